This is an optimization exercise on Yosys and OpenROAD, whose aim is small area, a short achievable clock period and few clock cycles per item, not a production implementation. RTL that was checked went through simulation tests only; none was proved equivalent to the original. Order is by start time. A run may have started before the one above it ended, and the first run may already hold edits. The series may have gaps, and a smaller design here may also do less where the tests do not look. For runs 3 to 5, only the layout was checked, not whether the RTL still works.

## flow/constraint.sdc

```tcl
create_clock -name core_clock -period 10.0 [get_ports {clk}]
set_input_delay 2.0000 -clock core_clock [delete_from_list [all_inputs] [get_ports {clk}]]
set_output_delay 2.0000 -clock core_clock [all_outputs]
set_load 0.01 [all_outputs]
```

## flow/config.mk

```make
export PLATFORM = sky130hd
export DESIGN_NAME = ring_locator
export DESIGN_NICKNAME = ring_locator
export VERILOG_FILES = /design/flow/design.v
export SDC_FILE = /design/flow/constraint.sdc
export NUM_CORES = 4
export LEC_CHECK = 0
export CAP_MARGIN = 20
export CORE_MARGIN = 2
export CORE_UTILIZATION = 40
export SLEW_MARGIN = 20
```

## flow/run.sh

```bash
#!/bin/bash
# synth_recipe.tcl (not shown) runs the flow's synth.tcl, then flattens the netlist and writes it again
# the make line also repeats each setting of config.mk as NAME=value (left out here)
make -C /OpenROAD-flow-scripts/flow DESIGN_CONFIG=/design/flow/config.mk WORK_HOME=/design/flow/orfs CLKGATE_MAP_FILE= SYNTH_SCRIPT=/design/flow/synth_recipe.tcl finish
```

## flow/design.v

```verilog
module ring_locator (
    input  wire         clk,
    input  wire         rst,
    input  wire         req_valid,
    output wire         req_ready,
    input  wire [31:0]  seed,
    input  wire [4:0]   n,
    input  wire [4:0]   k,
    input  wire [1:0]   m,
    input  wire [1:0]   s,
    input  wire [23:0]  displ,
    input  wire [119:0] dorder,
    input  wire [39:0]  rba,
    output wire         resp_valid,
    input  wire         resp_ready,
    output wire [19:0]  loc_mem,
    output wire [3:0]   loc_has,
    output wire [159:0] loc_mlba
);
    localparam [3:0] S_IDLE  = 4'd0,
                     S_DIVX  = 4'd1,    
                     S_DIVS  = 4'd2,    
                     S_SEED  = 4'd3,    
                     S_WARM  = 4'd4,    
                     S_STEP  = 4'd5,    
                     S_MOD   = 4'd6,    
                     S_SWAP  = 4'd7,    
                     S_SCAN  = 4'd8,    
                     S_FIN   = 4'd9,    
                     S_DONE  = 4'd10;   
    reg [3:0] state;
    reg [31:0]  r_seed;
    reg [4:0]   r_n, r_k;
    reg [1:0]   r_m, r_s;
    reg [23:0]  r_displ;
    reg [119:0] r_dorder;
    reg [3:0]   r_blk;
    wire [4:0] r_d = r_n - {3'd0, r_s};            
    wire [4:0] r_w = r_k + {3'd0, r_m};            
    reg [35:0] div_num;
    reg [4:0]  div_rem;
    reg [4:0]  div_den;
    reg [5:0]  div_cnt;
    wire [5:0] div_try = {div_rem, div_num[35]};
    wire       div_ge  = div_try >= {1'b0, div_den};
    wire [5:0] div_sub = div_try - {1'b0, div_den};
    reg [4:0]  c_r;       
    reg [4:0]  i_r;       
    reg [35:0] p_r;       
    reg [31:0] st;
    reg [4:0]  row [0:23];
    reg [4:0]  q_r;
    reg [2:0]  warm_cnt;
    function [31:0] xorshift;
        input [31:0] v;
        reg   [31:0] t;
        begin
            t = v ^ (v << 13);
            t = t ^ (t >> 17);
            t = t ^ (t << 5);
            xorshift = t;
        end
    endfunction
    wire [31:0] st_next = xorshift(st);
    wire [31:0] st_init = r_seed ^ ({20'd0, p_r[11:0]} * 32'h9E3779B9);
    reg  [4:0] pos  [0:3];
    reg  [4:0] home [0:3];
    reg  [4:0] cidx [0:3];    
    integer    ci;
    reg  [5:0] psum;
    always @(*) begin
        for (ci = 0; ci < 4; ci = ci + 1) begin
            if (ci == 0)
                cidx[ci] = c_r;
            else
                cidx[ci] = r_k + ci[4:0] - 5'd1;
            psum = {1'b0, i_r} + {1'b0, cidx[ci]};
            if (psum >= {1'b0, r_d})
                pos[ci] = psum[4:0] - r_d;
            else
                pos[ci] = psum[4:0];
            home[ci] = row[pos[ci]];
        end
    end
    reg [4:0] t_r;
    reg [4:0] rank [0:3];
    reg [4:0] sp0, sp1;
    reg [1:0] nsp;
    wire [4:0] scan_mbr   = row[t_r];
    wire       scan_disp  = r_displ[scan_mbr];
    wire [4:0] scan_order = r_dorder[scan_mbr*5 +: 5];
    reg [4:0]  o_mem  [0:3];
    reg [3:0]  o_has;
    reg [39:0] o_mlba [0:3];
    wire [39:0] slab_base = p_r * {35'd0, r_w};      
    assign req_ready  = (state == S_IDLE);
    assign resp_valid = (state == S_DONE);
    genvar g;
    generate
        for (g = 0; g < 4; g = g + 1) begin : g_out
            assign loc_mem[g*5 +: 5]    = o_mem[g];
            assign loc_mlba[g*40 +: 40] = o_mlba[g];
        end
    endgenerate
    assign loc_has = o_has;
    integer qi, ji;
    always @(posedge clk) begin
        if (rst) begin
            state <= S_IDLE;
        end else begin
            case (state)
            S_IDLE: begin
                if (req_valid) begin
                    r_seed   <= seed;
                    r_n      <= n;
                    r_k      <= k;
                    r_m      <= m;
                    r_s      <= s;
                    r_displ  <= displ;
                    r_dorder <= dorder;
                    r_blk    <= rba[3:0];
                    div_num  <= {rba[39:4]};
                    div_rem  <= 5'd0;
                    div_den  <= k;
                    div_cnt  <= 6'd36;
                    state    <= S_DIVX;
                end
            end
            S_DIVX, S_DIVS, S_MOD: begin
                div_num <= {div_num[34:0], div_ge};
                div_rem <= div_ge ? div_sub[4:0] : div_try[4:0];
                div_cnt <= div_cnt - 6'd1;
                if (div_cnt == 6'd1) begin
                    if (state == S_DIVX) begin
                        c_r     <= div_ge ? div_sub[4:0] : div_try[4:0];
                        div_rem <= 5'd0;
                        div_den <= r_d;
                        div_cnt <= 6'd36;
                        state   <= S_DIVS;
                    end else if (state == S_DIVS) begin
                        p_r   <= {div_num[34:0], div_ge};
                        i_r   <= div_ge ? div_sub[4:0] : div_try[4:0];
                        state <= S_SEED;
                    end else begin
                        state <= S_SWAP;
                    end
                end
            end
            S_SEED: begin
                st <= (st_init == 32'd0) ? 32'h6D2B79F5 : st_init;
                for (qi = 0; qi < 24; qi = qi + 1)
                    row[qi] <= qi[4:0];
                warm_cnt <= 3'd4;
                q_r      <= r_n - 5'd1;
                state    <= S_WARM;
            end
            S_WARM: begin
                st       <= st_next;
                warm_cnt <= warm_cnt - 3'd1;
                if (warm_cnt == 3'd1)
                    state <= S_STEP;
            end
            S_STEP: begin
                st      <= st_next;
                div_num <= {st_next, 4'd0};
                div_rem <= 5'd0;
                div_den <= q_r + 5'd1;
                div_cnt <= 6'd32;
                state   <= S_MOD;
            end
            S_SWAP: begin
                row[q_r]     <= row[div_rem];
                row[div_rem] <= row[q_r];
                if (q_r == 5'd1) begin
                    t_r   <= 5'd0;
                    nsp   <= 2'd0;
                    for (ji = 0; ji < 4; ji = ji + 1)
                        rank[ji] <= 5'd0;
                    state <= S_SCAN;
                end else begin
                    q_r   <= q_r - 5'd1;
                    state <= S_STEP;
                end
            end
            S_SCAN: begin
                if (t_r < r_d) begin
                    if (scan_disp) begin
                        for (ji = 0; ji < 4; ji = ji + 1)
                            if (scan_order < r_dorder[home[ji]*5 +: 5])
                                rank[ji] <= rank[ji] + 5'd1;
                    end
                end else begin
                    if (!scan_disp) begin
                        if (nsp == 2'd0)
                            sp0 <= scan_mbr;
                        else
                            sp1 <= scan_mbr;
                        nsp <= nsp + 2'd1;
                    end
                end
                t_r <= t_r + 5'd1;
                if (t_r == r_n - 5'd1)
                    state <= S_FIN;
            end
            S_FIN: begin
                for (ji = 0; ji < 4; ji = ji + 1) begin
                    if (!r_displ[home[ji]]) begin
                        o_mem[ji] <= home[ji];
                        o_has[ji] <= 1'b1;
                    end else if (rank[ji] < {3'd0, nsp}) begin
                        o_mem[ji] <= (rank[ji] == 5'd0) ? sp0 : sp1;
                        o_has[ji] <= 1'b1;
                    end else begin
                        o_mem[ji] <= home[ji];
                        o_has[ji] <= 1'b0;
                    end
                    o_mlba[ji] <= {slab_base[35:0] + {31'd0, cidx[ji]}, r_blk};
                end
                state <= S_DONE;
            end
            S_DONE: begin
                if (resp_ready)
                    state <= S_IDLE;
            end
            default: state <= S_IDLE;
            endcase
        end
    end
endmodule
```

==> summary.txt, run 1 <==
Run status
  • Status: complete, no violations

Yosys
  • Mapped Nets: ~6.6k
  • Ys flop type: edfxtp_1
  • Synth Instances: 5894
  • Synth unique cells: roughly 120
  • Most area-hungry cell type in the Yosys netlist: edfxtp_1
  • Yosys reg bits: 719
  • Compound-cell area share of the yosys netlist: between 10% and 20%
  • Ys Warns: 7
  • Post-synth EDFFs: 700
  • Sequential share of the synthesized area: around a third
  • Synth async-reset ratio: 0%
  • Mux contribution to synthesized area: approximately 17%
  • Share of the synthesized area in the top cell type: between 30% and 40%
  • Largest family of logic cells by synthesized area: multiplexers
  • Simple-Gate Fraction of Synth Area: about an eighth
  • Adder-Cell Fraction of Synth Area: roughly an eighth
  • Avg Synthesized Cell Area: roughly 10 sq um
  • Synthesized cell area: roughly 62000 sq um
  • Top cells by area, synth: edfxtp_1, mux4_2, fa_1, mux2i_1, ha_1
  • Post-synthesis xor/xnor area fraction: 5.20%

Drt
  • First drt pass iteration count: 8
  • DRC violations left: 0
  • Total number of vias: around 52k
  • Detail Route Antenna Nets: 0
  • Vias per cell: 6.29
  • Initial DRC count: approximately 7.3k
  • Detailed Route WL: about 250 mm
  • Routed WL per cell: 29.5 um

Worst setup path
  • Critical path launch point type: flip-flop
  • CP Data Arrival Time: roughly 9.3 ns
  • Required @ worst endpoint: 10.35 ns
  • FF-to-FF Start: i_r[1]
  • CP max-delay cell: a21oi_1
  • CP Class: flip-flop to flip-flop
  • Slowest stage delay, CP: approximately 0.78 ns
  • Most used cell along the critical path: a21oi_1
  • Worst reg-to-reg setup slack: around 1.1 ns
  • Worst r2r dst: rank[0][4]
  • Critical path fanouts, max: 24
  • Setup crit end kind: flip-flop
  • Reg2Reg Depth: 26

Timing
  • Final setup viols: 0
  • F_max: roughly 0.11 GHz
  • Hold Fails Final Rpt: 0
  • Final worst path period share: between 80% and 90%
  • Minimum clock period after layout: between 8 and 9 ns
  • RSZ-0062 raised after global routing: false
  • Max Transition Viols Final: 0
  • Setup tns final: 0 ns
  • Worst Skew: roughly 0.033 ns
  • Worst Tran Pin Value: between 1 and 1.5 ns
  • Worst hold slack: about 0.42 ns
  • Slew Limit Headroom: a little under a fifth

Clock network
  • Post-CTS Resized: 0
  • CTS Root Cell: clkbuf_16
  • Clock-pin slew on the worst setup and hold paths: about 0.060 ns
  • Postcts setup bufs: 0
  • CTS H-tree lvls: 3
  • CTS tree: built
  • TritonCTS Buffers: 86
  • Worst-case clock buffer depth: 3
  • Clk sinks: 719
  • Skew-Pair Late Insertion Delay: just over 0.7 ns
  • Post-CTS Hold Fix Bufs: 0

Floorplanning
  • Initial Util: around 40%
  • Die width: a little under 400 um
  • Rows: approximately 140
  • I/O pin cnt: 420
  • Die Area: ~160000 sq um
  • Core area: about 150000 sq um
  • Height of the die: between 300 and 400 um

GRT
  • Grt ovf: 0
  • Overall routing resource usage: a little under a third
  • Antenna violations before repair: 22
  • Vias in the first global route: 50.2k
  • First-pass GRT wire length: between 300 and 400 mm
  • Largest net degree at the start of global routing: 172

Worst hold path
  • Hold EP: o_mlba[1][2]
  • Hold path cells: 0
  • Hold Crit Class: flip-flop to flip-flop
  • Hold path startpoint: r_blk[2]

Finish
  • Sequential Area: roughly 21000 sq um
  • Area Overhead vs Synth: 15.8%
  • Final net count: 6902
  • Fill cells: about 14k
  • Area occupied by multi-input gates: approximately 37000 sq um
  • Share of layout cells above drive strength 1: around an eighth

Place
  • Gp weighted congestion: about 1
  • Detailed Place HPWL: between 150 and 200 mm
  • Port Buffers: between 400 and 500

Flow run
  • Total of max-cap violations: 0
layer usage:
layer / global-route usage [%] / vias to the layer above / wire length [um]
met3: 8.20 / 714 / 27500
met2: 45.4 / 3307 / 107000
met4: 14.8 / 12 / 13700
met1: 41.1 / 25900 / 98500
li1: - / 22500 / -
met5: 0 / - / 77
Yosys cell counts, types with 69 or more instances:
cell type  count
a211oi_1     108
edfxtp_1     700
nor3_1        69
nor2_1       307
mux2_2        92
mux4_2       217
nand3_1      160
xnor2_1      231
ha_1         229
xor2_1       136
buf_2         75
o22ai_1       93
and2_1       139
a22oi_1       87
mux2i_1      441
fa_1         221
nand2_1      605
o211ai_1      88
a21oi_1      212
o21ai_0      196
clkbuf_1     192
inv_1        415
critical path: cells and delay by family (launching register included):
kind	cells	cell delay, ns
buffers and inverters	1	0.30
multiplexers	1	0.33
AO/OA/AOI/OAI	10	2.77
flip-flops	1	0.50
AND/OR/NAND/NOR	11	3.75
adder cells (fa/ha/maj)	3	0.85
state kept, by name, indices dropped and copies added, names as in the netlist, 5 cells and up, named ones only:
| name | cells |
|---|---|
| st | 32 |
| sp1 | 5 |
| rank | 20 |
| r_n | 5 |
| o_mlba | 147 |
| q_r | 5 |
| o_mem | 20 |
| t_r | 5 |
| div_cnt | 6 |
| r_k | 5 |
| div_num | 36 |
| sp0 | 5 |
| div_den | 5 |
| r_displ | 24 |
| row | 160 |
| r_seed | 32 |
| div_rem | 5 |
| c_r | 5 |
| p_r | 36 |
| r_dorder | 120 |
| i_r | 5 |
area by class of cell:
| type | count | area share, % |
|---|---|---|
| antenna | 10 | 0.0350 |
| clock buffer | 99 | 3.16 |
| clock inverter | 59 | 1.03 |
| inverter | 418 | 2.19 |
| multi-input combinational | 4404 | 52.3 |
| sequential | 719 | 29.9 |
| tap | 2044 | 3.57 |
| timing repair buffer | 589 | 7.80 |
logic make-up after synthesis:
| logic type | after synthesis |
|---|---|
| AOI/OAI and AO/OA | 1191 |
| xor gates and xnor gates | 367 |
| adders and majority gates | 450 |
| buffers and inverters | 771 |
| DFF | 719 |
| muxes | 775 |
| and+or+nand+nor | 1621 |
cell usage in the layout, fill, tap and decap left out, types with 21 or more instances in the layout:
cell and n:
and3_1 50, a32oi_1 24, xor2_1 135, mux4_2 217
ha_1 229, or3_1 37, nor3_1 68, nor2b_1 55
inv_1 415, mux2_2 92, nand2_1 605, nand4_1 30
nor2_1 303, and2_1 139, edfxtp_1 700, a21oi_1 210
a311oi_1 21, clkbuf_16 87, fa_1 220, o211ai_1 88
a211oi_1 107, a31oi_1 30, xnor2_1 228, a22oi_1 87
clkdlybuf4s50_1 419, a21o_1 59, o21ai_0 196, buf_4 160
mux2i_1 427, nand2b_1 40, o22ai_1 93, nand3_1 160
nor4_1 26
metrics by stage:
stage,setup WS [ns],util [%],instances,instance area [sq um]
global placement,1.23,44.6,8170,68500
CTS,1.15,46.5,8330,71500
finish,1.07,46.6,8342,71600
detailed placement,1.15,44.6,8172,68500
floorplan,2.07,-,5894,61800
global route,0.581,46.6,8336,71600
worst max-delay path by stage:
stage	start	endpoint	slack [ns]
CTS	i_r[1]	rank[0][4]	1.15
global placement	i_r[1]	rank[0][1]	1.23
finish	i_r[1]	rank[0][4]	1.07
floorplan	rst	r_blk[0]	2.07
detailed placement	i_r[1]	rank[0][0]	1.15
global route	r_k[1]	rank[1][3]	0.58
Testbench counts, summed over its fixed seeds: cycles 1,950,672, items 3,072.
Power of run 1 is not shown: the default activity estimate is doubtful for this run.
==> run 2: changes to the inputs <==
==> flow/design.v (replaced) <==
module ring_locator (
    input  wire         clk,
    input  wire         rst,
    input  wire         req_valid,
    output wire         req_ready,
    input  wire [31:0]  seed,
    input  wire [4:0]   n,
    input  wire [4:0]   k,
    input  wire [1:0]   m,
    input  wire [1:0]   s,
    input  wire [23:0]  displ,
    input  wire [119:0] dorder,
    input  wire [39:0]  rba,
    output wire         resp_valid,
    input  wire         resp_ready,
    output wire [19:0]  loc_mem,
    output wire [3:0]   loc_has,
    output wire [159:0] loc_mlba
);
    localparam [2:0] P_START = 3'd0,
                     P_DIV   = 3'd1,
                     P_SEED  = 3'd2,
                     P_WARM  = 3'd3,
                     P_SHUF  = 3'd4,
                     P_FIN   = 3'd5,
                     P_ACC   = 3'd6;
    reg  [2:0] phase;
    reg  [3:0] cnt;
    reg        rv;                       
    wire adv = !rv || resp_ready;
    assign req_ready  = (phase == P_ACC) && adv;
    assign resp_valid = rv;
    function [159:0] resmask;
        input [4:0] m;
        begin
            case (m)
            5'd2: resmask = 160'h0000000000000000000000000000000000000001;
            5'd3: resmask = 160'h000000000000000000000000aaaaaaaa55555555;
            5'd4: resmask = 160'h0000000000000000000000000000000200000001;
            5'd5: resmask = 160'h000000000000000044444444aaaaaaaa99999999;
            5'd6: resmask = 160'h000000000000000055555554aaaaaaaa00000001;
            5'd7: resmask = 160'h0000000000000000249249249249249249249249;
            5'd8: resmask = 160'h0000000000000000000000040000000200000001;
            5'd9: resmask = 160'h000000000820820834d34d349249249271c71c71;
            5'd10: resmask = 160'h0000000088888888555555543333333200000001;
            5'd11: resmask = 160'h000000000681a068294a5294ba2e8ba25d1745d1;
            5'd12: resmask = 160'h00000000aaaaaaa8555555540000000200000001;
            5'd13: resmask = 160'h00000000c85c85c864a64a64b2cb2cb291b91b91;
            5'd14: resmask = 160'h0000000049249248249249249249249200000001;
            5'd15: resmask = 160'h0000000088888888444444442222222211111111;
            5'd16: resmask = 160'h0000000000000008000000040000000200000001;
            5'd17: resmask = 160'h10101010e8e8e8e86464646422222222e1e1e1e1;
            5'd18: resmask = 160'h1041041069a69a6824924924e38e38e200000001;
            5'd19: resmask = 160'h1840061066a299a82391c8e4eb0a7ac2f5853d61;
            5'd20: resmask = 160'h11111110aaaaaaa8666666640000000200000001;
            5'd21: resmask = 160'h1041041028a28a2804104104a28a28a261861861;
            5'd22: resmask = 160'h0d0340d05294a528745d1744ba2e8ba200000001;
            5'd23: resmask = 160'h140280502a2544a8a1342684d09a1342684d09a1;
            5'd24: resmask = 160'h55555550aaaaaaa8000000040000000200000001;
            default: resmask = 160'h0;
            endcase
        end
    endfunction
    function [31:0] xs;
        input [31:0] v;
        reg   [31:0] t;
        begin
            t  = v ^ (v << 13);
            t  = t ^ (t >> 17);
            xs = t ^ (t << 5);
        end
    endfunction
    function [5:0] popc;
        input [31:0] v;
        integer b;
        begin
            popc = 6'd0;
            for (b = 0; b < 32; b = b + 1)
                popc = popc + {5'd0, v[b]};
        end
    endfunction
    reg  [4:0] kreg, dreg, wreg;
    reg  [3:0]  xd;                      
    reg  [3:0]  ra;                      
    reg  [3:0]  sd;                      
    reg  [4:0]  rb;                      
    reg  [3:0]  pd;                      
    reg  [35:0] pw;                      
    reg  [31:0] st;                      
    reg  [3:0] xdig;
    always @(*) begin
        case (cnt)
        4'd0: xdig = rba[39:36];
        4'd1: xdig = rba[35:32];
        4'd2: xdig = rba[31:28];
        4'd3: xdig = rba[27:24];
        4'd4: xdig = rba[23:20];
        4'd5: xdig = rba[19:16];
        4'd6: xdig = rba[15:12];
        4'd7: xdig = rba[11:8];
        4'd8: xdig = rba[7:4];
        default: xdig = 4'd0;
        endcase
    end
    reg [3:0] a_q;  reg [3:0] a_r;
    reg [3:0] b_q;  reg [4:0] b_r;
    integer   di;
    reg [4:0] a_t;  reg [5:0] b_t;
    always @(*) begin
        a_r = ra;
        for (di = 3; di >= 0; di = di - 1) begin
            a_t = {a_r, xd[di]};
            if (a_t >= kreg) begin a_r = a_t - kreg; a_q[di] = 1'b1; end
            else begin a_r = a_t[3:0]; a_q[di] = 1'b0; end
        end
        b_r = rb;
        for (di = 3; di >= 0; di = di - 1) begin
            b_t = {b_r, sd[di]};
            if (b_t >= {1'b0, dreg}) begin b_r = b_t - {1'b0, dreg}; b_q[di] = 1'b1; end
            else begin b_r = b_t[4:0]; b_q[di] = 1'b0; end
        end
    end
    wire [31:0] gdig = {28'd0, pd} * 32'h9E3779B9;
    wire [8:0]  pwdig = {5'd0, pd} * {4'd0, wreg};
    reg        cvalid;
    reg [31:0] key_seed;
    reg [4:0]  key_n;
    reg [11:0] key_p;
    reg        pmatch;
    reg [4:0]  row [0:23];
    reg [4:0]  top1, top2;               
    reg [3:0] key_dig;
    always @(*) begin
        case (cnt)
        4'd9:    key_dig = key_p[11:8];
        4'd10:   key_dig = key_p[7:4];
        default: key_dig = key_p[3:0];
        endcase
    end
    wire dig_eq = (pd == key_dig);
    wire hit = cvalid && pmatch && dig_eq && (seed == key_seed) && (n == key_n);
    reg  [4:0] qf;                       
    reg        v1, v2, v3;
    reg  [4:0] q1, q2, q3;
    reg  [8:0] s1;
    reg  [6:0] s2;
    reg  [4:0] j3;
    wire [31:0] st_nx = xs(st);
    wire [31:0] st_fx = (seed ^ st) == 32'd0 ? 32'h6D2B79F5 : (seed ^ st);
    wire [4:0]   m1  = qf + 5'd1;
    wire [159:0] msk = resmask(m1);
    wire [8:0]  s1_n = {3'd0, popc(st_nx & msk[31:0])}
                     + {2'd0, popc(st_nx & msk[63:32]), 1'b0}
                     + {1'd0, popc(st_nx & msk[95:64]), 2'b0}
                     + {popc(st_nx & msk[127:96]), 3'b0}
                     + {popc(st_nx & msk[159:128]), 4'b0};
    wire [4:0] m2 = q1 + 5'd1;
    reg  [8:0] s2a;
    always @(*) begin
        s2a = s1;
        if (s2a >= {m2, 4'd0})       s2a = s2a - {m2, 4'd0};
        if (s2a >= {1'b0, m2, 3'd0}) s2a = s2a - {1'b0, m2, 3'd0};
        if (s2a >= {2'b0, m2, 2'd0}) s2a = s2a - {2'b0, m2, 2'd0};
    end
    wire [4:0] m3 = q2 + 5'd1;
    reg  [6:0] s2b;
    always @(*) begin
        s2b = s2;
        if (s2b >= {1'b0, m3, 1'b0}) s2b = s2b - {1'b0, m3, 1'b0};
        if (s2b >= {2'b0, m3})       s2b = s2b - {2'b0, m3};
    end
    reg  [1:0] hc;                       
    reg  [4:0] ci_c, pos_c;
    reg  [5:0] psum;
    always @(*) begin
        ci_c = (hc == 2'd0) ? {1'b0, ra} : kreg + {3'd0, hc} - 5'd1;
        psum = {1'b0, rb} + {1'b0, ci_c};
        pos_c = (psum >= {1'b0, dreg}) ? psum[4:0] - dreg : psum[4:0];
    end
    wire [4:0] raddr = (phase == P_SHUF) ? j3 : pos_c;
    wire [4:0] rdat  = row[raddr];
    wire [4:0] rq    = row[q3];
    reg        rk_pend;                  
    reg  [1:0] rk_h;
    reg  [4:0] rk_home;
    wire t1_in = (s != 2'd0);
    wire t2_in = (s == 2'd2);
    wire t1_ok = t1_in && !displ[top1];
    wire t2_ok = t2_in && !displ[top2];
    wire [4:0] b0 = t2_ok ? top2 : top1;
    wire       nb1 = t1_ok || t2_ok;
    wire       nb2 = t1_ok && t2_ok;
    wire [4:0] hd = dorder[rk_home*5 +: 5];
    reg  [23:0] lt;
    integer li;
    always @(*) begin
        for (li = 0; li < 24; li = li + 1)
            lt[li] = displ[li] && (li < n) &&
                     !(t1_in && top1 == li[4:0]) && !(t2_in && top2 == li[4:0]) &&
                     (dorder[li*5 +: 5] < hd);
    end
    wire lt_any = |lt;
    wire lt_two = |(lt & (lt - 24'd1));
    reg [4:0]  o_mem [0:3];
    reg [3:0]  o_has;
    reg [5:0]  o_lo  [0:3];
    reg [3:0]  o_blk;
    genvar g;
    generate
        for (g = 0; g < 4; g = g + 1) begin : g_out
            assign loc_mem[g*5 +: 5]    = o_mem[g];
            assign loc_mlba[g*40 +: 40] = {pw[35:5] + {30'd0, o_lo[g][5]}, o_lo[g][4:0], o_blk};
        end
    endgenerate
    assign loc_has = o_has;
    integer ti;
    always @(posedge clk) begin
        if (rst) begin
            phase   <= P_START;
            rv      <= 1'b0;
            cvalid  <= 1'b0;
            v1      <= 1'b0;
            v2      <= 1'b0;
            v3      <= 1'b0;
            rk_pend <= 1'b0;
            cnt     <= 4'd0;
        end else begin
            if (rv && resp_ready)
                rv <= 1'b0;
            if (adv) begin
                case (phase)
                P_START: begin
                    if (req_valid) begin
                        kreg  <= k;
                        dreg  <= n - {3'd0, s};
                        wreg  <= k + {3'd0, m};
                        xd    <= rba[39:36];
                        ra    <= 4'd0;
                        rb    <= 5'd0;
                        sd    <= 4'd0;
                        pd    <= 4'd0;
                        pw    <= 36'd0;
                        cnt   <= 4'd1;
                        phase <= P_DIV;
                    end
                end
                P_DIV: begin
                    xd <= xdig;
                    if (cnt <= 4'd9) begin
                        ra <= a_r;
                        sd <= a_q;
                    end
                    if (cnt <= 4'd10) begin
                        rb <= b_r;
                        pd <= b_q;
                    end
                    pw <= {pw[31:0], 4'd0} + {27'd0, pwdig};
                    if (cnt == 4'd9)
                        st <= gdig;
                    else
                        st <= {st[27:0], 4'd0} + gdig;
                    if (cnt == 4'd9)
                        pmatch <= dig_eq;
                    else
                        pmatch <= pmatch && dig_eq;
                    case (cnt)
                    4'd9:  key_p[11:8] <= pd;
                    4'd10: key_p[7:4]  <= pd;
                    4'd11: key_p[3:0]  <= pd;
                    default: ;
                    endcase
                    cnt <= cnt + 4'd1;
                    if (cnt == 4'd11) begin
                        hc    <= 2'd0;
                        phase <= hit ? P_FIN : P_SEED;
                    end
                end
                P_SEED: begin
                    st       <= xs(xs(st_fx));
                    key_seed <= seed;
                    key_n    <= n;
                    cvalid   <= 1'b0;
                    for (ti = 0; ti < 24; ti = ti + 1)
                        row[ti] <= ti[4:0];
                    phase    <= P_WARM;
                end
                P_WARM: begin
                    st    <= xs(st_nx);
                    qf    <= n - 5'd1;
                    phase <= P_SHUF;
                end
                P_SHUF: begin
                    v1 <= (qf != 5'd0);
                    if (qf != 5'd0) begin
                        st <= st_nx;
                        s1 <= s1_n;
                        q1 <= qf;
                        qf <= qf - 5'd1;
                    end
                    v2 <= v1;
                    s2 <= s2a[6:0];
                    q2 <= q1;
                    v3 <= v2;
                    j3 <= s2b[4:0];
                    q3 <= q2;
                    if (v3) begin
                        row[q3] <= rdat;
                        row[j3] <= rq;
                        if (q3 == n - 5'd1) top1 <= rdat;
                        if (q3 == n - 5'd2) top2 <= rdat;
                        if (q3 == 5'd1) begin
                            cvalid <= 1'b1;
                            v1     <= 1'b0;
                            v2     <= 1'b0;
                            v3     <= 1'b0;
                            phase  <= P_FIN;
                        end
                    end
                end
                P_FIN: begin
                    o_lo[hc] <= {1'b0, pw[4:0]} + {1'b0, ci_c};
                    o_mem[hc] <= rdat;
                    o_has[hc] <= !displ[rdat];
                    rk_pend <= displ[rdat];
                    rk_h    <= hc;
                    rk_home <= rdat;
                    hc <= hc + 2'd1;
                    if (hc == 2'd3)
                        phase <= P_ACC;
                end
                P_ACC: begin
                    rk_pend <= 1'b0;
                    if (req_valid) begin
                        rv    <= 1'b1;
                        o_blk <= rba[3:0];
                        phase <= P_START;
                    end
                end
                default: phase <= P_START;
                endcase
                if (rk_pend) begin
                    if (!lt_any && nb1) begin
                        o_mem[rk_h] <= b0;
                        o_has[rk_h] <= 1'b1;
                    end else if (lt_any && !lt_two && nb2) begin
                        o_mem[rk_h] <= top1;
                        o_has[rk_h] <= 1'b1;
                    end
                end
            end
        end
    end
endmodule
==> run 2 against run 1 <==
Against the previous run: the flow now stops in synthesis (1_2_yosys).
==> summary.txt, run 2 <==
Run status
  • Status: did not finish
  • Exit stage: synthesis (1_2_yosys)
  • Error msg: ERROR: TCL interpreter returned an error: Source files actually used in the design:

Yosys
  • Ys Warns: 1 (-6)
Testbench counts for the RTL of run 2, summed over its fixed seeds: cycles 86,160, items 3,072.
==> run 3: changes to the inputs <==
==> flow/design.v (replaced) <==
module ring_locator (
    input  wire         clk,
    input  wire         rst,
    input  wire         req_valid,
    output wire         req_ready,
    input  wire [31:0]  seed,
    input  wire [4:0]   n,
    input  wire [4:0]   k,
    input  wire [1:0]   m,
    input  wire [1:0]   s,
    input  wire [23:0]  displ,
    input  wire [119:0] dorder,
    input  wire [39:0]  rba,
    output wire         resp_valid,
    input  wire         resp_ready,
    output wire [19:0]  loc_mem,
    output wire [3:0]   loc_has,
    output wire [159:0] loc_mlba
);
    localparam [2:0] P_START = 3'd0,
                     P_DIV   = 3'd1,
                     P_SEED  = 3'd2,
                     P_SHUF  = 3'd3,
                     P_FIN   = 3'd4,
                     P_ACC   = 3'd5;
    reg  [2:0] phase;
    reg  [3:0] cnt;
    reg        rv;                       
    reg  [3:0] pend;                     
    wire adv = !rv || resp_ready;
    assign req_ready  = (phase == P_ACC) && adv && (pend == 4'd0);
    assign resp_valid = rv;
    function [31:0] xs;
        input [31:0] v;
        reg   [31:0] t;
        begin
            t  = v ^ (v << 13);
            t  = t ^ (t >> 17);
            xs = t ^ (t << 5);
        end
    endfunction
    reg  [4:0] kreg, dreg, wreg;
    reg  [5:0] k3;                       
    reg  [6:0] d3;                       
    wire [35:0] x = rba[39:4];
    reg  [3:0]  xd;                      
    reg  [3:0]  ra;                      
    reg  [3:0]  sd;                      
    reg  [4:0]  rb;                      
    reg  [3:0]  pd;                      
    reg  [35:0] pw;                      
    reg  [31:0] st;                      
    function [3:0] xdig;
        input [3:0] d;
        begin
            case (d)
            4'd0: xdig = rba[7:4];
            4'd1: xdig = rba[11:8];
            4'd2: xdig = rba[15:12];
            4'd3: xdig = rba[19:16];
            4'd4: xdig = rba[23:20];
            4'd5: xdig = rba[27:24];
            4'd6: xdig = rba[31:28];
            4'd7: xdig = rba[35:32];
            default: xdig = rba[39:36];
            endcase
        end
    endfunction
    reg [3:0] dtop;
    always @(*) begin
        if      (rba[39:36] != 4'd0) dtop = 4'd8;
        else if (rba[35:32] != 4'd0) dtop = 4'd7;
        else if (rba[31:28] != 4'd0) dtop = 4'd6;
        else if (rba[27:24] != 4'd0) dtop = 4'd5;
        else if (rba[23:20] != 4'd0) dtop = 4'd4;
        else if (rba[19:16] != 4'd0) dtop = 4'd3;
        else                         dtop = 4'd2;
    end
    function [5:0] r4a;                  
        input [3:0] r;
        input [1:0] b;
        reg   [5:0] t, d3a, d2a, d1a;
        begin
            t   = {r, b};
            d3a = t - k3;
            d2a = t - {kreg, 1'b0};
            d1a = t - {1'b0, kreg};
            if (t >= k3)                    r4a = {2'd3, d3a[3:0]};
            else if (t >= {kreg, 1'b0})     r4a = {2'd2, d2a[3:0]};
            else if (t >= {1'b0, kreg})     r4a = {2'd1, d1a[3:0]};
            else                            r4a = {2'd0, t[3:0]};
        end
    endfunction
    function [6:0] r4b;                  
        input [4:0] r;
        input [1:0] b;
        reg   [6:0] t, d3b, d2b, d1b;
        begin
            t   = {r, b};
            d3b = t - d3;
            d2b = t - {1'b0, dreg, 1'b0};
            d1b = t - {2'b0, dreg};
            if (t >= d3)                      r4b = {2'd3, d3b[4:0]};
            else if (t >= {1'b0, dreg, 1'b0}) r4b = {2'd2, d2b[4:0]};
            else if (t >= {2'b0, dreg})       r4b = {2'd1, d1b[4:0]};
            else                              r4b = {2'd0, t[4:0]};
        end
    endfunction
    wire [5:0] a_hi = r4a(ra, xd[3:2]);
    wire [5:0] a_lo = r4a(a_hi[3:0], xd[1:0]);
    wire [3:0] a_q  = {a_hi[5:4], a_lo[5:4]};
    wire [3:0] a_r  = a_lo[3:0];
    wire [6:0] b_hi = r4b(rb, sd[3:2]);
    wire [6:0] b_lo = r4b(b_hi[4:0], sd[1:0]);
    wire [3:0] b_q  = {b_hi[6:5], b_lo[6:5]};
    wire [4:0] b_r  = b_lo[4:0];
    wire [15:0] pde;
    genvar gp;
    generate for (gp = 0; gp < 16; gp = gp + 1) begin : g_pde
        assign pde[gp] = (pd == gp);
    end endgenerate
    wire [31:0] gdig;
    assign gdig[0] = pde[1] | pde[3] | pde[5] | pde[7] | pde[9] | pde[11] | pde[13] | pde[15];
    assign gdig[1] = pde[2] | pde[3] | pde[6] | pde[7] | pde[10] | pde[11] | pde[14] | pde[15];
    assign gdig[2] = pde[4] | pde[5] | pde[6] | pde[7] | pde[12] | pde[13] | pde[14] | pde[15];
    assign gdig[3] = pde[1] | pde[3] | pde[5] | pde[7] | pde[8] | pde[10] | pde[12] | pde[14];
    assign gdig[4] = pde[1] | pde[2] | pde[5] | pde[6] | pde[10] | pde[11] | pde[14] | pde[15];
    assign gdig[5] = pde[1] | pde[2] | pde[3] | pde[4] | pde[10] | pde[11] | pde[12] | pde[13];
    assign gdig[6] = pde[2] | pde[4] | pde[6] | pde[8] | pde[11] | pde[13] | pde[15];
    assign gdig[7] = pde[1] | pde[4] | pde[5] | pde[8] | pde[9] | pde[11] | pde[12] | pde[15];
    assign gdig[8] = pde[1] | pde[2] | pde[3] | pde[8] | pde[9] | pde[10] | pde[15];
    assign gdig[9] = pde[2] | pde[4] | pde[6] | pde[9] | pde[11] | pde[13];
    assign gdig[10] = pde[3] | pde[4] | pde[7] | pde[8] | pde[9] | pde[12] | pde[13];
    assign gdig[11] = pde[1] | pde[3] | pde[6] | pde[8] | pde[11] | pde[13] | pde[14];
    assign gdig[12] = pde[1] | pde[2] | pde[6] | pde[7] | pde[11] | pde[12];
    assign gdig[13] = pde[1] | pde[2] | pde[3] | pde[4] | pde[5] | pde[11] | pde[12] | pde[13] | pde[14] | pde[15];
    assign gdig[14] = pde[1] | pde[2] | pde[3] | pde[4] | pde[5] | pde[6] | pde[7] | pde[8] | pde[9] | pde[10];
    assign gdig[15] = pde[2] | pde[4] | pde[6] | pde[8] | pde[10] | pde[12] | pde[14];
    assign gdig[16] = pde[1] | pde[4] | pde[5] | pde[8] | pde[9] | pde[12] | pde[13];
    assign gdig[17] = pde[1] | pde[2] | pde[3] | pde[8] | pde[9] | pde[10] | pde[11];
    assign gdig[18] = pde[1] | pde[2] | pde[3] | pde[4] | pde[5] | pde[6] | pde[7];
    assign gdig[19] = pde[2] | pde[4] | pde[6] | pde[8] | pde[10] | pde[12] | pde[14];
    assign gdig[20] = pde[1] | pde[4] | pde[5] | pde[8] | pde[9] | pde[12] | pde[13];
    assign gdig[21] = pde[1] | pde[2] | pde[3] | pde[8] | pde[9] | pde[10] | pde[11];
    assign gdig[22] = pde[2] | pde[4] | pde[6] | pde[9] | pde[11] | pde[13] | pde[15];
    assign gdig[23] = pde[3] | pde[4] | pde[7] | pde[8] | pde[9] | pde[12] | pde[13];
    assign gdig[24] = pde[5] | pde[6] | pde[7] | pde[8] | pde[9] | pde[14] | pde[15];
    assign gdig[25] = pde[1] | pde[3] | pde[5] | pde[7] | pde[9] | pde[10] | pde[12] | pde[14];
    assign gdig[26] = pde[1] | pde[2] | pde[5] | pde[6] | pde[9] | pde[10] | pde[11] | pde[14] | pde[15];
    assign gdig[27] = pde[1] | pde[2] | pde[3] | pde[4] | pde[9] | pde[10] | pde[11] | pde[12] | pde[13];
    assign gdig[28] = pde[1] | pde[2] | pde[3] | pde[4] | pde[5] | pde[6] | pde[7] | pde[8];
    assign gdig[29] = pde[2] | pde[4] | pde[6] | pde[8] | pde[10] | pde[12] | pde[14];
    assign gdig[30] = pde[3] | pde[4] | pde[7] | pde[8] | pde[11] | pde[12] | pde[15];
    assign gdig[31] = pde[1] | pde[3] | pde[6] | pde[8] | pde[9] | pde[11] | pde[14];
    reg         lastv;
    reg  [35:0] x_old;
    wire [35:0] xdf   = x ^ x_old;
    wire        x_same = (xdf == 36'd0);
    wire        x_inc  = !x_same && ((xdf[35:1] & ~xdf[34:0]) == 35'd0) &&
                         ((x & xdf) == (xdf ^ {1'b0, xdf[35:1]}));
    wire        c_wrap = ({1'b0, ra} + 5'd1 == kreg);
    wire        i_wrap = (rb + 5'd1 == dreg);
    reg        cvalid;
    reg [31:0] key_seed;
    reg [4:0]  key_n;
    reg [11:0] key_p;
    reg        pmatch;
    reg [4:0]  rowu [0:23];              
    reg [4:0]  top1, top2;               
    wire ring_same = cvalid && (seed == key_seed) && (n == key_n);
    wire fast = lastv && ring_same && (k == kreg) && (n - {3'd0, s} == dreg) &&
                (k + {3'd0, m} == wreg) && (x_same || (x_inc && !(c_wrap && i_wrap)));
    reg [3:0] key_dig;
    always @(*) begin
        case (cnt)
        4'd2:    key_dig = key_p[11:8];
        4'd1:    key_dig = key_p[7:4];
        default: key_dig = key_p[3:0];
        endcase
    end
    wire dig_eq = (pd == key_dig);
    wire hit = pmatch && dig_eq && ring_same;
    reg  [4:0] qf;                       
    reg        v1, v2, v3;
    reg  [4:0] m1, m2, m3;               
    reg  [24:0] mh;                      
    reg  [8:0] c1a, c1b;
    reg  [7:0] s2;
    reg  [4:0] j3;
    wire [31:0] st_x5 = (st == 32'd0) ? xs(xs(xs(xs(xs(32'h6D2B79F5)))))
                                      : xs(xs(xs(xs(xs(st)))));
    wire [24:0] me = mh;
    wire rs_1 = st[0];
    wire rs_2 = st[2] & (me[3]);
    wire rs_3 = st[3] & (me[5] | me[7]);
    wire rs_4 = st[4] & (me[3] | me[5] | me[9] | me[11] | me[13] | me[15]);
    wire rs_5 = st[5] & (me[9] | me[17] | me[19] | me[21] | me[23]);
    wire rs_6 = st[6] & (me[3] | me[7] | me[9] | me[11] | me[17] | me[19] | me[21]);
    wire rs_7 = st[7] & (me[5] | me[11] | me[13] | me[17] | me[23]);
    wire rs_8 = st[8] & (me[3] | me[5] | me[11] | me[13] | me[15] | me[17] | me[19] | me[23]);
    wire rs_9 = st[9] & (me[7] | me[13]);
    wire rs_10 = st[10] & (me[3] | me[9] | me[11] | me[19]);
    wire rs_11 = st[11] & (me[5] | me[9] | me[13] | me[19] | me[21] | me[23]);
    wire rs_12 = st[12] & (me[3] | me[5] | me[7] | me[9] | me[13] | me[15] | me[19] | me[21]);
    wire rs_13 = st[13] & (me[17] | me[19]);
    wire rs_14 = st[14] & (me[3] | me[11] | me[17]);
    wire rs_15 = st[15] & (me[5] | me[7] | me[17]);
    wire rs_16 = st[16] & (me[3] | me[5] | me[9] | me[11] | me[13] | me[15] | me[17] | me[19] | me[23]);
    wire rs_17 = st[17] & (me[9] | me[11] | me[21]);
    wire rs_18 = st[18] & (me[3] | me[7] | me[9] | me[11] | me[19] | me[21] | me[23]);
    wire rs_19 = st[19] & (me[5] | me[13] | me[23]);
    wire rs_20 = st[20] & (me[3] | me[5] | me[11] | me[13] | me[15]);
    wire rs_21 = st[21] & (me[7] | me[13] | me[17]);
    wire rs_22 = st[22] & (me[3] | me[9] | me[17] | me[23]);
    wire rs_23 = st[23] & (me[5] | me[9] | me[13] | me[17] | me[19] | me[21]);
    wire rs_24 = st[24] & (me[3] | me[5] | me[7] | me[9] | me[11] | me[13] | me[15] | me[17] | me[19] | me[21]);
    wire rs_25 = st[26] & (me[3] | me[11] | me[19]);
    wire rs_26 = st[27] & (me[5] | me[7] | me[11] | me[23]);
    wire rs_27 = st[28] & (me[3] | me[5] | me[9] | me[11] | me[13] | me[15] | me[19]);
    wire rs_28 = st[29] & (me[9] | me[17] | me[19] | me[21] | me[23]);
    wire rs_29 = st[30] & (me[3] | me[7] | me[9] | me[11] | me[17] | me[19] | me[21] | me[23]);
    wire rs_30 = st[31] & (me[5] | me[13] | me[17] | me[19]);
    wire rs_31 = st[1] & (me[3] | me[4] | me[5] | me[6] | me[7] | me[8] | me[9] | me[10] | me[11] | me[12] | me[13] | me[14] | me[15] | me[16] | me[17] | me[18] | me[19] | me[20] | me[21] | me[22] | me[23] | me[24]);
    wire rs_32 = st[3] & (me[3] | me[5] | me[6]);
    wire rs_33 = st[4] & (me[7] | me[9] | me[10] | me[13] | me[14]);
    wire rs_34 = st[5] & (me[3] | me[5] | me[6] | me[10] | me[11] | me[13] | me[15] | me[17] | me[18] | me[21] | me[22]);
    wire rs_35 = st[6] & (me[18] | me[19] | me[23]);
    wire rs_36 = st[7] & (me[3] | me[5] | me[6] | me[7] | me[9] | me[11] | me[13] | me[14] | me[18] | me[19] | me[21] | me[22]);
    wire rs_37 = st[8] & (me[10] | me[11] | me[22] | me[23]);
    wire rs_38 = st[9] & (me[3] | me[5] | me[6] | me[10] | me[11] | me[15] | me[17] | me[19] | me[22] | me[23]);
    wire rs_39 = st[10] & (me[7] | me[9] | me[13] | me[14]);
    wire rs_40 = st[11] & (me[3] | me[5] | me[6] | me[11] | me[13] | me[18] | me[19] | me[21] | me[22]);
    wire rs_41 = st[12] & (me[10] | me[18] | me[19] | me[23]);
    wire rs_42 = st[13] & (me[3] | me[5] | me[6] | me[7] | me[9] | me[10] | me[13] | me[14] | me[15] | me[17] | me[18] | me[19] | me[21]);
    wire rs_43 = st[14] & (me[19]);
    wire rs_44 = st[15] & (me[3] | me[5] | me[6] | me[11] | me[22]);
    wire rs_45 = st[16] & (me[7] | me[9] | me[10] | me[13] | me[14]);
    wire rs_46 = st[17] & (me[3] | me[5] | me[6] | me[10] | me[11] | me[13] | me[15] | me[17] | me[18] | me[19] | me[21] | me[22] | me[23]);
    wire rs_47 = st[18] & (me[11] | me[18] | me[22]);
    wire rs_48 = st[19] & (me[3] | me[5] | me[6] | me[7] | me[9] | me[11] | me[13] | me[14] | me[18] | me[19] | me[21] | me[22] | me[23]);
    wire rs_49 = st[20] & (me[10] | me[23]);
    wire rs_50 = st[21] & (me[3] | me[5] | me[6] | me[10] | me[11] | me[15] | me[17] | me[22]);
    wire rs_51 = st[22] & (me[7] | me[9] | me[13] | me[14]);
    wire rs_52 = st[23] & (me[3] | me[5] | me[6] | me[13] | me[18] | me[21] | me[23]);
    wire rs_53 = st[24] & (me[10] | me[18] | me[19]);
    wire rs_54 = st[25] & (me[3] | me[5] | me[6] | me[7] | me[9] | me[10] | me[11] | me[13] | me[14] | me[15] | me[17] | me[18] | me[19] | me[21] | me[22]);
    wire rs_55 = st[27] & (me[3] | me[5] | me[6] | me[11] | me[19] | me[22]);
    wire rs_56 = st[28] & (me[7] | me[9] | me[10] | me[11] | me[13] | me[14] | me[22] | me[23]);
    wire rs_57 = st[29] & (me[3] | me[5] | me[6] | me[10] | me[11] | me[13] | me[15] | me[17] | me[18] | me[19] | me[21] | me[22]);
    wire rs_58 = st[30] & (me[18] | me[19] | me[23]);
    wire rs_59 = st[31] & (me[3] | me[5] | me[6] | me[7] | me[9] | me[11] | me[13] | me[14] | me[18] | me[19] | me[21] | me[22] | me[23]);
    wire rs_60 = st[2] & (me[5] | me[6] | me[7] | me[8] | me[9] | me[10] | me[11] | me[12] | me[13] | me[14] | me[15] | me[16] | me[17] | me[18] | me[19] | me[20] | me[21] | me[22] | me[23] | me[24]);
    wire rs_61 = st[4] & (me[6] | me[9] | me[10] | me[11] | me[12]);
    wire rs_62 = st[5] & (me[7] | me[9] | me[13] | me[14] | me[17] | me[18] | me[19] | me[20]);
    wire rs_63 = st[6] & (me[5] | me[6] | me[10] | me[12] | me[13] | me[15] | me[17] | me[19] | me[20] | me[22]);
    wire rs_64 = st[7] & (me[11] | me[19] | me[23]);
    wire rs_65 = st[8] & (me[6] | me[7] | me[9] | me[10] | me[12] | me[14] | me[18] | me[21] | me[22]);
    wire rs_66 = st[9] & (me[11] | me[13] | me[20] | me[22] | me[23]);
    wire rs_67 = st[10] & (me[5] | me[6] | me[9] | me[10] | me[12] | me[15] | me[17] | me[20] | me[22] | me[23]);
    wire rs_68 = st[11] & (me[7] | me[9] | me[13] | me[14] | me[18] | me[19]);
    wire rs_69 = st[12] & (me[6] | me[10] | me[11] | me[12] | me[22]);
    wire rs_70 = st[13] & (me[17] | me[20] | me[23]);
    wire rs_71 = st[14] & (me[5] | me[6] | me[7] | me[9] | me[10] | me[11] | me[12] | me[13] | me[14] | me[15] | me[17] | me[18] | me[19] | me[20] | me[21]);
    wire rs_72 = st[15] & (me[19]);
    wire rs_73 = st[16] & (me[6] | me[9] | me[10] | me[12] | me[19] | me[22]);
    wire rs_74 = st[17] & (me[7] | me[9] | me[11] | me[13] | me[14] | me[18] | me[20]);
    wire rs_75 = st[18] & (me[5] | me[6] | me[10] | me[12] | me[13] | me[15] | me[17] | me[20] | me[22] | me[23]);
    wire rs_76 = st[19] & (me[11] | me[22]);
    wire rs_77 = st[20] & (me[6] | me[7] | me[9] | me[10] | me[12] | me[14] | me[18] | me[19] | me[21] | me[22] | me[23]);
    wire rs_78 = st[21] & (me[13] | me[17] | me[20] | me[23]);
    wire rs_79 = st[22] & (me[5] | me[6] | me[9] | me[10] | me[11] | me[12] | me[15] | me[17] | me[20] | me[22]);
    wire rs_80 = st[23] & (me[7] | me[9] | me[13] | me[14] | me[18] | me[19]);
    wire rs_81 = st[24] & (me[6] | me[10] | me[11] | me[12] | me[19] | me[23]);
    wire rs_82 = st[25] & (me[19] | me[20]);
    wire rs_83 = st[26] & (me[5] | me[6] | me[7] | me[9] | me[10] | me[12] | me[13] | me[14] | me[15] | me[17] | me[18] | me[20] | me[21] | me[22]);
    wire rs_84 = st[27] & (me[11]);
    wire rs_85 = st[28] & (me[6] | me[9] | me[10] | me[12] | me[22]);
    wire rs_86 = st[29] & (me[7] | me[9] | me[11] | me[13] | me[14] | me[17] | me[18] | me[19] | me[20] | me[22] | me[23]);
    wire rs_87 = st[30] & (me[5] | me[6] | me[10] | me[12] | me[13] | me[15] | me[17] | me[20] | me[22]);
    wire rs_88 = st[31] & (me[23]);
    wire rs_89 = st[3] & (me[9] | me[10] | me[11] | me[12] | me[13] | me[14] | me[15] | me[16] | me[17] | me[18] | me[19] | me[20] | me[21] | me[22] | me[23] | me[24]);
    wire rs_90 = st[5] & (me[11] | me[12] | me[17] | me[18] | me[19] | me[20] | me[21] | me[22] | me[23] | me[24]);
    wire rs_91 = st[6] & (me[11] | me[13] | me[14] | me[17] | me[18]);
    wire rs_92 = st[7] & (me[10] | me[12] | me[13] | me[15] | me[17] | me[19] | me[20] | me[23] | me[24]);
    wire rs_93 = st[8] & (me[13] | me[19] | me[22]);
    wire rs_94 = st[9] & (me[9] | me[12] | me[14] | me[18] | me[20] | me[21] | me[24]);
    wire rs_95 = st[10] & (me[13] | me[22] | me[23]);
    wire rs_96 = st[11] & (me[10] | me[12] | me[15] | me[17] | me[18] | me[19] | me[20] | me[21] | me[24]);
    wire rs_97 = st[12] & (me[14] | me[18] | me[19]);
    wire rs_98 = st[13] & (me[11] | me[12] | me[17] | me[20] | me[22] | me[24]);
    wire rs_99 = st[14] & (me[17] | me[23]);
    wire rs_100 = st[15] & (me[9] | me[10] | me[11] | me[12] | me[13] | me[14] | me[15] | me[17] | me[18] | me[19] | me[20] | me[21] | me[22] | me[24]);
    wire rs_101 = st[16] & (me[11] | me[23]);
    wire rs_102 = st[17] & (me[12] | me[18] | me[19] | me[20] | me[21] | me[24]);
    wire rs_103 = st[18] & (me[13] | me[14] | me[18] | me[22] | me[23]);
    wire rs_104 = st[19] & (me[10] | me[12] | me[13] | me[15] | me[17] | me[20] | me[24]);
    wire rs_105 = st[20] & (me[13] | me[22]);
    wire rs_106 = st[21] & (me[9] | me[12] | me[14] | me[17] | me[18] | me[19] | me[20] | me[21] | me[23] | me[24]);
    wire rs_107 = st[22] & (me[13] | me[17]);
    wire rs_108 = st[23] & (me[10] | me[11] | me[12] | me[15] | me[17] | me[18] | me[19] | me[20] | me[21] | me[22] | me[24]);
    wire rs_109 = st[24] & (me[14] | me[18]);
    wire rs_110 = st[25] & (me[11] | me[12] | me[19] | me[20] | me[22] | me[23] | me[24]);
    wire rs_111 = st[26] & (me[11] | me[19]);
    wire rs_112 = st[27] & (me[9] | me[10] | me[12] | me[13] | me[14] | me[15] | me[17] | me[18] | me[20] | me[21] | me[23] | me[24]);
    wire rs_113 = st[28] & (me[22]);
    wire rs_114 = st[29] & (me[12] | me[17] | me[18] | me[19] | me[20] | me[21] | me[23] | me[24]);
    wire rs_115 = st[30] & (me[13] | me[14] | me[17] | me[18] | me[19] | me[22]);
    wire rs_116 = st[31] & (me[10] | me[12] | me[13] | me[15] | me[17] | me[20] | me[24]);
    wire rs_117 = st[4] & (me[17] | me[18] | me[19] | me[20] | me[21] | me[22] | me[23] | me[24]);
    wire rs_118 = st[6] & (me[22] | me[23] | me[24]);
    wire rs_119 = st[7] & (me[22]);
    wire rs_120 = st[8] & (me[20] | me[24]);
    wire rs_121 = st[9] & (me[19]);
    wire rs_122 = st[10] & (me[18] | me[19] | me[21] | me[24]);
    wire rs_123 = st[12] & (me[17] | me[20] | me[24]);
    wire rs_124 = st[14] & (me[22] | me[24]);
    wire rs_125 = st[15] & (me[23]);
    wire rs_126 = st[16] & (me[18] | me[20] | me[21] | me[22] | me[24]);
    wire rs_127 = st[17] & (me[22] | me[23]);
    wire rs_128 = st[18] & (me[24]);
    wire rs_129 = st[20] & (me[17] | me[20] | me[24]);
    wire rs_130 = st[22] & (me[18] | me[19] | me[21] | me[24]);
    wire rs_131 = st[24] & (me[20] | me[22] | me[24]);
    wire rs_132 = st[26] & (me[22] | me[23] | me[24]);
    wire rs_133 = st[27] & (me[19] | me[22]);
    wire rs_134 = st[28] & (me[17] | me[18] | me[19] | me[20] | me[21] | me[23] | me[24]);
    wire rs_135 = st[30] & (me[24]);
    wire rs_136 = rs_1 ^ rs_2 ^ rs_3;
    wire rs_137 = (rs_1 & rs_2) | (rs_1 & rs_3) | (rs_2 & rs_3);
    wire rs_138 = rs_4 ^ rs_5 ^ rs_6;
    wire rs_139 = (rs_4 & rs_5) | (rs_4 & rs_6) | (rs_5 & rs_6);
    wire rs_140 = rs_7 ^ rs_8 ^ rs_9;
    wire rs_141 = (rs_7 & rs_8) | (rs_7 & rs_9) | (rs_8 & rs_9);
    wire rs_142 = rs_10 ^ rs_11 ^ rs_12;
    wire rs_143 = (rs_10 & rs_11) | (rs_10 & rs_12) | (rs_11 & rs_12);
    wire rs_144 = rs_13 ^ rs_14 ^ rs_15;
    wire rs_145 = (rs_13 & rs_14) | (rs_13 & rs_15) | (rs_14 & rs_15);
    wire rs_146 = rs_16 ^ rs_17 ^ rs_18;
    wire rs_147 = (rs_16 & rs_17) | (rs_16 & rs_18) | (rs_17 & rs_18);
    wire rs_148 = rs_19 ^ rs_20 ^ rs_21;
    wire rs_149 = (rs_19 & rs_20) | (rs_19 & rs_21) | (rs_20 & rs_21);
    wire rs_150 = rs_22 ^ rs_23 ^ rs_24;
    wire rs_151 = (rs_22 & rs_23) | (rs_22 & rs_24) | (rs_23 & rs_24);
    wire rs_152 = rs_25 ^ rs_26 ^ rs_27;
    wire rs_153 = (rs_25 & rs_26) | (rs_25 & rs_27) | (rs_26 & rs_27);
    wire rs_154 = rs_28 ^ rs_29 ^ rs_30;
    wire rs_155 = (rs_28 & rs_29) | (rs_28 & rs_30) | (rs_29 & rs_30);
    wire rs_156 = rs_31 ^ rs_32 ^ rs_33;
    wire rs_157 = (rs_31 & rs_32) | (rs_31 & rs_33) | (rs_32 & rs_33);
    wire rs_158 = rs_34 ^ rs_35 ^ rs_36;
    wire rs_159 = (rs_34 & rs_35) | (rs_34 & rs_36) | (rs_35 & rs_36);
    wire rs_160 = rs_37 ^ rs_38 ^ rs_39;
    wire rs_161 = (rs_37 & rs_38) | (rs_37 & rs_39) | (rs_38 & rs_39);
    wire rs_162 = rs_40 ^ rs_41 ^ rs_42;
    wire rs_163 = (rs_40 & rs_41) | (rs_40 & rs_42) | (rs_41 & rs_42);
    wire rs_164 = rs_43 ^ rs_44 ^ rs_45;
    wire rs_165 = (rs_43 & rs_44) | (rs_43 & rs_45) | (rs_44 & rs_45);
    wire rs_166 = rs_46 ^ rs_47 ^ rs_48;
    wire rs_167 = (rs_46 & rs_47) | (rs_46 & rs_48) | (rs_47 & rs_48);
    wire rs_168 = rs_49 ^ rs_50 ^ rs_51;
    wire rs_169 = (rs_49 & rs_50) | (rs_49 & rs_51) | (rs_50 & rs_51);
    wire rs_170 = rs_52 ^ rs_53 ^ rs_54;
    wire rs_171 = (rs_52 & rs_53) | (rs_52 & rs_54) | (rs_53 & rs_54);
    wire rs_172 = rs_55 ^ rs_56 ^ rs_57;
    wire rs_173 = (rs_55 & rs_56) | (rs_55 & rs_57) | (rs_56 & rs_57);
    wire rs_174 = rs_58 ^ rs_59;
    wire rs_175 = rs_58 & rs_59;
    wire rs_176 = rs_60 ^ rs_61 ^ rs_62;
    wire rs_177 = (rs_60 & rs_61) | (rs_60 & rs_62) | (rs_61 & rs_62);
    wire rs_178 = rs_63 ^ rs_64 ^ rs_65;
    wire rs_179 = (rs_63 & rs_64) | (rs_63 & rs_65) | (rs_64 & rs_65);
    wire rs_180 = rs_66 ^ rs_67 ^ rs_68;
    wire rs_181 = (rs_66 & rs_67) | (rs_66 & rs_68) | (rs_67 & rs_68);
    wire rs_182 = rs_69 ^ rs_70 ^ rs_71;
    wire rs_183 = (rs_69 & rs_70) | (rs_69 & rs_71) | (rs_70 & rs_71);
    wire rs_184 = rs_72 ^ rs_73 ^ rs_74;
    wire rs_185 = (rs_72 & rs_73) | (rs_72 & rs_74) | (rs_73 & rs_74);
    wire rs_186 = rs_75 ^ rs_76 ^ rs_77;
    wire rs_187 = (rs_75 & rs_76) | (rs_75 & rs_77) | (rs_76 & rs_77);
    wire rs_188 = rs_78 ^ rs_79 ^ rs_80;
    wire rs_189 = (rs_78 & rs_79) | (rs_78 & rs_80) | (rs_79 & rs_80);
    wire rs_190 = rs_81 ^ rs_82 ^ rs_83;
    wire rs_191 = (rs_81 & rs_82) | (rs_81 & rs_83) | (rs_82 & rs_83);
    wire rs_192 = rs_84 ^ rs_85 ^ rs_86;
    wire rs_193 = (rs_84 & rs_85) | (rs_84 & rs_86) | (rs_85 & rs_86);
    wire rs_194 = rs_87 ^ rs_88;
    wire rs_195 = rs_87 & rs_88;
    wire rs_196 = rs_89 ^ rs_90 ^ rs_91;
    wire rs_197 = (rs_89 & rs_90) | (rs_89 & rs_91) | (rs_90 & rs_91);
    wire rs_198 = rs_92 ^ rs_93 ^ rs_94;
    wire rs_199 = (rs_92 & rs_93) | (rs_92 & rs_94) | (rs_93 & rs_94);
    wire rs_200 = rs_95 ^ rs_96 ^ rs_97;
    wire rs_201 = (rs_95 & rs_96) | (rs_95 & rs_97) | (rs_96 & rs_97);
    wire rs_202 = rs_98 ^ rs_99 ^ rs_100;
    wire rs_203 = (rs_98 & rs_99) | (rs_98 & rs_100) | (rs_99 & rs_100);
    wire rs_204 = rs_101 ^ rs_102 ^ rs_103;
    wire rs_205 = (rs_101 & rs_102) | (rs_101 & rs_103) | (rs_102 & rs_103);
    wire rs_206 = rs_104 ^ rs_105 ^ rs_106;
    wire rs_207 = (rs_104 & rs_105) | (rs_104 & rs_106) | (rs_105 & rs_106);
    wire rs_208 = rs_107 ^ rs_108 ^ rs_109;
    wire rs_209 = (rs_107 & rs_108) | (rs_107 & rs_109) | (rs_108 & rs_109);
    wire rs_210 = rs_110 ^ rs_111 ^ rs_112;
    wire rs_211 = (rs_110 & rs_111) | (rs_110 & rs_112) | (rs_111 & rs_112);
    wire rs_212 = rs_113 ^ rs_114 ^ rs_115;
    wire rs_213 = (rs_113 & rs_114) | (rs_113 & rs_115) | (rs_114 & rs_115);
    wire rs_214 = rs_117 ^ rs_118 ^ rs_119;
    wire rs_215 = (rs_117 & rs_118) | (rs_117 & rs_119) | (rs_118 & rs_119);
    wire rs_216 = rs_120 ^ rs_121 ^ rs_122;
    wire rs_217 = (rs_120 & rs_121) | (rs_120 & rs_122) | (rs_121 & rs_122);
    wire rs_218 = rs_123 ^ rs_124 ^ rs_125;
    wire rs_219 = (rs_123 & rs_124) | (rs_123 & rs_125) | (rs_124 & rs_125);
    wire rs_220 = rs_126 ^ rs_127 ^ rs_128;
    wire rs_221 = (rs_126 & rs_127) | (rs_126 & rs_128) | (rs_127 & rs_128);
    wire rs_222 = rs_129 ^ rs_130 ^ rs_131;
    wire rs_223 = (rs_129 & rs_130) | (rs_129 & rs_131) | (rs_130 & rs_131);
    wire rs_224 = rs_132 ^ rs_133 ^ rs_134;
    wire rs_225 = (rs_132 & rs_133) | (rs_132 & rs_134) | (rs_133 & rs_134);
    wire rs_226 = rs_136 ^ rs_138 ^ rs_140;
    wire rs_227 = (rs_136 & rs_138) | (rs_136 & rs_140) | (rs_138 & rs_140);
    wire rs_228 = rs_142 ^ rs_144 ^ rs_146;
    wire rs_229 = (rs_142 & rs_144) | (rs_142 & rs_146) | (rs_144 & rs_146);
    wire rs_230 = rs_148 ^ rs_150 ^ rs_152;
    wire rs_231 = (rs_148 & rs_150) | (rs_148 & rs_152) | (rs_150 & rs_152);
    wire rs_232 = rs_137 ^ rs_139 ^ rs_141;
    wire rs_233 = (rs_137 & rs_139) | (rs_137 & rs_141) | (rs_139 & rs_141);
    wire rs_234 = rs_143 ^ rs_145 ^ rs_147;
    wire rs_235 = (rs_143 & rs_145) | (rs_143 & rs_147) | (rs_145 & rs_147);
    wire rs_236 = rs_149 ^ rs_151 ^ rs_153;
    wire rs_237 = (rs_149 & rs_151) | (rs_149 & rs_153) | (rs_151 & rs_153);
    wire rs_238 = rs_155 ^ rs_156 ^ rs_158;
    wire rs_239 = (rs_155 & rs_156) | (rs_155 & rs_158) | (rs_156 & rs_158);
    wire rs_240 = rs_160 ^ rs_162 ^ rs_164;
    wire rs_241 = (rs_160 & rs_162) | (rs_160 & rs_164) | (rs_162 & rs_164);
    wire rs_242 = rs_166 ^ rs_168 ^ rs_170;
    wire rs_243 = (rs_166 & rs_168) | (rs_166 & rs_170) | (rs_168 & rs_170);
    wire rs_244 = rs_172 ^ rs_174;
    wire rs_245 = rs_172 & rs_174;
    wire rs_246 = rs_157 ^ rs_159 ^ rs_161;
    wire rs_247 = (rs_157 & rs_159) | (rs_157 & rs_161) | (rs_159 & rs_161);
    wire rs_248 = rs_163 ^ rs_165 ^ rs_167;
    wire rs_249 = (rs_163 & rs_165) | (rs_163 & rs_167) | (rs_165 & rs_167);
    wire rs_250 = rs_169 ^ rs_171 ^ rs_173;
    wire rs_251 = (rs_169 & rs_171) | (rs_169 & rs_173) | (rs_171 & rs_173);
    wire rs_252 = rs_175 ^ rs_176 ^ rs_178;
    wire rs_253 = (rs_175 & rs_176) | (rs_175 & rs_178) | (rs_176 & rs_178);
    wire rs_254 = rs_180 ^ rs_182 ^ rs_184;
    wire rs_255 = (rs_180 & rs_182) | (rs_180 & rs_184) | (rs_182 & rs_184);
    wire rs_256 = rs_186 ^ rs_188 ^ rs_190;
    wire rs_257 = (rs_186 & rs_188) | (rs_186 & rs_190) | (rs_188 & rs_190);
    wire rs_258 = rs_192 ^ rs_194;
    wire rs_259 = rs_192 & rs_194;
    wire rs_260 = rs_177 ^ rs_179 ^ rs_181;
    wire rs_261 = (rs_177 & rs_179) | (rs_177 & rs_181) | (rs_179 & rs_181);
    wire rs_262 = rs_183 ^ rs_185 ^ rs_187;
    wire rs_263 = (rs_183 & rs_185) | (rs_183 & rs_187) | (rs_185 & rs_187);
    wire rs_264 = rs_189 ^ rs_191 ^ rs_193;
    wire rs_265 = (rs_189 & rs_191) | (rs_189 & rs_193) | (rs_191 & rs_193);
    wire rs_266 = rs_195 ^ rs_196 ^ rs_198;
    wire rs_267 = (rs_195 & rs_196) | (rs_195 & rs_198) | (rs_196 & rs_198);
    wire rs_268 = rs_200 ^ rs_202 ^ rs_204;
    wire rs_269 = (rs_200 & rs_202) | (rs_200 & rs_204) | (rs_202 & rs_204);
    wire rs_270 = rs_206 ^ rs_208 ^ rs_210;
    wire rs_271 = (rs_206 & rs_208) | (rs_206 & rs_210) | (rs_208 & rs_210);
    wire rs_272 = rs_212 ^ rs_116;
    wire rs_273 = rs_212 & rs_116;
    wire rs_274 = rs_197 ^ rs_199 ^ rs_201;
    wire rs_275 = (rs_197 & rs_199) | (rs_197 & rs_201) | (rs_199 & rs_201);
    wire rs_276 = rs_203 ^ rs_205 ^ rs_207;
    wire rs_277 = (rs_203 & rs_205) | (rs_203 & rs_207) | (rs_205 & rs_207);
    wire rs_278 = rs_209 ^ rs_211 ^ rs_213;
    wire rs_279 = (rs_209 & rs_211) | (rs_209 & rs_213) | (rs_211 & rs_213);
    wire rs_280 = rs_214 ^ rs_216 ^ rs_218;
    wire rs_281 = (rs_214 & rs_216) | (rs_214 & rs_218) | (rs_216 & rs_218);
    wire rs_282 = rs_220 ^ rs_222 ^ rs_224;
    wire rs_283 = (rs_220 & rs_222) | (rs_220 & rs_224) | (rs_222 & rs_224);
    wire rs_284 = rs_215 ^ rs_217 ^ rs_219;
    wire rs_285 = (rs_215 & rs_217) | (rs_215 & rs_219) | (rs_217 & rs_219);
    wire rs_286 = rs_221 ^ rs_223 ^ rs_225;
    wire rs_287 = (rs_221 & rs_223) | (rs_221 & rs_225) | (rs_223 & rs_225);
    wire rs_288 = rs_226 ^ rs_228 ^ rs_230;
    wire rs_289 = (rs_226 & rs_228) | (rs_226 & rs_230) | (rs_228 & rs_230);
    wire rs_290 = rs_227 ^ rs_229 ^ rs_231;
    wire rs_291 = (rs_227 & rs_229) | (rs_227 & rs_231) | (rs_229 & rs_231);
    wire rs_292 = rs_232 ^ rs_234 ^ rs_236;
    wire rs_293 = (rs_232 & rs_234) | (rs_232 & rs_236) | (rs_234 & rs_236);
    wire rs_294 = rs_238 ^ rs_240 ^ rs_242;
    wire rs_295 = (rs_238 & rs_240) | (rs_238 & rs_242) | (rs_240 & rs_242);
    wire rs_296 = rs_233 ^ rs_235 ^ rs_237;
    wire rs_297 = (rs_233 & rs_235) | (rs_233 & rs_237) | (rs_235 & rs_237);
    wire rs_298 = rs_239 ^ rs_241 ^ rs_243;
    wire rs_299 = (rs_239 & rs_241) | (rs_239 & rs_243) | (rs_241 & rs_243);
    wire rs_300 = rs_245 ^ rs_246 ^ rs_248;
    wire rs_301 = (rs_245 & rs_246) | (rs_245 & rs_248) | (rs_246 & rs_248);
    wire rs_302 = rs_250 ^ rs_252 ^ rs_254;
    wire rs_303 = (rs_250 & rs_252) | (rs_250 & rs_254) | (rs_252 & rs_254);
    wire rs_304 = rs_256 ^ rs_258;
    wire rs_305 = rs_256 & rs_258;
    wire rs_306 = rs_247 ^ rs_249 ^ rs_251;
    wire rs_307 = (rs_247 & rs_249) | (rs_247 & rs_251) | (rs_249 & rs_251);
    wire rs_308 = rs_253 ^ rs_255 ^ rs_257;
    wire rs_309 = (rs_253 & rs_255) | (rs_253 & rs_257) | (rs_255 & rs_257);
    wire rs_310 = rs_259 ^ rs_260 ^ rs_262;
    wire rs_311 = (rs_259 & rs_260) | (rs_259 & rs_262) | (rs_260 & rs_262);
    wire rs_312 = rs_264 ^ rs_266 ^ rs_268;
    wire rs_313 = (rs_264 & rs_266) | (rs_264 & rs_268) | (rs_266 & rs_268);
    wire rs_314 = rs_270 ^ rs_272;
    wire rs_315 = rs_270 & rs_272;
    wire rs_316 = rs_261 ^ rs_263 ^ rs_265;
    wire rs_317 = (rs_261 & rs_263) | (rs_261 & rs_265) | (rs_263 & rs_265);
    wire rs_318 = rs_267 ^ rs_269 ^ rs_271;
    wire rs_319 = (rs_267 & rs_269) | (rs_267 & rs_271) | (rs_269 & rs_271);
    wire rs_320 = rs_273 ^ rs_274 ^ rs_276;
    wire rs_321 = (rs_273 & rs_274) | (rs_273 & rs_276) | (rs_274 & rs_276);
    wire rs_322 = rs_278 ^ rs_280 ^ rs_282;
    wire rs_323 = (rs_278 & rs_280) | (rs_278 & rs_282) | (rs_280 & rs_282);
    wire rs_324 = rs_275 ^ rs_277 ^ rs_279;
    wire rs_325 = (rs_275 & rs_277) | (rs_275 & rs_279) | (rs_277 & rs_279);
    wire rs_326 = rs_281 ^ rs_283 ^ rs_284;
    wire rs_327 = (rs_281 & rs_283) | (rs_281 & rs_284) | (rs_283 & rs_284);
    wire rs_328 = rs_289 ^ rs_290 ^ rs_292;
    wire rs_329 = (rs_289 & rs_290) | (rs_289 & rs_292) | (rs_290 & rs_292);
    wire rs_330 = rs_294 ^ rs_244;
    wire rs_331 = rs_294 & rs_244;
    wire rs_332 = rs_291 ^ rs_293 ^ rs_295;
    wire rs_333 = (rs_291 & rs_293) | (rs_291 & rs_295) | (rs_293 & rs_295);
    wire rs_334 = rs_296 ^ rs_298 ^ rs_300;
    wire rs_335 = (rs_296 & rs_298) | (rs_296 & rs_300) | (rs_298 & rs_300);
    wire rs_336 = rs_302 ^ rs_304;
    wire rs_337 = rs_302 & rs_304;
    wire rs_338 = rs_297 ^ rs_299 ^ rs_301;
    wire rs_339 = (rs_297 & rs_299) | (rs_297 & rs_301) | (rs_299 & rs_301);
    wire rs_340 = rs_303 ^ rs_305 ^ rs_306;
    wire rs_341 = (rs_303 & rs_305) | (rs_303 & rs_306) | (rs_305 & rs_306);
    wire rs_342 = rs_308 ^ rs_310 ^ rs_312;
    wire rs_343 = (rs_308 & rs_310) | (rs_308 & rs_312) | (rs_310 & rs_312);
    wire rs_344 = rs_307 ^ rs_309 ^ rs_311;
    wire rs_345 = (rs_307 & rs_309) | (rs_307 & rs_311) | (rs_309 & rs_311);
    wire rs_346 = rs_313 ^ rs_315 ^ rs_316;
    wire rs_347 = (rs_313 & rs_315) | (rs_313 & rs_316) | (rs_315 & rs_316);
    wire rs_348 = rs_318 ^ rs_320 ^ rs_322;
    wire rs_349 = (rs_318 & rs_320) | (rs_318 & rs_322) | (rs_320 & rs_322);
    wire rs_350 = rs_317 ^ rs_319 ^ rs_321;
    wire rs_351 = (rs_317 & rs_319) | (rs_317 & rs_321) | (rs_319 & rs_321);
    wire rs_352 = rs_323 ^ rs_324 ^ rs_326;
    wire rs_353 = (rs_323 & rs_324) | (rs_323 & rs_326) | (rs_324 & rs_326);
    wire rs_354 = rs_325 ^ rs_327 ^ rs_285;
    wire rs_355 = (rs_325 & rs_327) | (rs_325 & rs_285) | (rs_327 & rs_285);
    wire rs_356 = rs_329 ^ rs_331 ^ rs_332;
    wire rs_357 = (rs_329 & rs_331) | (rs_329 & rs_332) | (rs_331 & rs_332);
    wire rs_358 = rs_334 ^ rs_336;
    wire rs_359 = rs_334 & rs_336;
    wire rs_360 = rs_333 ^ rs_335 ^ rs_337;
    wire rs_361 = (rs_333 & rs_335) | (rs_333 & rs_337) | (rs_335 & rs_337);
    wire rs_362 = rs_338 ^ rs_340 ^ rs_342;
    wire rs_363 = (rs_338 & rs_340) | (rs_338 & rs_342) | (rs_340 & rs_342);
    wire rs_364 = rs_339 ^ rs_341 ^ rs_343;
    wire rs_365 = (rs_339 & rs_341) | (rs_339 & rs_343) | (rs_341 & rs_343);
    wire rs_366 = rs_344 ^ rs_346 ^ rs_348;
    wire rs_367 = (rs_344 & rs_346) | (rs_344 & rs_348) | (rs_346 & rs_348);
    wire rs_368 = rs_345 ^ rs_347 ^ rs_349;
    wire rs_369 = (rs_345 & rs_347) | (rs_345 & rs_349) | (rs_347 & rs_349);
    wire rs_370 = rs_350 ^ rs_352 ^ rs_286;
    wire rs_371 = (rs_350 & rs_352) | (rs_350 & rs_286) | (rs_352 & rs_286);
    wire rs_372 = rs_351 ^ rs_353 ^ rs_354;
    wire rs_373 = (rs_351 & rs_353) | (rs_351 & rs_354) | (rs_353 & rs_354);
    wire rs_374 = rs_357 ^ rs_359 ^ rs_360;
    wire rs_375 = (rs_357 & rs_359) | (rs_357 & rs_360) | (rs_359 & rs_360);
    wire rs_376 = rs_362 ^ rs_314;
    wire rs_377 = rs_362 & rs_314;
    wire rs_378 = rs_361 ^ rs_363 ^ rs_364;
    wire rs_379 = (rs_361 & rs_363) | (rs_361 & rs_364) | (rs_363 & rs_364);
    wire rs_380 = rs_366 ^ rs_135;
    wire rs_381 = rs_366 & rs_135;
    wire rs_382 = rs_365 ^ rs_367 ^ rs_368;
    wire rs_383 = (rs_365 & rs_367) | (rs_365 & rs_368) | (rs_367 & rs_368);
    wire rs_384 = rs_369 ^ rs_371 ^ rs_372;
    wire rs_385 = (rs_369 & rs_371) | (rs_369 & rs_372) | (rs_371 & rs_372);
    wire rs_386 = rs_375 ^ rs_377 ^ rs_378;
    wire rs_387 = (rs_375 & rs_377) | (rs_375 & rs_378) | (rs_377 & rs_378);
    wire rs_388 = rs_379 ^ rs_381 ^ rs_382;
    wire rs_389 = (rs_379 & rs_381) | (rs_379 & rs_382) | (rs_381 & rs_382);
    wire rs_390 = rs_383 ^ rs_384 ^ rs_287;
    wire rs_391 = (rs_383 & rs_384) | (rs_383 & rs_287) | (rs_384 & rs_287);
    wire rs_392 = rs_385 ^ rs_373 ^ rs_355;
    wire rs_393 = (rs_385 & rs_373) | (rs_385 & rs_355) | (rs_373 & rs_355);
    wire rs_394 = rs_387 ^ rs_388 ^ rs_370;
    wire rs_395 = (rs_387 & rs_388) | (rs_387 & rs_370) | (rs_388 & rs_370);
    wire rs_396 = rs_395 ^ rs_389 ^ rs_390;
    wire rs_397 = (rs_395 & rs_389) | (rs_395 & rs_390) | (rs_389 & rs_390);
    wire rs_398 = rs_397 ^ rs_391 ^ rs_392;
    wire rs_399 = (rs_397 & rs_391) | (rs_397 & rs_392) | (rs_391 & rs_392);
    wire [8:0] rs_a = {rs_399, rs_398, rs_396, rs_394, rs_386, rs_374, rs_356, rs_328, rs_288};
    wire [8:0] rs_b = {rs_393, 1'b0, 1'b0, 1'b0, rs_380, rs_376, rs_358, rs_330, rs_154};
    reg  [8:0] s2a;
    always @(*) begin
        s2a = c1a + c1b;
        if (s2a >= {m1, 4'd0})       s2a = s2a - {m1, 4'd0};
        if (s2a >= {1'b0, m1, 3'd0}) s2a = s2a - {1'b0, m1, 3'd0};
    end
    reg  [7:0] s2b;
    always @(*) begin
        s2b = s2;
        if (s2b >= {1'b0, m2, 2'd0}) s2b = s2b - {1'b0, m2, 2'd0};
        if (s2b >= {2'b0, m2, 1'b0}) s2b = s2b - {2'b0, m2, 1'b0};
        if (s2b >= {3'b0, m2})       s2b = s2b - {3'b0, m2};
    end
    wire [4:0] sw_a   = m3 + ~j3;            
    wire [4:0] sw_pos = (sw_a == 5'd0) ? 5'd0 : 5'd24 - sw_a;
    reg        hc;                       
    wire [4:0] kp1 = kreg + 5'd1;
    wire [4:0] kp2 = kreg + 5'd2;
    function [4:0] posof;                
        input [4:0] ci;
        reg   [5:0] ps;
        begin
            ps    = {1'b0, rb} + {1'b0, ci};
            posof = (ps >= {1'b0, dreg}) ? ps[4:0] - dreg : ps[4:0];
        end
    endfunction
    wire [4:0] rowp [0:23];
    genvar gr;
    generate
        for (gr = 0; gr < 24; gr = gr + 1) begin : g_rowp
            assign rowp[gr] = rowu[(gr == 0) ? 0 : 24 - gr];
        end
    endgenerate
    reg  [4:0] pr [0:3];
    wire [4:0] dm1 = dreg - 5'd1;
    function [4:0] incm;                 
        input [4:0] p;
        begin
            incm = (p == dm1) ? 5'd0 : p + 5'd1;
        end
    endfunction
    wire [4:0] addr_a = (phase == P_SHUF) ? sw_pos : pr[{hc, 1'b0}];
    wire [4:0] addr_b = pr[{hc, 1'b1}];
    wire [4:0] code_a = rowp[addr_a];
    wire [4:0] code_b = rowp[addr_b];
    wire [4:0] nm1    = key_n - 5'd1;
    wire [4:0] mem_a  = nm1 - code_a;
    wire [4:0] mem_b  = nm1 - code_b;
    wire t1_in = (s != 2'd0);
    wire t2_in = (s == 2'd2);
    wire t1_ok = t1_in && !displ[top1];
    wire t2_ok = t2_in && !displ[top2];
    wire [4:0] b0 = t2_ok ? top2 : top1;
    wire       nb1 = t1_ok || t2_ok;
    wire       nb2 = t1_ok && t2_ok;
    wire [1:0] rh = pend[0] ? 2'd0 : pend[1] ? 2'd1 : pend[2] ? 2'd2 : 2'd3;
    reg  [4:0] o_mem [0:3];
    reg  [3:0] o_has;
    reg  [3:0] o_cy;                     
    reg  [3:0] o_blk;
    reg        r2v;
    reg  [1:0] r2h;
    reg  [23:0] lt;
    wire [4:0] rk_home = o_mem[rh];
    wire [4:0] hd_n = dorder[rk_home*5 +: 5];
    reg  [23:0] lt_n;
    integer li;
    always @(*) begin
        for (li = 0; li < 24; li = li + 1)
            lt_n[li] = displ[li] && (li < n) &&
                       !(t1_in && top1 == li[4:0]) && !(t2_in && top2 == li[4:0]) &&
                       (dorder[li*5 +: 5] < hd_n);
    end
    function [1:0] atl;                  
        input [2:0] v;
        begin
            atl = {(v[0] & v[1]) | (v[0] & v[2]) | (v[1] & v[2]), |v};
        end
    endfunction
    reg [7:0] g_any, g_two;
    reg [1:0] g_t;
    integer gi;
    always @(*) begin
        for (gi = 0; gi < 8; gi = gi + 1) begin
            g_t = atl(lt[gi*3 +: 3]);
            g_any[gi] = g_t[0];
            g_two[gi] = g_t[1];
        end
    end
    wire lt_any = |g_any;
    wire lt_two = (|g_two) || ((g_any & (g_any - 8'd1)) != 8'd0);
    wire [3:0] pend_clr = (pend == 4'd0) ? 4'd0 : (4'd1 << rh);
    wire [5:0] lo_sum [0:3];
    assign lo_sum[0] = {1'b0, pw[4:0]} + {2'b0, ra};
    assign lo_sum[1] = {1'b0, pw[4:0]} + {1'b0, kreg};
    assign lo_sum[2] = {1'b0, pw[4:0]} + {1'b0, kp1};
    assign lo_sum[3] = {1'b0, pw[4:0]} + {1'b0, kp2};
    genvar g;
    generate
        for (g = 0; g < 4; g = g + 1) begin : g_out
            assign loc_mem[g*5 +: 5]    = o_mem[g];
            assign loc_mlba[g*40 +: 40] = {pw[35:5] + {30'd0, o_cy[g]}, lo_sum[g][4:0], o_blk};
        end
    endgenerate
    assign loc_has = o_has;
    integer ti;
    always @(posedge clk) begin
        c1a <= rs_a;                     
        c1b <= rs_b;
        m1  <= qf + 5'd1;
        s2  <= s2a[7:0];                 
        m2  <= m1;
        j3  <= s2b[4:0];                 
        m3  <= m2;
        r2h <= rh;                       
        lt  <= lt_n;
    end
    always @(posedge clk) begin
        if (rst) begin
            phase   <= P_START;
            rv      <= 1'b0;
            cvalid  <= 1'b0;
            lastv   <= 1'b0;
            v1      <= 1'b0;
            v2      <= 1'b0;
            v3      <= 1'b0;
            pend    <= 4'd0;
            r2v     <= 1'b0;
            cnt     <= 4'd0;
        end else begin
            if (rv && resp_ready)
                rv <= 1'b0;
            begin
                case (phase)
                P_START: begin
                    hc <= 1'b0;
                    if (req_valid && adv) begin
                        if (fast) begin
                            if (x_inc) begin
                                ra <= c_wrap ? 4'd0 : ra + 4'd1;
                                if (c_wrap) begin
                                    rb    <= rb + 5'd1;
                                    pr[0] <= rb + 5'd1;
                                    pr[1] <= incm(pr[1]);
                                    pr[2] <= incm(pr[2]);
                                    pr[3] <= incm(pr[3]);
                                end else
                                    pr[0] <= incm(pr[0]);
                            end
                            phase <= P_FIN;
                        end else begin
                            kreg  <= k;
                            dreg  <= n - {3'd0, s};
                            wreg  <= k + {3'd0, m};
                            k3    <= {1'b0, k} + {k, 1'b0};
                            d3    <= {2'b0, n - {3'd0, s}} + {1'b0, n - {3'd0, s}, 1'b0};
                            xd    <= xdig(dtop);
                            cnt   <= dtop + 4'd2;
                            ra    <= 4'd0;
                            rb    <= 5'd0;
                            sd    <= 4'd0;
                            pd    <= 4'd0;
                            pw    <= 36'd0;
                            st    <= 32'd0;
                            phase <= P_DIV;
                        end
                    end
                end
                P_DIV: begin
                    xd <= xdig(cnt - 4'd3);
                    if (cnt >= 4'd2) begin
                        ra <= a_r;
                        sd <= a_q;
                    end
                    if (cnt >= 4'd1) begin
                        rb <= b_r;
                        pd <= b_q;
                    end
                    pw <= {pw[31:0], 4'd0} + (pd[0] ? {31'd0, wreg} : 36'd0)
                                           + (pd[1] ? {30'd0, wreg, 1'b0} : 36'd0)
                                           + (pd[2] ? {29'd0, wreg, 2'b0} : 36'd0)
                                           + (pd[3] ? {28'd0, wreg, 3'b0} : 36'd0);
                    if (cnt == 4'd0)
                        st <= seed ^ ({st[27:0], 4'd0} + gdig);
                    else if (cnt <= 4'd2)
                        st <= {st[27:0], 4'd0} + gdig;
                    if (cnt == 4'd2)
                        pmatch <= dig_eq;
                    else
                        pmatch <= pmatch && dig_eq;
                    case (cnt)
                    4'd2: key_p[11:8] <= pd;
                    4'd1: key_p[7:4]  <= pd;
                    4'd0: key_p[3:0]  <= pd;
                    default: ;
                    endcase
                    cnt <= cnt - 4'd1;
                    if (cnt == 4'd0) begin
                        pr[0] <= posof({1'b0, ra});
                        pr[1] <= posof(kreg);
                        pr[2] <= posof(kp1);
                        pr[3] <= posof(kp2);
                        phase <= hit ? P_FIN : P_SEED;
                    end
                end
                P_SEED: begin
                    st       <= st_x5;
                    mh       <= 25'd1 << n;
                    key_seed <= seed;
                    key_n    <= n;
                    cvalid   <= 1'b0;
                    for (ti = 0; ti < 24; ti = ti + 1)
                        rowu[ti] <= ti[4:0];
                    qf       <= n - 5'd1;
                    phase    <= P_SHUF;
                end
                P_SHUF: begin
                    v1 <= (qf != 5'd0);
                    if (qf != 5'd0) begin
                        st  <= xs(st);
                        mh  <= {1'b0, mh[24:1]};
                        qf  <= qf - 5'd1;
                    end
                    v2 <= v1;
                    v3 <= v2;
                    if (v3) begin
                        for (ti = 0; ti < 23; ti = ti + 1)
                            rowu[ti] <= (sw_a == ti + 1) ? rowu[0] : rowu[ti+1];
                        rowu[23] <= code_a;
                        if (m3 == key_n - 5'd1)  top1 <= nm1 - rowu[23];
                        if (m3 == key_n - 5'd2)  top2 <= nm1 - rowu[23];
                        if (m3 == 5'd2) begin
                            cvalid <= 1'b1;
                            v1     <= 1'b0;
                            v2     <= 1'b0;
                            v3     <= 1'b0;
                            phase  <= P_FIN;
                        end
                    end
                end
                P_FIN: begin
                    o_mem[{hc, 1'b0}] <= mem_a;
                    o_has[{hc, 1'b0}] <= !displ[mem_a];
                    o_cy[{hc, 1'b0}]  <= lo_sum[{hc, 1'b0}][5];
                    o_mem[{hc, 1'b1}] <= mem_b;
                    o_has[{hc, 1'b1}] <= !displ[mem_b];
                    o_cy[{hc, 1'b1}]  <= lo_sum[{hc, 1'b1}][5];
                    hc <= 1'b1;
                    if (hc)
                        phase <= P_ACC;
                end
                P_ACC: begin
                    if (req_valid && pend == 4'd0) begin
                        rv    <= 1'b1;
                        o_blk <= rba[3:0];
                        x_old <= x;
                        lastv <= 1'b1;
                        phase <= P_START;
                    end
                end
                default: phase <= P_START;
                endcase
                if (r2v) begin
                    if (!lt_any && nb1) begin
                        o_mem[r2h] <= b0;
                        o_has[r2h] <= 1'b1;
                    end else if (lt_any && !lt_two && nb2) begin
                        o_mem[r2h] <= top1;
                        o_has[r2h] <= 1'b1;
                    end
                end
                r2v <= (pend != 4'd0);
                if (phase == P_FIN)
                    pend <= (pend & ~pend_clr) |
                            (hc ? {displ[mem_b], displ[mem_a], 2'b00}
                                : {2'b00, displ[mem_b], displ[mem_a]});
                else
                    pend <= pend & ~pend_clr;
            end
        end
    end
endmodule
==> run 3 against run 2 <==
Against the previous run: now clean on timing, DRC and antenna.
==> summary.txt, run 3 <==
Run status
  • Status: complete, no violations

GRT
  • Vias in the first global route: 42.0k
  • Grt ovf: 0
  • First-pass GRT wire length: around 270 mm
  • Antenna violations before repair: 11
  • Overall routing resource usage: approximately 28%
  • Largest net degree at the start of global routing: 91

Floorplanning
  • I/O pin cnt: 420
  • Rows: 130
  • Core area: 125000 sq um
  • Initial Util: around two fifths
  • Height of the die: roughly 360 um
  • Die width: ~360 um
  • Die Area: roughly 130000 sq um

Yosys
  • Most numerous cell in the Yosys netlist: xnor2_1
  • Top cells by count, synth: xnor2_1, ha_1, nand2_1, edfxtp_1, inv_1
  • Synth async-reset ratio: 0%
  • Ys flop type: edfxtp_1
  • Synthesized cell area: 50200 sq um
  • Top cells by area, synth: edfxtp_1, ha_1, xnor2_1, fa_1, xor2_1
  • Sequential share of the synthesized area: between 20% and 30%
  • Ys Warns: 3 (+2)
  • Avg Synthesized Cell Area: around 9.4 sq um
  • Most area-hungry cell type in the Yosys netlist: edfxtp_1
  • Yosys reg bits: 498
  • Synth unique cells: 91
  • Mapped Nets: 6149
  • Synth Instances: approximately 5.3k
  • Share of the synthesized area in the top cell type: 24.6%
  • Post-synth EDFFs: ~400

Finish
  • Commonest non-fill, non-tap cell in the layout: xnor2_1
  • Max reg flops: 120
  • Final std cell area, no fill: around 58000 sq um
  • Register bank with the most flops: rowu
  • Share of layout cells above drive strength 1: between 6 and 7%
  • Area Overhead vs Synth: 16.0%
  • Most frequent cells in the layout: xnor2_1, ha_1, clkdlybuf4s50_1, nand2_1, edfxtp_1
  • Largest regs: rowu: 120 flops, pw: 36 flops, x_old: 36 flops
  • Final net count: ~6.5k

Clock network
  • Postcts setup bufs: 0
  • Post-CTS Hold Fix Bufs: 0
  • Skew-Pair Late Insertion Delay: roughly 0.67 ns
  • Post-CTS Resized: 0
  • Clk sinks: 498
  • TritonCTS Buffers: 66
  • Worst-case clock buffer depth: 3
  • Clock-pin slew on the worst setup and hold paths: about 0.060 ns
  • CTS Root Cell: clkbuf_16
  • CTS tree: built
  • CTS H-tree lvls: 3

Timing
  • Final worst path period share: around 73%
  • Slew Limit Headroom: a little over a quarter
  • Minimum clock period after layout: slightly above 7 ns
  • Worst Skew: between 0.03 and 0.04 ns
  • RSZ-0062 raised after global routing: false
  • Worst Tran Pin Value: between 1 and 1.5 ns
  • Setup tns final: 0 ns
  • Worst hold slack: roughly 0.35 ns
  • Hold Fails Final Rpt: 0
  • Final setup viols: 0
  • Max Transition Viols Final: 0
  • F_max: roughly 0.14 GHz

Place
  • Placement Cell Area: 56100 sq um
  • Detailed Place HPWL: 142 mm
  • Port Buffers: 419
  • Gp weighted congestion: 1.01

Worst setup path
  • Crit path launch: mh[19]
  • Required @ worst endpoint: approximately 11 ns
  • Worst r2r dst: c1a[7]
  • Setup crit end kind: flip-flop
  • Critical path fanouts, max: 27
  • CP Data Arrival Time: between 7 and 8 ns
  • FF-to-FF Start: mh[19]
  • Reg2Reg Depth: 19
  • Critical path launch point type: flip-flop
  • CP Class: flip-flop to flip-flop
  • Worst reg-to-reg setup slack: about 2.7 ns

Flow run
  • Total of max-cap violations: 0

Worst hold path
  • Hold Crit Class: flip-flop to flip-flop
  • Hold EP: m3[2]
  • Hold path startpoint: m2[2]
  • Hold path cells: 0

Drt
  • Total number of vias: 43.0k
  • Detailed Route WL: around 180 mm
  • Detail Route Antenna Nets: 0
  • Routed WL per cell: approximately 25 um
  • Initial DRC count: 4388
  • Vias per cell: about 6
  • First drt pass iteration count: 8
  • DRC violations left: 0
[run 3: how the worst max path moves through the flow]
stage                 endpoint  slack [ns]
detailed placement      c1a[7]        2.81
global placement        c1a[7]        2.82
finish                  c1a[7]        2.74
CTS                     c1a[7]        2.77
global route            c1a[7]        2.42
floorplan           rowu[0][0]        2.27
[run 3: logic make-up after synthesis]
| logic type | synth area share [%] |
|---|---|
| adders and majority gates | 17.4 |
| AOI/OAI and AO/OA | 14.0 |
| muxes | 6.39 |
| and+or+nand+nor | 13.8 |
| buffers and inverters | 5.20 |
| DFF | 28.0 |
| xor gates and xnor gates | 15.3 |
[run 3: layout make-up]
cell class	instances	area [sq um]
clock inverter	36	357
tap	1650	2060
fill	11900	66800
clock buffer	83	1810
inverter	390	1460
antenna	4	10.0
sequential	498	14100
timing repair buffer	502	4830
multi-input combinational	4164	33700
[run 3: layer usage]
layer	wire length, um	up-vias	global-route usage [%]	part of all wire (%)
li1	-	19600	-	-
met1	76900	20800	37.7	42
met2	80600	2141	43.0	44
met3	16000	443	4.93	8.8
met4	8050	4	11.3	4.4
met5	30	-	0	0.017
[run 3: worst max-delay path, cell delays in order, from the launching register on]
cell	delay, ns
edfxtp_1	0.38
buf_4	0.25
or2_2	0.36
nor3_1	0.28
nor3b_1	0.33
nand4_1	0.24
o31ai_1	0.36
fa_1	0.47
fa_1	0.51
inv_1	0.05
fa_1	0.44
fa_1	0.56
inv_1	0.05
fa_1	0.42
fa_1	0.50
fa_1	0.50
inv_1	0.05
fa_1	0.44
fa_1	0.46
fa_1	0.47
[run 3: stage by stage]
step           std cells  setup WS (ns)  util, %
2_1_floorplan       5321           2.27        -
3_3_place_gp        7202           2.82     44.8
3_5_place_dp        7202           2.81     44.8
4_1_cts             7321           2.77     46.5
5_1_grt             7323           2.42     46.6
6_report            7327           2.74     46.6
Power of run 3 is not shown: default switching activity piles up to over one toggle a cycle in this logic, so the estimate is an artifact.
==> run 4: changes to the inputs <==
--- a/flow/config.mk
+++ b/flow/config.mk
@@ -8,4 +8,5 @@
 export CAP_MARGIN = 20
 export CORE_MARGIN = 2
 export CORE_UTILIZATION = 40
+export SETUP_SLACK_MARGIN = 4.5
 export SLEW_MARGIN = 20
==> run 4 against run 3 <==
Against the previous run: still clean; first-iteration DRC count is 6.1% lower; via count is 1.8% higher; global-route usage is 1.1 points higher; clock-buffer cell count is 5 lower; clock skew is 0.0095 ns lower; maximum frequency is 8.6% higher; synthesized cell count stayed put; worst hold slack better by 0.0030 ns; flip-flop and latch count stayed put; routed wire length is 4.2% higher; sequential share of layout area is 0.56 points lower.
==> summary.txt, run 4 <==
Run status
  • Status: complete, no violations

Worst setup path
  • Required @ worst endpoint: 10.54 ns (about the same)
  • Slowest stage delay, CP: 0.59 ns (+0.03 ns)
  • CP Buf/Inv Count: 5 (+1)
  • Crit path cell chain: buf_12 > or4_4 > or4_4 > o41a_1 > fa_1 > inv_2 > fa_2 > inv_2 > fa_1 > fa_2 > inv_2 > fa_2 > fa_1 > fa_1 > inv_2 > fa_2 > fa_2 > fa_1
  • CP max-delay cell: fa_2
  • Critical path launch point type: flip-flop
  • CP delay by family, top: adder cells
  • Critical path fanouts, max: 4 (-85%)
  • Worst reg-to-reg setup slack: 3.31 ns (+0.57 ns)
  • CP Class: flip-flop to flip-flop
  • Setup crit end kind: flip-flop
  • CP Data Arrival Time: 7.23 ns (-0.57 ns)

GRT
  • First-pass GRT wire length: 279 mm (+3.9%)
  • GR Layer Usage met2: 45.3% (+2.3 points)
  • GRT met1 Usage: 39.5% (+1.7 points)
  • Grt ovf: 0 (unchanged)
  • Routing usage on met3: 4.60% (-0.34 points)
  • Largest net degree at the start of global routing: 85 (-6.6%)
  • GRT busiest layer: met2
  • Overall routing resource usage: 28.7% (+1.1 points)
  • Antenna violations before repair: 6 (-5)
  • Vias in the first global route: 42.8k (+1.8%)

Timing
  • RSZ-0062 raised after global routing: true
  • Setup tns final: 0 ns (unchanged)
  • Final worst path period share: 66.9% (-5.7 points)
  • Final setup viols: 0 (unchanged)
  • Worst Tran Pin Value: 1.10 ns (-0.00464 ns)
  • Slew Limit Headroom: 26.7% (+0.31 points)
  • Worst Skew: 0.0251 ns (-0.00947 ns)
  • Minimum clock period after layout: 6.69 ns (-0.574 ns)
  • Hold Fails Final Rpt: 0 (unchanged)
  • Max Transition Viols Final: 0 (unchanged)
  • F_max: 0.149 GHz (+8.6%)

Clock network
  • CTS H-tree lvls: 2 (-1)
  • Clock-pin slew on the worst setup and hold paths: 0.06 ns (about the same)
  • TritonCTS Buffers: 59 (-11%)
  • Skew-Pair Late Insertion Delay: 0.68 ns (about the same)
  • Post-CTS Hold Fix Bufs: 0 (unchanged)
  • CTS tree: built
  • Clk sinks: 498 (unchanged)
  • CTS Root Cell: clkbuf_16
  • Worst-case clock buffer depth: 3 (unchanged)

Yosys
  • Ys Warns: 3 (unchanged)
  • Top cells by area, synth: edfxtp_1, ha_1, xnor2_1, fa_1, xor2_1
  • Synth async-reset ratio: 0% (unchanged)
  • Sequential share of the synthesized area: 28.0% (unchanged)
  • Most numerous cell in the Yosys netlist: xnor2_1
  • Mapped Nets: 6149 (unchanged)
  • Yosys reg bits: 498 (unchanged)
  • Synth unique cells: 91 (unchanged)
  • Most area-hungry cell type in the Yosys netlist: edfxtp_1
  • Avg Synthesized Cell Area: 9.44 sq um (unchanged)
  • Share of the synthesized area in the top cell type: 24.6% (unchanged)
  • Synthesized cell area: 50200 sq um (unchanged)
  • Top cells by count, synth: xnor2_1, ha_1, nand2_1, edfxtp_1, inv_1
  • Post-synth EDFFs: 411 (unchanged)
  • Ys flop type: edfxtp_1
  • Synth Instances: 5321 (unchanged)

Floorplanning
  • Die Area: 128000 sq um (unchanged)
  • Core area: 125000 sq um (unchanged)
  • Height of the die: 358 um (unchanged)
  • Initial Util: 40.1% (unchanged)
  • I/O pin cnt: 420 (unchanged)
  • Die width: 358 um (unchanged)
  • Rows: 130 (unchanged)

Finish
  • Final net count: 6558 (+1.7%)
  • Area Overhead vs Synth: 18.9%
  • Share of layout cells above drive strength 1: 10.6% (+4.0 points)
  • Largest regs: rowu: 120 flops, pw: 36 flops, x_old: 36 flops
  • Final std cell area, no fill: 59700 sq um (+2.5%)
  • Layout Utilization: 47.7% (+1.2 points)
  • Most frequent cells in the layout: xnor2_1, ha_1, clkdlybuf4s50_1, edfxtp_1, nand2_1
  • Max reg flops: 120 (unchanged)
  • Register bank with the most flops: rowu
  • Commonest non-fill, non-tap cell in the layout: xnor2_1

Drt
  • Detailed Route WL: 189 mm (+4.2%)
  • Initial DRC count: 4120 (-6.1%)
  • DRC violations left: 0 (unchanged)
  • Routed WL per cell: 25.4 um (+2.7%)
  • Detail Route Antenna Nets: 0 (unchanged)
  • Vias per cell: 5.89 (+0.39%)
  • First drt pass iteration count: 7 (-1)
  • Total number of vias: 43.8k (+1.8%)

Place
  • Gp weighted congestion: 1.01 (about the same)
  • Port Buffers: 419 (unchanged)
  • Placement Cell Area: 56000 sq um (about the same)
  • Detailed Place HPWL: 145 mm (+2.5%)

Flow run
  • Total of max-cap violations: 0 (unchanged)

Worst hold path
  • Hold Crit Class: flip-flop to flip-flop
-- run 4: cell count changes in the layout (fill, tap and decap cells not counted), moves of 7 or more --
cell / change
buf_4: +103
nor2_1: -15
fa_1: -12
fa_2: +12
nor2_2: +11
inv_1: -10
nor3_1: -10
a21oi_1: -9
clkbuf_16: -8
dfxtp_1: -7
inv_2: +7
o21ai_0: -7
-- run 4: final cells by class --
cell class | instances | area, sq um
fill | 11800 | 65400
multi-input combinational | 4167 | 34400
sequential | 498 | 14100
timing repair buffer | 614 | 5750
tap | 1650 | 2060
clock buffer | 78 | 1650
inverter | 390 | 1480
clock inverter | 33 | 295
antenna | 3 | 7.51
-- run 4: worst reg2reg max path, stage by stage (launching register included) --
cell      delay (ns)
edfxtp_1        0.43
buf_12          0.16
or4_4           0.50
or4_4           0.48
o41a_1          0.37
fa_1            0.50
inv_2           0.04
fa_2            0.37
inv_2           0.06
fa_1            0.45
fa_2            0.59
inv_2           0.04
fa_2            0.33
fa_1            0.49
fa_1            0.51
inv_2           0.04
fa_2            0.37
fa_2            0.35
fa_1            0.47
-- run 4: stage by stage --
stage	std cells	setup WS [ns]	hold WS, ns
after floorplan	5321	3.60	0.331
after global placement	7195	2.15	0.343
after detailed placement	7195	2.34	0.345
after CTS	7402	3.34	0.357
after global routing	7430	3.13	0.369
final	7433	3.31	0.355
-- run 4: routing by layer --
metal	share of wire, %	routed length (um)
met5	0.012	23
met4	4.4	8380
met3	8.8	16600
met2	45	84400
met1	42	79600
-- run 4: final timing paths --
check | from | to | cells past startpoint
worst max-delay path | mh[19] | c1a[7] | 18
worst min-delay path | m2[4] | m3[4] | 0
worst max register to register | mh[19] | c1a[7] | 18
worst min register to register | m2[4] | m3[4] | 0
-- run 4: repair_timing --
action	4_1_cts	5_1_grt
setup buffers	92	27
gates cloned	4	0
pin swaps	30	26
endpoints found under the setup margin	265	147
resized for setup	121	76
-- run 4: kinds of logic after synthesis --
kind of cell | after synthesis | share of synthesized area, %
and+or+nand+nor | 1458 | 13.8
AOI/OAI and AO/OA | 1052 | 14.0
xor gates and xnor gates | 812 | 15.3
buffers and inverters | 659 | 5.20
adders and majority gates | 597 | 17.4
DFF | 498 | 28.0
muxes | 245 | 6.39
Power of run 4 is left out for the same reason.
==> run 5: changes to the inputs <==
--- a/flow/design.v
+++ b/flow/design.v
@@ -28,7 +28,7 @@
     reg        rv;                       
     reg  [3:0] pend;                     
     wire adv = !rv || resp_ready;
-    assign req_ready  = (phase == P_ACC) && adv && (pend == 4'd0);
+    assign req_ready  = (phase == P_ACC) && (pend == 4'd0);
     assign resp_valid = rv;
     function [31:0] xs;
         input [31:0] v;
@@ -184,9 +184,12 @@
     reg        v1, v2, v3;
     reg  [4:0] m1, m2, m3;               
     reg  [24:0] mh;                      
-    reg  [8:0] c1a, c1b;
-    reg  [7:0] s2;
-    reg  [4:0] j3;
+    reg  [8:0] c1r0, c1r1, c1r2, c1r3;   
+    reg  [8:0] m12;                      
+    reg  [6:0] s2;                       
+    reg  [6:0] m3x;                      
+    reg  [4:0] sw_a;                     
+    reg  [4:0] sw_pos;                   
     wire [31:0] st_x5 = (st == 32'd0) ? xs(xs(xs(xs(xs(32'h6D2B79F5)))))
                                       : xs(xs(xs(xs(xs(st)))));
     wire [24:0] me = mh;
@@ -477,135 +480,131 @@
     wire rs_285 = (rs_215 & rs_217) | (rs_215 & rs_219) | (rs_217 & rs_219);
     wire rs_286 = rs_221 ^ rs_223 ^ rs_225;
     wire rs_287 = (rs_221 & rs_223) | (rs_221 & rs_225) | (rs_223 & rs_225);
-    wire rs_288 = rs_226 ^ rs_228 ^ rs_230;
-    wire rs_289 = (rs_226 & rs_228) | (rs_226 & rs_230) | (rs_228 & rs_230);
-    wire rs_290 = rs_227 ^ rs_229 ^ rs_231;
-    wire rs_291 = (rs_227 & rs_229) | (rs_227 & rs_231) | (rs_229 & rs_231);
-    wire rs_292 = rs_232 ^ rs_234 ^ rs_236;
-    wire rs_293 = (rs_232 & rs_234) | (rs_232 & rs_236) | (rs_234 & rs_236);
-    wire rs_294 = rs_238 ^ rs_240 ^ rs_242;
-    wire rs_295 = (rs_238 & rs_240) | (rs_238 & rs_242) | (rs_240 & rs_242);
-    wire rs_296 = rs_233 ^ rs_235 ^ rs_237;
-    wire rs_297 = (rs_233 & rs_235) | (rs_233 & rs_237) | (rs_235 & rs_237);
-    wire rs_298 = rs_239 ^ rs_241 ^ rs_243;
-    wire rs_299 = (rs_239 & rs_241) | (rs_239 & rs_243) | (rs_241 & rs_243);
-    wire rs_300 = rs_245 ^ rs_246 ^ rs_248;
-    wire rs_301 = (rs_245 & rs_246) | (rs_245 & rs_248) | (rs_246 & rs_248);
-    wire rs_302 = rs_250 ^ rs_252 ^ rs_254;
-    wire rs_303 = (rs_250 & rs_252) | (rs_250 & rs_254) | (rs_252 & rs_254);
-    wire rs_304 = rs_256 ^ rs_258;
-    wire rs_305 = rs_256 & rs_258;
-    wire rs_306 = rs_247 ^ rs_249 ^ rs_251;
-    wire rs_307 = (rs_247 & rs_249) | (rs_247 & rs_251) | (rs_249 & rs_251);
-    wire rs_308 = rs_253 ^ rs_255 ^ rs_257;
-    wire rs_309 = (rs_253 & rs_255) | (rs_253 & rs_257) | (rs_255 & rs_257);
-    wire rs_310 = rs_259 ^ rs_260 ^ rs_262;
-    wire rs_311 = (rs_259 & rs_260) | (rs_259 & rs_262) | (rs_260 & rs_262);
-    wire rs_312 = rs_264 ^ rs_266 ^ rs_268;
-    wire rs_313 = (rs_264 & rs_266) | (rs_264 & rs_268) | (rs_266 & rs_268);
-    wire rs_314 = rs_270 ^ rs_272;
-    wire rs_315 = rs_270 & rs_272;
-    wire rs_316 = rs_261 ^ rs_263 ^ rs_265;
-    wire rs_317 = (rs_261 & rs_263) | (rs_261 & rs_265) | (rs_263 & rs_265);
-    wire rs_318 = rs_267 ^ rs_269 ^ rs_271;
-    wire rs_319 = (rs_267 & rs_269) | (rs_267 & rs_271) | (rs_269 & rs_271);
-    wire rs_320 = rs_273 ^ rs_274 ^ rs_276;
-    wire rs_321 = (rs_273 & rs_274) | (rs_273 & rs_276) | (rs_274 & rs_276);
-    wire rs_322 = rs_278 ^ rs_280 ^ rs_282;
-    wire rs_323 = (rs_278 & rs_280) | (rs_278 & rs_282) | (rs_280 & rs_282);
-    wire rs_324 = rs_275 ^ rs_277 ^ rs_279;
-    wire rs_325 = (rs_275 & rs_277) | (rs_275 & rs_279) | (rs_277 & rs_279);
-    wire rs_326 = rs_281 ^ rs_283 ^ rs_284;
-    wire rs_327 = (rs_281 & rs_283) | (rs_281 & rs_284) | (rs_283 & rs_284);
-    wire rs_328 = rs_289 ^ rs_290 ^ rs_292;
-    wire rs_329 = (rs_289 & rs_290) | (rs_289 & rs_292) | (rs_290 & rs_292);
-    wire rs_330 = rs_294 ^ rs_244;
-    wire rs_331 = rs_294 & rs_244;
-    wire rs_332 = rs_291 ^ rs_293 ^ rs_295;
-    wire rs_333 = (rs_291 & rs_293) | (rs_291 & rs_295) | (rs_293 & rs_295);
-    wire rs_334 = rs_296 ^ rs_298 ^ rs_300;
-    wire rs_335 = (rs_296 & rs_298) | (rs_296 & rs_300) | (rs_298 & rs_300);
-    wire rs_336 = rs_302 ^ rs_304;
-    wire rs_337 = rs_302 & rs_304;
-    wire rs_338 = rs_297 ^ rs_299 ^ rs_301;
-    wire rs_339 = (rs_297 & rs_299) | (rs_297 & rs_301) | (rs_299 & rs_301);
-    wire rs_340 = rs_303 ^ rs_305 ^ rs_306;
-    wire rs_341 = (rs_303 & rs_305) | (rs_303 & rs_306) | (rs_305 & rs_306);
-    wire rs_342 = rs_308 ^ rs_310 ^ rs_312;
-    wire rs_343 = (rs_308 & rs_310) | (rs_308 & rs_312) | (rs_310 & rs_312);
-    wire rs_344 = rs_307 ^ rs_309 ^ rs_311;
-    wire rs_345 = (rs_307 & rs_309) | (rs_307 & rs_311) | (rs_309 & rs_311);
-    wire rs_346 = rs_313 ^ rs_315 ^ rs_316;
-    wire rs_347 = (rs_313 & rs_315) | (rs_313 & rs_316) | (rs_315 & rs_316);
-    wire rs_348 = rs_318 ^ rs_320 ^ rs_322;
-    wire rs_349 = (rs_318 & rs_320) | (rs_318 & rs_322) | (rs_320 & rs_322);
-    wire rs_350 = rs_317 ^ rs_319 ^ rs_321;
-    wire rs_351 = (rs_317 & rs_319) | (rs_317 & rs_321) | (rs_319 & rs_321);
-    wire rs_352 = rs_323 ^ rs_324 ^ rs_326;
-    wire rs_353 = (rs_323 & rs_324) | (rs_323 & rs_326) | (rs_324 & rs_326);
-    wire rs_354 = rs_325 ^ rs_327 ^ rs_285;
-    wire rs_355 = (rs_325 & rs_327) | (rs_325 & rs_285) | (rs_327 & rs_285);
-    wire rs_356 = rs_329 ^ rs_331 ^ rs_332;
-    wire rs_357 = (rs_329 & rs_331) | (rs_329 & rs_332) | (rs_331 & rs_332);
-    wire rs_358 = rs_334 ^ rs_336;
-    wire rs_359 = rs_334 & rs_336;
-    wire rs_360 = rs_333 ^ rs_335 ^ rs_337;
-    wire rs_361 = (rs_333 & rs_335) | (rs_333 & rs_337) | (rs_335 & rs_337);
-    wire rs_362 = rs_338 ^ rs_340 ^ rs_342;
-    wire rs_363 = (rs_338 & rs_340) | (rs_338 & rs_342) | (rs_340 & rs_342);
-    wire rs_364 = rs_339 ^ rs_341 ^ rs_343;
-    wire rs_365 = (rs_339 & rs_341) | (rs_339 & rs_343) | (rs_341 & rs_343);
-    wire rs_366 = rs_344 ^ rs_346 ^ rs_348;
-    wire rs_367 = (rs_344 & rs_346) | (rs_344 & rs_348) | (rs_346 & rs_348);
-    wire rs_368 = rs_345 ^ rs_347 ^ rs_349;
-    wire rs_369 = (rs_345 & rs_347) | (rs_345 & rs_349) | (rs_347 & rs_349);
-    wire rs_370 = rs_350 ^ rs_352 ^ rs_286;
-    wire rs_371 = (rs_350 & rs_352) | (rs_350 & rs_286) | (rs_352 & rs_286);
-    wire rs_372 = rs_351 ^ rs_353 ^ rs_354;
-    wire rs_373 = (rs_351 & rs_353) | (rs_351 & rs_354) | (rs_353 & rs_354);
-    wire rs_374 = rs_357 ^ rs_359 ^ rs_360;
-    wire rs_375 = (rs_357 & rs_359) | (rs_357 & rs_360) | (rs_359 & rs_360);
-    wire rs_376 = rs_362 ^ rs_314;
-    wire rs_377 = rs_362 & rs_314;
-    wire rs_378 = rs_361 ^ rs_363 ^ rs_364;
-    wire rs_379 = (rs_361 & rs_363) | (rs_361 & rs_364) | (rs_363 & rs_364);
-    wire rs_380 = rs_366 ^ rs_135;
-    wire rs_381 = rs_366 & rs_135;
-    wire rs_382 = rs_365 ^ rs_367 ^ rs_368;
-    wire rs_383 = (rs_365 & rs_367) | (rs_365 & rs_368) | (rs_367 & rs_368);
-    wire rs_384 = rs_369 ^ rs_371 ^ rs_372;
-    wire rs_385 = (rs_369 & rs_371) | (rs_369 & rs_372) | (rs_371 & rs_372);
-    wire rs_386 = rs_375 ^ rs_377 ^ rs_378;
-    wire rs_387 = (rs_375 & rs_377) | (rs_375 & rs_378) | (rs_377 & rs_378);
-    wire rs_388 = rs_379 ^ rs_381 ^ rs_382;
-    wire rs_389 = (rs_379 & rs_381) | (rs_379 & rs_382) | (rs_381 & rs_382);
-    wire rs_390 = rs_383 ^ rs_384 ^ rs_287;
-    wire rs_391 = (rs_383 & rs_384) | (rs_383 & rs_287) | (rs_384 & rs_287);
-    wire rs_392 = rs_385 ^ rs_373 ^ rs_355;
-    wire rs_393 = (rs_385 & rs_373) | (rs_385 & rs_355) | (rs_373 & rs_355);
-    wire rs_394 = rs_387 ^ rs_388 ^ rs_370;
-    wire rs_395 = (rs_387 & rs_388) | (rs_387 & rs_370) | (rs_388 & rs_370);
-    wire rs_396 = rs_395 ^ rs_389 ^ rs_390;
-    wire rs_397 = (rs_395 & rs_389) | (rs_395 & rs_390) | (rs_389 & rs_390);
-    wire rs_398 = rs_397 ^ rs_391 ^ rs_392;
-    wire rs_399 = (rs_397 & rs_391) | (rs_397 & rs_392) | (rs_391 & rs_392);
-    wire [8:0] rs_a = {rs_399, rs_398, rs_396, rs_394, rs_386, rs_374, rs_356, rs_328, rs_288};
-    wire [8:0] rs_b = {rs_393, 1'b0, 1'b0, 1'b0, rs_380, rs_376, rs_358, rs_330, rs_154};
-    reg  [8:0] s2a;
-    always @(*) begin
-        s2a = c1a + c1b;
-        if (s2a >= {m1, 4'd0})       s2a = s2a - {m1, 4'd0};
-        if (s2a >= {1'b0, m1, 3'd0}) s2a = s2a - {1'b0, m1, 3'd0};
-    end
-    reg  [7:0] s2b;
-    always @(*) begin
-        s2b = s2;
-        if (s2b >= {1'b0, m2, 2'd0}) s2b = s2b - {1'b0, m2, 2'd0};
-        if (s2b >= {2'b0, m2, 1'b0}) s2b = s2b - {2'b0, m2, 1'b0};
-        if (s2b >= {3'b0, m2})       s2b = s2b - {3'b0, m2};
-    end
-    wire [4:0] sw_a   = m3 + ~j3;            
-    wire [4:0] sw_pos = (sw_a == 5'd0) ? 5'd0 : 5'd24 - sw_a;
+    wire rs_288 = rs_227 ^ rs_229 ^ rs_231;
+    wire rs_289 = (rs_227 & rs_229) | (rs_227 & rs_231) | (rs_229 & rs_231);
+    wire rs_290 = rs_232 ^ rs_234 ^ rs_236;
+    wire rs_291 = (rs_232 & rs_234) | (rs_232 & rs_236) | (rs_234 & rs_236);
+    wire rs_292 = rs_238 ^ rs_240 ^ rs_242;
+    wire rs_293 = (rs_238 & rs_240) | (rs_238 & rs_242) | (rs_240 & rs_242);
+    wire rs_294 = rs_233 ^ rs_235 ^ rs_237;
+    wire rs_295 = (rs_233 & rs_235) | (rs_233 & rs_237) | (rs_235 & rs_237);
+    wire rs_296 = rs_239 ^ rs_241 ^ rs_243;
+    wire rs_297 = (rs_239 & rs_241) | (rs_239 & rs_243) | (rs_241 & rs_243);
+    wire rs_298 = rs_245 ^ rs_246 ^ rs_248;
+    wire rs_299 = (rs_245 & rs_246) | (rs_245 & rs_248) | (rs_246 & rs_248);
+    wire rs_300 = rs_250 ^ rs_252 ^ rs_254;
+    wire rs_301 = (rs_250 & rs_252) | (rs_250 & rs_254) | (rs_252 & rs_254);
+    wire rs_302 = rs_256 ^ rs_258;
+    wire rs_303 = rs_256 & rs_258;
+    wire rs_304 = rs_247 ^ rs_249 ^ rs_251;
+    wire rs_305 = (rs_247 & rs_249) | (rs_247 & rs_251) | (rs_249 & rs_251);
+    wire rs_306 = rs_253 ^ rs_255 ^ rs_257;
+    wire rs_307 = (rs_253 & rs_255) | (rs_253 & rs_257) | (rs_255 & rs_257);
+    wire rs_308 = rs_259 ^ rs_260 ^ rs_262;
+    wire rs_309 = (rs_259 & rs_260) | (rs_259 & rs_262) | (rs_260 & rs_262);
+    wire rs_310 = rs_264 ^ rs_266 ^ rs_268;
+    wire rs_311 = (rs_264 & rs_266) | (rs_264 & rs_268) | (rs_266 & rs_268);
+    wire rs_312 = rs_270 ^ rs_272;
+    wire rs_313 = rs_270 & rs_272;
+    wire rs_314 = rs_261 ^ rs_263 ^ rs_265;
+    wire rs_315 = (rs_261 & rs_263) | (rs_261 & rs_265) | (rs_263 & rs_265);
+    wire rs_316 = rs_267 ^ rs_269 ^ rs_271;
+    wire rs_317 = (rs_267 & rs_269) | (rs_267 & rs_271) | (rs_269 & rs_271);
+    wire rs_318 = rs_273 ^ rs_274 ^ rs_276;
+    wire rs_319 = (rs_273 & rs_274) | (rs_273 & rs_276) | (rs_274 & rs_276);
+    wire rs_320 = rs_278 ^ rs_280 ^ rs_282;
+    wire rs_321 = (rs_278 & rs_280) | (rs_278 & rs_282) | (rs_280 & rs_282);
+    wire rs_322 = rs_275 ^ rs_277 ^ rs_279;
+    wire rs_323 = (rs_275 & rs_277) | (rs_275 & rs_279) | (rs_277 & rs_279);
+    wire rs_324 = rs_281 ^ rs_283 ^ rs_284;
+    wire rs_325 = (rs_281 & rs_283) | (rs_281 & rs_284) | (rs_283 & rs_284);
+    wire rs_326 = rs_289 ^ rs_291 ^ rs_293;
+    wire rs_327 = (rs_289 & rs_291) | (rs_289 & rs_293) | (rs_291 & rs_293);
+    wire rs_328 = rs_294 ^ rs_296 ^ rs_298;
+    wire rs_329 = (rs_294 & rs_296) | (rs_294 & rs_298) | (rs_296 & rs_298);
+    wire rs_330 = rs_295 ^ rs_297 ^ rs_299;
+    wire rs_331 = (rs_295 & rs_297) | (rs_295 & rs_299) | (rs_297 & rs_299);
+    wire rs_332 = rs_301 ^ rs_303 ^ rs_304;
+    wire rs_333 = (rs_301 & rs_303) | (rs_301 & rs_304) | (rs_303 & rs_304);
+    wire rs_334 = rs_306 ^ rs_308 ^ rs_310;
+    wire rs_335 = (rs_306 & rs_308) | (rs_306 & rs_310) | (rs_308 & rs_310);
+    wire rs_336 = rs_305 ^ rs_307 ^ rs_309;
+    wire rs_337 = (rs_305 & rs_307) | (rs_305 & rs_309) | (rs_307 & rs_309);
+    wire rs_338 = rs_311 ^ rs_313 ^ rs_314;
+    wire rs_339 = (rs_311 & rs_313) | (rs_311 & rs_314) | (rs_313 & rs_314);
+    wire rs_340 = rs_316 ^ rs_318 ^ rs_320;
+    wire rs_341 = (rs_316 & rs_318) | (rs_316 & rs_320) | (rs_318 & rs_320);
+    wire rs_342 = rs_315 ^ rs_317 ^ rs_319;
+    wire rs_343 = (rs_315 & rs_317) | (rs_315 & rs_319) | (rs_317 & rs_319);
+    wire rs_344 = rs_321 ^ rs_322 ^ rs_324;
+    wire rs_345 = (rs_321 & rs_322) | (rs_321 & rs_324) | (rs_322 & rs_324);
+    wire rs_346 = rs_323 ^ rs_325 ^ rs_285;
+    wire rs_347 = (rs_323 & rs_325) | (rs_323 & rs_285) | (rs_325 & rs_285);
+    wire rs_348 = rs_327 ^ rs_329 ^ rs_330;
+    wire rs_349 = (rs_327 & rs_329) | (rs_327 & rs_330) | (rs_329 & rs_330);
+    wire rs_350 = rs_331 ^ rs_333 ^ rs_335;
+    wire rs_351 = (rs_331 & rs_333) | (rs_331 & rs_335) | (rs_333 & rs_335);
+    wire rs_352 = rs_336 ^ rs_338 ^ rs_340;
+    wire rs_353 = (rs_336 & rs_338) | (rs_336 & rs_340) | (rs_338 & rs_340);
+    wire rs_354 = rs_337 ^ rs_339 ^ rs_341;
+    wire rs_355 = (rs_337 & rs_339) | (rs_337 & rs_341) | (rs_339 & rs_341);
+    wire rs_356 = rs_342 ^ rs_344 ^ rs_286;
+    wire rs_357 = (rs_342 & rs_344) | (rs_342 & rs_286) | (rs_344 & rs_286);
+    wire rs_358 = rs_343 ^ rs_345 ^ rs_346;
+    wire rs_359 = (rs_343 & rs_345) | (rs_343 & rs_346) | (rs_345 & rs_346);
+    wire [8:0] rsr_0 = {1'b0, rs_359, rs_355, rs_351, rs_349, rs_348, rs_326, rs_288, rs_226};
+    wire [8:0] rsr_1 = {1'b0, rs_347, rs_357, rs_353, rs_350, rs_332, rs_328, rs_290, rs_228};
+    wire [8:0] rsr_2 = {1'b0, 1'b0, rs_358, rs_354, rs_352, rs_334, rs_300, rs_292, rs_230};
+    wire [8:0] rsr_3 = {1'b0, 1'b0, rs_287, rs_356, rs_135, rs_312, rs_302, rs_244, rs_154};
+    wire rs_360 = c1r0[0] ^ c1r1[0] ^ c1r2[0];
+    wire rs_361 = (c1r0[0] & c1r1[0]) | (c1r0[0] & c1r2[0]) | (c1r1[0] & c1r2[0]);
+    wire rs_362 = c1r0[1] ^ c1r1[1] ^ c1r2[1];
+    wire rs_363 = (c1r0[1] & c1r1[1]) | (c1r0[1] & c1r2[1]) | (c1r1[1] & c1r2[1]);
+    wire rs_364 = c1r0[2] ^ c1r1[2] ^ c1r2[2];
+    wire rs_365 = (c1r0[2] & c1r1[2]) | (c1r0[2] & c1r2[2]) | (c1r1[2] & c1r2[2]);
+    wire rs_366 = c1r0[3] ^ c1r1[3] ^ c1r2[3];
+    wire rs_367 = (c1r0[3] & c1r1[3]) | (c1r0[3] & c1r2[3]) | (c1r1[3] & c1r2[3]);
+    wire rs_368 = c1r0[4] ^ c1r1[4] ^ c1r2[4];
+    wire rs_369 = (c1r0[4] & c1r1[4]) | (c1r0[4] & c1r2[4]) | (c1r1[4] & c1r2[4]);
+    wire rs_370 = c1r0[5] ^ c1r1[5] ^ c1r2[5];
+    wire rs_371 = (c1r0[5] & c1r1[5]) | (c1r0[5] & c1r2[5]) | (c1r1[5] & c1r2[5]);
+    wire rs_372 = c1r0[6] ^ c1r1[6] ^ c1r2[6];
+    wire rs_373 = (c1r0[6] & c1r1[6]) | (c1r0[6] & c1r2[6]) | (c1r1[6] & c1r2[6]);
+    wire rs_374 = c1r0[7] ^ c1r1[7] ^ c1r2[7];
+    wire rs_375 = (c1r0[7] & c1r1[7]) | (c1r0[7] & c1r2[7]) | (c1r1[7] & c1r2[7]);
+    wire rs_376 = c1r0[8] ^ c1r1[8] ^ c1r2[8];
+    wire rs_377 = (c1r0[8] & c1r1[8]) | (c1r0[8] & c1r2[8]) | (c1r1[8] & c1r2[8]);
+    wire rs_378 = rs_361 ^ rs_362 ^ c1r3[1];
+    wire rs_379 = (rs_361 & rs_362) | (rs_361 & c1r3[1]) | (rs_362 & c1r3[1]);
+    wire rs_380 = rs_363 ^ rs_364 ^ c1r3[2];
+    wire rs_381 = (rs_363 & rs_364) | (rs_363 & c1r3[2]) | (rs_364 & c1r3[2]);
+    wire rs_382 = rs_365 ^ rs_366 ^ c1r3[3];
+    wire rs_383 = (rs_365 & rs_366) | (rs_365 & c1r3[3]) | (rs_366 & c1r3[3]);
+    wire rs_384 = rs_367 ^ rs_368 ^ c1r3[4];
+    wire rs_385 = (rs_367 & rs_368) | (rs_367 & c1r3[4]) | (rs_368 & c1r3[4]);
+    wire rs_386 = rs_369 ^ rs_370 ^ c1r3[5];
+    wire rs_387 = (rs_369 & rs_370) | (rs_369 & c1r3[5]) | (rs_370 & c1r3[5]);
+    wire rs_388 = rs_371 ^ rs_372 ^ c1r3[6];
+    wire rs_389 = (rs_371 & rs_372) | (rs_371 & c1r3[6]) | (rs_372 & c1r3[6]);
+    wire rs_390 = rs_373 ^ rs_374 ^ c1r3[7];
+    wire rs_391 = (rs_373 & rs_374) | (rs_373 & c1r3[7]) | (rs_374 & c1r3[7]);
+    wire rs_392 = rs_375 ^ rs_376 ^ c1r3[8];
+    wire rs_393 = (rs_375 & rs_376) | (rs_375 & c1r3[8]) | (rs_376 & c1r3[8]);
+    wire [8:0] rs2_a = {rs_391, rs_389, rs_387, rs_385, rs_383, rs_381, rs_379, rs_378, rs_360};
+    wire [8:0] rs2_b = {rs_392, rs_390, rs_388, rs_386, rs_384, rs_382, rs_380, 1'b0, c1r3[0]};
+    wire [8:0] s2s = rs2_a + rs2_b;
+    wire [9:0] d16 = {1'b0, s2s} - {1'b0, m1, 4'd0};
+    wire [9:0] d12 = {1'b0, s2s} - {1'b0, m12};
+    wire [9:0] d8  = {1'b0, s2s} - {2'b0, m1, 3'd0};
+    wire [9:0] d4  = {1'b0, s2s} - {3'b0, m1, 2'd0};
+    wire [6:0] s2n = !d16[9] ? d16[6:0] : !d12[9] ? d12[6:0] :
+                     !d8[9]  ? d8[6:0]  : !d4[9]  ? d4[6:0]  : s2s[6:0];
+    wire [7:0] e3 = {1'b0, s2} - {1'b0, m3x};
+    wire [7:0] e2 = {1'b0, s2} - {2'b0, m2, 1'b0};
+    wire [7:0] e1 = {1'b0, s2} - {3'b0, m2};
+    wire [4:0] j_n = !e3[7] ? e3[4:0] : !e2[7] ? e2[4:0] : !e1[7] ? e1[4:0] : s2[4:0];
+    wire [4:0] a_n = m2 + ~j_n;              
+    wire [4:0] p_n = (a_n == 5'd0) ? 5'd0 : 5'd24 - a_n;
     reg        hc;                       
     wire [4:0] kp1 = kreg + 5'd1;
     wire [4:0] kp2 = kreg + 5'd2;
@@ -643,9 +642,8 @@
     wire t2_in = (s == 2'd2);
     wire t1_ok = t1_in && !displ[top1];
     wire t2_ok = t2_in && !displ[top2];
-    wire [4:0] b0 = t2_ok ? top2 : top1;
-    wire       nb1 = t1_ok || t2_ok;
-    wire       nb2 = t1_ok && t2_ok;
+    reg  [4:0] b0;                       
+    reg        nb1, nb2;                 
     wire [1:0] rh = pend[0] ? 2'd0 : pend[1] ? 2'd1 : pend[2] ? 2'd2 : 2'd3;
     reg  [4:0] o_mem [0:3];
     reg  [3:0] o_has;
@@ -698,15 +696,23 @@
     assign loc_has = o_has;
     integer ti;
     always @(posedge clk) begin
-        c1a <= rs_a;                     
-        c1b <= rs_b;
-        m1  <= qf + 5'd1;
-        s2  <= s2a[7:0];                 
-        m2  <= m1;
-        j3  <= s2b[4:0];                 
-        m3  <= m2;
+        c1r0   <= rsr_0;                  
+        c1r1   <= rsr_1;
+        c1r2   <= rsr_2;
+        c1r3   <= rsr_3;
+        m1     <= qf + 5'd1;
+        m12    <= {qf + 5'd1, 3'd0} + {1'b0, qf + 5'd1, 2'd0};
+        s2     <= s2n;                   
+        m2     <= m1;
+        m3x    <= {2'b0, m1} + {1'b0, m1, 1'b0};
+        sw_a   <= a_n;                   
+        sw_pos <= p_n;
+        m3     <= m2;
         r2h <= rh;                       
         lt  <= lt_n;
+        b0  <= t2_ok ? top2 : top1;
+        nb1 <= t1_ok || t2_ok;
+        nb2 <= t1_ok && t2_ok;
     end
     always @(posedge clk) begin
         if (rst) begin
--- a/flow/config.mk
+++ b/flow/config.mk
@@ -8,5 +8,5 @@
 export CAP_MARGIN = 20
 export CORE_MARGIN = 2
 export CORE_UTILIZATION = 40
-export SETUP_SLACK_MARGIN = 4.5
+export SETUP_SLACK_MARGIN = 5
 export SLEW_MARGIN = 20
==> run 5 against run 4 <==
Against the previous run: maximum frequency increased by 34%; first-iteration DRC count is 10% higher; critical path depth is 3 lower; largest cell class unchanged; critical path type is now input pin to flip-flop; highest routed layer unchanged; global-route usage fell by 0.29 points; clock skew grew 0.0018 ns.
==> summary.txt, run 5 <==
Run status
  • Status: complete, no violations

Timing
  • Worst Tran Pin Value: 1.11 ns (+0.0160 ns)
  • Max Transition Viols Final: 0 (unchanged)
  • Final worst path period share: 49.9% (-17 points)
  • Final worst slack: 5.01 ns (+1.70 ns)
  • Final setup viols: 0 (unchanged)
  • RSZ-0062 raised after global routing: true
  • Hold Fails Final Rpt: 0 (unchanged)
  • Setup tns final: 0 ns (unchanged)
  • Minimum clock period after layout: 4.99 ns (-1.70 ns)
  • Worst Skew: 0.0269 ns (+0.00182 ns)
  • Slew Limit Headroom: 25.6% (-1.1 points)
  • F_max: 0.200 GHz (+34%)

Yosys
  • Most area-hungry cell type in the Yosys netlist: edfxtp_1
  • Mux contribution to synthesized area: 5.45% (-0.94 points)
  • Synthesized cell area: 52000 sq um (+3.6%)
  • Simple-Gate Fraction of Synth Area: 13.7% (-0.065 points)
  • Most numerous cell in the Yosys netlist: xnor2_1
  • Ys Warns: 3 (unchanged)
  • Adder-Cell Fraction of Synth Area: 17.2% (-0.16 points)
  • Synth Instances: 5493 (+3.2%)
  • Synth unique cells: 86 (-5.5%)
  • Ys flop type: edfxtp_1
  • Top cells by count, synth: xnor2_1, nand2_1, ha_1, edfxtp_1, inv_1
  • Synth async-reset ratio: 0% (unchanged)
  • Top cells by area, synth: edfxtp_1, ha_1, xnor2_1, fa_1, dfxtp_1
  • Yosys reg bits: 536 (+7.6%)
  • Largest family of logic cells by synthesized area: adder cells
  • Sequential share of the synthesized area: 28.5% (+0.50 points)
  • Post-synth EDFFs: 411 (unchanged)
  • Post-synthesis xor/xnor area fraction: 15.4% (+0.15 points)
  • Mapped Nets: 6341 (+3.1%)
  • Avg Synthesized Cell Area: 9.47 sq um (+0.33%)
  • Compound-cell area share of the yosys netlist: 14.7% (+0.72 points)
  • Share of the synthesized area in the top cell type: 23.7% (-0.85 points)

Worst setup path
  • Worst reg-to-reg setup slack: 5.05 ns (+1.74 ns)
  • Critical path launch point type: input pin
  • CP max-delay cell: or4_4
  • Slowest stage delay, CP: 0.51 ns (-0.08 ns)
  • Critical path fanouts, max: 8 (+4)
  • CP Class: input pin to flip-flop
  • Setup crit end kind: flip-flop
  • Reg2Reg Depth: 9 (-9)
  • CP Buf/Inv Count: 3 (-2)
  • Crit path cell chain: buf_8 > ha_4 > ha_4 > xor2_4 > nand2b_4 > or4_4 > or4_4 > nor4_4 > inv_2 > o21ai_2 > nand2_2 > nor2_1 > o221a_2 > a21boi_4 > buf_12
  • Required @ worst endpoint: 10.36 ns (-0.18 ns)
  • CP delay by family, top: simple AND/OR/NAND/NOR gates
  • FF-to-FF Start: st[4]
  • CP Data Arrival Time: 5.35 ns (-1.88 ns)
  • Worst r2r dst: st[9]

Finish
  • Fill cells: 11.9k (+0.73%)
  • Commonest non-fill, non-tap cell in the layout: xnor2_1
  • Post-Layout Cell Count: 7767 (+4.5%)
  • Share of layout cells above drive strength 1: 12.9% (+2.4 points)
  • Area occupied by multi-input gates: 36200 sq um (+5.4%)
  • Max reg flops: 120 (unchanged)
  • Final net count: 6814 (+3.9%)
  • Sequential Area: 14900 sq um (+5.4%)
  • Largest regs: rowu: 120 flops, pw: 36 flops, x_old: 36 flops
  • Register bank with the most flops: rowu
  • Most frequent cells in the layout: xnor2_1, nand2_1, edfxtp_1, ha_1, inv_1
  • Area Overhead vs Synth: 22.2%
  • Final std cell area, no fill: 63600 sq um (+6.4%)

GRT
  • Largest net degree at the start of global routing: 74 (-13%)
  • Grt ovf: 0 (unchanged)
  • Overall routing resource usage: 28.4% (-0.29 points)
  • Antenna violations before repair: 13 (+7)
  • Vias in the first global route: 43.9k (+2.4%)
  • First-pass GRT wire length: 285 mm (+2.3%)

Place
  • # placed instances: 7445 (+3.5%)
  • Setup WS pre-CTS: 3.14 ns (+0.802 ns)
  • Port Buffers: 419 (unchanged)
  • Detailed Place HPWL: 147 mm (+1.1%)
  • Gp weighted congestion: 0.987 (-2.2%)
  • Placement Cell Area: 58100 sq um (+3.7%)

Worst hold path
  • Hold path cells: 0 (unchanged)
  • Hold path startpoint: m2[4]
  • Hold Crit Class: flip-flop to flip-flop
  • Hold EP: m3[4]

Clock network
  • Worst-case clock buffer depth: 3 (unchanged)
  • Skew-Pair Late Insertion Delay: 0.65 ns (-0.03 ns)
  • CTS H-tree lvls: 3 (+1)
  • Clk sinks: 536 (+7.6%)
  • CTS Root Cell: clkbuf_16
  • Clock-pin slew on the worst setup and hold paths: 0.06 ns (about the same)
  • CTS tree: built
  • TritonCTS Buffers: 66 (+12%)
  • Post-CTS Hold Fix Bufs: 0 (unchanged)

Drt
  • Routed WL per cell: 25.1 um (-1.4%)
  • Initial DRC count: 4543 (+10%)
  • Detailed Route WL: 195 mm (+3.1%)
  • Total number of vias: 45.4k (+3.7%)
  • Vias per cell: 5.84 (-0.79%)
  • First drt pass iteration count: 9 (+2)
  • DRC violations left: 0 (unchanged)
  • Detail Route Antenna Nets: 0 (unchanged)

Flow run
  • Total of max-cap violations: 0 (unchanged)

Floorplanning
  • Rows: 132 (+1.5%)
  • Initial Util: 40.2% (+0.071 points)
  • Core area: 129000 sq um (+3.4%)
  • Die Area: 133000 sq um (+3.5%)
  • I/O pin cnt: 420 (unchanged)
  • Die width: 365 um (+1.7%)
  • Height of the die: 365 um (+1.7%)
## run 5: cell types whose count changed in the layout (fill, tap and decap cells not counted), sizes merged, moves of 19 or more
| cell | change |
|---|---|
| nand2 | +67 |
| dlymetal6s2s | +30 |
| nor3 | -39 |
| buf | +81 |
| nor2 | -44 |
| mux2i | -35 |
| a32oi | +21 |
| clkbuf | +26 |
| a21o | +25 |
| dfxtp | +38 |
| clkdlybuf4s50 | -71 |
| ha | +19 |
## run 5: kinds of logic after synthesis
group                    after synthesis
multiplexers                         208
AND/OR/NAND/NOR                     1491
XOR/XNOR                             840
buffers and inverters                670
AO/OA/AOI/OAI                       1134
flip-flops                           536
adder cells (fa/ha/maj)              614
## run 5: layout make-up
type / count / area share [%]
clock inverter: 40 / 0.754
tap: 1742 / 3.43
multi-input combinational: 4289 / 57.0
timing repair buffer: 695 / 10.3
clock buffer: 79 / 2.82
antenna: 8 / 0.0315
sequential: 536 / 23.4
inverter: 378 / 2.27
## run 5: routing by layer
layer	wire length, um	up-vias	track usage [%]
li1	-	20600	-
met1	81900	22200	38.5
met2	89400	2177	46.1
met3	17400	378	5.22
met4	5940	10	8.30
met5	61	-	0
## run 5: stage by stage
step / hold slack, ns / util [%]
floorplan: 0.331 / -
global placement: 0.379 / 44.9
detailed placement: 0.370 / 44.9
CTS: 0.374 / 48.0
global route: 0.385 / 49.1
finish: 0.371 / 49.2
## run 5: what timing repair did
| item | in CTS | in global routing |
|---|---|---|
| setup buffers | 93 | 93 |
| gates resized for setup | 222 | 236 |
| gates cloned | 4 | 4 |
| pin swaps | 25 | 59 |
| endpoints found under the setup margin | 289 | 249 |
## run 5: worst max-delay path by stage
| stage | from | depth (start not counted) | slack [ns] | to |
|---|---|---|---|---|
| after global placement | rba[5] | 14 | 3.30 | pr[3][1] |
| after global routing | hc | 16 | 4.90 | o_has[2] |
| after CTS | phase[0] | 16 | 4.85 | o_has[2] |
| after floorplan | n[0] | 15 | 4.62 | pr[1][0] |
| final | rba[7] | 15 | 5.01 | pr[3][2] |
| after detailed placement | phase[2] | 15 | 3.14 | o_has[0] |
Power of run 5 is left out for the same reason.
==> run 6: changes to the inputs <==
--- a/flow/design.v
+++ b/flow/design.v
@@ -28,7 +28,9 @@
     reg        rv;                       
     reg  [3:0] pend;                     
     wire adv = !rv || resp_ready;
-    assign req_ready  = (phase == P_ACC) && (pend == 4'd0);
+    reg  nd_zero;
+    wire acc_now = ((phase == P_ACC) && (pend == 4'd0)) || ((phase == P_FIN) && hc && nd_zero);
+    assign req_ready  = acc_now;
     assign resp_valid = rv;
     function [31:0] xs;
         input [31:0] v;
@@ -181,15 +183,13 @@
     wire dig_eq = (pd == key_dig);
     wire hit = pmatch && dig_eq && ring_same;
     reg  [4:0] qf;                       
-    reg        v1, v2, v3;
-    reg  [4:0] m1, m2, m3;               
+    reg        v1, v2;
+    reg  [4:0] m1, m2;                   
     reg  [24:0] mh;                      
     reg  [8:0] c1r0, c1r1, c1r2, c1r3;   
     reg  [8:0] m12;                      
     reg  [6:0] s2;                       
-    reg  [6:0] m3x;                      
-    reg  [4:0] sw_a;                     
-    reg  [4:0] sw_pos;                   
+    reg  [6:0] m2x3;                     
     wire [31:0] st_x5 = (st == 32'd0) ? xs(xs(xs(xs(xs(32'h6D2B79F5)))))
                                       : xs(xs(xs(xs(xs(st)))));
     wire [24:0] me = mh;
@@ -599,12 +599,11 @@
     wire [9:0] d4  = {1'b0, s2s} - {3'b0, m1, 2'd0};
     wire [6:0] s2n = !d16[9] ? d16[6:0] : !d12[9] ? d12[6:0] :
                      !d8[9]  ? d8[6:0]  : !d4[9]  ? d4[6:0]  : s2s[6:0];
-    wire [7:0] e3 = {1'b0, s2} - {1'b0, m3x};
-    wire [7:0] e2 = {1'b0, s2} - {2'b0, m2, 1'b0};
-    wire [7:0] e1 = {1'b0, s2} - {3'b0, m2};
-    wire [4:0] j_n = !e3[7] ? e3[4:0] : !e2[7] ? e2[4:0] : !e1[7] ? e1[4:0] : s2[4:0];
-    wire [4:0] a_n = m2 + ~j_n;              
-    wire [4:0] p_n = (a_n == 5'd0) ? 5'd0 : 5'd24 - a_n;
+    wire [7:0] u0 = {3'b0, m2}       + {1'b1, ~s2};
+    wire [7:0] u1 = {2'b0, m2, 1'b0} + {1'b1, ~s2};
+    wire [7:0] u2 = {1'b0, m2x3}     + {1'b1, ~s2};
+    wire [7:0] u3 = {1'b0, m2, 2'b0} + {1'b1, ~s2};
+    wire [4:0] sw_a = !u0[7] ? u0[4:0] : !u1[7] ? u1[4:0] : !u2[7] ? u2[4:0] : u3[4:0];
     reg        hc;                       
     wire [4:0] kp1 = kreg + 5'd1;
     wire [4:0] kp2 = kreg + 5'd2;
@@ -616,25 +615,24 @@
             posof = (ps >= {1'b0, dreg}) ? ps[4:0] - dreg : ps[4:0];
         end
     endfunction
-    wire [4:0] rowp [0:23];
-    genvar gr;
-    generate
-        for (gr = 0; gr < 24; gr = gr + 1) begin : g_rowp
-            assign rowp[gr] = rowu[(gr == 0) ? 0 : 24 - gr];
+    function [4:0] physof;
+        input [4:0] t;
+        begin
+            physof = (t == 5'd0) ? 5'd0 : 5'd24 - t;
         end
-    endgenerate
-    reg  [4:0] pr [0:3];
+    endfunction
+    reg  [4:0] pr [0:3];                 
     wire [4:0] dm1 = dreg - 5'd1;
-    function [4:0] incm;                 
-        input [4:0] p;
+    wire [4:0] e_last = 5'd25 - dreg;    
+    function [4:0] incm;
+        input [4:0] e;
         begin
-            incm = (p == dm1) ? 5'd0 : p + 5'd1;
+            incm = (e == e_last) ? 5'd0 : (e == 5'd0) ? 5'd23 : e - 5'd1;
         end
     endfunction
-    wire [4:0] addr_a = (phase == P_SHUF) ? sw_pos : pr[{hc, 1'b0}];
-    wire [4:0] addr_b = pr[{hc, 1'b1}];
-    wire [4:0] code_a = rowp[addr_a];
-    wire [4:0] code_b = rowp[addr_b];
+    wire [4:0] code_a = rowu[pr[{hc, 1'b0}]];
+    wire [4:0] code_b = rowu[pr[{hc, 1'b1}]];
+    wire [4:0] code_s = rowu[sw_a];      
     wire [4:0] nm1    = key_n - 5'd1;
     wire [4:0] mem_a  = nm1 - code_a;
     wire [4:0] mem_b  = nm1 - code_b;
@@ -704,10 +702,7 @@
         m12    <= {qf + 5'd1, 3'd0} + {1'b0, qf + 5'd1, 2'd0};
         s2     <= s2n;                   
         m2     <= m1;
-        m3x    <= {2'b0, m1} + {1'b0, m1, 1'b0};
-        sw_a   <= a_n;                   
-        sw_pos <= p_n;
-        m3     <= m2;
+        m2x3   <= {2'b0, m1} + {1'b0, m1, 1'b0};
         r2h <= rh;                       
         lt  <= lt_n;
         b0  <= t2_ok ? top2 : top1;
@@ -722,7 +717,6 @@
             lastv   <= 1'b0;
             v1      <= 1'b0;
             v2      <= 1'b0;
-            v3      <= 1'b0;
             pend    <= 4'd0;
             r2v     <= 1'b0;
             cnt     <= 4'd0;
@@ -733,13 +727,14 @@
                 case (phase)
                 P_START: begin
                     hc <= 1'b0;
+                    nd_zero <= ((displ & ~(24'hFFFFFF << n)) == 24'd0);
                     if (req_valid && adv) begin
                         if (fast) begin
                             if (x_inc) begin
                                 ra <= c_wrap ? 4'd0 : ra + 4'd1;
                                 if (c_wrap) begin
                                     rb    <= rb + 5'd1;
-                                    pr[0] <= rb + 5'd1;
+                                    pr[0] <= 5'd23 - rb;     
                                     pr[1] <= incm(pr[1]);
                                     pr[2] <= incm(pr[2]);
                                     pr[3] <= incm(pr[3]);
@@ -795,10 +790,10 @@
                     endcase
                     cnt <= cnt - 4'd1;
                     if (cnt == 4'd0) begin
-                        pr[0] <= posof({1'b0, ra});
-                        pr[1] <= posof(kreg);
-                        pr[2] <= posof(kp1);
-                        pr[3] <= posof(kp2);
+                        pr[0] <= physof(posof({1'b0, ra}));
+                        pr[1] <= physof(posof(kreg));
+                        pr[2] <= physof(posof(kp1));
+                        pr[3] <= physof(posof(kp2));
                         phase <= hit ? P_FIN : P_SEED;
                     end
                 end
@@ -821,18 +816,16 @@
                         qf  <= qf - 5'd1;
                     end
                     v2 <= v1;
-                    v3 <= v2;
-                    if (v3) begin
+                    if (v2) begin
                         for (ti = 0; ti < 23; ti = ti + 1)
                             rowu[ti] <= (sw_a == ti + 1) ? rowu[0] : rowu[ti+1];
-                        rowu[23] <= code_a;
-                        if (m3 == key_n - 5'd1)  top1 <= nm1 - rowu[23];
-                        if (m3 == key_n - 5'd2)  top2 <= nm1 - rowu[23];
-                        if (m3 == 5'd2) begin
+                        rowu[23] <= code_s;
+                        if (m2 == key_n - 5'd1)  top1 <= nm1 - rowu[23];
+                        if (m2 == key_n - 5'd2)  top2 <= nm1 - rowu[23];
+                        if (m2 == 5'd2) begin
                             cvalid <= 1'b1;
                             v1     <= 1'b0;
                             v2     <= 1'b0;
-                            v3     <= 1'b0;
                             phase  <= P_FIN;
                         end
                     end
@@ -847,6 +840,13 @@
                     hc <= 1'b1;
                     if (hc)
                         phase <= P_ACC;
+                    if (hc && nd_zero && req_valid) begin
+                        rv    <= 1'b1;
+                        o_blk <= rba[3:0];
+                        x_old <= x;
+                        lastv <= 1'b1;
+                        phase <= P_START;
+                    end
                 end
                 P_ACC: begin
                     if (req_valid && pend == 4'd0) begin
==> run 6 against run 5 <==
Against the previous run: routed wire length rose by 4.6%; non-clock buffer count fell by 7; register-to-register slack improved by 0.02 ns; largest cell class unchanged; critical endpoint is now req_ready; cell area rose by 1.3%; area after synthesis rose by 1.5%; die area rose by 1.5%; via count rose by 2.9%; worst setup slack improved by 0.025 ns; clock-buffer cell count rose by 9; first-iteration DRC count fell by 0.11%.
==> summary.txt, run 6 <==
Run status
  • Status: complete, no violations

Timing
  • Minimum clock period after layout: 4.96 ns (-0.0252 ns)
  • Worst Tran Pin Value: 1.19 ns (+0.0808 ns)
  • F_max: 0.202 GHz (+0.51%)
  • Final setup viols: 0 (unchanged)
  • Final worst path period share: 49.6% (-0.25 points)
  • Hold Fails Final Rpt: 0 (unchanged)
  • RSZ-0062 raised after global routing: true
  • Slew Limit Headroom: 20.3% (-5.4 points)
  • Max Transition Viols Final: 0 (unchanged)
  • Worst Skew: 0.0313 ns (+0.00437 ns)
  • Setup tns final: 0 ns (unchanged)
  • Final worst slack: 5.04 ns (+0.0252 ns)

Drt
  • Routed WL per cell: 25.9 um (+3.3%)
  • Total number of vias: 46.7k (+2.9%)
  • Detailed Route WL: 204 mm (+4.6%)
  • First drt pass iteration count: 9 (unchanged)
  • Vias per cell: 5.93 (+1.6%)
  • Detail Route Antenna Nets: 0 (unchanged)
  • DRC violations left: 0 (unchanged)
  • Initial DRC count: 4538 (-0.11%)

Clock network
  • Worst-case clock buffer depth: 3 (unchanged)
  • TritonCTS Buffers: 67 (+1.5%)
  • Skew-Pair Late Insertion Delay: 0.70 ns (+0.05 ns)
  • CTS Root Cell: clkbuf_16
  • CTS tree: built
  • CTS H-tree lvls: 3 (unchanged)
  • Post-CTS Hold Fix Bufs: 0 (unchanged)
  • Clk sinks: 521 (-2.8%)
  • Clock-pin slew on the worst setup and hold paths: 0.06 ns (about the same)

Yosys
  • Top cells by count, synth: xnor2_1, nand2_1, ha_1, edfxtp_1, inv_1
  • Share of the synthesized area in the top cell type: 23.4% (-0.30 points)
  • Synth async-reset ratio: 0% (unchanged)
  • Synth Instances: 5577 (+1.5%)
  • Yosys reg bits: 521 (-2.8%)
  • Synthesized cell area: 52800 sq um (+1.5%)
  • Ys Warns: 3 (unchanged)
  • Sequential share of the synthesized area: 27.6% (-0.98 points)
  • Ys flop type: edfxtp_1
  • Mapped Nets: 6431 (+1.4%)
  • Most area-hungry cell type in the Yosys netlist: edfxtp_1
  • Most numerous cell in the Yosys netlist: xnor2_1
  • Avg Synthesized Cell Area: 9.47 sq um (about the same)
  • Top cells by area, synth: edfxtp_1, ha_1, xnor2_1, fa_1, xor2_1
  • Post-synth EDFFs: 412 (+0.24%)
  • Synth unique cells: 95 (+10%)

Floorplanning
  • I/O pin cnt: 420 (unchanged)
  • Die width: 367 um (+0.75%)
  • Initial Util: 40.2% (about the same)
  • Rows: 133 (+0.76%)
  • Height of the die: 367 um (+0.75%)
  • Core area: 131000 sq um (+1.5%)
  • Die Area: 135000 sq um (+1.5%)

Place
  • Port Buffers: 419 (unchanged)
  • Placement Cell Area: 59500 sq um (+2.4%)
  • # placed instances: 7581 (+1.8%)
  • Setup WS pre-CTS: 3.05 ns (-0.0919 ns)
  • Gp weighted congestion: 1.00 (+1.8%)
  • Detailed Place HPWL: 152 mm (+3.4%)

GRT
  • Grt ovf: 0 (unchanged)
  • First-pass GRT wire length: 299 mm (+4.8%)
  • Antenna violations before repair: 9 (-4)
  • Largest net degree at the start of global routing: 72 (-2.7%)
  • Overall routing resource usage: 29.2% (+0.83 points)
  • Vias in the first global route: 45.8k (+4.5%)

Finish
  • Area Overhead vs Synth: 21.9%
  • Share of layout cells above drive strength 1: 14.0% (+1.0 points)
  • Final net count: 6912 (+1.4%)
  • Post-Layout Cell Count: 7869 (+1.3%)
  • Area occupied by multi-input gates: 37600 sq um (+3.7%)
  • Fill cells: 12.1k (+2.0%)
  • Largest regs: rowu: 120 flops, pw: 36 flops, x_old: 36 flops
  • Final std cell area, no fill: 64400 sq um (+1.3%)
  • Register bank with the most flops: rowu
  • Most frequent cells in the layout: xnor2_1, nand2_1, edfxtp_1, ha_1, inv_1
  • Sequential Area: 14600 sq um (-2.0%)
  • Commonest non-fill, non-tap cell in the layout: xnor2_1
  • Max reg flops: 120 (unchanged)

Worst setup path
  • Slowest stage delay, CP: 0.62 ns (+0.11 ns)
  • Critical path fanouts, max: 8 (unchanged)
  • Crit path cell chain: inv_1 > and3_1 > a32o_1 > clkdlybuf4s50_1
  • Required @ worst endpoint: 8.00 ns (-2.36 ns)
  • CP Class: flip-flop to output pin
  • Critical path launch point type: flip-flop
  • CP Data Arrival Time: 2.96 ns (-2.39 ns)
  • Setup crit end kind: output pin
  • CP max-delay cell: clkdlybuf4s50_1

Flow run
  • Total of max-cap violations: 0 (unchanged)

Worst hold path
  • Hold Crit Class: flip-flop to flip-flop
run 6: final cells by class:
cell class / instances / area share, %
multi-input cells: 4387 / 58.4
flip-flops and latches: 521 / 22.6
repair buffers: 688 / 9.77
well taps: 1755 / 3.41
clock buffers: 88 / 2.80
inverters: 393 / 2.31
clock inverters: 33 / 0.702
diodes: 4 / 0.0155
run 6: worst paths after layout:
check,start,slack (ns),cells after the start,endpoint
max,phase[0],5.04,4,req_ready
min,m1[2],0.40,0,m2[2]
max reg2reg,hc,5.07,16,o_has[0]
min reg2reg,m1[2],0.40,0,m2[2]
run 6: what timing repair did:
action                                  4_1_cts  5_1_grt
cloned                                        1        5
endpoints found under the setup margin      294      284
gates resized for setup                     294      207
endpoints found under the hold margin         0        0
setup buffers                                93       64
pin swaps                                    21       48
run 6: routing by layer:
metal	up-vias	GRT usage (%)	wire [um]
met1	22600	38.4	83800
met2	2466	45.4	89900
met5	-	0.321	146
met4	18	12.9	9840
met3	587	7.23	20100
li1	21000	-	-
run 6: cells by family after synthesis:
kind of cell | Yosys count | synth area share (%)
compound gates | 1152 | 14.9
xor+xnor | 821 | 15.3
flops | 521 | 27.6
mux | 227 | 5.75
buf+inv | 669 | 5.01
simple gates | 1565 | 14.4
fa+ha+maj | 622 | 17.2
run 6: critical path, delay by kind of cell (launching register included):
| kind | cells | cell delay [ns] |
|---|---|---|
| AO/OA/AOI/OAI | 1 | 0.40 |
| buffers and inverters | 2 | 1.11 |
| flip-flops | 1 | 0.31 |
| AND/OR/NAND/NOR | 1 | 0.43 |
run 6: through the flow:
| step | hold slack (ns) | util, % |
|---|---|---|
| detailed placement | 0.389 | 45.3 |
| finish | 0.402 | 49.0 |
| global placement | 0.387 | 45.3 |
| floorplan | 0.371 | - |
| CTS | 0.399 | 48.1 |
| global route | 0.415 | 49.0 |
Testbench counts for the RTL of run 6, summed over its fixed seeds: cycles 57,328, items 3,072.
Power of run 6 is left out for the same reason.
==> run 7: changes to the inputs <==
--- a/flow/config.mk
+++ b/flow/config.mk
@@ -7,6 +7,6 @@
 export LEC_CHECK = 0
 export CAP_MARGIN = 20
 export CORE_MARGIN = 2
-export CORE_UTILIZATION = 40
+export CORE_UTILIZATION = 60
 export SETUP_SLACK_MARGIN = 5
 export SLEW_MARGIN = 20
==> run 7 against run 6 <==
Against the previous run: still clean on timing, DRC and antenna; sequential share of layout area up 0.20 points; non-clock buffer count up 10; global-route usage up 12 points; critical path depth up 4; worst setup slack worse by 0.30 ns; clock-buffer cell count down 17; clock skew up 0.0059 ns; flip-flop and latch count unchanged.
==> summary.txt, run 7 <==
GRT
  • Grt ovf: 0 (unchanged)
  • Overall routing resource usage: 41.6% (+12 points)
  • Routing usage on met3: 10.9% (+3.7 points)
  • GR Layer Usage met2: 64.9% (+20 points)
  • Antenna violations before repair: 9 (unchanged)
  • GRT busiest layer: met2
  • Largest net degree at the start of global routing: 79 (+9.7%)
  • Vias in the first global route: 46.7k (+1.9%)
  • GRT met1 Usage: 54.0% (+16 points)
  • First-pass GRT wire length: 287 mm (-4.1%)

Yosys
  • Post-synth EDFFs: 412 (unchanged)
  • Top cells by area, synth: edfxtp_1, ha_1, xnor2_1, fa_1, xor2_1
  • Avg Synthesized Cell Area: 9.47 sq um (unchanged)
  • Yosys reg bits: 521 (unchanged)
  • Synth async-reset ratio: 0% (unchanged)
  • Synth unique cells: 95 (unchanged)
  • Synthesized cell area: 52800 sq um (unchanged)
  • Most numerous cell in the Yosys netlist: xnor2_1
  • Sequential share of the synthesized area: 27.6% (unchanged)
  • Ys flop type: edfxtp_1
  • Ys Warns: 3 (unchanged)
  • Share of the synthesized area in the top cell type: 23.4% (unchanged)
  • Mapped Nets: 6431 (unchanged)
  • Top cells by count, synth: xnor2_1, nand2_1, ha_1, edfxtp_1, inv_1
  • Synth Instances: 5577 (unchanged)
  • Most area-hungry cell type in the Yosys netlist: edfxtp_1

Timing
  • Hold Fails Final Rpt: 0 (unchanged)
  • RSZ-0062 raised after global routing: true
  • Max Transition Viols Final: 0 (unchanged)
  • Worst Skew: 0.0372 ns (+0.00591 ns)
  • Slew Limit Headroom: 20.3% (about the same)
  • Setup tns final: 0 ns (unchanged)
  • Final worst path period share: 52.6% (+3.0 points)
  • Final setup viols: 0 (unchanged)
  • Minimum clock period after layout: 5.26 ns (+0.298 ns)
  • Worst Tran Pin Value: 1.20 ns (+0.00346 ns)
  • F_max: 0.190 GHz (-5.7%)

Drt
  • Routed WL per cell: 27.1 um (+4.5%)
  • DRC violations left: 0 (unchanged)
  • Detailed Route WL: 197 mm (-3.5%)
  • Total number of vias: 48.4k (+3.6%)
  • Initial DRC count: 6384 (+41%)
  • Detail Route Antenna Nets: 0 (unchanged)
  • First drt pass iteration count: 7 (-2)
  • Vias per cell: 6.65 (+12%)

Place
  • Port Buffers: 419 (unchanged)
  • Detailed Place HPWL: 141 mm (-6.9%)
  • Gp weighted congestion: 1.07 (+6.1%)

Worst hold path
  • Hold EP: m2[2]
  • Hold path startpoint: m1[2]
  • Hold path cells: 0 (unchanged)
  • Hold Crit Class: flip-flop to flip-flop

Floorplanning
  • Die width: 301 um (-18%)
  • Rows: 108 (-19%)
  • Initial Util: 60.7% (+20 points)
  • Core area: 87000 sq um (-34%)
  • I/O pin cnt: 420 (unchanged)
  • Height of the die: 301 um (-18%)
  • Die Area: 90400 sq um (-33%)

Worst setup path
  • CP max-delay cell: nor3_1
  • Reg2Reg Depth: 18 (+2)
  • Critical path launch point type: flip-flop
  • Slowest stage delay, CP: 0.55 ns (-0.07 ns)
  • Worst reg-to-reg setup slack: 5.04 ns (-0.03 ns)
  • Required @ worst endpoint: 8.00 ns (about the same)
  • FF-to-FF Start: hc
  • Critical path fanouts, max: 8 (unchanged)
  • CP delay by family, top: simple AND/OR/NAND/NOR gates
  • CP Buf/Inv Count: 1 (-1)
  • CP Data Arrival Time: 3.26 ns (+0.30 ns)
  • CP Class: flip-flop to output pin
  • Worst r2r dst: o_has[2]
  • Crit path cell chain: and2_4 > and3_2 > nand2_1 > nor3_1 > nand2_1 > nor2_1 > xor2_1 > clkdlybuf4s50_1
  • Setup crit end kind: output pin
  • Most used cell along the critical path: nand2_1

Clock network
  • CTS H-tree lvls: 2 (-1)
  • Post-CTS Hold Fix Bufs: 0 (unchanged)
  • CTS tree: built
  • Worst-case clock buffer depth: 3 (unchanged)
  • Skew-Pair Late Insertion Delay: 0.69 ns (about the same)
  • TritonCTS Buffers: 61 (-9.0%)
  • Clock-pin slew on the worst setup and hold paths: 0.06 ns (about the same)
  • CTS Root Cell: clkbuf_16
  • Clk sinks: 521 (unchanged)

Flow run
  • Total of max-cap violations: 0 (unchanged)

Finish
  • Largest regs: rowu: 120 flops, pw: 36 flops, x_old: 36 flops
  • Most frequent cells in the layout: xnor2_1, nand2_1, edfxtp_1, ha_1, inv_1
  • Final net count: 6916 (+0.058%)
  • Commonest non-fill, non-tap cell in the layout: xnor2_1
  • Share of layout cells above drive strength 1: 14.5% (+0.50 points)
  • Register bank with the most flops: rowu
  • Max reg flops: 120 (unchanged)
  • Fill cells: 6328 (-48%)
  • Area Overhead vs Synth: 20.8%

Run status
  • Status: complete, no violations
run 7: cell types whose count changed in the layout (fill, tap and decap cells not counted), sizes merged:
| cell | delta |
|---|---|
| clkdlybuf4s15 | +2 |
| dlymetal6s2s | +17 |
| dlygate4sd2 | -7 |
| inv | +2 |
| clkinvlp | +9 |
| diode | -1 |
| bufinv | +2 |
| clkbuf | -12 |
| clkdlybuf4s50 | -3 |
| buf | -4 |
| clkinv | -2 |
run 7: per-layer routing:
| layer | up-vias | routed length, um |
|---|---|---|
| met1 | 23100 | 72900 |
| met3 | 848 | 24200 |
| met5 | - | 58 |
| met4 | 10 | 12000 |
| li1 | 21000 | - |
| met2 | 3380 | 87500 |
run 7: timing repair:
item,4_1_cts,5_1_grt
setup buffers,89,88
cloned,1,3
setup endpoints to repair,277,267
pin swaps,27,48
resized for setup,280,212
run 7: cell type report:
| type | count | area (sq um) | area share, % |
|---|---|---|---|
| antenna | 3 | 7.51 | 0.0118 |
| clock buffer | 71 | 1670 | 2.61 |
| clock inverter | 44 | 489 | 0.767 |
| inverter | 393 | 1490 | 2.34 |
| multi-input combinational | 4387 | 37700 | 59.1 |
| sequential | 521 | 14600 | 22.8 |
| tap | 1155 | 1450 | 2.27 |
| timing repair buffer | 698 | 6410 | 10.1 |
run 7: cells by family (layout without fill, tap and decap cells):
kind of cell,count (synthesis),in the layout,synth area share [%]
and+or+nand+nor,1565,1565,14.4
AOI/OAI and AO/OA,1152,1152,14.9
xor gates and xnor gates,821,821,15.3
buffers and inverters,669,1206,5.01
adders and majority gates,622,622,17.2
DFF,521,521,27.6
muxes,227,227,5.75
other,0,3,0
run 7: how the worst max path moves through the flow:
stage          startpoint            end  slack [ns]  depth (start not counted)
2_1_floorplan      rba[9]       pr[1][0]        4.60                         11
3_3_place_gp      rba[22]       pr[3][3]        3.38                         13
3_5_place_dp      rba[14]       pr[3][3]        3.19                         13
4_1_cts             pw[7]  loc_mlba[107]        4.74                          9
5_1_grt             pw[5]  loc_mlba[148]        4.69                          8
6_report            pw[7]  loc_mlba[148]        4.74                          8
run 7: worst reg2reg max path, delay by kind of cell, from the launching register on:
family | cells | cell delay, ns
adders and majority gates | 2 | 0.89
DFF | 1 | 0.46
buffers and inverters | 4 | 0.49
muxes | 3 | 1.26
AOI/OAI and AO/OA | 3 | 0.56
and+or+nand+nor | 6 | 1.11
run 7: stage by stage:
step | hold slack [ns] | utilization [%] | setup WS [ns] | instance area (sq um) | std cells
floorplan | 0.371 | - | 4.60 | 53300 | 5577
global placement | 0.381 | 67.4 | 3.38 | 58700 | 6972
detailed placement | 0.388 | 67.4 | 3.19 | 58700 | 6973
CTS | 0.396 | 71.6 | 4.74 | 62300 | 7178
global route | 0.399 | 73.3 | 4.69 | 63800 | 7271
finish | 0.397 | 73.3 | 4.74 | 63800 | 7272
Power of run 7 is left out for the same reason.
==> run 8: changes to the inputs <==
==> flow/design.v (replaced) <==
module ring_locator (
    input  wire         clk,
    input  wire         rst,
    input  wire         req_valid,
    output wire         req_ready,
    input  wire [31:0]  seed,
    input  wire [4:0]   n,
    input  wire [4:0]   k,
    input  wire [1:0]   m,
    input  wire [1:0]   s,
    input  wire [23:0]  displ,
    input  wire [119:0] dorder,
    input  wire [39:0]  rba,
    output wire         resp_valid,
    input  wire         resp_ready,
    output wire [19:0]  loc_mem,
    output wire [3:0]   loc_has,
    output wire [159:0] loc_mlba
);
    localparam [1:0] F_START = 2'd0,
                     F_DIV   = 2'd1,
                     F_WAIT  = 2'd2;
    localparam [2:0] B_IDLE  = 3'd0,
                     B_SHUF  = 3'd2,
                     B_FIN   = 3'd3,
                     B_ACC   = 3'd4;
    reg  [1:0] fe_ph;
    reg  [2:0] be_ph;
    reg  [3:0] cnt;
    reg        fe_miss;                  
    reg        fe_seeded;                
    reg        rv;                       
    reg  [3:0] pend;                     
    wire be_take = (be_ph == B_IDLE) && (!rv || resp_ready);
    wire fe_done = (fe_ph == F_WAIT) && (fe_seeded || !fe_miss);
    wire xfer    = fe_done && be_take && req_valid && !rst;
    assign req_ready  = fe_done && be_take;
    assign resp_valid = rv;
    function [31:0] xs;
        input [31:0] v;
        reg   [31:0] t;
        begin
            t  = v ^ (v << 13);
            t  = t ^ (t >> 17);
            xs = t ^ (t << 5);
        end
    endfunction
    reg  [4:0] kreg, dreg, wreg;
    reg  [5:0] k3;                       
    reg  [6:0] d3;                       
    wire [35:0] x = rba[39:4];
    reg  [3:0]  xd;                      
    reg  [3:0]  ra;                      
    reg  [3:0]  sd;                      
    reg  [4:0]  rb;                      
    reg  [3:0]  pd;                      
    reg  [35:0] pw_f;                    
    reg  [31:0] st_f;                    
    function [3:0] xdig;
        input [3:0] d;
        begin
            case (d)
            4'd0: xdig = rba[7:4];
            4'd1: xdig = rba[11:8];
            4'd2: xdig = rba[15:12];
            4'd3: xdig = rba[19:16];
            4'd4: xdig = rba[23:20];
            4'd5: xdig = rba[27:24];
            4'd6: xdig = rba[31:28];
            4'd7: xdig = rba[35:32];
            default: xdig = rba[39:36];
            endcase
        end
    endfunction
    reg [3:0] dtop;
    always @(*) begin
        if      (rba[39:36] != 4'd0) dtop = 4'd8;
        else if (rba[35:32] != 4'd0) dtop = 4'd7;
        else if (rba[31:28] != 4'd0) dtop = 4'd6;
        else if (rba[27:24] != 4'd0) dtop = 4'd5;
        else if (rba[23:20] != 4'd0) dtop = 4'd4;
        else if (rba[19:16] != 4'd0) dtop = 4'd3;
        else                         dtop = 4'd2;
    end
    function [5:0] r4a;                  
        input [3:0] r;
        input [1:0] b;
        reg   [5:0] t, d3a, d2a, d1a;
        begin
            t   = {r, b};
            d3a = t - k3;
            d2a = t - {kreg, 1'b0};
            d1a = t - {1'b0, kreg};
            if (t >= k3)                    r4a = {2'd3, d3a[3:0]};
            else if (t >= {kreg, 1'b0})     r4a = {2'd2, d2a[3:0]};
            else if (t >= {1'b0, kreg})     r4a = {2'd1, d1a[3:0]};
            else                            r4a = {2'd0, t[3:0]};
        end
    endfunction
    function [6:0] r4b;                  
        input [4:0] r;
        input [1:0] b;
        reg   [6:0] t, d3b, d2b, d1b;
        begin
            t   = {r, b};
            d3b = t - d3;
            d2b = t - {1'b0, dreg, 1'b0};
            d1b = t - {2'b0, dreg};
            if (t >= d3)                      r4b = {2'd3, d3b[4:0]};
            else if (t >= {1'b0, dreg, 1'b0}) r4b = {2'd2, d2b[4:0]};
            else if (t >= {2'b0, dreg})       r4b = {2'd1, d1b[4:0]};
            else                              r4b = {2'd0, t[4:0]};
        end
    endfunction
    wire [5:0] a_hi = r4a(ra, xd[3:2]);
    wire [5:0] a_lo = r4a(a_hi[3:0], xd[1:0]);
    wire [3:0] a_q  = {a_hi[5:4], a_lo[5:4]};
    wire [3:0] a_r  = a_lo[3:0];
    wire [6:0] b_hi = r4b(rb, sd[3:2]);
    wire [6:0] b_lo = r4b(b_hi[4:0], sd[1:0]);
    wire [3:0] b_q  = {b_hi[6:5], b_lo[6:5]};
    wire [4:0] b_r  = b_lo[4:0];
    wire [15:0] pde;
    genvar gp;
    generate for (gp = 0; gp < 16; gp = gp + 1) begin : g_pde
        assign pde[gp] = (pd == gp);
    end endgenerate
    wire [31:0] gdig;
    assign gdig[0] = pde[1] | pde[3] | pde[5] | pde[7] | pde[9] | pde[11] | pde[13] | pde[15];
    assign gdig[1] = pde[2] | pde[3] | pde[6] | pde[7] | pde[10] | pde[11] | pde[14] | pde[15];
    assign gdig[2] = pde[4] | pde[5] | pde[6] | pde[7] | pde[12] | pde[13] | pde[14] | pde[15];
    assign gdig[3] = pde[1] | pde[3] | pde[5] | pde[7] | pde[8] | pde[10] | pde[12] | pde[14];
    assign gdig[4] = pde[1] | pde[2] | pde[5] | pde[6] | pde[10] | pde[11] | pde[14] | pde[15];
    assign gdig[5] = pde[1] | pde[2] | pde[3] | pde[4] | pde[10] | pde[11] | pde[12] | pde[13];
    assign gdig[6] = pde[2] | pde[4] | pde[6] | pde[8] | pde[11] | pde[13] | pde[15];
    assign gdig[7] = pde[1] | pde[4] | pde[5] | pde[8] | pde[9] | pde[11] | pde[12] | pde[15];
    assign gdig[8] = pde[1] | pde[2] | pde[3] | pde[8] | pde[9] | pde[10] | pde[15];
    assign gdig[9] = pde[2] | pde[4] | pde[6] | pde[9] | pde[11] | pde[13];
    assign gdig[10] = pde[3] | pde[4] | pde[7] | pde[8] | pde[9] | pde[12] | pde[13];
    assign gdig[11] = pde[1] | pde[3] | pde[6] | pde[8] | pde[11] | pde[13] | pde[14];
    assign gdig[12] = pde[1] | pde[2] | pde[6] | pde[7] | pde[11] | pde[12];
    assign gdig[13] = pde[1] | pde[2] | pde[3] | pde[4] | pde[5] | pde[11] | pde[12] | pde[13] | pde[14] | pde[15];
    assign gdig[14] = pde[1] | pde[2] | pde[3] | pde[4] | pde[5] | pde[6] | pde[7] | pde[8] | pde[9] | pde[10];
    assign gdig[15] = pde[2] | pde[4] | pde[6] | pde[8] | pde[10] | pde[12] | pde[14];
    assign gdig[16] = pde[1] | pde[4] | pde[5] | pde[8] | pde[9] | pde[12] | pde[13];
    assign gdig[17] = pde[1] | pde[2] | pde[3] | pde[8] | pde[9] | pde[10] | pde[11];
    assign gdig[18] = pde[1] | pde[2] | pde[3] | pde[4] | pde[5] | pde[6] | pde[7];
    assign gdig[19] = pde[2] | pde[4] | pde[6] | pde[8] | pde[10] | pde[12] | pde[14];
    assign gdig[20] = pde[1] | pde[4] | pde[5] | pde[8] | pde[9] | pde[12] | pde[13];
    assign gdig[21] = pde[1] | pde[2] | pde[3] | pde[8] | pde[9] | pde[10] | pde[11];
    assign gdig[22] = pde[2] | pde[4] | pde[6] | pde[9] | pde[11] | pde[13] | pde[15];
    assign gdig[23] = pde[3] | pde[4] | pde[7] | pde[8] | pde[9] | pde[12] | pde[13];
    assign gdig[24] = pde[5] | pde[6] | pde[7] | pde[8] | pde[9] | pde[14] | pde[15];
    assign gdig[25] = pde[1] | pde[3] | pde[5] | pde[7] | pde[9] | pde[10] | pde[12] | pde[14];
    assign gdig[26] = pde[1] | pde[2] | pde[5] | pde[6] | pde[9] | pde[10] | pde[11] | pde[14] | pde[15];
    assign gdig[27] = pde[1] | pde[2] | pde[3] | pde[4] | pde[9] | pde[10] | pde[11] | pde[12] | pde[13];
    assign gdig[28] = pde[1] | pde[2] | pde[3] | pde[4] | pde[5] | pde[6] | pde[7] | pde[8];
    assign gdig[29] = pde[2] | pde[4] | pde[6] | pde[8] | pde[10] | pde[12] | pde[14];
    assign gdig[30] = pde[3] | pde[4] | pde[7] | pde[8] | pde[11] | pde[12] | pde[15];
    assign gdig[31] = pde[1] | pde[3] | pde[6] | pde[8] | pde[9] | pde[11] | pde[14];
    reg         lastv;
    reg  [35:0] x_old;
    wire [35:0] xdf   = x ^ x_old;
    wire        x_same = (xdf == 36'd0);
    wire        x_inc  = !x_same && ((xdf[35:1] & ~xdf[34:0]) == 35'd0) &&
                         ((x & xdf) == (xdf ^ {1'b0, xdf[35:1]}));
    wire        c_wrap = ({1'b0, ra} + 5'd1 == kreg);
    wire        i_wrap = (rb + 5'd1 == dreg);
    reg        cvalid;
    reg [31:0] key_seed;
    reg [4:0]  key_n;
    reg [11:0] key_p;
    reg        pmatch;
    reg [4:0]  rowu [0:23];              
    reg [4:0]  top1, top2;               
    wire ring_same = cvalid && (seed == key_seed) && (n == key_n);
    wire fast = lastv && ring_same && (k == kreg) && (n - {3'd0, s} == dreg) &&
                (k + {3'd0, m} == wreg) && (x_same || (x_inc && !(c_wrap && i_wrap)));
    reg [3:0] key_dig;
    always @(*) begin
        case (cnt)
        4'd2:    key_dig = key_p[11:8];
        4'd1:    key_dig = key_p[7:4];
        default: key_dig = key_p[3:0];
        endcase
    end
    wire dig_eq = (pd == key_dig);
    wire hit = pmatch && dig_eq && ring_same;
    reg  [31:0] st;                      
    reg  [35:0] pw;                      
    reg  [3:0]  c_b;                     
    reg  [4:0]  k_b, n_b;
    reg  [1:0]  s_b;
    reg  [23:0] displ_b;
    reg  [119:0] dorder_b;
    reg         nd_zero;                 
    reg  [4:0]  pr_b [0:3];              
    reg  [4:0] qf;                       
    reg        v1a, v1b, v2a, v2b;
    reg  [4:0] m1a, m1b, m2a, m2b;       
    reg  [24:0] mh;                      
    reg  [8:0] c1a0, c1a1, c1a2, c1a3;   
    reg  [8:0] c1b0, c1b1, c1b2, c1b3;
    reg  [8:0] m12a, m12b;               
    reg  [6:0] s2a, s2b;                 
    reg  [6:0] m3a, m3b;                 
    wire [31:0] st_x5 = (st_f == 32'd0) ? xs(xs(xs(xs(xs(32'h6D2B79F5)))))
                                        : xs(xs(xs(xs(xs(st_f)))));
    wire [31:0] st_b = xs(st);           
    wire [8:0] ra0, ra1, ra2, ra3, rb0, rb1, rb2, rb3;
    rl_resid4 u_res_a (.v(st),   .me(mh),              .r0(ra0), .r1(ra1), .r2(ra2), .r3(ra3));
    rl_resid4 u_res_b (.v(st_b), .me({1'b0, mh[24:1]}), .r0(rb0), .r1(rb1), .r2(rb2), .r3(rb3));
    function [6:0] red4m;
        input [8:0] sa;
        input [8:0] sb;
        input [4:0] mm;
        input [8:0] m12;
        reg   [8:0] ss;
        reg   [9:0] d16, d12, d8, d4;
        begin
            ss  = sa + sb;
            d16 = {1'b0, ss} - {1'b0, mm, 4'd0};
            d12 = {1'b0, ss} - {1'b0, m12};
            d8  = {1'b0, ss} - {2'b0, mm, 3'd0};
            d4  = {1'b0, ss} - {3'b0, mm, 2'd0};
            red4m = !d16[9] ? d16[6:0] : !d12[9] ? d12[6:0] :
                    !d8[9]  ? d8[6:0]  : !d4[9]  ? d4[6:0]  : ss[6:0];
        end
    endfunction
    wire [8:0] sa_a, sa_b, sb_a, sb_b;
    rl_resid2 u_two_a (.r0(c1a0), .r1(c1a1), .r2(c1a2), .r3(c1a3), .a(sa_a), .b(sa_b));
    rl_resid2 u_two_b (.r0(c1b0), .r1(c1b1), .r2(c1b2), .r3(c1b3), .a(sb_a), .b(sb_b));
    function [4:0] swdist;
        input [6:0] s2;
        input [4:0] mm;
        input [6:0] m3;
        reg   [7:0] u0, u1, u2, u3;
        begin
            u0 = {3'b0, mm}       + {1'b1, ~s2};
            u1 = {2'b0, mm, 1'b0} + {1'b1, ~s2};
            u2 = {1'b0, m3}       + {1'b1, ~s2};
            u3 = {1'b0, mm, 2'b0} + {1'b1, ~s2};
            swdist = !u0[7] ? u0[4:0] : !u1[7] ? u1[4:0] : !u2[7] ? u2[4:0] : u3[4:0];
        end
    endfunction
    wire [4:0] sw_a = swdist(s2a, m2a, m3a);
    wire [4:0] sw_b = swdist(s2b, m2b, m3b);
    wire [4:0] kp1 = kreg + 5'd1;
    wire [4:0] kp2 = kreg + 5'd2;
    function [4:0] posof;                
        input [4:0] ci;
        reg   [5:0] ps;
        begin
            ps    = {1'b0, rb} + {1'b0, ci};
            posof = (ps >= {1'b0, dreg}) ? ps[4:0] - dreg : ps[4:0];
        end
    endfunction
    function [4:0] physof;
        input [4:0] t;
        begin
            physof = (t == 5'd0) ? 5'd0 : 5'd24 - t;
        end
    endfunction
    reg  [4:0] pr [0:3];                 
    wire [4:0] dm1 = dreg - 5'd1;
    wire [4:0] e_last = 5'd25 - dreg;    
    function [4:0] incm;
        input [4:0] e;
        begin
            incm = (e == e_last) ? 5'd0 : (e == 5'd0) ? 5'd23 : e - 5'd1;
        end
    endfunction
    wire [4:0] nm1    = n_b - 5'd1;
    wire [4:0] rot1 [0:23];
    wire [4:0] rot2 [0:23];
    genvar gt;
    generate
        for (gt = 0; gt < 23; gt = gt + 1) begin : g_rot
            assign rot1[gt] = (sw_a == gt + 1) ? rowu[0] : rowu[gt+1];
            assign rot2[gt] = (sw_b == gt + 1) ? rot1[0] : rot1[gt+1];
        end
    endgenerate
    assign rot1[23] = rowu[sw_a];
    assign rot2[23] = rot1[sw_b];
    wire [4:0] mem_c [0:3];              
    wire [3:0] dsp_c;                    
    genvar gc;
    generate
        for (gc = 0; gc < 4; gc = gc + 1) begin : g_home
            assign mem_c[gc] = nm1 - rowu[pr_b[gc]];
            assign dsp_c[gc] = displ_b[mem_c[gc]];
        end
    endgenerate
    wire t1_in = (s_b != 2'd0);
    wire t2_in = (s_b == 2'd2);
    wire t1_ok = t1_in && !displ_b[top1];
    wire t2_ok = t2_in && !displ_b[top2];
    reg  [4:0] b0;                       
    reg        nb1, nb2;                 
    wire [1:0] rh = pend[0] ? 2'd0 : pend[1] ? 2'd1 : pend[2] ? 2'd2 : 2'd3;
    reg  [4:0] o_mem [0:3];
    reg  [3:0] o_has;
    reg  [3:0] o_cy;                     
    reg  [3:0] o_blk;
    reg        r2v;
    reg  [1:0] r2h;
    reg  [23:0] lt;
    wire [4:0] rk_home = o_mem[rh];
    wire [4:0] hd_n = dorder_b[rk_home*5 +: 5];
    reg  [23:0] lt_n;
    integer li;
    always @(*) begin
        for (li = 0; li < 24; li = li + 1)
            lt_n[li] = displ_b[li] && (li < n_b) &&
                       !(t1_in && top1 == li[4:0]) && !(t2_in && top2 == li[4:0]) &&
                       (dorder_b[li*5 +: 5] < hd_n);
    end
    function [1:0] atl;                  
        input [2:0] v;
        begin
            atl = {(v[0] & v[1]) | (v[0] & v[2]) | (v[1] & v[2]), |v};
        end
    endfunction
    reg [7:0] g_any, g_two;
    reg [1:0] g_t;
    integer gi;
    always @(*) begin
        for (gi = 0; gi < 8; gi = gi + 1) begin
            g_t = atl(lt[gi*3 +: 3]);
            g_any[gi] = g_t[0];
            g_two[gi] = g_t[1];
        end
    end
    wire lt_any = |g_any;
    wire lt_two = (|g_two) || ((g_any & (g_any - 8'd1)) != 8'd0);
    wire [3:0] pend_clr = (pend == 4'd0) ? 4'd0 : (4'd1 << rh);
    wire [5:0] lo_sum [0:3];
    assign lo_sum[0] = {1'b0, pw[4:0]} + {2'b0, c_b};
    assign lo_sum[1] = {1'b0, pw[4:0]} + {1'b0, k_b};
    assign lo_sum[2] = {1'b0, pw[4:0]} + {1'b0, k_b} + 6'd1;
    assign lo_sum[3] = {1'b0, pw[4:0]} + {1'b0, k_b} + 6'd2;
    genvar g;
    generate
        for (g = 0; g < 4; g = g + 1) begin : g_out
            assign loc_mem[g*5 +: 5]    = o_mem[g];
            assign loc_mlba[g*40 +: 40] = {pw[35:5] + {30'd0, o_cy[g]}, lo_sum[g][4:0], o_blk};
        end
    endgenerate
    assign loc_has = o_has;
    integer ti;
    always @(posedge clk) begin
        c1a0   <= ra0;                   
        c1a1   <= ra1;
        c1a2   <= ra2;
        c1a3   <= ra3;
        c1b0   <= rb0;
        c1b1   <= rb1;
        c1b2   <= rb2;
        c1b3   <= rb3;
        m1a    <= qf + 5'd1;
        m1b    <= qf;
        m12a   <= {qf + 5'd1, 3'd0} + {1'b0, qf + 5'd1, 2'd0};
        m12b   <= {qf, 3'd0} + {1'b0, qf, 2'd0};
        s2a    <= red4m(sa_a, sa_b, m1a, m12a);      
        s2b    <= red4m(sb_a, sb_b, m1b, m12b);
        m2a    <= m1a;
        m2b    <= m1b;
        m3a    <= {2'b0, m1a} + {1'b0, m1a, 1'b0};
        m3b    <= {2'b0, m1b} + {1'b0, m1b, 1'b0};
        r2h <= rh;                       
        lt  <= lt_n;
        b0  <= t2_ok ? top2 : top1;
        nb1 <= t1_ok || t2_ok;
        nb2 <= t1_ok && t2_ok;
    end
    always @(posedge clk) begin
        begin
            if (rv && resp_ready)
                rv <= 1'b0;
            case (fe_ph)
            F_START: begin
                if (req_valid) begin
                    if (fast) begin
                        if (x_inc) begin
                            ra <= c_wrap ? 4'd0 : ra + 4'd1;
                            if (c_wrap) begin
                                rb    <= rb + 5'd1;
                                pr[0] <= 5'd23 - rb;     
                                pr[1] <= incm(pr[1]);
                                pr[2] <= incm(pr[2]);
                                pr[3] <= incm(pr[3]);
                            end else
                                pr[0] <= incm(pr[0]);
                        end
                        fe_miss   <= 1'b0;
                        fe_seeded <= 1'b0;
                        fe_ph     <= F_WAIT;
                    end else begin
                        kreg  <= k;
                        dreg  <= n - {3'd0, s};
                        wreg  <= k + {3'd0, m};
                        k3    <= {1'b0, k} + {k, 1'b0};
                        d3    <= {2'b0, n - {3'd0, s}} + {1'b0, n - {3'd0, s}, 1'b0};
                        xd    <= xdig(dtop);
                        cnt   <= dtop + 4'd2;
                        ra    <= 4'd0;
                        rb    <= 5'd0;
                        sd    <= 4'd0;
                        pd    <= 4'd0;
                        pw_f  <= 36'd0;
                        st_f  <= 32'd0;
                        fe_ph <= F_DIV;
                    end
                end
            end
            F_DIV: begin
                xd <= xdig(cnt - 4'd3);
                if (cnt >= 4'd2) begin
                    ra <= a_r;
                    sd <= a_q;
                end
                if (cnt >= 4'd1) begin
                    rb <= b_r;
                    pd <= b_q;
                end
                pw_f <= {pw_f[31:0], 4'd0} + (pd[0] ? {31'd0, wreg} : 36'd0)
                                           + (pd[1] ? {30'd0, wreg, 1'b0} : 36'd0)
                                           + (pd[2] ? {29'd0, wreg, 2'b0} : 36'd0)
                                           + (pd[3] ? {28'd0, wreg, 3'b0} : 36'd0);
                if (cnt == 4'd0)
                    st_f <= seed ^ ({st_f[27:0], 4'd0} + gdig);
                else if (cnt <= 4'd2)
                    st_f <= {st_f[27:0], 4'd0} + gdig;
                if (cnt == 4'd2)
                    pmatch <= dig_eq;
                else
                    pmatch <= pmatch && dig_eq;
                case (cnt)
                4'd2: key_p[11:8] <= pd;
                4'd1: key_p[7:4]  <= pd;
                4'd0: key_p[3:0]  <= pd;
                default: ;
                endcase
                cnt <= cnt - 4'd1;
                if (cnt == 4'd0) begin
                    pr[0] <= physof(posof({1'b0, ra}));
                    pr[1] <= physof(posof(kreg));
                    pr[2] <= physof(posof(kp1));
                    pr[3] <= physof(posof(kp2));
                    fe_miss   <= !hit;
                    fe_seeded <= 1'b0;
                    if (!hit) begin
                        key_seed <= seed;
                        key_n    <= n;
                        cvalid   <= 1'b1;
                    end
                    fe_ph <= F_WAIT;
                end
            end
            F_WAIT: begin
                if (xfer) begin
                    x_old <= x;
                    lastv <= 1'b1;
                    fe_ph <= F_START;
                end else if (!fe_seeded) begin
                    st_f      <= st_x5;
                    fe_seeded <= 1'b1;
                end
            end
            default: fe_ph <= F_START;
            endcase
            if (xfer) begin
                st       <= st_f;
                pw       <= pw_f;
                c_b      <= ra;
                k_b      <= kreg;
                n_b      <= n;
                s_b      <= s;
                displ_b  <= displ;
                dorder_b <= dorder;
                nd_zero  <= ((displ & ~(24'hFFFFFF << n)) == 24'd0);
                o_blk    <= rba[3:0];
                for (ti = 0; ti < 4; ti = ti + 1)
                    pr_b[ti] <= pr[ti];
                if (fe_miss)
                    for (ti = 0; ti < 24; ti = ti + 1)
                        rowu[ti] <= ti[4:0];
                mh       <= 25'd1 << n;
                qf       <= n - 5'd1;
                be_ph    <= fe_miss ? B_SHUF : B_FIN;
            end
            case (be_ph)
            B_SHUF: begin
                v1a <= (qf != 5'd0);
                v1b <= (qf >= 5'd2);
                if (qf != 5'd0) begin
                    st  <= xs(st_b);
                    mh  <= {2'b0, mh[24:2]};
                    qf  <= (qf >= 5'd2) ? qf - 5'd2 : 5'd0;
                end
                v2a <= v1a;
                v2b <= v1b;
                if (v2a) begin
                    for (ti = 0; ti < 24; ti = ti + 1)
                        rowu[ti] <= v2b ? rot2[ti] : rot1[ti];
                    if (m2a == n_b - 5'd2) begin
                        top1 <= nm1 - rowu[22];
                        top2 <= nm1 - rowu[23];
                    end
                    if (m2a <= 5'd3) begin
                        v1a   <= 1'b0;
                        v1b   <= 1'b0;
                        v2a   <= 1'b0;
                        v2b   <= 1'b0;
                        be_ph <= B_FIN;
                    end
                end
            end
            B_FIN: begin
                for (ti = 0; ti < 4; ti = ti + 1) begin
                    o_mem[ti] <= mem_c[ti];
                    o_has[ti] <= !dsp_c[ti];
                    o_cy[ti]  <= lo_sum[ti][5];
                end
                if (nd_zero) begin
                    rv    <= 1'b1;
                    be_ph <= B_IDLE;
                end else
                    be_ph <= B_ACC;
            end
            B_ACC: begin
                if (pend == 4'd0) begin
                    rv    <= 1'b1;
                    be_ph <= B_IDLE;
                end
            end
            default: ;
            endcase
            if (r2v) begin
                if (!lt_any && nb1) begin
                    o_mem[r2h] <= b0;
                    o_has[r2h] <= 1'b1;
                end else if (lt_any && !lt_two && nb2) begin
                    o_mem[r2h] <= top1;
                    o_has[r2h] <= 1'b1;
                end
            end
            r2v <= (pend != 4'd0);
            if (be_ph == B_FIN)
                pend <= dsp_c;
            else
                pend <= pend & ~pend_clr;
        end
        if (rst) begin
            fe_ph   <= F_START;
            be_ph   <= B_IDLE;
            rv      <= 1'b0;
            cvalid  <= 1'b0;
            lastv   <= 1'b0;
            v1a     <= 1'b0;
            v1b     <= 1'b0;
            v2a     <= 1'b0;
            v2b     <= 1'b0;
            pend    <= 4'd0;
            r2v     <= 1'b0;
        end
    end
endmodule
module rl_resid4 (
    input  wire [31:0] v,
    input  wire [24:0] me,
    output wire [8:0]  r0, r1, r2, r3
);
    wire t1 = v[0];
    wire t2 = v[2] & (me[3]);
    wire t3 = v[3] & (me[5] | me[7]);
    wire t4 = v[4] & (me[3] | me[5] | me[9] | me[11] | me[13] | me[15]);
    wire t5 = v[5] & (me[9] | me[17] | me[19] | me[21] | me[23]);
    wire t6 = v[6] & (me[3] | me[7] | me[9] | me[11] | me[17] | me[19] | me[21]);
    wire t7 = v[7] & (me[5] | me[11] | me[13] | me[17] | me[23]);
    wire t8 = v[8] & (me[3] | me[5] | me[11] | me[13] | me[15] | me[17] | me[19] | me[23]);
    wire t9 = v[9] & (me[7] | me[13]);
    wire t10 = v[10] & (me[3] | me[9] | me[11] | me[19]);
    wire t11 = v[11] & (me[5] | me[9] | me[13] | me[19] | me[21] | me[23]);
    wire t12 = v[12] & (me[3] | me[5] | me[7] | me[9] | me[13] | me[15] | me[19] | me[21]);
    wire t13 = v[13] & (me[17] | me[19]);
    wire t14 = v[14] & (me[3] | me[11] | me[17]);
    wire t15 = v[15] & (me[5] | me[7] | me[17]);
    wire t16 = v[16] & (me[3] | me[5] | me[9] | me[11] | me[13] | me[15] | me[17] | me[19] | me[23]);
    wire t17 = v[17] & (me[9] | me[11] | me[21]);
    wire t18 = v[18] & (me[3] | me[7] | me[9] | me[11] | me[19] | me[21] | me[23]);
    wire t19 = v[19] & (me[5] | me[13] | me[23]);
    wire t20 = v[20] & (me[3] | me[5] | me[11] | me[13] | me[15]);
    wire t21 = v[21] & (me[7] | me[13] | me[17]);
    wire t22 = v[22] & (me[3] | me[9] | me[17] | me[23]);
    wire t23 = v[23] & (me[5] | me[9] | me[13] | me[17] | me[19] | me[21]);
    wire t24 = v[24] & (me[3] | me[5] | me[7] | me[9] | me[11] | me[13] | me[15] | me[17] | me[19] | me[21]);
    wire t25 = v[26] & (me[3] | me[11] | me[19]);
    wire t26 = v[27] & (me[5] | me[7] | me[11] | me[23]);
    wire t27 = v[28] & (me[3] | me[5] | me[9] | me[11] | me[13] | me[15] | me[19]);
    wire t28 = v[29] & (me[9] | me[17] | me[19] | me[21] | me[23]);
    wire t29 = v[30] & (me[3] | me[7] | me[9] | me[11] | me[17] | me[19] | me[21] | me[23]);
    wire t30 = v[31] & (me[5] | me[13] | me[17] | me[19]);
    wire t31 = v[1] & (me[3] | me[4] | me[5] | me[6] | me[7] | me[8] | me[9] | me[10] | me[11] | me[12] | me[13] | me[14] | me[15] | me[16] | me[17] | me[18] | me[19] | me[20] | me[21] | me[22] | me[23] | me[24]);
    wire t32 = v[3] & (me[3] | me[5] | me[6]);
    wire t33 = v[4] & (me[7] | me[9] | me[10] | me[13] | me[14]);
    wire t34 = v[5] & (me[3] | me[5] | me[6] | me[10] | me[11] | me[13] | me[15] | me[17] | me[18] | me[21] | me[22]);
    wire t35 = v[6] & (me[18] | me[19] | me[23]);
    wire t36 = v[7] & (me[3] | me[5] | me[6] | me[7] | me[9] | me[11] | me[13] | me[14] | me[18] | me[19] | me[21] | me[22]);
    wire t37 = v[8] & (me[10] | me[11] | me[22] | me[23]);
    wire t38 = v[9] & (me[3] | me[5] | me[6] | me[10] | me[11] | me[15] | me[17] | me[19] | me[22] | me[23]);
    wire t39 = v[10] & (me[7] | me[9] | me[13] | me[14]);
    wire t40 = v[11] & (me[3] | me[5] | me[6] | me[11] | me[13] | me[18] | me[19] | me[21] | me[22]);
    wire t41 = v[12] & (me[10] | me[18] | me[19] | me[23]);
    wire t42 = v[13] & (me[3] | me[5] | me[6] | me[7] | me[9] | me[10] | me[13] | me[14] | me[15] | me[17] | me[18] | me[19] | me[21]);
    wire t43 = v[14] & (me[19]);
    wire t44 = v[15] & (me[3] | me[5] | me[6] | me[11] | me[22]);
    wire t45 = v[16] & (me[7] | me[9] | me[10] | me[13] | me[14]);
    wire t46 = v[17] & (me[3] | me[5] | me[6] | me[10] | me[11] | me[13] | me[15] | me[17] | me[18] | me[19] | me[21] | me[22] | me[23]);
    wire t47 = v[18] & (me[11] | me[18] | me[22]);
    wire t48 = v[19] & (me[3] | me[5] | me[6] | me[7] | me[9] | me[11] | me[13] | me[14] | me[18] | me[19] | me[21] | me[22] | me[23]);
    wire t49 = v[20] & (me[10] | me[23]);
    wire t50 = v[21] & (me[3] | me[5] | me[6] | me[10] | me[11] | me[15] | me[17] | me[22]);
    wire t51 = v[22] & (me[7] | me[9] | me[13] | me[14]);
    wire t52 = v[23] & (me[3] | me[5] | me[6] | me[13] | me[18] | me[21] | me[23]);
    wire t53 = v[24] & (me[10] | me[18] | me[19]);
    wire t54 = v[25] & (me[3] | me[5] | me[6] | me[7] | me[9] | me[10] | me[11] | me[13] | me[14] | me[15] | me[17] | me[18] | me[19] | me[21] | me[22]);
    wire t55 = v[27] & (me[3] | me[5] | me[6] | me[11] | me[19] | me[22]);
    wire t56 = v[28] & (me[7] | me[9] | me[10] | me[11] | me[13] | me[14] | me[22] | me[23]);
    wire t57 = v[29] & (me[3] | me[5] | me[6] | me[10] | me[11] | me[13] | me[15] | me[17] | me[18] | me[19] | me[21] | me[22]);
    wire t58 = v[30] & (me[18] | me[19] | me[23]);
    wire t59 = v[31] & (me[3] | me[5] | me[6] | me[7] | me[9] | me[11] | me[13] | me[14] | me[18] | me[19] | me[21] | me[22] | me[23]);
    wire t60 = v[2] & (me[5] | me[6] | me[7] | me[8] | me[9] | me[10] | me[11] | me[12] | me[13] | me[14] | me[15] | me[16] | me[17] | me[18] | me[19] | me[20] | me[21] | me[22] | me[23] | me[24]);
    wire t61 = v[4] & (me[6] | me[9] | me[10] | me[11] | me[12]);
    wire t62 = v[5] & (me[7] | me[9] | me[13] | me[14] | me[17] | me[18] | me[19] | me[20]);
    wire t63 = v[6] & (me[5] | me[6] | me[10] | me[12] | me[13] | me[15] | me[17] | me[19] | me[20] | me[22]);
    wire t64 = v[7] & (me[11] | me[19] | me[23]);
    wire t65 = v[8] & (me[6] | me[7] | me[9] | me[10] | me[12] | me[14] | me[18] | me[21] | me[22]);
    wire t66 = v[9] & (me[11] | me[13] | me[20] | me[22] | me[23]);
    wire t67 = v[10] & (me[5] | me[6] | me[9] | me[10] | me[12] | me[15] | me[17] | me[20] | me[22] | me[23]);
    wire t68 = v[11] & (me[7] | me[9] | me[13] | me[14] | me[18] | me[19]);
    wire t69 = v[12] & (me[6] | me[10] | me[11] | me[12] | me[22]);
    wire t70 = v[13] & (me[17] | me[20] | me[23]);
    wire t71 = v[14] & (me[5] | me[6] | me[7] | me[9] | me[10] | me[11] | me[12] | me[13] | me[14] | me[15] | me[17] | me[18] | me[19] | me[20] | me[21]);
    wire t72 = v[15] & (me[19]);
    wire t73 = v[16] & (me[6] | me[9] | me[10] | me[12] | me[19] | me[22]);
    wire t74 = v[17] & (me[7] | me[9] | me[11] | me[13] | me[14] | me[18] | me[20]);
    wire t75 = v[18] & (me[5] | me[6] | me[10] | me[12] | me[13] | me[15] | me[17] | me[20] | me[22] | me[23]);
    wire t76 = v[19] & (me[11] | me[22]);
    wire t77 = v[20] & (me[6] | me[7] | me[9] | me[10] | me[12] | me[14] | me[18] | me[19] | me[21] | me[22] | me[23]);
    wire t78 = v[21] & (me[13] | me[17] | me[20] | me[23]);
    wire t79 = v[22] & (me[5] | me[6] | me[9] | me[10] | me[11] | me[12] | me[15] | me[17] | me[20] | me[22]);
    wire t80 = v[23] & (me[7] | me[9] | me[13] | me[14] | me[18] | me[19]);
    wire t81 = v[24] & (me[6] | me[10] | me[11] | me[12] | me[19] | me[23]);
    wire t82 = v[25] & (me[19] | me[20]);
    wire t83 = v[26] & (me[5] | me[6] | me[7] | me[9] | me[10] | me[12] | me[13] | me[14] | me[15] | me[17] | me[18] | me[20] | me[21] | me[22]);
    wire t84 = v[27] & (me[11]);
    wire t85 = v[28] & (me[6] | me[9] | me[10] | me[12] | me[22]);
    wire t86 = v[29] & (me[7] | me[9] | me[11] | me[13] | me[14] | me[17] | me[18] | me[19] | me[20] | me[22] | me[23]);
    wire t87 = v[30] & (me[5] | me[6] | me[10] | me[12] | me[13] | me[15] | me[17] | me[20] | me[22]);
    wire t88 = v[31] & (me[23]);
    wire t89 = v[3] & (me[9] | me[10] | me[11] | me[12] | me[13] | me[14] | me[15] | me[16] | me[17] | me[18] | me[19] | me[20] | me[21] | me[22] | me[23] | me[24]);
    wire t90 = v[5] & (me[11] | me[12] | me[17] | me[18] | me[19] | me[20] | me[21] | me[22] | me[23] | me[24]);
    wire t91 = v[6] & (me[11] | me[13] | me[14] | me[17] | me[18]);
    wire t92 = v[7] & (me[10] | me[12] | me[13] | me[15] | me[17] | me[19] | me[20] | me[23] | me[24]);
    wire t93 = v[8] & (me[13] | me[19] | me[22]);
    wire t94 = v[9] & (me[9] | me[12] | me[14] | me[18] | me[20] | me[21] | me[24]);
    wire t95 = v[10] & (me[13] | me[22] | me[23]);
    wire t96 = v[11] & (me[10] | me[12] | me[15] | me[17] | me[18] | me[19] | me[20] | me[21] | me[24]);
    wire t97 = v[12] & (me[14] | me[18] | me[19]);
    wire t98 = v[13] & (me[11] | me[12] | me[17] | me[20] | me[22] | me[24]);
    wire t99 = v[14] & (me[17] | me[23]);
    wire t100 = v[15] & (me[9] | me[10] | me[11] | me[12] | me[13] | me[14] | me[15] | me[17] | me[18] | me[19] | me[20] | me[21] | me[22] | me[24]);
    wire t101 = v[16] & (me[11] | me[23]);
    wire t102 = v[17] & (me[12] | me[18] | me[19] | me[20] | me[21] | me[24]);
    wire t103 = v[18] & (me[13] | me[14] | me[18] | me[22] | me[23]);
    wire t104 = v[19] & (me[10] | me[12] | me[13] | me[15] | me[17] | me[20] | me[24]);
    wire t105 = v[20] & (me[13] | me[22]);
    wire t106 = v[21] & (me[9] | me[12] | me[14] | me[17] | me[18] | me[19] | me[20] | me[21] | me[23] | me[24]);
    wire t107 = v[22] & (me[13] | me[17]);
    wire t108 = v[23] & (me[10] | me[11] | me[12] | me[15] | me[17] | me[18] | me[19] | me[20] | me[21] | me[22] | me[24]);
    wire t109 = v[24] & (me[14] | me[18]);
    wire t110 = v[25] & (me[11] | me[12] | me[19] | me[20] | me[22] | me[23] | me[24]);
    wire t111 = v[26] & (me[11] | me[19]);
    wire t112 = v[27] & (me[9] | me[10] | me[12] | me[13] | me[14] | me[15] | me[17] | me[18] | me[20] | me[21] | me[23] | me[24]);
    wire t113 = v[28] & (me[22]);
    wire t114 = v[29] & (me[12] | me[17] | me[18] | me[19] | me[20] | me[21] | me[23] | me[24]);
    wire t115 = v[30] & (me[13] | me[14] | me[17] | me[18] | me[19] | me[22]);
    wire t116 = v[31] & (me[10] | me[12] | me[13] | me[15] | me[17] | me[20] | me[24]);
    wire t117 = v[4] & (me[17] | me[18] | me[19] | me[20] | me[21] | me[22] | me[23] | me[24]);
    wire t118 = v[6] & (me[22] | me[23] | me[24]);
    wire t119 = v[7] & (me[22]);
    wire t120 = v[8] & (me[20] | me[24]);
    wire t121 = v[9] & (me[19]);
    wire t122 = v[10] & (me[18] | me[19] | me[21] | me[24]);
    wire t123 = v[12] & (me[17] | me[20] | me[24]);
    wire t124 = v[14] & (me[22] | me[24]);
    wire t125 = v[15] & (me[23]);
    wire t126 = v[16] & (me[18] | me[20] | me[21] | me[22] | me[24]);
    wire t127 = v[17] & (me[22] | me[23]);
    wire t128 = v[18] & (me[24]);
    wire t129 = v[20] & (me[17] | me[20] | me[24]);
    wire t130 = v[22] & (me[18] | me[19] | me[21] | me[24]);
    wire t131 = v[24] & (me[20] | me[22] | me[24]);
    wire t132 = v[26] & (me[22] | me[23] | me[24]);
    wire t133 = v[27] & (me[19] | me[22]);
    wire t134 = v[28] & (me[17] | me[18] | me[19] | me[20] | me[21] | me[23] | me[24]);
    wire t135 = v[30] & (me[24]);
    wire t136 = t1 ^ t2 ^ t3;
    wire t137 = (t1 & t2) | (t1 & t3) | (t2 & t3);
    wire t138 = t4 ^ t5 ^ t6;
    wire t139 = (t4 & t5) | (t4 & t6) | (t5 & t6);
    wire t140 = t7 ^ t8 ^ t9;
    wire t141 = (t7 & t8) | (t7 & t9) | (t8 & t9);
    wire t142 = t10 ^ t11 ^ t12;
    wire t143 = (t10 & t11) | (t10 & t12) | (t11 & t12);
    wire t144 = t13 ^ t14 ^ t15;
    wire t145 = (t13 & t14) | (t13 & t15) | (t14 & t15);
    wire t146 = t16 ^ t17 ^ t18;
    wire t147 = (t16 & t17) | (t16 & t18) | (t17 & t18);
    wire t148 = t19 ^ t20 ^ t21;
    wire t149 = (t19 & t20) | (t19 & t21) | (t20 & t21);
    wire t150 = t22 ^ t23 ^ t24;
    wire t151 = (t22 & t23) | (t22 & t24) | (t23 & t24);
    wire t152 = t25 ^ t26 ^ t27;
    wire t153 = (t25 & t26) | (t25 & t27) | (t26 & t27);
    wire t154 = t28 ^ t29 ^ t30;
    wire t155 = (t28 & t29) | (t28 & t30) | (t29 & t30);
    wire t156 = t31 ^ t32 ^ t33;
    wire t157 = (t31 & t32) | (t31 & t33) | (t32 & t33);
    wire t158 = t34 ^ t35 ^ t36;
    wire t159 = (t34 & t35) | (t34 & t36) | (t35 & t36);
    wire t160 = t37 ^ t38 ^ t39;
    wire t161 = (t37 & t38) | (t37 & t39) | (t38 & t39);
    wire t162 = t40 ^ t41 ^ t42;
    wire t163 = (t40 & t41) | (t40 & t42) | (t41 & t42);
    wire t164 = t43 ^ t44 ^ t45;
    wire t165 = (t43 & t44) | (t43 & t45) | (t44 & t45);
    wire t166 = t46 ^ t47 ^ t48;
    wire t167 = (t46 & t47) | (t46 & t48) | (t47 & t48);
    wire t168 = t49 ^ t50 ^ t51;
    wire t169 = (t49 & t50) | (t49 & t51) | (t50 & t51);
    wire t170 = t52 ^ t53 ^ t54;
    wire t171 = (t52 & t53) | (t52 & t54) | (t53 & t54);
    wire t172 = t55 ^ t56 ^ t57;
    wire t173 = (t55 & t56) | (t55 & t57) | (t56 & t57);
    wire t174 = t58 ^ t59;
    wire t175 = t58 & t59;
    wire t176 = t60 ^ t61 ^ t62;
    wire t177 = (t60 & t61) | (t60 & t62) | (t61 & t62);
    wire t178 = t63 ^ t64 ^ t65;
    wire t179 = (t63 & t64) | (t63 & t65) | (t64 & t65);
    wire t180 = t66 ^ t67 ^ t68;
    wire t181 = (t66 & t67) | (t66 & t68) | (t67 & t68);
    wire t182 = t69 ^ t70 ^ t71;
    wire t183 = (t69 & t70) | (t69 & t71) | (t70 & t71);
    wire t184 = t72 ^ t73 ^ t74;
    wire t185 = (t72 & t73) | (t72 & t74) | (t73 & t74);
    wire t186 = t75 ^ t76 ^ t77;
    wire t187 = (t75 & t76) | (t75 & t77) | (t76 & t77);
    wire t188 = t78 ^ t79 ^ t80;
    wire t189 = (t78 & t79) | (t78 & t80) | (t79 & t80);
    wire t190 = t81 ^ t82 ^ t83;
    wire t191 = (t81 & t82) | (t81 & t83) | (t82 & t83);
    wire t192 = t84 ^ t85 ^ t86;
    wire t193 = (t84 & t85) | (t84 & t86) | (t85 & t86);
    wire t194 = t87 ^ t88;
    wire t195 = t87 & t88;
    wire t196 = t89 ^ t90 ^ t91;
    wire t197 = (t89 & t90) | (t89 & t91) | (t90 & t91);
    wire t198 = t92 ^ t93 ^ t94;
    wire t199 = (t92 & t93) | (t92 & t94) | (t93 & t94);
    wire t200 = t95 ^ t96 ^ t97;
    wire t201 = (t95 & t96) | (t95 & t97) | (t96 & t97);
    wire t202 = t98 ^ t99 ^ t100;
    wire t203 = (t98 & t99) | (t98 & t100) | (t99 & t100);
    wire t204 = t101 ^ t102 ^ t103;
    wire t205 = (t101 & t102) | (t101 & t103) | (t102 & t103);
    wire t206 = t104 ^ t105 ^ t106;
    wire t207 = (t104 & t105) | (t104 & t106) | (t105 & t106);
    wire t208 = t107 ^ t108 ^ t109;
    wire t209 = (t107 & t108) | (t107 & t109) | (t108 & t109);
    wire t210 = t110 ^ t111 ^ t112;
    wire t211 = (t110 & t111) | (t110 & t112) | (t111 & t112);
    wire t212 = t113 ^ t114 ^ t115;
    wire t213 = (t113 & t114) | (t113 & t115) | (t114 & t115);
    wire t214 = t117 ^ t118 ^ t119;
    wire t215 = (t117 & t118) | (t117 & t119) | (t118 & t119);
    wire t216 = t120 ^ t121 ^ t122;
    wire t217 = (t120 & t121) | (t120 & t122) | (t121 & t122);
    wire t218 = t123 ^ t124 ^ t125;
    wire t219 = (t123 & t124) | (t123 & t125) | (t124 & t125);
    wire t220 = t126 ^ t127 ^ t128;
    wire t221 = (t126 & t127) | (t126 & t128) | (t127 & t128);
    wire t222 = t129 ^ t130 ^ t131;
    wire t223 = (t129 & t130) | (t129 & t131) | (t130 & t131);
    wire t224 = t132 ^ t133 ^ t134;
    wire t225 = (t132 & t133) | (t132 & t134) | (t133 & t134);
    wire t226 = t136 ^ t138 ^ t140;
    wire t227 = (t136 & t138) | (t136 & t140) | (t138 & t140);
    wire t228 = t142 ^ t144 ^ t146;
    wire t229 = (t142 & t144) | (t142 & t146) | (t144 & t146);
    wire t230 = t148 ^ t150 ^ t152;
    wire t231 = (t148 & t150) | (t148 & t152) | (t150 & t152);
    wire t232 = t137 ^ t139 ^ t141;
    wire t233 = (t137 & t139) | (t137 & t141) | (t139 & t141);
    wire t234 = t143 ^ t145 ^ t147;
    wire t235 = (t143 & t145) | (t143 & t147) | (t145 & t147);
    wire t236 = t149 ^ t151 ^ t153;
    wire t237 = (t149 & t151) | (t149 & t153) | (t151 & t153);
    wire t238 = t155 ^ t156 ^ t158;
    wire t239 = (t155 & t156) | (t155 & t158) | (t156 & t158);
    wire t240 = t160 ^ t162 ^ t164;
    wire t241 = (t160 & t162) | (t160 & t164) | (t162 & t164);
    wire t242 = t166 ^ t168 ^ t170;
    wire t243 = (t166 & t168) | (t166 & t170) | (t168 & t170);
    wire t244 = t172 ^ t174;
    wire t245 = t172 & t174;
    wire t246 = t157 ^ t159 ^ t161;
    wire t247 = (t157 & t159) | (t157 & t161) | (t159 & t161);
    wire t248 = t163 ^ t165 ^ t167;
    wire t249 = (t163 & t165) | (t163 & t167) | (t165 & t167);
    wire t250 = t169 ^ t171 ^ t173;
    wire t251 = (t169 & t171) | (t169 & t173) | (t171 & t173);
    wire t252 = t175 ^ t176 ^ t178;
    wire t253 = (t175 & t176) | (t175 & t178) | (t176 & t178);
    wire t254 = t180 ^ t182 ^ t184;
    wire t255 = (t180 & t182) | (t180 & t184) | (t182 & t184);
    wire t256 = t186 ^ t188 ^ t190;
    wire t257 = (t186 & t188) | (t186 & t190) | (t188 & t190);
    wire t258 = t192 ^ t194;
    wire t259 = t192 & t194;
    wire t260 = t177 ^ t179 ^ t181;
    wire t261 = (t177 & t179) | (t177 & t181) | (t179 & t181);
    wire t262 = t183 ^ t185 ^ t187;
    wire t263 = (t183 & t185) | (t183 & t187) | (t185 & t187);
    wire t264 = t189 ^ t191 ^ t193;
    wire t265 = (t189 & t191) | (t189 & t193) | (t191 & t193);
    wire t266 = t195 ^ t196 ^ t198;
    wire t267 = (t195 & t196) | (t195 & t198) | (t196 & t198);
    wire t268 = t200 ^ t202 ^ t204;
    wire t269 = (t200 & t202) | (t200 & t204) | (t202 & t204);
    wire t270 = t206 ^ t208 ^ t210;
    wire t271 = (t206 & t208) | (t206 & t210) | (t208 & t210);
    wire t272 = t212 ^ t116;
    wire t273 = t212 & t116;
    wire t274 = t197 ^ t199 ^ t201;
    wire t275 = (t197 & t199) | (t197 & t201) | (t199 & t201);
    wire t276 = t203 ^ t205 ^ t207;
    wire t277 = (t203 & t205) | (t203 & t207) | (t205 & t207);
    wire t278 = t209 ^ t211 ^ t213;
    wire t279 = (t209 & t211) | (t209 & t213) | (t211 & t213);
    wire t280 = t214 ^ t216 ^ t218;
    wire t281 = (t214 & t216) | (t214 & t218) | (t216 & t218);
    wire t282 = t220 ^ t222 ^ t224;
    wire t283 = (t220 & t222) | (t220 & t224) | (t222 & t224);
    wire t284 = t215 ^ t217 ^ t219;
    wire t285 = (t215 & t217) | (t215 & t219) | (t217 & t219);
    wire t286 = t221 ^ t223 ^ t225;
    wire t287 = (t221 & t223) | (t221 & t225) | (t223 & t225);
    wire t288 = t227 ^ t229 ^ t231;
    wire t289 = (t227 & t229) | (t227 & t231) | (t229 & t231);
    wire t290 = t232 ^ t234 ^ t236;
    wire t291 = (t232 & t234) | (t232 & t236) | (t234 & t236);
    wire t292 = t238 ^ t240 ^ t242;
    wire t293 = (t238 & t240) | (t238 & t242) | (t240 & t242);
    wire t294 = t233 ^ t235 ^ t237;
    wire t295 = (t233 & t235) | (t233 & t237) | (t235 & t237);
    wire t296 = t239 ^ t241 ^ t243;
    wire t297 = (t239 & t241) | (t239 & t243) | (t241 & t243);
    wire t298 = t245 ^ t246 ^ t248;
    wire t299 = (t245 & t246) | (t245 & t248) | (t246 & t248);
    wire t300 = t250 ^ t252 ^ t254;
    wire t301 = (t250 & t252) | (t250 & t254) | (t252 & t254);
    wire t302 = t256 ^ t258;
    wire t303 = t256 & t258;
    wire t304 = t247 ^ t249 ^ t251;
    wire t305 = (t247 & t249) | (t247 & t251) | (t249 & t251);
    wire t306 = t253 ^ t255 ^ t257;
    wire t307 = (t253 & t255) | (t253 & t257) | (t255 & t257);
    wire t308 = t259 ^ t260 ^ t262;
    wire t309 = (t259 & t260) | (t259 & t262) | (t260 & t262);
    wire t310 = t264 ^ t266 ^ t268;
    wire t311 = (t264 & t266) | (t264 & t268) | (t266 & t268);
    wire t312 = t270 ^ t272;
    wire t313 = t270 & t272;
    wire t314 = t261 ^ t263 ^ t265;
    wire t315 = (t261 & t263) | (t261 & t265) | (t263 & t265);
    wire t316 = t267 ^ t269 ^ t271;
    wire t317 = (t267 & t269) | (t267 & t271) | (t269 & t271);
    wire t318 = t273 ^ t274 ^ t276;
    wire t319 = (t273 & t274) | (t273 & t276) | (t274 & t276);
    wire t320 = t278 ^ t280 ^ t282;
    wire t321 = (t278 & t280) | (t278 & t282) | (t280 & t282);
    wire t322 = t275 ^ t277 ^ t279;
    wire t323 = (t275 & t277) | (t275 & t279) | (t277 & t279);
    wire t324 = t281 ^ t283 ^ t284;
    wire t325 = (t281 & t283) | (t281 & t284) | (t283 & t284);
    wire t326 = t289 ^ t291 ^ t293;
    wire t327 = (t289 & t291) | (t289 & t293) | (t291 & t293);
    wire t328 = t294 ^ t296 ^ t298;
    wire t329 = (t294 & t296) | (t294 & t298) | (t296 & t298);
    wire t330 = t295 ^ t297 ^ t299;
    wire t331 = (t295 & t297) | (t295 & t299) | (t297 & t299);
    wire t332 = t301 ^ t303 ^ t304;
    wire t333 = (t301 & t303) | (t301 & t304) | (t303 & t304);
    wire t334 = t306 ^ t308 ^ t310;
    wire t335 = (t306 & t308) | (t306 & t310) | (t308 & t310);
    wire t336 = t305 ^ t307 ^ t309;
    wire t337 = (t305 & t307) | (t305 & t309) | (t307 & t309);
    wire t338 = t311 ^ t313 ^ t314;
    wire t339 = (t311 & t313) | (t311 & t314) | (t313 & t314);
    wire t340 = t316 ^ t318 ^ t320;
    wire t341 = (t316 & t318) | (t316 & t320) | (t318 & t320);
    wire t342 = t315 ^ t317 ^ t319;
    wire t343 = (t315 & t317) | (t315 & t319) | (t317 & t319);
    wire t344 = t321 ^ t322 ^ t324;
    wire t345 = (t321 & t322) | (t321 & t324) | (t322 & t324);
    wire t346 = t323 ^ t325 ^ t285;
    wire t347 = (t323 & t325) | (t323 & t285) | (t325 & t285);
    wire t348 = t327 ^ t329 ^ t330;
    wire t349 = (t327 & t329) | (t327 & t330) | (t329 & t330);
    wire t350 = t331 ^ t333 ^ t335;
    wire t351 = (t331 & t333) | (t331 & t335) | (t333 & t335);
    wire t352 = t336 ^ t338 ^ t340;
    wire t353 = (t336 & t338) | (t336 & t340) | (t338 & t340);
    wire t354 = t337 ^ t339 ^ t341;
    wire t355 = (t337 & t339) | (t337 & t341) | (t339 & t341);
    wire t356 = t342 ^ t344 ^ t286;
    wire t357 = (t342 & t344) | (t342 & t286) | (t344 & t286);
    wire t358 = t343 ^ t345 ^ t346;
    wire t359 = (t343 & t345) | (t343 & t346) | (t345 & t346);
    assign r0 = {1'b0, t359, t355, t351, t349, t348, t326, t288, t226};
    assign r1 = {1'b0, t347, t357, t353, t350, t332, t328, t290, t228};
    assign r2 = {1'b0, 1'b0, t358, t354, t352, t334, t300, t292, t230};
    assign r3 = {1'b0, 1'b0, t287, t356, t135, t312, t302, t244, t154};
endmodule
module rl_resid2 (
    input  wire [8:0] r0, r1, r2, r3,
    output wire [8:0] a, b
);
    wire t360 = r0[0] ^ r1[0] ^ r2[0];
    wire t361 = (r0[0] & r1[0]) | (r0[0] & r2[0]) | (r1[0] & r2[0]);
    wire t362 = r0[1] ^ r1[1] ^ r2[1];
    wire t363 = (r0[1] & r1[1]) | (r0[1] & r2[1]) | (r1[1] & r2[1]);
    wire t364 = r0[2] ^ r1[2] ^ r2[2];
    wire t365 = (r0[2] & r1[2]) | (r0[2] & r2[2]) | (r1[2] & r2[2]);
    wire t366 = r0[3] ^ r1[3] ^ r2[3];
    wire t367 = (r0[3] & r1[3]) | (r0[3] & r2[3]) | (r1[3] & r2[3]);
    wire t368 = r0[4] ^ r1[4] ^ r2[4];
    wire t369 = (r0[4] & r1[4]) | (r0[4] & r2[4]) | (r1[4] & r2[4]);
    wire t370 = r0[5] ^ r1[5] ^ r2[5];
    wire t371 = (r0[5] & r1[5]) | (r0[5] & r2[5]) | (r1[5] & r2[5]);
    wire t372 = r0[6] ^ r1[6] ^ r2[6];
    wire t373 = (r0[6] & r1[6]) | (r0[6] & r2[6]) | (r1[6] & r2[6]);
    wire t374 = r0[7] ^ r1[7] ^ r2[7];
    wire t375 = (r0[7] & r1[7]) | (r0[7] & r2[7]) | (r1[7] & r2[7]);
    wire t376 = r0[8] ^ r1[8] ^ r2[8];
    wire t377 = (r0[8] & r1[8]) | (r0[8] & r2[8]) | (r1[8] & r2[8]);
    wire t378 = t361 ^ t362 ^ r3[1];
    wire t379 = (t361 & t362) | (t361 & r3[1]) | (t362 & r3[1]);
    wire t380 = t363 ^ t364 ^ r3[2];
    wire t381 = (t363 & t364) | (t363 & r3[2]) | (t364 & r3[2]);
    wire t382 = t365 ^ t366 ^ r3[3];
    wire t383 = (t365 & t366) | (t365 & r3[3]) | (t366 & r3[3]);
    wire t384 = t367 ^ t368 ^ r3[4];
    wire t385 = (t367 & t368) | (t367 & r3[4]) | (t368 & r3[4]);
    wire t386 = t369 ^ t370 ^ r3[5];
    wire t387 = (t369 & t370) | (t369 & r3[5]) | (t370 & r3[5]);
    wire t388 = t371 ^ t372 ^ r3[6];
    wire t389 = (t371 & t372) | (t371 & r3[6]) | (t372 & r3[6]);
    wire t390 = t373 ^ t374 ^ r3[7];
    wire t391 = (t373 & t374) | (t373 & r3[7]) | (t374 & r3[7]);
    wire t392 = t375 ^ t376 ^ r3[8];
    wire t393 = (t375 & t376) | (t375 & r3[8]) | (t376 & r3[8]);
    assign a = {t391, t389, t387, t385, t383, t381, t379, t378, t360};
    assign b = {t392, t390, t388, t386, t384, t382, t380, 1'b0, r3[0]};
endmodule
--- a/flow/config.mk
+++ b/flow/config.mk
@@ -7,6 +7,6 @@
 export LEC_CHECK = 0
 export CAP_MARGIN = 20
 export CORE_MARGIN = 2
-export CORE_UTILIZATION = 60
+export CORE_UTILIZATION = 40
 export SETUP_SLACK_MARGIN = 5
 export SLEW_MARGIN = 20
==> run 8 against run 7 <==
Against the previous run: still clean on timing, DRC and antenna; maximum frequency grew 0.73%; routed wire length is 61% higher; area after synthesis rose by 39%; worst hold slack gained 0.0076 ns; final cell count increased by 51%.
==> summary.txt, run 8 <==
Yosys
  • Most numerous cell in the Yosys netlist: nor2_1
  • Post-synth EDFFs: 483 (+17%)
  • Top cells by count, synth: nor2_1, xnor2_1, inv_1, nand2_1, ha_1
  • Ys flop type: edfxtp_1
  • Top cells by area, synth: edfxtp_1, dfxtp_1, ha_1, fa_1, xnor2_1
  • Yosys reg bits: 831 (+60%)
  • Most area-hungry cell type in the Yosys netlist: edfxtp_1
  • Ys Warns: 4 (+1)
  • Synth Instances: 8026 (+44%)
  • Avg Synthesized Cell Area: 9.17 sq um (-3.1%)
  • Mapped Nets: 9093 (+41%)
  • Share of the synthesized area in the top cell type: 19.7% (-3.7 points)
  • Synth unique cells: 90 (-5.3%)
  • Sequential share of the synthesized area: 29.2% (+1.6 points)
  • Synthesized cell area: 73600 sq um (+39%)
  • Synth async-reset ratio: 0% (unchanged)

Timing
  • Setup tns final: 0 ns (unchanged)
  • Worst Skew: 0.0601 ns (+0.0229 ns)
  • Slew Limit Headroom: 21.2% (+0.97 points)
  • Worst hold slack: 0.405 ns (+0.00756 ns)
  • Max Transition Viols Final: 0 (unchanged)
  • Minimum clock period after layout: 5.22 ns (-0.0384 ns)
  • Final setup viols: 0 (unchanged)
  • Hold Fails Final Rpt: 0 (unchanged)
  • Worst Tran Pin Value: 1.17 ns (-0.0253 ns)
  • Final worst path period share: 52.2% (-0.38 points)
  • RSZ-0062 raised after global routing: true
  • F_max: 0.191 GHz (+0.73%)

Floorplanning
  • Height of the die: 433 um (+44%)
  • Core area: 183000 sq um (+110%)
  • Die Area: 187000 sq um (+110%)
  • Initial Util: 40.3% (-20 points)
  • Die width: 433 um (+44%)
  • Rows: 157 (+45%)
  • I/O pin cnt: 420 (unchanged)

Finish
  • Largest regs: dorder_b: 120 flops, rowu: 120 flops
  • Most frequent cells in the layout: nor2_1, xnor2_1, inv_1, nand2_1, ha_1
  • Area Overhead vs Synth: 18.6%
  • Commonest non-fill, non-tap cell in the layout: nor2_1
  • Final net count: 9525 (+38%)
  • Post-Layout Cell Count: 11.0k (+51%)
  • Share of layout cells above drive strength 1: 11.6% (-2.9 points)
  • Layout Utilization: 47.8% (-26 points)

Drt
  • Detail Route Antenna Nets: 0 (unchanged)
  • Initial DRC count: 8338 (+31%)
  • Vias per cell: 6.08 (-8.5%)
  • Total number of vias: 67.0k (+38%)
  • Routed WL per cell: 28.9 um (+6.6%)
  • First drt pass iteration count: 9 (+2)
  • Detailed Route WL: 318 mm (+61%)
  • DRC violations left: 0 (unchanged)

Place
  • # placed instances: 10.7k (+53%)
  • Gp weighted congestion: 1.08 (+1.8%)
  • Detailed Place HPWL: 237 mm (+67%)
  • Port Buffers: 419 (unchanged)

Worst setup path
  • Critical path fanouts, max: 4 (-4)
  • Worst reg-to-reg setup slack: 4.90 ns (-0.14 ns)
  • CP Class: input pin to flip-flop
  • Most used cell along the critical path: buf_6
  • Slowest stage delay, CP: 0.50 ns (-0.05 ns)
  • CP max-delay cell: xor2_2
  • Setup crit end kind: flip-flop
  • Crit path cell chain: buf_6 > buf_8 > inv_12 > ha_4 > inv_4 > fa_2 > xor2_2 > xnor2_1 > nor4_4 > nand3_2 > or4_4 > a211o_4 > nor2b_4 > nor2_4 > buf_6 > buf_12 > buf_12 > clkinvlp_4 > buf_6
  • Critical path launch point type: input pin
  • Required @ worst endpoint: 10.51 ns (+2.51 ns)
  • CP Data Arrival Time: 5.73 ns (+2.47 ns)

Worst hold path
  • Hold Crit Class: flip-flop to flip-flop

GRT
  • First-pass GRT wire length: 453 mm (+58%)
  • Antenna violations before repair: 5 (-4)
  • Grt ovf: 0 (unchanged)
  • Overall routing resource usage: 32.8% (-8.8 points)
  • Largest net degree at the start of global routing: 80 (+1.3%)
  • Vias in the first global route: 65.3k (+40%)

Clock network
  • CTS tree: built
  • Clk sinks: 831 (+60%)
  • Clock-pin slew on the worst setup and hold paths: 0.06 ns (about the same)
  • Skew-Pair Late Insertion Delay: 0.78 ns (+0.09 ns)
  • Worst-case clock buffer depth: 3 (unchanged)
  • CTS Root Cell: clkbuf_16
  • TritonCTS Buffers: 98 (+61%)
  • CTS H-tree lvls: 3 (+1)
  • Post-CTS Hold Fix Bufs: 0 (unchanged)

Run status
  • Status: complete, no violations

Flow run
  • Total of max-cap violations: 0 (unchanged)
-- run 8: cell types whose count changed in the layout (fill, tap and decap cells not counted), sizes merged, moves of 71 or more --
cell    change
fa        +128
xnor2     +117
nor2      +277
ha         +85
nand2     +109
inv       +216
dfxtp     +239
a21oi     +224
edfxtp     +71
o21ai     +139
mux2i     +126
-- run 8: path summary, 6_finish.rpt --
path                  to   start  cells past startpoint
min               m2a[2]  m1a[2]                      0
max             pw_f[17]    n[0]                     19
min reg2reg       m2a[2]  m1a[2]                      0
max reg2reg  rowu[23][0]  s2a[1]                     18
-- run 8: layer usage --
layer,track usage [%],vias up,routed length [um]
li1,-,29500,-
met1,43.5,32900,129000
met2,49.8,3666,138000
met3,8.19,893,32500
met4,16.1,2,18100
met5,0,-,15
-- run 8: area by class of cell --
cell class              instances  area, sq um
repair buffers                750         6930
fillers                     17300        95500
multi-input cells            6159        50200
clock inverters                61          659
diodes                          5         12.5
clock buffers                 119         2620
repair inverters                3         22.5
well taps                    2464         3080
flip-flops and latches        831        21500
inverters                     615         2350
-- run 8: what timing repair did --
action                     CTS  global route
setup endpoints to repair  426           266
cloned                       7             2
setup buffers               74            72
gates resized for setup    258           211
pin swaps                   28            40
-- run 8: stage by stage --
step                      worst slack [ns]  cell area, sq um
after floorplan                       3.51             73900
after CTS                             4.83             85800
after global routing                  4.80             87300
after global placement                2.13             80900
after detailed placement              2.07             80900
final                                 4.78             87300
-- run 8: critical path: cells and delay by family --
| kind | cells | cell delay (ns) |
|---|---|---|
| buf+inv | 9 | 0.88 |
| simple gates | 5 | 1.24 |
| xor+xnor | 2 | 0.81 |
| compound gates | 1 | 0.29 |
| fa+ha+maj | 2 | 0.50 |
-- run 8: cell families (layout without fill, tap and decap cells) --
| family | after synthesis | in the layout | share of synthesized area (%) |
|---|---|---|---|
| AO/OA/AOI/OAI | 1796 | 1797 | 16.0 |
| XOR/XNOR | 942 | 942 | 11.5 |
| adder cells (fa/ha/maj) | 836 | 836 | 17.2 |
| buffers and inverters | 1040 | 1548 | 5.49 |
| flip-flops | 831 | 831 | 29.2 |
| multiplexers | 381 | 382 | 6.50 |
| other | 0 | 5 | 0 |
| AND/OR/NAND/NOR | 2200 | 2202 | 14.1 |
Testbench counts for the RTL of run 8, summed over its fixed seeds: cycles 33,423, items 3,072.
Power of run 8 is left out for the same reason.
==> run 9: changes to the inputs <==
--- a/flow/design.v
+++ b/flow/design.v
@@ -32,7 +32,7 @@
     reg        rv;                       
     reg  [3:0] pend;                     
     wire be_take = (be_ph == B_IDLE) && (!rv || resp_ready);
-    wire fe_done = (fe_ph == F_WAIT) && (fe_seeded || !fe_miss);
+    wire fe_done = (fe_ph == F_WAIT);
     wire xfer    = fe_done && be_take && req_valid && !rst;
     assign req_ready  = fe_done && be_take;
     assign resp_valid = rv;
@@ -193,7 +193,6 @@
     reg  [1:0]  s_b;
     reg  [23:0] displ_b;
     reg  [119:0] dorder_b;
-    reg         nd_zero;                 
     reg  [4:0]  pr_b [0:3];              
     reg  [4:0] qf;                       
     reg        v1a, v1b, v2a, v2b;
@@ -295,23 +294,21 @@
     wire t2_in = (s_b == 2'd2);
     wire t1_ok = t1_in && !displ_b[top1];
     wire t2_ok = t2_in && !displ_b[top2];
-    reg  [4:0] b0;                       
-    reg        nb1, nb2;                 
+    wire [4:0] b0  = t2_ok ? top2 : top1;    
+    wire       nb1 = t1_ok || t2_ok;         
+    wire       nb2 = t1_ok && t2_ok;
     wire [1:0] rh = pend[0] ? 2'd0 : pend[1] ? 2'd1 : pend[2] ? 2'd2 : 2'd3;
     reg  [4:0] o_mem [0:3];
     reg  [3:0] o_has;
     reg  [3:0] o_cy;                     
     reg  [3:0] o_blk;
-    reg        r2v;
-    reg  [1:0] r2h;
     reg  [23:0] lt;
     wire [4:0] rk_home = o_mem[rh];
     wire [4:0] hd_n = dorder_b[rk_home*5 +: 5];
-    reg  [23:0] lt_n;
     integer li;
     always @(*) begin
         for (li = 0; li < 24; li = li + 1)
-            lt_n[li] = displ_b[li] && (li < n_b) &&
+            lt[li] = displ_b[li] && (li < n_b) &&
                        !(t1_in && top1 == li[4:0]) && !(t2_in && top2 == li[4:0]) &&
                        (dorder_b[li*5 +: 5] < hd_n);
     end
@@ -367,11 +364,6 @@
         m2b    <= m1b;
         m3a    <= {2'b0, m1a} + {1'b0, m1a, 1'b0};
         m3b    <= {2'b0, m1b} + {1'b0, m1b, 1'b0};
-        r2h <= rh;                       
-        lt  <= lt_n;
-        b0  <= t2_ok ? top2 : top1;
-        nb1 <= t1_ok || t2_ok;
-        nb2 <= t1_ok && t2_ok;
     end
     always @(posedge clk) begin
         begin
@@ -470,7 +462,7 @@
             default: fe_ph <= F_START;
             endcase
             if (xfer) begin
-                st       <= st_f;
+                st       <= (fe_miss && !fe_seeded) ? st_x5 : st_f;
                 pw       <= pw_f;
                 c_b      <= ra;
                 k_b      <= kreg;
@@ -478,7 +470,6 @@
                 s_b      <= s;
                 displ_b  <= displ;
                 dorder_b <= dorder;
-                nd_zero  <= ((displ & ~(24'hFFFFFF << n)) == 24'd0);
                 o_blk    <= rba[3:0];
                 for (ti = 0; ti < 4; ti = ti + 1)
                     pr_b[ti] <= pr[ti];
@@ -522,30 +513,29 @@
                     o_has[ti] <= !dsp_c[ti];
                     o_cy[ti]  <= lo_sum[ti][5];
                 end
-                if (nd_zero) begin
+                if (dsp_c == 4'd0) begin
                     rv    <= 1'b1;
                     be_ph <= B_IDLE;
                 end else
                     be_ph <= B_ACC;
             end
             B_ACC: begin
-                if (pend == 4'd0) begin
+                if ((pend & (pend - 4'd1)) == 4'd0) begin
                     rv    <= 1'b1;
                     be_ph <= B_IDLE;
                 end
             end
             default: ;
             endcase
-            if (r2v) begin
+            if (pend != 4'd0) begin
                 if (!lt_any && nb1) begin
-                    o_mem[r2h] <= b0;
-                    o_has[r2h] <= 1'b1;
+                    o_mem[rh] <= b0;
+                    o_has[rh] <= 1'b1;
                 end else if (lt_any && !lt_two && nb2) begin
-                    o_mem[r2h] <= top1;
-                    o_has[r2h] <= 1'b1;
+                    o_mem[rh] <= top1;
+                    o_has[rh] <= 1'b1;
                 end
             end
-            r2v <= (pend != 4'd0);
             if (be_ph == B_FIN)
                 pend <= dsp_c;
             else
@@ -562,7 +552,6 @@
             v2a     <= 1'b0;
             v2b     <= 1'b0;
             pend    <= 4'd0;
-            r2v     <= 1'b0;
         end
     end
 endmodule
==> run 9 against run 8 <==
Against the previous run: highest routed layer unchanged; critical path type is now flip-flop to flip-flop; non-clock buffer count up 93; area after synthesis is 0.10% higher; worst hold slack lost 0.017 ns; clock skew about the same; critical path depth increased by 9; synthesized cell count rose by 2.6%; final cell count is 2.7% higher; largest cell class unchanged; core utilization is 1.4 points higher; register-to-register slack got worse by 0.97 ns.
==> summary.txt, run 9 <==
Yosys
  • Avg Synthesized Cell Area: 8.95 sq um (-2.4%)
  • Yosys reg bits: 796 (-4.2%)
  • Most area-hungry cell type in the Yosys netlist: edfxtp_1
  • Compound-cell area share of the yosys netlist: 17.3% (+1.3 points)
  • Largest family of logic cells by synthesized area: compound AO/OA/AOI/OAI gates
  • Ys flop type: edfxtp_1
  • Synth unique cells: 104 (+16%)
  • Post-synth EDFFs: 482 (-0.21%)
  • Synth Instances: 8235 (+2.6%)
  • Synth async-reset ratio: 0% (unchanged)
  • Adder-Cell Fraction of Synth Area: 17.2% (-0.082 points)
  • Sequential share of the synthesized area: 28.2% (-0.99 points)
  • Most numerous cell in the Yosys netlist: nand2_1
  • Top cells by count, synth: nand2_1, nor2_1, xnor2_1, inv_1, ha_1
  • Mapped Nets: 9299 (+2.3%)
  • Post-synthesis xor/xnor area fraction: 11.6% (+0.070 points)
  • Synthesized cell area: 73700 sq um (+0.10%)
  • Ys Warns: 4 (unchanged)
  • Simple-Gate Fraction of Synth Area: 15.2% (+1.1 points)
  • Top cells by area, synth: edfxtp_1, ha_1, dfxtp_1, fa_1, xnor2_1
  • Mux contribution to synthesized area: 5.06% (-1.4 points)
  • Share of the synthesized area in the top cell type: 19.6% (-0.060 points)

Drt
  • DRC violations left: 0 (unchanged)
  • First drt pass iteration count: 9 (unchanged)
  • Initial DRC count: 8451 (+1.4%)
  • Total number of vias: 69.4k (+3.7%)
  • Routed WL per cell: 28.6 um (-0.96%)
  • Detail Route Antenna Nets: 0 (unchanged)
  • Detailed Route WL: 323 mm (+1.7%)
  • Vias per cell: 6.14 (+1.0%)

Worst setup path
  • CP Data Arrival Time: 6.55 ns (+0.82 ns)
  • Worst r2r dst: o_mem[2][0]
  • Most used cell along the critical path: mux2i_4
  • CP Class: flip-flop to flip-flop
  • FF-to-FF Start: o_mem[3][0]
  • Required @ worst endpoint: 10.48 ns (-0.03 ns)
  • Slowest stage delay, CP: 0.44 ns (-0.06 ns)
  • CP max-delay cell: edfxtp_1
  • Critical path fanouts, max: 6 (+2)
  • Reg2Reg Depth: 28 (+10)
  • Setup crit end kind: flip-flop
  • Critical path launch point type: flip-flop
  • CP Buf/Inv Count: 4 (-5)
  • Worst reg-to-reg setup slack: 3.93 ns (-0.97 ns)
  • CP delay by family, top: compound AO/OA/AOI/OAI gates

Clock network
  • Skew-Pair Late Insertion Delay: 0.78 ns (about the same)
  • CTS tree: built
  • CTS H-tree lvls: 3 (unchanged)
  • Worst-case clock buffer depth: 3 (unchanged)
  • Clock-pin slew on the worst setup and hold paths: 0.06 ns (about the same)
  • Clk sinks: 796 (-4.2%)
  • TritonCTS Buffers: 96 (-2.0%)
  • CTS Root Cell: clkbuf_16
  • Post-CTS Hold Fix Bufs: 0 (unchanged)

Worst hold path
  • Hold path cells: 0 (unchanged)
  • Hold path startpoint: m1a[1]
  • Hold EP: m2a[1]
  • Hold Crit Class: flip-flop to flip-flop

Finish
  • Most frequent cells in the layout: nand2_1, nor2_1, inv_1, xnor2_1, edfxtp_1
  • Sequential Area: 20800 sq um (-3.2%)
  • Post-Layout Cell Count: 11.3k (+2.7%)
  • Commonest non-fill, non-tap cell in the layout: nand2_1
  • Fill cells: 17.3k (-0.11%)
  • Area occupied by multi-input gates: 52900 sq um (+5.4%)
  • Share of layout cells above drive strength 1: 15.9% (+4.3 points)
  • Largest regs: dorder_b: 120 flops, rowu: 120 flops
  • Final net count: 9806 (+3.0%)
  • Area Overhead vs Synth: 22.2%
  • Layout Utilization: 49.2% (+1.4 points)

Floorplanning
  • Die width: 433 um (about the same)
  • Die Area: 188000 sq um (about the same)
  • I/O pin cnt: 420 (unchanged)
  • Core area: 183000 sq um (+0.11%)
  • Height of the die: 433 um (about the same)
  • Initial Util: 40.3% (about the same)
  • Rows: 157 (unchanged)

GRT
  • Grt ovf: 0 (unchanged)
  • Largest net degree at the start of global routing: 105 (+31%)
  • Overall routing resource usage: 33.3% (+0.51 points)
  • Antenna violations before repair: 29 (+24)
  • Vias in the first global route: 67.4k (+3.3%)
  • First-pass GRT wire length: 464 mm (+2.3%)

Timing
  • Minimum clock period after layout: 6.07 ns (+0.851 ns)
  • Hold Fails Final Rpt: 0 (unchanged)
  • Setup tns final: 0 ns (unchanged)
  • Final worst slack: 3.93 ns (-0.851 ns)
  • Final setup viols: 0 (unchanged)
  • Slew Limit Headroom: 27.5% (+6.2 points)
  • Worst Tran Pin Value: 1.08 ns (-0.0869 ns)
  • RSZ-0062 raised after global routing: true
  • Max Transition Viols Final: 0 (unchanged)
  • F_max: 0.165 GHz (-14%)
  • Worst Skew: 0.0604 ns (+0.000360 ns)
  • Final worst path period share: 60.7% (+8.5 points)

Place
  • Gp weighted congestion: 1.03 (-5.0%)
  • # placed instances: 10.8k (+1.3%)
  • Port Buffers: 419 (unchanged)
  • Setup WS pre-CTS: 1.83 ns (-0.239 ns)
  • Detailed Place HPWL: 243 mm (+2.8%)

Flow run
  • Total of max-cap violations: 0 (unchanged)

Run status
  • Status: complete, no violations
[run 9: cell count changes in the layout (fill, tap and decap cells not counted), sizes merged, moves of 31 or more]
cell           before  now
buf               331  470
mux2i             263  205
nand2             586  750
clkdlybuf4s50     331  293
xor2              282  327
mux4               73   41
dfxtp             348  314
nor2b              83  114
o211ai             12   51
[run 9: logic make-up after synthesis]
group           after synthesis
buf+inv                    1051
xor+xnor                    963
mux                         312
flops                       796
simple gates               2397
compound gates             1884
fa+ha+maj                   832
[run 9: how the worst max path moves through the flow]
stage / from / to / cells past startpoint
final: o_mem[3][0] / o_mem[2][0] / 28
after global placement: pend[0] / o_mem[2][1] / 23
after detailed placement: pend[0] / o_mem[0][1] / 23
after floorplan: resp_ready / c_b[0] / 8
after CTS: o_mem[3][0] / o_mem[2][4] / 28
after global routing: o_mem[3][0] / o_mem[1][2] / 28
[run 9: final cells by class]
| class | instances | area share, % |
|---|---|---|
| antenna | 17 | 0.0472 |
| clock buffer | 129 | 2.95 |
| clock inverter | 48 | 0.684 |
| inverter | 609 | 2.58 |
| multi-input combinational | 6396 | 58.7 |
| sequential | 796 | 23.1 |
| tap | 2464 | 3.42 |
| timing repair buffer | 843 | 8.49 |
[run 9: what timing repair did]
item,in CTS,in global routing
pin swaps,82,132
cloned,12,2
setup buffers,192,94
resized for setup,614,479
setup endpoints to repair,423,451
[run 9: through the flow]
stage | cell area [sq um] | hold slack (ns)
after CTS | 87900 | 0.389
after global routing | 90000 | 0.404
after detailed placement | 81100 | 0.381
after global placement | 81100 | 0.376
final | 90000 | 0.388
after floorplan | 74600 | 0.371
[run 9: worst register-to-register path, delay by kind of cell (launching register included)]
| kind | cells | cell delay, ns |
|---|---|---|
| AND/OR/NAND/NOR | 6 | 1.21 |
| flip-flops | 1 | 0.44 |
| AO/OA/AOI/OAI | 13 | 2.35 |
| multiplexers | 4 | 0.86 |
| buffers and inverters | 4 | 0.69 |
| adder cells (fa/ha/maj) | 1 | 0.26 |
[run 9: layer usage]
metal	part of all wire (%)	wire, um	track usage [%]	vias to the layer above
li1	-	-	-	30400
met1	41	132000	44.5	34000
met2	44	143000	52.3	4044
met3	9.1	29500	5.85	998
met4	5.7	18400	15.8	2
met5	0.0031	10	0	-
Testbench counts for the RTL of run 9, summed over its fixed seeds: cycles 30,971, items 3,072.
Power of run 9 is left out for the same reason.
==> run 10: changes to the inputs <==
--- a/flow/design.v
+++ b/flow/design.v
@@ -185,7 +185,9 @@
         endcase
     end
     wire dig_eq = (pd == key_dig);
-    wire hit = pmatch && dig_eq && ring_same;
+    reg  ring_r;                         
+    reg  dfirst;                         
+    wire hit = pmatch && dig_eq && ring_r;
     reg  [31:0] st;                      
     reg  [35:0] pw;                      
     reg  [3:0]  c_b;                     
@@ -294,21 +296,23 @@
     wire t2_in = (s_b == 2'd2);
     wire t1_ok = t1_in && !displ_b[top1];
     wire t2_ok = t2_in && !displ_b[top2];
-    wire [4:0] b0  = t2_ok ? top2 : top1;    
-    wire       nb1 = t1_ok || t2_ok;         
-    wire       nb2 = t1_ok && t2_ok;
+    reg  [4:0] b0;                       
+    reg        nb1, nb2;                 
     wire [1:0] rh = pend[0] ? 2'd0 : pend[1] ? 2'd1 : pend[2] ? 2'd2 : 2'd3;
     reg  [4:0] o_mem [0:3];
     reg  [3:0] o_has;
     reg  [3:0] o_cy;                     
     reg  [3:0] o_blk;
+    reg        r2v;
+    reg  [1:0] r2h;
     reg  [23:0] lt;
     wire [4:0] rk_home = o_mem[rh];
     wire [4:0] hd_n = dorder_b[rk_home*5 +: 5];
+    reg  [23:0] lt_n;
     integer li;
     always @(*) begin
         for (li = 0; li < 24; li = li + 1)
-            lt[li] = displ_b[li] && (li < n_b) &&
+            lt_n[li] = displ_b[li] && (li < n_b) &&
                        !(t1_in && top1 == li[4:0]) && !(t2_in && top2 == li[4:0]) &&
                        (dorder_b[li*5 +: 5] < hd_n);
     end
@@ -364,6 +368,11 @@
         m2b    <= m1b;
         m3a    <= {2'b0, m1a} + {1'b0, m1a, 1'b0};
         m3b    <= {2'b0, m1b} + {1'b0, m1b, 1'b0};
+        r2h    <= rh;                    
+        lt     <= lt_n;
+        b0     <= t2_ok ? top2 : top1;
+        nb1    <= t1_ok || t2_ok;
+        nb2    <= t1_ok && t2_ok;
     end
     always @(posedge clk) begin
         begin
@@ -372,6 +381,17 @@
             case (fe_ph)
             F_START: begin
                 if (req_valid) begin
+                    kreg   <= k;
+                    dreg   <= n - {3'd0, s};
+                    wreg   <= k + {3'd0, m};
+                    k3     <= {1'b0, k} + {k, 1'b0};
+                    d3     <= {2'b0, n - {3'd0, s}} + {1'b0, n - {3'd0, s}, 1'b0};
+                    xd     <= xdig(dtop);
+                    cnt    <= dtop + 4'd2;
+                    sd     <= 4'd0;
+                    pd     <= 4'd0;
+                    ring_r <= ring_same;
+                    dfirst <= 1'b1;
                     if (fast) begin
                         if (x_inc) begin
                             ra <= c_wrap ? 4'd0 : ra + 4'd1;
@@ -388,19 +408,8 @@
                         fe_seeded <= 1'b0;
                         fe_ph     <= F_WAIT;
                     end else begin
-                        kreg  <= k;
-                        dreg  <= n - {3'd0, s};
-                        wreg  <= k + {3'd0, m};
-                        k3    <= {1'b0, k} + {k, 1'b0};
-                        d3    <= {2'b0, n - {3'd0, s}} + {1'b0, n - {3'd0, s}, 1'b0};
-                        xd    <= xdig(dtop);
-                        cnt   <= dtop + 4'd2;
                         ra    <= 4'd0;
                         rb    <= 5'd0;
-                        sd    <= 4'd0;
-                        pd    <= 4'd0;
-                        pw_f  <= 36'd0;
-                        st_f  <= 32'd0;
                         fe_ph <= F_DIV;
                     end
                 end
@@ -415,13 +424,17 @@
                     rb <= b_r;
                     pd <= b_q;
                 end
-                pw_f <= {pw_f[31:0], 4'd0} + (pd[0] ? {31'd0, wreg} : 36'd0)
+                dfirst <= 1'b0;
+                pw_f <= (dfirst ? 36'd0 : {pw_f[31:0], 4'd0})
+                                           + (pd[0] ? {31'd0, wreg} : 36'd0)
                                            + (pd[1] ? {30'd0, wreg, 1'b0} : 36'd0)
                                            + (pd[2] ? {29'd0, wreg, 2'b0} : 36'd0)
                                            + (pd[3] ? {28'd0, wreg, 3'b0} : 36'd0);
                 if (cnt == 4'd0)
                     st_f <= seed ^ ({st_f[27:0], 4'd0} + gdig);
-                else if (cnt <= 4'd2)
+                else if (cnt == 4'd2)
+                    st_f <= gdig;
+                else if (cnt == 4'd1)
                     st_f <= {st_f[27:0], 4'd0} + gdig;
                 if (cnt == 4'd2)
                     pmatch <= dig_eq;
@@ -520,22 +533,23 @@
                     be_ph <= B_ACC;
             end
             B_ACC: begin
-                if ((pend & (pend - 4'd1)) == 4'd0) begin
+                if (pend == 4'd0) begin
                     rv    <= 1'b1;
                     be_ph <= B_IDLE;
                 end
             end
             default: ;
             endcase
-            if (pend != 4'd0) begin
+            if (r2v) begin
                 if (!lt_any && nb1) begin
-                    o_mem[rh] <= b0;
-                    o_has[rh] <= 1'b1;
+                    o_mem[r2h] <= b0;
+                    o_has[r2h] <= 1'b1;
                 end else if (lt_any && !lt_two && nb2) begin
-                    o_mem[rh] <= top1;
-                    o_has[rh] <= 1'b1;
+                    o_mem[r2h] <= top1;
+                    o_has[r2h] <= 1'b1;
                 end
             end
+            r2v <= (pend != 4'd0);
             if (be_ph == B_FIN)
                 pend <= dsp_c;
             else
@@ -552,6 +566,7 @@
             v2a     <= 1'b0;
             v2b     <= 1'b0;
             pend    <= 4'd0;
+            r2v     <= 1'b0;
         end
     end
 endmodule
==> run 10 against run 9 <==
Against the previous run: cell area fell by 1.2%; register-to-register slack improved by 1.0 ns; via count fell by 1.5%; critical endpoint is now pw_f[10]; highest routed layer unchanged.
==> summary.txt, run 10 <==
GRT
  • Routing usage on met3: 7.55% (+1.7 points)
  • GR Layer Usage met2: 50.7% (-1.6 points)
  • First-pass GRT wire length: 465 mm (+0.29%)
  • Grt ovf: 0 (unchanged)
  • Vias in the first global route: 67.4k (-0.080%)
  • Antenna violations before repair: 24 (-17%)
  • Largest net degree at the start of global routing: 150 (+43%)
  • GRT met1 Usage: 42.5% (-2.0 points)
  • GRT busiest layer: met2
  • Overall routing resource usage: 32.9% (-0.46 points)

Yosys
  • Synthesized cell area: 74500 sq um (+1.1%)
  • Top cells by count, synth: nor2_1, nand2_1, inv_1, xnor2_1, ha_1
  • Synth async-reset ratio: 0% (unchanged)
  • Largest family of logic cells by synthesized area: adder cells
  • Top cells by area, synth: edfxtp_1, dfxtp_1, ha_1, fa_1, xnor2_1
  • Mapped Nets: 9226 (-0.79%)
  • Sequential share of the synthesized area: 28.9% (+0.69 points)
  • Avg Synthesized Cell Area: 9.13 sq um (+2.0%)
  • Most area-hungry cell type in the Yosys netlist: edfxtp_1
  • Adder-Cell Fraction of Synth Area: 17.0% (-0.20 points)
  • Synth Instances: 8161 (-0.90%)
  • Post-synth EDFFs: 484 (+0.41%)
  • Synth unique cells: 97 (-6.7%)
  • Ys flop type: edfxtp_1
  • Mux contribution to synthesized area: 6.36% (+1.3 points)
  • Most numerous cell in the Yosys netlist: nor2_1
  • Ys Warns: 4 (unchanged)
  • Post-synthesis xor/xnor area fraction: 11.4% (-0.16 points)
  • Yosys reg bits: 832 (+4.5%)
  • Simple-Gate Fraction of Synth Area: 14.8% (-0.38 points)
  • Compound-cell area share of the yosys netlist: 16.1% (-1.2 points)
  • Share of the synthesized area in the top cell type: 19.5% (-0.13 points)

Finish
  • Fill cells: 17.5k (+1.4%)
  • Layout Utilization: 48.0% (-1.1 points)
  • Area Overhead vs Synth: 19.5%
  • Sequential Area: 21500 sq um (+3.5%)
  • Largest regs: dorder_b: 120 flops, rowu: 120 flops
  • Area occupied by multi-input gates: 51200 sq um (-3.3%)
  • Share of layout cells above drive strength 1: 12.9% (-3.0 points)
  • Final net count: 9682 (-1.3%)
  • Commonest non-fill, non-tap cell in the layout: nand2_1
  • Most frequent cells in the layout: nand2_1, nor2_1, inv_1, xnor2_1, ha_1
  • Final std cell area, no fill: 89000 sq um (-1.2%)

Drt
  • Vias per cell: 6.10 (-0.65%)
  • Detail Route Antenna Nets: 0 (unchanged)
  • First drt pass iteration count: 7 (-2)
  • Initial DRC count: 7963 (-5.8%)
  • Detailed Route WL: 323 mm (about the same)
  • Routed WL per cell: 28.8 um (+0.94%)
  • DRC violations left: 0 (unchanged)
  • Total number of vias: 68.4k (-1.5%)

Timing
  • Setup tns final: 0 ns (unchanged)
  • Final worst slack: 4.94 ns (+1.02 ns)
  • Worst Tran Pin Value: 1.17 ns (+0.0854 ns)
  • Final worst path period share: 50.6% (-10 points)
  • Max Transition Viols Final: 0 (unchanged)
  • Slew Limit Headroom: 22.1% (-5.4 points)
  • Final setup viols: 0 (unchanged)
  • RSZ-0062 raised after global routing: true
  • Worst Skew: 0.0568 ns (-0.00362 ns)
  • F_max: 0.198 GHz (+20%)
  • Hold Fails Final Rpt: 0 (unchanged)
  • Minimum clock period after layout: 5.06 ns (-1.02 ns)

Clock network
  • Skew-Pair Late Insertion Delay: 0.77 ns (about the same)
  • Worst-case clock buffer depth: 3 (unchanged)
  • Clk sinks: 832 (+4.5%)
  • Post-CTS Hold Fix Bufs: 0 (unchanged)
  • TritonCTS Buffers: 103 (+7.3%)
  • CTS Root Cell: clkbuf_16
  • CTS tree: built
  • Clock-pin slew on the worst setup and hold paths: 0.06 ns (about the same)
  • CTS H-tree lvls: 3 (unchanged)

Worst setup path
  • Critical path launch point type: flip-flop
  • Slowest stage delay, CP: 0.53 ns (+0.09 ns)
  • Setup crit end kind: flip-flop
  • CP Data Arrival Time: 5.69 ns (-0.86 ns)
  • Most used cell along the critical path: buf_4
  • Critical path fanouts, max: 3 (-3)
  • Reg2Reg Depth: 29 (+3.6%)
  • CP max-delay cell: fa_1
  • Required @ worst endpoint: 10.63 ns (+0.15 ns)
  • CP Class: flip-flop to flip-flop

Place
  • Port Buffers: 419 (unchanged)
  • Setup WS pre-CTS: 3.44 ns (+1.61 ns)
  • Placement Cell Area: 81500 sq um (+0.54%)
  • Detailed Place HPWL: 239 mm (-1.7%)
  • Gp weighted congestion: 1.02 (-0.93%)

Floorplanning
  • Die width: 436 um (+0.54%)
  • Rows: 158 (+0.64%)
  • Initial Util: 40.2% (about the same)
  • I/O pin cnt: 420 (unchanged)
  • Die Area: 190000 sq um (+1.1%)
  • Core area: 185000 sq um (+1.2%)
  • Height of the die: 436 um (+0.54%)

Run status
  • Status: complete, no violations

Worst hold path
  • Hold path cells: 0 (unchanged)
  • Hold Crit Class: flip-flop to flip-flop

Flow run
  • Total of max-cap violations: 0 (unchanged)
## run 10: cell types whose count changed in the layout (fill, tap and decap cells not counted), moves of 35 or more
| cell | change |
|---|---|
| nand2_1 | -35 |
| mux2i_1 | +48 |
| o21ai_0 | +40 |
| a22oi_1 | -41 |
| o21a_1 | +43 |
| ha_1 | +35 |
| ha_4 | -37 |
| xor2_1 | -40 |
## run 10: worst paths after layout
path / from / endpoint / slack (ns)
worst max-delay path: pd[0] / pw_f[10] / 4.94
worst min-delay path: m1a[1] / m2a[1] / 0.39
worst max register to register: pd[0] / pw_f[10] / 4.94
worst min register to register: m1a[1] / m2a[1] / 0.39
## run 10: per-layer routing
layer	part of all wire, %	wire (um)
met5	0.018	57
met4	6.9	22200
met3	9.8	31600
met2	44	141000
met1	40	128000
## run 10: logic make-up after synthesis
kind of cell / Yosys count
XOR/XNOR: 912
AO/OA/AOI/OAI: 1813
multiplexers: 375
AND/OR/NAND/NOR: 2346
adder cells (fa/ha/maj): 831
flip-flops: 832
buffers and inverters: 1052
## run 10: area by class of cell
type	count	area share [%]
Timing Repair Buffer	785	7.98
Antenna cell	17	0.0478
Sequential cell	832	24.2
Inverter	613	2.61
Tap cell	2480	3.49
Clock buffer	132	3.23
Multi-Input combinational cell	6282	57.5
Clock inverter	60	0.966
## run 10: stage by stage
step | instances | hold slack [ns]
after floorplan | 8161 | 0.371
after global placement | 10800 | 0.392
after detailed placement | 10800 | 0.391
after CTS | 11100 | 0.398
after global routing | 11200 | 0.401
final | 11200 | 0.388
## run 10: what timing repair did
item	4_1_cts	5_1_grt
setup endpoints to repair	394	195
resized for setup	366	269
cloned	5	2
pin swaps	31	58
setup buffers	126	69
## run 10: worst max-delay path: cells and delay by family (launching register included)
family,cells,cell delay [ns]
AOI/OAI and AO/OA,4,0.56
buffers and inverters,17,1.89
DFF,1,0.41
and+or+nand+nor,3,0.17
adders and majority gates,5,1.89
Testbench counts for the RTL of run 10, summed over its fixed seeds: cycles 31,572, items 3,072.
Power of run 10 is left out for the same reason.
==> run 11: changes to the inputs <==
--- a/flow/config.mk
+++ b/flow/config.mk
@@ -7,6 +7,6 @@
 export LEC_CHECK = 0
 export CAP_MARGIN = 20
 export CORE_MARGIN = 2
-export CORE_UTILIZATION = 40
+export CORE_UTILIZATION = 50
 export SETUP_SLACK_MARGIN = 5
 export SLEW_MARGIN = 20
==> run 11 against run 10 <==
Against the previous run: final cell count shrank 5.3%; register-to-register slack improved by 0.09 ns; cell area shrank 2.0%; critical path depth shrank 18; critical endpoint is now loc_mlba[66]; highest routed layer unchanged.
==> summary.txt, run 11 <==
GRT
  • Grt ovf: 0 (unchanged)
  • Antenna violations before repair: 23 (-4.2%)
  • Overall routing resource usage: 39.7% (+6.8 points)
  • Largest net degree at the start of global routing: 143 (-4.7%)
  • Vias in the first global route: 67.3k (-0.059%)
  • First-pass GRT wire length: 450 mm (-3.2%)

Clock network
  • CTS tree: built
  • Worst-case clock buffer depth: 3 (unchanged)
  • CTS Root Cell: clkbuf_16
  • Clk sinks: 832 (unchanged)
  • Post-CTS Hold Fix Bufs: 0 (unchanged)
  • CTS H-tree lvls: 3 (unchanged)
  • TritonCTS Buffers: 98 (-4.9%)
  • Skew-Pair Late Insertion Delay: 0.77 ns (about the same)
  • Clock-pin slew on the worst setup and hold paths: 0.06 ns (about the same)

Worst hold path
  • Hold EP: m2a[2]
  • Hold Crit Class: flip-flop to flip-flop
  • Hold path cells: 0 (unchanged)
  • Hold path startpoint: m1a[2]

Yosys
  • Sequential share of the synthesized area: 28.9% (unchanged)
  • Mapped Nets: 9226 (unchanged)
  • Most numerous cell in the Yosys netlist: nor2_1
  • Post-synth EDFFs: 484 (unchanged)
  • Share of the synthesized area in the top cell type: 19.5% (unchanged)
  • Avg Synthesized Cell Area: 9.13 sq um (unchanged)
  • Synthesized cell area: 74500 sq um (unchanged)
  • Ys Warns: 4 (unchanged)
  • Ys flop type: edfxtp_1
  • Top cells by count, synth: nor2_1, nand2_1, inv_1, xnor2_1, ha_1
  • Top cells by area, synth: edfxtp_1, dfxtp_1, ha_1, fa_1, xnor2_1
  • Synth async-reset ratio: 0% (unchanged)
  • Most area-hungry cell type in the Yosys netlist: edfxtp_1
  • Synth unique cells: 97 (unchanged)
  • Synth Instances: 8161 (unchanged)
  • Yosys reg bits: 832 (unchanged)

Place
  • Port Buffers: 419 (unchanged)
  • Gp weighted congestion: 1.04 (+2.4%)
  • Placement Cell Area: 80600 sq um (-1.1%)
  • Detailed Place HPWL: 226 mm (-5.6%)

Flow run
  • Total of max-cap violations: 0 (unchanged)

Drt
  • Initial DRC count: 8968 (+13%)
  • Detailed Route WL: 310 mm (-4.0%)
  • First drt pass iteration count: 8 (+1)
  • Detail Route Antenna Nets: 0 (unchanged)
  • Routed WL per cell: 29.2 um (+1.4%)
  • Vias per cell: 6.49 (+6.3%)
  • Total number of vias: 68.8k (+0.68%)
  • DRC violations left: 0 (unchanged)

Timing
  • Final setup viols: 0 (unchanged)
  • Worst Skew: 0.0747 ns (+0.0178 ns)
  • Setup tns final: 0 ns (unchanged)
  • RSZ-0062 raised after global routing: true
  • Max Transition Viols Final: 0 (unchanged)
  • Worst Tran Pin Value: 1.14 ns (-0.0281 ns)
  • Minimum clock period after layout: 4.99 ns (-0.0694 ns)
  • F_max: 0.200 GHz (+1.4%)
  • Hold Fails Final Rpt: 0 (unchanged)
  • Slew Limit Headroom: 22.4% (+0.37 points)
  • Final worst path period share: 49.9% (-0.69 points)

Finish
  • Layout Utilization: 59.0% (+11 points)
  • Area Overhead vs Synth: 17.1%
  • Final net count: 9633 (-0.51%)
  • Most frequent cells in the layout: nand2_1, nor2_1, inv_1, xnor2_1, ha_1
  • Fill cells: 12.9k (-27%)
  • Largest regs: dorder_b: 120 flops, rowu: 120 flops
  • Final std cell area, no fill: 87200 sq um (-2.0%)
  • Area occupied by multi-input gates: 50800 sq um (-0.65%)
  • Share of layout cells above drive strength 1: 11.8% (-1.0 points)
  • Commonest non-fill, non-tap cell in the layout: nand2_1
  • Sequential Area: 21500 sq um (about the same)

Floorplanning
  • Die Area: 152000 sq um (-20%)
  • Rows: 141 (-11%)
  • Core area: 148000 sq um (-20%)
  • Height of the die: 390 um (-10%)
  • Die width: 390 um (-10%)
  • I/O pin cnt: 420 (unchanged)
  • Initial Util: 50.4% (+10 points)

Worst setup path
  • Worst reg-to-reg setup slack: 5.03 ns (+0.09 ns)
  • FF-to-FF Start: pr_b[1][4]
  • CP Class: flip-flop to output pin
  • Critical path launch point type: flip-flop
  • Critical path fanouts, max: 6 (+3)
  • Setup crit end kind: output pin
  • Reg2Reg Depth: 16 (-45%)
  • Worst r2r dst: rv
  • CP Data Arrival Time: 2.99 ns (-2.70 ns)
  • Required @ worst endpoint: 8.00 ns (-2.63 ns)

Run status
  • Status: complete, no violations
[run 11: logic make-up (layout without fill, tap and decap cells)]
kind of cell	after synthesis	count (layout)	synth area share, %
buf+inv	1052	1534	5.48
xor+xnor	912	912	11.4
flops	832	832	28.9
compound gates	1813	1813	16.1
other cells	0	26	0
fa+ha+maj	831	831	17.0
mux	375	378	6.36
simple gates	2346	2349	14.8
[run 11: metrics by stage]
step,setup WS (ns),instances,hold slack [ns]
floorplan,3.57,8161,0.371
global placement,3.64,10200,0.385
detailed placement,3.64,10200,0.386
CTS,4.88,10500,0.396
global route,4.82,10600,0.403
finish,5.01,10600,0.395
[run 11: metal layers]
metal | GRT usage (%) | wire (um) | up-vias
met5 | 0 | 34 | -
met4 | 20.3 | 19600 | 6
met3 | 10.3 | 34100 | 1152
met2 | 60.8 | 136000 | 4395
met1 | 51.6 | 121000 | 33400
li1 | - | - | 29900
[run 11: area by class of cell]
class | count | area share, %
clock buffers | 127 | 3.03
clock inverters | 54 | 0.809
flip-flops and latches | 832 | 24.7
repair buffers | 740 | 7.70
diodes | 26 | 0.0746
multi-input cells | 6283 | 58.3
well taps | 1930 | 2.77
inverters | 613 | 2.66
[run 11: repair_timing]
item | in CTS | in global routing
endpoints found under the setup margin | 237 | 180
setup buffers | 103 | 74
gates resized for setup | 288 | 255
pin swaps | 23 | 52
gates cloned | 7 | 2
[run 11: critical path, stage by stage (launching register included)]
cell	delay, ns
edfxtp_1	0.38
nand3_2	0.11
nor2_2	0.14
and3_4	0.20
and3_4	0.20
and3_4	0.21
and3_4	0.24
and2_4	0.21
buf_4	0.12
nand2_1	0.07
xnor2_2	0.19
clkbuf_2	0.19
[run 11: how the worst max path moves through the flow]
stage	cells after the start	end	startpoint	slack (ns)
floorplan	7	c_b[0]	resp_ready	3.57
global route	21	pw_f[30]	pd[0]	4.82
detailed placement	13	fe_seeded	rba[25]	3.64
global placement	13	fe_seeded	rba[25]	3.64
CTS	10	loc_mlba[66]	pw[8]	4.88
finish	11	loc_mlba[66]	pw[8]	5.01
Power of run 11 is left out for the same reason.

port drivers added, routing unchanged:
In the flow no input, the clock included, has a driving cell. The finished layouts below were timed again as built, in two steps.
Step 1: set_driving_cell puts a clkbuf_16 on clk and a buf_2 on each other input, an assumption about the parent block.
Step 2, shift: input delay + t, output delay - t, t = (earliest + latest rising clock arrival at the registers) / 2. This alone moves slack from input paths to output paths.
Slacks: ideal / step 1 / step 2; pairs: ideal / step 1.
run	shift t [ns]	setup slack, ns	worst register clock-pin slew, ns	worst slew at a driven data input, ns
run 1	0.784	1.067 / 1.067 / 1.067	0.07 / 0.07	0.13
run 3	0.726	2.737 / 2.737 / 2.674	0.07 / 0.07	0.17
run 4	0.747	3.311 / 3.311 / 3.311	0.06 / 0.06	0.17
run 5	0.723	5.012 / 4.967 / 4.329	0.07 / 0.07	0.24
run 6	0.764	5.038 / 4.957 / 4.307	0.07 / 0.07	0.28
run 7	0.746	4.739 / 4.664 / 4.329	0.07 / 0.07	0.15
run 8	0.846	4.778 / 4.839 / 3.993	0.08 / 0.08	0.12
run 9	0.833	3.926 / 3.926 / 3.926	0.08 / 0.08	0.16
run 10	0.836	4.943 / 4.943 / 4.356	0.07 / 0.07	0.20
run 11	0.827	5.012 / 4.919 / 4.382	0.07 / 0.07	0.12
After both steps every run listed still meets setup and hold. For run 8, which loses most, drivers alone change the setup slack by +0.061 ns; drivers and shift together by -0.785 ns.
